From an optimization exercise on the open Yosys and OpenROAD flow, aimed at small area; shortcuts taken in it are not production practice.
RTL that was checked went through simulation tests only; none was proved equivalent to the original.
Order is by start time. A run may have started before the one above it ended, and the first run may already hold edits.
The series may have gaps, and a smaller design here may also do less where the tests do not look.
Function not checked in runs 1, 4 to 7 and 13: the RTL went through the layout flow alone.
Power is estimated from default activity; no workload was simulated.

[flow/design.v]
module vb_sense (
    input  wire         clk,
    input  wire         rst,           
    input  wire         enable,        
    input  wire         tick,          
    input  wire [5:0]   s_ls,          
    input  wire         s_hs,          
    input  wire         hs_en,         
    input  wire [95:0]  sense_fs,      
    input  wire [95:0]  i_oc,          
    input  wire [15:0]  hs_fs,         
    input  wire [15:0]  bank_oc,       
    output reg  [48:0]  f_code,        
    output reg  [5:0]   oc_fault,      
    output reg          bank_oc_fault, 
    output reg          meas_valid,    
    output reg  [101:0] meas_x         
);
    function [6:0] hi_thr;
        input [15:0] fs;
        input [15:0] i;
        reg   [16:0] rem;
        reg   [4:0]  q;
        integer      k;
        begin
            if (i >= fs) begin
                hi_thr = 7'd64;
            end else begin
                rem = {1'b0, i};
                q   = 5'd0;
                for (k = 4; k >= 0; k = k - 1) begin
                    rem = {rem[15:0], 1'b0};
                    if (rem >= {1'b0, fs}) begin
                        rem  = rem - {1'b0, fs};
                        q[k] = 1'b1;
                    end
                end
                hi_thr = 7'd32 + {2'b00, q} + ((rem != 17'd0) ? 7'd1 : 7'd0);
            end
        end
    endfunction
    function [6:0] sinc2;
        input [14:0] h;    
        integer      j;
        reg   [6:0]  acc;
        reg   [6:0]  w;
        begin
            acc = 7'd0;
            for (j = 0; j < 15; j = j + 1)
            begin
                w = (j < 8) ? j[6:0] + 7'd1 : 7'd15 - j[6:0];
                if (h[j]) acc = acc + w;
            end
            sinc2 = acc;
        end
    endfunction
    wire       run  = enable & tick;
    wire [6:0] bits = {s_hs, s_ls};
    reg  [13:0] hist [0:6];            
    reg  [6:0]  thr  [0:6];
    reg  [6:0]  prev_hit;
    wire [14:0] hist_nx [0:6];
    wire [6:0]  f_nx    [0:6];
    wire [6:0]  hit;
    genvar c;
    generate
        for (c = 0; c < 7; c = c + 1) begin : g_fast
            assign hist_nx[c] = {hist[c][13:0], bits[c]};
            assign f_nx[c]    = sinc2(hist_nx[c]);
            assign hit[c]     = (f_nx[c] >= thr[c]);
        end
    endgenerate
    reg  [15:0] cfg_fs [0:6];
    reg  [15:0] cfg_i  [0:6];
    integer n;
    always @(posedge clk) begin
        for (n = 0; n < 6; n = n + 1) begin
            cfg_fs[n] <= sense_fs[16*n +: 16];
            cfg_i[n]  <= i_oc[16*n +: 16];
        end
        cfg_fs[6] <= hs_fs;
        cfg_i[6]  <= bank_oc;
        for (n = 0; n < 7; n = n + 1)
            thr[n] <= hi_thr(cfg_fs[n], cfg_i[n]);
    end
    always @(posedge clk) begin
        if (rst || !enable) begin
            for (n = 0; n < 7; n = n + 1) hist[n] <= 14'd0;
            f_code        <= 49'd0;
            prev_hit      <= 7'd0;
            oc_fault      <= 6'd0;
            bank_oc_fault <= 1'b0;
        end else if (tick) begin
            for (n = 0; n < 7; n = n + 1) begin
                hist[n]            <= hist_nx[n][13:0];
                f_code[7*n +: 7]   <= f_nx[n];
            end
            prev_hit <= hit;
            oc_fault <= oc_fault | (hit[5:0] & prev_hit[5:0]);
            if (hs_en && hit[6] && prev_hit[6]) bank_oc_fault <= 1'b1;
        end
    end
    reg  [5:0]  dcnt;                  
    reg  [18:0] i1 [0:5];
    reg  [18:0] i2 [0:5];
    reg  [18:0] i3 [0:5];
    reg  [18:0] d1 [0:5];              
    reg  [18:0] d2 [0:5];
    reg  [18:0] d3 [0:5];
    reg  [18:0] y_q [0:5];
    reg  [15:0] fs_q [0:5];
    reg         y_valid;
    wire        dec = (dcnt == 6'd63);
    wire [18:0] i1_nx [0:5];
    wire [18:0] i2_nx [0:5];
    wire [18:0] i3_nx [0:5];
    wire [18:0] c1 [0:5];
    wire [18:0] c2 [0:5];
    wire [18:0] c3 [0:5];
    generate
        for (c = 0; c < 6; c = c + 1) begin : g_meas
            assign i1_nx[c] = i1[c] + {18'd0, bits[c]};
            assign i2_nx[c] = i2[c] + i1_nx[c];
            assign i3_nx[c] = i3[c] + i2_nx[c];
            assign c1[c]    = i3_nx[c] - d1[c];
            assign c2[c]    = c1[c] - d2[c];
            assign c3[c]    = c2[c] - d3[c];
        end
    endgenerate
    always @(posedge clk) begin
        if (rst || !enable) begin
            dcnt <= 6'd0;
            for (n = 0; n < 6; n = n + 1) begin
                i1[n] <= 19'd0; i2[n] <= 19'd0; i3[n] <= 19'd0;
                d1[n] <= 19'd0; d2[n] <= 19'd0; d3[n] <= 19'd0;
            end
        end else if (tick) begin
            dcnt <= dcnt + 6'd1;
            for (n = 0; n < 6; n = n + 1) begin
                i1[n] <= i1_nx[n];
                i2[n] <= i2_nx[n];
                i3[n] <= i3_nx[n];
                if (dec) begin
                    d1[n] <= i3_nx[n];
                    d2[n] <= c1[n];
                    d3[n] <= c2[n];
                end
            end
        end
    end
    always @(posedge clk) begin
        if (rst) begin
            y_valid <= 1'b0;
        end else begin
            y_valid <= run & dec;
        end
        if (run & dec) begin
            for (n = 0; n < 6; n = n + 1) begin
                y_q[n]  <= c3[n];
                fs_q[n] <= sense_fs[16*n +: 16];
            end
        end
    end
    wire signed [35:0] prod [0:5];
    wire signed [35:0] prod_adj [0:5];
    generate
        for (c = 0; c < 6; c = c + 1) begin : g_conv
            assign prod[c] = ($signed({1'b0, y_q[c]}) - $signed(36'd131072))
                             * $signed({1'b0, fs_q[c]});
            assign prod_adj[c] = prod[c] + (prod[c][35] ? 36'sd131071 : 36'sd0);
        end
    endgenerate
    always @(posedge clk) begin
        if (rst) begin
            meas_valid <= 1'b0;
            meas_x     <= 102'd0;
        end else begin
            meas_valid <= y_valid;
            if (y_valid)
                for (n = 0; n < 6; n = n + 1)
                    meas_x[17*n +: 17] <= prod_adj[n][33:17];
        end
    end
endmodule
[flow/run.sh]
#!/bin/bash
# synth_recipe.tcl (not shown) runs the flow's synth.tcl, then flattens the netlist and writes it again
# the make line also repeats each setting of config.mk as NAME=value (left out here)
make -C /OpenROAD-flow-scripts/flow DESIGN_CONFIG=/design/flow/config.mk WORK_HOME=/design/flow/orfs CLKGATE_MAP_FILE= SYNTH_SCRIPT=/design/flow/synth_recipe.tcl finish
[flow/config.mk]
export PLATFORM = sky130hd
export DESIGN_NAME = vb_sense
export DESIGN_NICKNAME = vb_sense
export VERILOG_FILES = /design/flow/design.v
export SDC_FILE = /design/flow/constraint.sdc
export NUM_CORES = 4
export LEC_CHECK = 0
export CAP_MARGIN = 20
export CORE_MARGIN = 2
export CORE_UTILIZATION = 40
export PLACE_DENSITY = 0.6
export SLEW_MARGIN = 20
[flow/constraint.sdc]
create_clock -name core_clock -period 15.0 [get_ports {clk}]
set_input_delay 3.0000 -clock core_clock [delete_from_list [all_inputs] [get_ports {clk}]]
set_output_delay 3.0000 -clock core_clock [all_outputs]
set_load 0.01 [all_outputs]
==> impl_metrics.py, run 1 <==
metrics = {
    "outcome": {
        "outcome": "finished clean",
    },
    "cells_and_area": {
        "drive_gt1_frac": 0.05031,
        "nFillCells": 46541,
        "fin_cells": 29008,
        "final_nets": 26780,
        "seqCellArea_um2": 30890,
        "finish.instance_area_um2": 207600,
        "synthToLayoutAreaGrowth_pct": 9.781,
        "multi_input_area_um2": 143600,
        "fin_util": 0.4409,
    },
    "floorplan": {
        "fp-row-count": 252,
        "die_x_um": 691.5,
        "dieHeight_um": 691.5,
        "core_um2": 470700,
        "num_io_pins": 395,
        "die-area_um2": 478200,
        "initial_core_util": 0.4016,
    },
    "critical_path": {
        "critPathKind": "reg2reg",
        "r2r_cells": 53,
        "cp_max_fo": 17,
        "startpoint_type": "register",
        "timing.rr.end": "thr[5][6]$_SDFF_PP1_",
        "critPathMaxStageDelay_ns": 0.47,
        "reg2reg_from": "cfg_fs[5][14]$_DFF_P_",
        "critPathRequiredTime_ns": 15.77,
        "cp.arrival_ns": 14.95,
        "crit_path_top_delay_cell": "o31a_2",
        "worst_setup_path_end_kind": "register",
        "r2r_slack_ns": 0.81,
    },
    "power": {
        "power_mw": 27.32,
        "power_density_nw_per_um2": 131.6,
        "p_leak_nw": 93.31,
        "vdd_drop_max_uv": 243.7,
    },
    "synth": {
        "synth_area_leader_cell": "fa_1",
        "synthTopCellsByCount": "inv_1, nand2_1, ha_1, fa_1, nor2_1",
        "synth_edf_count": 210,
        "yosysWarningCount": 13,
        "yosysMostFrequentCell": "inv_1",
        "syn_inst": 22440,
        "synth.area.top_cells": "fa_1, ha_1, dfxtp_1, inv_1, nand2_1",
        "ys_ff_latch": 1438,
        "seq_area_frac_synth": 0.1634,
        "synth.top_cell.area_share": 0.2047,
        "dominantRegCellSynth": "dfxtp_1",
        "synth-async-reset-ratio": 0,
        "avgSynthCellArea_um2": 8.426,
        "synth_area_um2": 189100,
        "ys_types": 140,
    },
    "global_routing": {
        "grt_pass1_wl_um": 798100,
        "antenna_found_initial": 35,
        "grt_pass1_vias": 148460,
        "globalRouteTotalUtil": 0.2027,
        "grt_remaining_overflow": 0,
        "grt_max_degree": 183,
    },
    "cts": {
        "clk_pin_slew_ns": 0.06,
        "hold_buffers": 0,
        "clock_sinks": 1438,
        "cts_buffers": 196,
        "cts_tree": "done",
        "cts_root_buf": "clkbuf_16",
        "cts_buffer_depth": 4,
        "clock_latency_ns": 0.96,
        "htreeDepth": 4,
    },
    "timing": {
        "skew_ns": 0.06735,
        "setup_viol": 0,
        "fin_crit_sh": 0.9457,
        "slew_headroom": 0.1648,
        "max_freq_mhz": 70.50,
        "hold_viol": 0,
        "fin_crit_ns": 14.19,
        "worstMarginPinSlew_ns": 1.253,
        "whs_ns": 0.4505,
        "slew_viol_final": 0,
    },
    "placement": {
        "io_buffers": 394,
        "gp_congestion": 0.9046,
        "dpl-instance-area_um2": 200400,
        "place_hpwl_um": 387400,
        "dpl.cell_count": 28626,
    },
    "drt": {
        "drt_iter0_drc": 8086,
        "drc": 0,
        "via_count": 148897,
        "postRouteAntennaNets": 0,
        "via_per_inst": 5.133,
        "first_pass_iters": 6,
        "drt-total-wl_um": 491900,
        "wl_per_cell_um": 16.96,
    },
    "hold_path": {
        "hp-class": "reg2reg",
        "worstHoldEndpoint": "d2[5][5]$_SDFFE_PP0P_",
        "holdPathStages": 2,
        "worstHoldStart": "d2[5][5]$_SDFFE_PP0P_",
    },
    "run": {
        "drv_cap": 0,
    },
}
[cell usage in the layout, fill, tap and decap left out, drive strengths merged, types with 95 or more instances in the layout]
cell	instances
a211oi	232
nor3	334
a21boi	145
nor2	1604
o21bai	124
fa	1933
a21o	464
o211ai	95
or3	104
nor2b	274
xnor2	1035
dfxtp	1228
inv	3239
edfxtp	210
mux2i	430
ha	1995
o21a	178
nand2	2581
buf	333
nand4	158
nand2b	270
and2	796
a21oi	1230
and3	174
clkbuf	265
o21ai	742
mux2	201
xor2	599
clkdlybuf4s50	392
nand3	361
[where the power goes]
group          leakage, nW  total [mW]  switching [mW]  internal, mW
combinational         78.1        18.1            10.0          8.06
sequential            11.9        4.30           0.150          4.15
clock                 3.30        4.93            2.04          2.88
total                 93.3        27.3            12.2          15.1
[routing by layer]
layer | share of wire | GRT usage
met3 | 0.044 | 0.02494
met4 | 0.022 | 0.04254
met2 | 0.46 | 0.3391
met5 | 0.000069 | 0
met1 | 0.47 | 0.2802
[area by class of cell]
type                            count  area share
Antenna cell                        5  0.00006028
Clock buffer                      265     0.02710
Multi-Input combinational cell  17037      0.6917
Tap cell                         6223     0.03751
Sequential cell                  1438      0.1488
Inverter                         3218     0.05820
Clock inverter                     97    0.005317
Timing Repair Buffer              725     0.03132
[registers in the layout, indices dropped and copies added (netlist names), 98 cells and up]
register and flops:
d1 114, d2 114, d3 114, i1 114, i2 114, i3 114, y_q 114, cfg_fs 112
cfg_i 112, meas_x 102, hist 98
[critical path: cells and delay by family (launching register included)]
| family | cells | cell delay (ns) |
|---|---|---|
| compound gates | 25 | 6.10 |
| fa+ha+maj | 6 | 2.06 |
| buf+inv | 5 | 1.18 |
| flops | 1 | 0.31 |
| mux | 3 | 1.18 |
| simple gates | 14 | 3.20 |
[repair_timing]
item	4_1_cts	5_1_grt
gates resized for setup	0	65
endpoints found under the setup margin	0	44
setup buffers	0	12
[logic make-up (layout without fill, tap and decap cells)]
logic type / count (synthesis) / after routing / synth area share
AOI/OAI and AO/OA: 3862 / 3862 / 0.1326
xor gates and xnor gates: 1664 / 1664 / 0.08076
adders and majority gates: 3932 / 3932 / 0.3369
buffers and inverters: 3965 / 4305 / 0.07915
DFF: 1438 / 1438 / 0.1634
muxes: 631 / 631 / 0.03507
other: 0 / 5 / 0
and+or+nand+nor: 6948 / 6948 / 0.1722
[through the flow]
step | setup TNS [ns] | setup WS [ns]
2_1_floorplan | 0 | 0.4121
3_3_place_gp | 0 | 0.5683
3_5_place_dp | 0 | 0.4265
4_1_cts | 0 | 0.3759
5_1_grt | -0.1234 | -0.03462
6_report | 0 | 0.8146
[how the worst max path moves through the flow]
stage	depth (start not counted)	to	slack, ns	start
floorplan	72	thr[0][6]$_SDFF_PP1_	0.41	cfg_fs[0][1]$_DFF_P_
global placement	63	thr[3][2]$_SDFF_PP0_	0.57	cfg_fs[3][1]$_DFF_P_
detailed placement	65	thr[1][4]$_SDFF_PP0_	0.43	cfg_fs[1][1]$_DFF_P_
CTS	65	thr[1][4]$_SDFF_PP0_	0.38	cfg_fs[1][1]$_DFF_P_
global route	66	thr[1][4]$_SDFF_PP0_	-0.03	cfg_fs[1][1]$_DFF_P_
finish	53	thr[5][6]$_SDFF_PP1_	0.81	cfg_fs[5][14]$_DFF_P_
==> run 2, diff against run 1 <==
==> flow/design.v (replaced) <==
module vb_sense (
    input  wire         clk,
    input  wire         rst,
    input  wire         enable,
    input  wire         tick,
    input  wire [5:0]   s_ls,
    input  wire         s_hs,
    input  wire         hs_en,
    input  wire [95:0]  sense_fs,
    input  wire [95:0]  i_oc,
    input  wire [15:0]  hs_fs,
    input  wire [15:0]  bank_oc,
    output wire [48:0]  f_code,
    output wire [5:0]   oc_fault,
    output wire         bank_oc_fault,
    output reg          meas_valid,
    output wire [101:0] meas_x
);
    function [6:0] sinc2;
        input [14:0] h;    
        integer      j;
        reg   [6:0]  acc;
        reg   [6:0]  w;
        begin
            acc = 7'd0;
            for (j = 0; j < 15; j = j + 1)
            begin
                w = (j < 8) ? j[6:0] + 7'd1 : 7'd15 - j[6:0];
                if (h[j]) acc = acc + w;
            end
            sinc2 = acc;
        end
    endfunction
    function [11:0] wtab;
        input [7:0] idx;
        begin
            case (idx)
            8'd0: wtab = 12'd2080;
            8'd1: wtab = 12'd2016;
            8'd2: wtab = 12'd1953;
            8'd3: wtab = 12'd1891;
            8'd4: wtab = 12'd1830;
            8'd5: wtab = 12'd1770;
            8'd6: wtab = 12'd1711;
            8'd7: wtab = 12'd1653;
            8'd8: wtab = 12'd1596;
            8'd9: wtab = 12'd1540;
            8'd10: wtab = 12'd1485;
            8'd11: wtab = 12'd1431;
            8'd12: wtab = 12'd1378;
            8'd13: wtab = 12'd1326;
            8'd14: wtab = 12'd1275;
            8'd15: wtab = 12'd1225;
            8'd16: wtab = 12'd1176;
            8'd17: wtab = 12'd1128;
            8'd18: wtab = 12'd1081;
            8'd19: wtab = 12'd1035;
            8'd20: wtab = 12'd990;
            8'd21: wtab = 12'd946;
            8'd22: wtab = 12'd903;
            8'd23: wtab = 12'd861;
            8'd24: wtab = 12'd820;
            8'd25: wtab = 12'd780;
            8'd26: wtab = 12'd741;
            8'd27: wtab = 12'd703;
            8'd28: wtab = 12'd666;
            8'd29: wtab = 12'd630;
            8'd30: wtab = 12'd595;
            8'd31: wtab = 12'd561;
            8'd32: wtab = 12'd528;
            8'd33: wtab = 12'd496;
            8'd34: wtab = 12'd465;
            8'd35: wtab = 12'd435;
            8'd36: wtab = 12'd406;
            8'd37: wtab = 12'd378;
            8'd38: wtab = 12'd351;
            8'd39: wtab = 12'd325;
            8'd40: wtab = 12'd300;
            8'd41: wtab = 12'd276;
            8'd42: wtab = 12'd253;
            8'd43: wtab = 12'd231;
            8'd44: wtab = 12'd210;
            8'd45: wtab = 12'd190;
            8'd46: wtab = 12'd171;
            8'd47: wtab = 12'd153;
            8'd48: wtab = 12'd136;
            8'd49: wtab = 12'd120;
            8'd50: wtab = 12'd105;
            8'd51: wtab = 12'd91;
            8'd52: wtab = 12'd78;
            8'd53: wtab = 12'd66;
            8'd54: wtab = 12'd55;
            8'd55: wtab = 12'd45;
            8'd56: wtab = 12'd36;
            8'd57: wtab = 12'd28;
            8'd58: wtab = 12'd21;
            8'd59: wtab = 12'd15;
            8'd60: wtab = 12'd10;
            8'd61: wtab = 12'd6;
            8'd62: wtab = 12'd3;
            8'd63: wtab = 12'd1;
            8'd64: wtab = 12'd2016;
            8'd65: wtab = 12'd2080;
            8'd66: wtab = 12'd2142;
            8'd67: wtab = 12'd2202;
            8'd68: wtab = 12'd2260;
            8'd69: wtab = 12'd2316;
            8'd70: wtab = 12'd2370;
            8'd71: wtab = 12'd2422;
            8'd72: wtab = 12'd2472;
            8'd73: wtab = 12'd2520;
            8'd74: wtab = 12'd2566;
            8'd75: wtab = 12'd2610;
            8'd76: wtab = 12'd2652;
            8'd77: wtab = 12'd2692;
            8'd78: wtab = 12'd2730;
            8'd79: wtab = 12'd2766;
            8'd80: wtab = 12'd2800;
            8'd81: wtab = 12'd2832;
            8'd82: wtab = 12'd2862;
            8'd83: wtab = 12'd2890;
            8'd84: wtab = 12'd2916;
            8'd85: wtab = 12'd2940;
            8'd86: wtab = 12'd2962;
            8'd87: wtab = 12'd2982;
            8'd88: wtab = 12'd3000;
            8'd89: wtab = 12'd3016;
            8'd90: wtab = 12'd3030;
            8'd91: wtab = 12'd3042;
            8'd92: wtab = 12'd3052;
            8'd93: wtab = 12'd3060;
            8'd94: wtab = 12'd3066;
            8'd95: wtab = 12'd3070;
            8'd96: wtab = 12'd3072;
            8'd97: wtab = 12'd3072;
            8'd98: wtab = 12'd3070;
            8'd99: wtab = 12'd3066;
            8'd100: wtab = 12'd3060;
            8'd101: wtab = 12'd3052;
            8'd102: wtab = 12'd3042;
            8'd103: wtab = 12'd3030;
            8'd104: wtab = 12'd3016;
            8'd105: wtab = 12'd3000;
            8'd106: wtab = 12'd2982;
            8'd107: wtab = 12'd2962;
            8'd108: wtab = 12'd2940;
            8'd109: wtab = 12'd2916;
            8'd110: wtab = 12'd2890;
            8'd111: wtab = 12'd2862;
            8'd112: wtab = 12'd2832;
            8'd113: wtab = 12'd2800;
            8'd114: wtab = 12'd2766;
            8'd115: wtab = 12'd2730;
            8'd116: wtab = 12'd2692;
            8'd117: wtab = 12'd2652;
            8'd118: wtab = 12'd2610;
            8'd119: wtab = 12'd2566;
            8'd120: wtab = 12'd2520;
            8'd121: wtab = 12'd2472;
            8'd122: wtab = 12'd2422;
            8'd123: wtab = 12'd2370;
            8'd124: wtab = 12'd2316;
            8'd125: wtab = 12'd2260;
            8'd126: wtab = 12'd2202;
            8'd127: wtab = 12'd2142;
            8'd128: wtab = 12'd0;
            8'd129: wtab = 12'd0;
            8'd130: wtab = 12'd1;
            8'd131: wtab = 12'd3;
            8'd132: wtab = 12'd6;
            8'd133: wtab = 12'd10;
            8'd134: wtab = 12'd15;
            8'd135: wtab = 12'd21;
            8'd136: wtab = 12'd28;
            8'd137: wtab = 12'd36;
            8'd138: wtab = 12'd45;
            8'd139: wtab = 12'd55;
            8'd140: wtab = 12'd66;
            8'd141: wtab = 12'd78;
            8'd142: wtab = 12'd91;
            8'd143: wtab = 12'd105;
            8'd144: wtab = 12'd120;
            8'd145: wtab = 12'd136;
            8'd146: wtab = 12'd153;
            8'd147: wtab = 12'd171;
            8'd148: wtab = 12'd190;
            8'd149: wtab = 12'd210;
            8'd150: wtab = 12'd231;
            8'd151: wtab = 12'd253;
            8'd152: wtab = 12'd276;
            8'd153: wtab = 12'd300;
            8'd154: wtab = 12'd325;
            8'd155: wtab = 12'd351;
            8'd156: wtab = 12'd378;
            8'd157: wtab = 12'd406;
            8'd158: wtab = 12'd435;
            8'd159: wtab = 12'd465;
            8'd160: wtab = 12'd496;
            8'd161: wtab = 12'd528;
            8'd162: wtab = 12'd561;
            8'd163: wtab = 12'd595;
            8'd164: wtab = 12'd630;
            8'd165: wtab = 12'd666;
            8'd166: wtab = 12'd703;
            8'd167: wtab = 12'd741;
            8'd168: wtab = 12'd780;
            8'd169: wtab = 12'd820;
            8'd170: wtab = 12'd861;
            8'd171: wtab = 12'd903;
            8'd172: wtab = 12'd946;
            8'd173: wtab = 12'd990;
            8'd174: wtab = 12'd1035;
            8'd175: wtab = 12'd1081;
            8'd176: wtab = 12'd1128;
            8'd177: wtab = 12'd1176;
            8'd178: wtab = 12'd1225;
            8'd179: wtab = 12'd1275;
            8'd180: wtab = 12'd1326;
            8'd181: wtab = 12'd1378;
            8'd182: wtab = 12'd1431;
            8'd183: wtab = 12'd1485;
            8'd184: wtab = 12'd1540;
            8'd185: wtab = 12'd1596;
            8'd186: wtab = 12'd1653;
            8'd187: wtab = 12'd1711;
            8'd188: wtab = 12'd1770;
            8'd189: wtab = 12'd1830;
            8'd190: wtab = 12'd1891;
            8'd191: wtab = 12'd1953;
            default: wtab = 12'd0;
            endcase
        end
    endfunction
    wire       clr  = rst | ~enable;
    wire       inst = tick & enable & ~rst;
    wire [6:0] bits = {s_hs, s_ls};
    integer n;
    genvar  c;
    reg  [14:0] hist [0:6];            
    reg  [5:0]  q    [0:6];            
    reg  [6:0]  prev_hit;
    reg  [6:0]  sticky;
    wire [6:0]  hit;
    generate
        for (c = 0; c < 7; c = c + 1) begin : g_fast
            wire [6:0] f = sinc2(hist[c]);
            assign f_code[7*c +: 7] = f;
            assign hit[c] = (f[6] | f[5]) & ({f[6], f[4:0]} >= q[c]);
        end
    endgenerate
    assign oc_fault      = sticky[5:0] | (hit[5:0] & prev_hit[5:0]);
    assign bank_oc_fault = sticky[6]   | (hit[6] & prev_hit[6]);
    always @(posedge clk) begin
        if (clr) begin
            for (n = 0; n < 7; n = n + 1) hist[n] <= 15'd0;
            prev_hit <= 7'd0;
            sticky   <= 7'd0;
        end else if (tick) begin
            for (n = 0; n < 7; n = n + 1) hist[n] <= {hist[n][13:0], bits[n]};
            prev_hit <= hit;
            sticky   <= {bank_oc_fault, oc_fault};
        end
    end
    reg  [2:0]  dch;                   
    reg  [1:0]  dph;                   
    reg  [15:0] rem;
    reg  [3:0]  qq;
    reg  [15:0] d_fs, d_i;
    always @(*) begin
        case (dch)
            3'd0: begin d_fs = sense_fs[15:0];  d_i = i_oc[15:0];  end
            3'd1: begin d_fs = sense_fs[31:16]; d_i = i_oc[31:16]; end
            3'd2: begin d_fs = sense_fs[47:32]; d_i = i_oc[47:32]; end
            3'd3: begin d_fs = sense_fs[63:48]; d_i = i_oc[63:48]; end
            3'd4: begin d_fs = sense_fs[79:64]; d_i = i_oc[79:64]; end
            3'd5: begin d_fs = sense_fs[95:80]; d_i = i_oc[95:80]; end
            default: begin d_fs = hs_fs;        d_i = bank_oc;     end
        endcase
    end
    wire [15:0] r0  = (dph == 2'd0) ? d_i : rem;
    wire [16:0] t1  = {r0, 1'b0} - {1'b0, d_fs};
    wire        qa  = ~t1[16] | r0[15];
    wire [15:0] r1  = qa ? t1[15:0] : {r0[14:0], 1'b0};
    wire [16:0] t2  = {r1, 1'b0} - {1'b0, d_fs};
    wire        qb  = ~t2[16] | r1[15];
    wire [15:0] r2  = qb ? t2[15:0] : {r1[14:0], 1'b0};
    wire [5:0]  qfin = {1'b0, qq, qa} + {5'd0, (r1 != 16'd0)};
    always @(posedge clk) begin
        if (clr) begin
            dch <= 3'd0;
            dph <= 2'd0;
        end else if (dph == 2'd2) begin
            dph <= 2'd0;
            dch <= (dch == 3'd6) ? 3'd0 : dch + 3'd1;
        end else begin
            dph <= dph + 2'd1;
        end
        rem <= r2;
        qq  <= (dph == 2'd0) ? {2'b00, qa, qb} : {qq[1:0], qa, qb};
        if (dph == 2'd2)
            for (n = 0; n < 7; n = n + 1)
                if (dch == n)
                    q[n] <= (n == 6 && !hs_en) ? 6'd63 : qfin;
    end
    reg  [5:0]  pos;                   
    reg  [1:0]  blk;                   
    reg  [1:0]  ph;                    
    reg  [2:0]  fl;                    
    reg  [2:0]  zl;                    
    reg  [2:0]  dl;                    
    wire        apply = |fl;
    wire        zero  = |zl;
    wire [1:0]  role  = (ph == blk) ? 2'd0 :
                        (ph == ((blk == 2'd2) ? 2'd0 : blk + 2'd1)) ? 2'd1 : 2'd2;
    wire        zc    = apply & (role == 2'd2) & (pos == 6'd0);
    wire [11:0] w     = wtab({role, pos});
    wire        dec   = inst & (pos == 6'd62);
    wire        cap   = (|dl) & (role == 2'd0);
    always @(posedge clk) begin
        if (rst) begin
            blk <= 2'd0;
            ph  <= 2'd0;
            dl  <= 3'd0;
        end else begin
            if (inst && pos == 6'd63) blk <= (blk == 2'd2) ? 2'd0 : blk + 2'd1;
            ph  <= (ph == 2'd2) ? 2'd0 : ph + 2'd1;
            dl  <= {dl[1:0], dec};
        end
        if (clr) begin
            pos <= 6'd63;
            fl  <= 3'd0;
        end else begin
            if (inst) pos <= pos + 6'd1;
            fl  <= {fl[1:0], inst};
        end
        zl <= {zl[1:0], clr};
    end
    reg         mact;
    reg  [4:0]  mstep;
    always @(posedge clk) begin
        if (rst) begin
            mact       <= 1'b0;
            meas_valid <= 1'b0;
        end else begin
            meas_valid <= mact & (mstep == 5'd17);
            if (cap) mact <= 1'b1;
            else if (mstep == 5'd17) mact <= 1'b0;
        end
        mstep <= cap ? 5'd0 : mstep + 5'd1;
    end
    generate
        for (c = 0; c < 6; c = c + 1) begin : g_meas
            reg  [18:0] r0q, r1q, r2q;     
            reg  [15:0] fs_q;
            reg         mbit;
            reg         sgn;
            reg  [15:0] pu;
            reg  [17:0] pl;
            wire [18:0] base = (zero | zc) ? 19'd0 : r2q;
            wire [18:0] sum  = base + ((apply & hist[c][0]) ? {7'd0, w} : 19'd0);
            always @(posedge clk) begin
                r0q <= sum;
                r1q <= r0q;
                r2q <= r1q;
                if (dec) begin
                    fs_q <= sense_fs[16*c +: 16];
                    mbit <= s_ls[c];
                end
                if (cap) sgn <= ~r2q[17];
            end
            wire        last = (mstep == 5'd17);
            wire [16:0] opnd = pl[0] ? (last ? ~{1'b0, fs_q} : {1'b0, fs_q}) : 17'd0;
            wire        cin  = last ? pl[0] : sgn;
            wire [16:0] s    = {1'b0, pu} + opnd + {16'd0, cin};
            always @(posedge clk) begin
                if (cap) begin
                    pu <= mbit ? fs_q : 16'd0;
                    pl <= {~r2q[17], r2q[16:0]};
                end else begin
                    pu <= s[16:1];
                    pl <= {s[0], pl[17:1]};
                end
            end
            assign meas_x[17*c +: 17] = {pu, pl[17]};
        end
    endgenerate
endmodule
==> run 2 against run 1 <==
Compared with the run above: still clean; combinational power decreased by 86%; maximum frequency is 20% higher; clock skew is 0.014 ns lower; total power shrank 71%; first-iteration DRC count fell by 70%; hold slack got worse by 0.17 ns; final area is 72% lower; non-clock buffer count fell by 293; via count is 73% lower; clock power fell by 49%; clock-buffer cell count down 136; critical path depth shrank 17; critical endpoint is now oc_fault[1]; largest cell class unchanged; largest power group is now registers; highest routed layer unchanged.
==> impl_metrics.py, run 2 <==
metrics = {
    "outcome": {
        "outcome": "finished clean",
    },
    "cts": {
        "clock_sinks": 848,
        "cts_buffer_depth": 3,
        "cts_buffers": 96,
        "cts-resized-gates": 0,
        "post-cts-setup-buffers": 0,
        "htreeDepth": 3,
        "clk_pin_slew_ns": 0.06,
        "hold_buffers": 0,
        "cts_root_buf": "clkbuf_16",
        "clock_latency_ns": 0.71,
        "cts_tree": "done",
    },
    "floorplan": {
        "die_x_um": 356.3,
        "initial_core_util": 0.4021,
        "num_io_pins": 395,
        "dieHeight_um": 356.3,
        "die-area_um2": 126900,
        "fp-row-count": 129,
        "core_um2": 123500,
    },
    "timing": {
        "max_freq_mhz": 84.62,
        "skew_ns": 0.05352,
        "hold_viol": 0,
        "worstMarginPinSlew_ns": 1.148,
        "slew_headroom": 0.2347,
        "slew_viol_final": 0,
        "setup_viol": 0,
        "finalSetupTns_ns": 0,
        "rsz0062_at_grt": "false",
        "fin_crit_ns": 11.82,
        "fin_crit_sh": 0.7879,
        "whs_ns": 0.2767,
    },
    "critical_path": {
        "critPathKind": "reg2out",
        "cp.arrival_ns": 8.82,
        "cp_max_fo": 8,
        "startpoint_type": "register",
        "critPathMaxStageDelay_ns": 0.53,
        "worst_setup_path_end_kind": "output pin",
        "crit_path_top_delay_cell": "xnor2_1",
        "crit_top_cell": "ha_1",
        "critPathRequiredTime_ns": 12.00,
    },
    "global_routing": {
        "grt_pass1_vias": 38125,
        "met3_usage": 0.03238,
        "grt_remaining_overflow": 0,
        "grt.busiest_layer": "met2",
        "grt_pass1_wl_um": 219700,
        "met1_usage": 0.2761,
        "antenna_found_initial": 10,
        "use_met2": 0.3757,
        "globalRouteTotalUtil": 0.2203,
        "grt_max_degree": 145,
    },
    "cells_and_area": {
        "final_nets": 6455,
        "synthToLayoutAreaGrowth_pct": 17.79,
        "finish.instance_area_um2": 58480,
        "most-common-layout-cells": "dfxtp_1, nand2_1, xnor2_1, nor2_1, clkdlybuf4s50_1",
        "drive_gt1_frac": 0.05584,
        "final_common_cell": "dfxtp_1",
        "seqCellArea_um2": 18480,
        "nFillCells": 11756,
        "fin_cells": 7572,
        "multi_input_area_um2": 29050,
    },
    "drt": {
        "via_per_inst": 5.250,
        "drt_iter0_drc": 2386,
        "via_count": 39756,
        "first_pass_iters": 7,
        "wl_per_cell_um": 19.01,
        "drt-total-wl_um": 143900,
        "drc": 0,
        "postRouteAntennaNets": 0,
    },
    "run": {
        "drv_cap": 0,
    },
    "placement": {
        "place_hpwl_um": 106700,
        "dpl.cell_count": 7388,
        "io_buffers": 394,
        "dpl-instance-area_um2": 55010,
        "gp_congestion": 0.9382,
    },
    "synth": {
        "syn_inst": 5575,
        "synth.area.top_cells": "dfxtp_1, edfxtp_1, ha_1, xnor2_1, nand2_1",
        "synth_area_leader_cell": "dfxtp_1",
        "ys_ff_latch": 848,
        "synth_area_um2": 49650,
        "synth-async-reset-ratio": 0,
        "avgSynthCellArea_um2": 8.905,
        "seq_area_frac_synth": 0.3722,
        "synth_edf_count": 150,
        "ys_types": 105,
        "yosysMostFrequentCell": "dfxtp_1",
        "synthTopCellsByCount": "dfxtp_1, nand2_1, xnor2_1, nor2_1, ha_1",
        "dominantRegCellSynth": "dfxtp_1",
        "synth.top_cell.area_share": 0.2815,
        "yosysWarningCount": 3,
    },
    "hold_path": {
        "hp-class": "reg2reg",
    },
    "power": {
        "vdd_drop_max_uv": 91.00,
        "power_density_nw_per_um2": 137.3,
        "p_leak_nw": 24.16,
    },
}
==> run 2: cell count changes in the layout (fill, tap and decap cells not counted), sizes merged, moves of 294 or more <==
cell and change:
inv -2921, xnor2 -595, nor2 -1185, o21ai -462
xor2 -452, a21oi -980, ha -1644, a21o -381
dfxtp -530, buf -294, nand2 -1982, and2 -585
fa -1914
==> run 2: cells by family (layout without fill, tap and decap cells) <==
group / Yosys count / after routing / synth area share
buffers and inverters: 573 / 926 / 0.04421
AOI/OAI and AO/OA: 1120 / 1120 / 0.1489
DFF: 848 / 848 / 0.3722
adders and majority gates: 379 / 379 / 0.09796
other: 0 / 7 / 0
xor gates and xnor gates: 613 / 613 / 0.1166
muxes: 204 / 204 / 0.04262
and+or+nand+nor: 1838 / 1838 / 0.1775
==> run 2: power by group <==
group	switching [mW]	total [mW]	internal [mW]
registers	0.248	2.95	2.70
logic	1.37	2.59	1.23
clock network	1.04	2.49	1.45
total	2.66	8.03	5.38
==> run 2: layout make-up <==
type | count | area share
timing repair buffer | 432 | 0.07255
sequential | 848 | 0.3160
multi-input combinational | 4154 | 0.4968
clock buffer | 129 | 0.04885
clock inverter | 48 | 0.009949
inverter | 317 | 0.02052
tap | 1637 | 0.03503
antenna | 7 | 0.0002995
==> run 2: path summary, 6_finish.rpt <==
check	startpoint	slack, ns	depth (start not counted)	to
max	hist[1][0]$_SDFFE_PP0P_	3.18	36	oc_fault[1]
min	g_meas[1].r1q[3]$_DFF_P_	0.28	0	g_meas[1].r2q[3]$_DFF_P_
max reg2reg	dch[2]$_SDFFE_PP0P_	5.74	36	rem[9]$_DFF_P_
min reg2reg	g_meas[1].r1q[3]$_DFF_P_	0.28	0	g_meas[1].r2q[3]$_DFF_P_
==> run 2: worst max-delay path: cells and delay by family (launching register included) <==
family	cells	cell delay, ns
adder cells (fa/ha/maj)	7	1.93
buffers and inverters	5	0.88
flip-flops	1	0.46
XOR/XNOR	7	1.85
AND/OR/NAND/NOR	10	1.48
AO/OA/AOI/OAI	7	1.56
==> run 2: through the flow <==
stage	power (mW)	setup slack, ns	utilization
after detailed placement	5.564	3.972	0.4455
after CTS	8.091	3.190	0.4734
after floorplan	4.647	5.131	-
after global routing	8.506	2.391	0.4735
after global placement	5.537	4.227	0.4455
final	8.031	3.182	0.4736
==> run 2: metal layers <==
layer,part of all wire,up-vias,wire length (um)
li1,-,19848,-
met3,0.053,219,7592
met1,0.44,18787,63010
met5,0.000049,-,7
met2,0.47,900,66930
met4,0.044,2,6365
==> run 3, diff against run 2 <==
--- a/flow/design.v
+++ b/flow/design.v
@@ -1,3 +1,72 @@
+module vbs_rca #(parameter W = 8) (
+    input  wire [W-1:0] a,
+    input  wire [W-1:0] b,
+    input  wire         ci,
+    output wire [W-1:0] s,
+    output wire         co
+);
+    wire [W:0] c;
+    assign c[0] = ci;
+    genvar i;
+    generate
+        for (i = 0; i < W; i = i + 1) begin : g
+            assign s[i]   = a[i] ^ b[i] ^ c[i];
+            assign c[i+1] = (a[i] & b[i]) | (a[i] & c[i]) | (b[i] & c[i]);
+        end
+    endgenerate
+    assign co = c[W];
+endmodule
+module vbs_sinc2(input [14:0] h, output [6:0] f);
+    wire n1 = h[0] ^ h[2] ^ h[4];
+    wire n2 = (h[0] & h[2]) | (h[0] & h[4]) | (h[2] & h[4]);
+    wire n3 = h[6] ^ h[8] ^ h[10];
+    wire n4 = (h[6] & h[8]) | (h[6] & h[10]) | (h[8] & h[10]);
+    wire n5 = h[1] ^ h[13] ^ h[2];
+    wire n6 = (h[1] & h[13]) | (h[1] & h[2]) | (h[13] & h[2]);
+    wire n7 = h[12] ^ h[5] ^ h[9];
+    wire n8 = (h[12] & h[5]) | (h[12] & h[9]) | (h[5] & h[9]);
+    wire n9 = h[3] ^ h[11] ^ h[4];
+    wire n10 = (h[3] & h[11]) | (h[3] & h[4]) | (h[11] & h[4]);
+    wire n11 = h[10] ^ h[5] ^ h[9];
+    wire n12 = (h[10] & h[5]) | (h[10] & h[9]) | (h[5] & h[9]);
+    wire n13 = n1 ^ n3 ^ h[12];
+    wire n14 = (n1 & n3) | (n1 & h[12]) | (n3 & h[12]);
+    wire n15 = n2 ^ n4 ^ n5;
+    wire n16 = (n2 & n4) | (n2 & n5) | (n4 & n5);
+    wire n17 = n7 ^ h[6] ^ h[8];
+    wire n18 = (n7 & h[6]) | (n7 & h[8]) | (h[6] & h[8]);
+    wire n19 = n6 ^ n8 ^ n9;
+    wire n20 = (n6 & n8) | (n6 & n9) | (n8 & n9);
+    wire n21 = n11 ^ h[6] ^ h[8];
+    wire n22 = (n11 & h[6]) | (n11 & h[8]) | (h[6] & h[8]);
+    wire n23 = n10 ^ n12 ^ h[7];
+    wire n24 = (n10 & n12) | (n10 & h[7]) | (n12 & h[7]);
+    wire n25 = n14 ^ n15 ^ n17;
+    wire n26 = (n14 & n15) | (n14 & n17) | (n15 & n17);
+    wire n27 = n16 ^ n18 ^ n19;
+    wire n28 = (n16 & n18) | (n16 & n19) | (n18 & n19);
+    wire n29 = n20 ^ n22 ^ n23;
+    wire n30 = (n20 & n22) | (n20 & n23) | (n22 & n23);
+    wire n31 = n26 ^ n27 ^ n21;
+    wire n32 = (n26 & n27) | (n26 & n21) | (n27 & n21);
+    wire n33 = n32 ^ n28 ^ n29;
+    wire n34 = (n32 & n28) | (n32 & n29) | (n28 & n29);
+    wire n35 = n34 ^ n30 ^ n24;
+    wire n36 = (n34 & n30) | (n34 & n24) | (n30 & n24);
+    wire n37 = n13 ^ h[14];
+    wire n38 = n13 & h[14];
+    wire n39 = n25 ^ n38;
+    wire n40 = n25 & n38;
+    wire n41 = n31 ^ n40;
+    wire n42 = n31 & n40;
+    wire n43 = n33 ^ n42;
+    wire n44 = n33 & n42;
+    wire n45 = n35 ^ n44;
+    wire n46 = n35 & n44;
+    wire n47 = n36 ^ n46;
+    wire n48 = n36 & n46;
+    assign f = {n48, n47, n45, n43, n41, n39, n37};
+endmodule
 module vb_sense (
     input  wire         clk,
     input  wire         rst,
@@ -16,21 +85,6 @@
     output reg          meas_valid,
     output wire [101:0] meas_x
 );
-    function [6:0] sinc2;
-        input [14:0] h;    
-        integer      j;
-        reg   [6:0]  acc;
-        reg   [6:0]  w;
-        begin
-            acc = 7'd0;
-            for (j = 0; j < 15; j = j + 1)
-            begin
-                w = (j < 8) ? j[6:0] + 7'd1 : 7'd15 - j[6:0];
-                if (h[j]) acc = acc + w;
-            end
-            sinc2 = acc;
-        end
-    endfunction
     function [11:0] wtab;
         input [7:0] idx;
         begin
@@ -236,27 +290,39 @@
     wire [6:0] bits = {s_hs, s_ls};
     integer n;
     genvar  c;
-    reg  [14:0] hist [0:6];            
+    reg         fresh;                 
     reg  [5:0]  q    [0:6];            
     reg  [6:0]  prev_hit;
     reg  [6:0]  sticky;
     wire [6:0]  hit;
+    always @(posedge clk) begin
+        if (clr)       fresh <= 1'b1;
+        else if (inst) fresh <= 1'b0;
+    end
     generate
         for (c = 0; c < 7; c = c + 1) begin : g_fast
-            wire [6:0] f = sinc2(hist[c]);
+            reg  [14:0] h;             
+            wire        h0 = h[0] & ~fresh;
+            wire [6:0]  f;
+            vbs_sinc2 u_s (.h({h[14:1], h0}), .f(f));
+            always @(posedge clk) begin
+                if (clr)       h[14:1] <= 14'd0;
+                else if (inst) h[14:1] <= {h[13:1], h0};
+                if (inst)      h[0] <= bits[c];
+            end
             assign f_code[7*c +: 7] = f;
-            assign hit[c] = (f[6] | f[5]) & ({f[6], f[4:0]} >= q[c]);
+            wire        ge;
+            vbs_rca #(6) u_c (.a({f[6], f[4:0]}), .b(~q[c]), .ci(1'b1), .s(), .co(ge));
+            assign hit[c] = (f[6] | f[5]) & ge;
         end
     endgenerate
     assign oc_fault      = sticky[5:0] | (hit[5:0] & prev_hit[5:0]);
     assign bank_oc_fault = sticky[6]   | (hit[6] & prev_hit[6]);
     always @(posedge clk) begin
         if (clr) begin
-            for (n = 0; n < 7; n = n + 1) hist[n] <= 15'd0;
             prev_hit <= 7'd0;
             sticky   <= 7'd0;
         end else if (tick) begin
-            for (n = 0; n < 7; n = n + 1) hist[n] <= {hist[n][13:0], bits[n]};
             prev_hit <= hit;
             sticky   <= {bank_oc_fault, oc_fault};
         end
@@ -277,14 +343,18 @@
             default: begin d_fs = hs_fs;        d_i = bank_oc;     end
         endcase
     end
-    wire [15:0] r0  = (dph == 2'd0) ? d_i : rem;
-    wire [16:0] t1  = {r0, 1'b0} - {1'b0, d_fs};
-    wire        qa  = ~t1[16] | r0[15];
-    wire [15:0] r1  = qa ? t1[15:0] : {r0[14:0], 1'b0};
-    wire [16:0] t2  = {r1, 1'b0} - {1'b0, d_fs};
-    wire        qb  = ~t2[16] | r1[15];
-    wire [15:0] r2  = qb ? t2[15:0] : {r1[14:0], 1'b0};
-    wire [5:0]  qfin = {1'b0, qq, qa} + {5'd0, (r1 != 16'd0)};
+    wire [15:0] r0 = (dph == 2'd0) ? d_i : rem;
+    wire [15:0] t1, t2;
+    wire        nb1, nb2;
+    vbs_rca #(16) u_d1 (.a({r0[14:0], 1'b0}), .b(~d_fs), .ci(1'b1), .s(t1), .co(nb1));
+    wire        qa = nb1 | r0[15];
+    wire [15:0] r1 = qa ? t1 : {r0[14:0], 1'b0};
+    vbs_rca #(16) u_d2 (.a({r1[14:0], 1'b0}), .b(~d_fs), .ci(1'b1), .s(t2), .co(nb2));
+    wire        qb = nb2 | r1[15];
+    wire [15:0] r2 = qb ? t2 : {r1[14:0], 1'b0};
+    wire [4:0]  qfl = {qq, qa};
+    wire [5:0]  qfin;
+    vbs_rca #(5) u_d3 (.a(qfl), .b(5'd0), .ci(r1 != 16'd0), .s(qfin[4:0]), .co(qfin[5]));
     always @(posedge clk) begin
         if (clr) begin
             dch <= 3'd0;
@@ -315,7 +385,6 @@
     wire        zc    = apply & (role == 2'd2) & (pos == 6'd0);
     wire [11:0] w     = wtab({role, pos});
     wire        dec   = inst & (pos == 6'd62);
-    wire        cap   = (|dl) & (role == 2'd0);
     always @(posedge clk) begin
         if (rst) begin
             blk <= 2'd0;
@@ -335,53 +404,76 @@
         end
         zl <= {zl[1:0], clr};
     end
-    reg         mact;
-    reg  [4:0]  mstep;
-    always @(posedge clk) begin
-        if (rst) begin
-            mact       <= 1'b0;
-            meas_valid <= 1'b0;
-        end else begin
-            meas_valid <= mact & (mstep == 5'd17);
-            if (cap) mact <= 1'b1;
-            else if (mstep == 5'd17) mact <= 1'b0;
-        end
-        mstep <= cap ? 5'd0 : mstep + 5'd1;
-    end
+    reg         cact;                  
+    reg  [2:0]  cch;                   
+    reg  [3:0]  cstep;                 
+    wire        cfirst = (cstep == 4'd0);
+    wire        clast  = (cstep == 4'd15);
+    wire        capv   = (|dl) & (role == 2'd0);
+    reg  [18:0] mv;                    
+    reg         mm;                    
+    wire [17:0] u_in;
+    reg  [17:0] u;
+    wire [18:0] ms;
     generate
         for (c = 0; c < 6; c = c + 1) begin : g_meas
-            reg  [18:0] r0q, r1q, r2q;     
-            reg  [15:0] fs_q;
-            reg         mbit;
-            reg         sgn;
-            reg  [15:0] pu;
-            reg  [17:0] pl;
-            wire [18:0] base = (zero | zc) ? 19'd0 : r2q;
-            wire [18:0] sum  = base + ((apply & hist[c][0]) ? {7'd0, w} : 19'd0);
+            reg  [17:0] r0q, r1q, r2q;     
+            reg  [18:0] v;                 
+            reg  [15:0] fsr;               
+            wire        zb   = (zero | zc) & ~capv;
+            wire [17:0] base = zb ? 18'd0 : r2q;
+            wire [11:0] wadd = ((apply | capv) & g_fast[c].h[0]) ? w : 12'd0;
+            wire [17:0] sum;
+            wire        sco;
+            vbs_rca #(18) u_r (.a(base), .b({6'd0, wadd}), .ci(1'b0), .s(sum), .co(sco));
+            wire        mine = cact & (cch == c);
             always @(posedge clk) begin
                 r0q <= sum;
                 r1q <= r0q;
                 r2q <= r1q;
-                if (dec) begin
-                    fs_q <= sense_fs[16*c +: 16];
-                    mbit <= s_ls[c];
-                end
-                if (cap) sgn <= ~r2q[17];
+                if (capv)
+                    v <= {~sco & ~sum[17], ~sum[17], sum[16:0]};
+                else if (mine && clast)
+                    v[16:0] <= ms[18:2];
+                if (dec)
+                    fsr <= sense_fs[16*c +: 16];
+                else if (mine)
+                    fsr <= {1'b0, fsr[15:1]};
             end
-            wire        last = (mstep == 5'd17);
-            wire [16:0] opnd = pl[0] ? (last ? ~{1'b0, fs_q} : {1'b0, fs_q}) : 17'd0;
-            wire        cin  = last ? pl[0] : sgn;
-            wire [16:0] s    = {1'b0, pu} + opnd + {16'd0, cin};
-            always @(posedge clk) begin
-                if (cap) begin
-                    pu <= mbit ? fs_q : 16'd0;
-                    pl <= {~r2q[17], r2q[16:0]};
-                end else begin
-                    pu <= s[16:1];
-                    pl <= {s[0], pl[17:1]};
+            assign meas_x[17*c +: 17] = v[16:0];
+        end
+    endgenerate
+    always @(*) begin
+        case (cch)
+            3'd0: begin mv = g_meas[0].v; mm = g_meas[0].fsr[0]; end
+            3'd1: begin mv = g_meas[1].v; mm = g_meas[1].fsr[0]; end
+            3'd2: begin mv = g_meas[2].v; mm = g_meas[2].fsr[0]; end
+            3'd3: begin mv = g_meas[3].v; mm = g_meas[3].fsr[0]; end
+            3'd4: begin mv = g_meas[4].v; mm = g_meas[4].fsr[0]; end
+            default: begin mv = g_meas[5].v; mm = g_meas[5].fsr[0]; end
+        endcase
+    end
+    assign u_in = cfirst ? {1'b0, mv[18], 16'd0} : u;
+    vbs_rca #(19) u_m (.a({u_in[17], u_in}), .b(mm ? mv : 19'd0), .ci(mv[18]),
+                       .s(ms), .co());
+    always @(posedge clk) begin
+        u <= ms[18:1];
+        if (rst) begin
+            cact       <= 1'b0;
+            meas_valid <= 1'b0;
+        end else begin
+            meas_valid <= cact & clast & (cch == 3'd5);
+            if (capv) begin
+                cact  <= 1'b1;
+                cch   <= 3'd0;
+                cstep <= 4'd0;
+            end else if (cact) begin
+                cstep <= cstep + 4'd1;
+                if (clast) begin
+                    cch <= cch + 3'd1;
+                    if (cch == 3'd5) cact <= 1'b0;
                 end
             end
-            assign meas_x[17*c +: 17] = {pu, pl[17]};
         end
-    endgenerate
+    end
 endmodule
==> run 3 against run 2 <==
Compared with the run above: clock-buffer cell count decreased by 8; sequential share of layout area increased by 9.0 points; global-route usage decreased by 0.92 points; maximum frequency decreased by 20%; die area decreased by 25%; total power decreased by 34%; critical path type is now in2reg; largest cell class is now sequential cells.
==> impl_metrics.py, run 3 <==
metrics = {
    "cts": {
        "clock_sinks": 767,
        "clock_latency_ns": 0.67,
        "cts_buffers": 83,
        "hold_buffers": 0,
        "cts_root_buf": "clkbuf_16",
        "clk_pin_slew_ns": 0.06,
        "cts_tree": "done",
        "cts_buffer_depth": 3,
        "htreeDepth": 3,
    },
    "timing": {
        "max_freq_mhz": 67.50,
        "slew_headroom": 0.2755,
        "skew_ns": 0.05955,
        "finalSetupTns_ns": 0,
        "setup_ws_ns": 0.1859,
        "whs_ns": 0.3113,
        "fin_crit_sh": 0.9876,
        "hold_viol": 0,
        "setup_viol": 0,
        "rsz0062_at_grt": "true",
        "fin_crit_ns": 14.81,
        "slew_viol_final": 0,
        "worstMarginPinSlew_ns": 1.083,
    },
    "power": {
        "vdd_drop_max_uv": 84.55,
        "p_leak_nw": 18.25,
        "power_density_nw_per_um2": 118.8,
        "power.switching_mw": 1.389,
        "p_sw_frac": 0.2634,
        "p_comb_frac": 0.150,
        "p_clk_frac": 0.405,
        "seqPwrFrac": 0.445,
        "power_mw": 5.273,
        "internal_power_mw": 3.884,
    },
    "floorplan": {
        "die-area_um2": 94920,
        "dieHeight_um": 308.1,
        "num_io_pins": 395,
        "die_x_um": 308.1,
        "fp-row-count": 111,
        "initial_core_util": 0.4035,
        "core_um2": 91660,
    },
    "cells_and_area": {
        "final_common_cell": "nand2_1",
        "drive_gt1_frac": 0.08191,
        "regMostFlops": "g_meas.v",
        "fin_util": 0.4841,
        "final_nets": 4274,
        "most-common-layout-cells": "nand2_1, dfxtp_1, clkdlybuf4s50_1, edfxtp_1, nor2_1",
        "largest_reg_flops": 114,
        "nFillCells": 8479,
        "finish.instance_area_um2": 44370,
        "fin_cells": 4941,
        "synthToLayoutAreaGrowth_pct": 19.95,
    },
    "critical_path": {
        "crit_path_top_delay_cell": "fa_2",
        "critPathRequiredTime_ns": 15.55,
        "cp.arrival_ns": 15.37,
        "crit_top_cell": "fa_2",
        "critPathMaxStageDelay_ns": 0.40,
        "cp_top_family": "adder cells",
        "critPathBufInv": 5,
        "worst_setup_path_end_kind": "register",
        "cp_max_fo": 4,
        "critPathKind": "in2reg",
        "startpoint_type": "primary input",
    },
    "synth": {
        "seq_area_frac_synth": 0.4871,
        "synth-async-reset-ratio": 0,
        "synth_edf_count": 266,
        "ys_ff_latch": 767,
        "avgSynthCellArea_um2": 10.72,
        "synth_area_leader_cell": "dfxtp_1",
        "dominantRegCellSynth": "dfxtp_1",
        "synth_area_um2": 36990,
        "ys_types": 85,
        "synthTopCellsByCount": "nand2_1, dfxtp_1, edfxtp_1, nor2_1, inv_1",
        "synth.area.top_cells": "dfxtp_1, edfxtp_1, fa_1, nand2_1, ha_1",
        "yosysMostFrequentCell": "nand2_1",
        "syn_inst": 3451,
        "synth.top_cell.area_share": 0.2711,
        "yosysWarningCount": 2,
    },
    "placement": {
        "place_hpwl_um": 72450,
        "dpl.cell_count": 4775,
        "io_buffers": 394,
        "gp_congestion": 0.8728,
        "dpl-instance-area_um2": 41300,
        "pre_cts_ws_ns": -1.177,
    },
    "hold_path": {
        "hp-class": "reg2reg",
    },
    "drt": {
        "via_count": 25005,
        "via_per_inst": 5.061,
        "drc": 0,
        "wl_per_cell_um": 20.36,
        "drt_iter0_drc": 1770,
        "drt-total-wl_um": 100600,
        "postRouteAntennaNets": 0,
        "first_pass_iters": 7,
    },
    "global_routing": {
        "antenna_found_initial": 15,
        "grt_pass1_wl_um": 151900,
        "globalRouteTotalUtil": 0.2110,
        "grt_max_degree": 98,
        "grt_remaining_overflow": 0,
        "grt_pass1_vias": 25062,
    },
    "outcome": {
        "outcome": "finished clean",
    },
    "run": {
        "drv_cap": 0,
    },
}
[run 3: changes by cell type after synthesis, sizes merged, moves of 93 or more]
cell,change
xnor2,-429
ha,-229
fa,+220
dfxtp,-197
and2,-178
nand3,-174
o21ai,-173
a21oi,-172
buf,+153
nor2,-153
xor2,-142
edfxtp,+116
clkbuf,-93
[run 3: logic make-up after synthesis]
kind of cell | share of synthesized area
xor+xnor | 0.003788
flops | 0.4871
mux | 0.04685
compound gates | 0.07831
fa+ha+maj | 0.1741
simple gates | 0.1335
buf+inv | 0.07631
[run 3: worst paths after layout]
path	start	to	slack (ns)	depth (start not counted)
max	sense_fs[81]	rem[7]$_DFF_P_	0.19	44
min	g_meas[0].r0q[9]$_DFF_P_	g_meas[0].r1q[9]$_DFF_P_	0.31	0
max reg2reg	dch[0]$_SDFFE_PP0P_	rem[7]$_DFF_P_	1.27	44
min reg2reg	g_meas[0].r0q[9]$_DFF_P_	g_meas[0].r1q[9]$_DFF_P_	0.31	0
[run 3: power by group through the flow]
stage	clock, mW	combinational, mW	sequential [mW]
floorplan	0	0.494	2.37
global placement	0	0.772	2.39
detailed placement	0	0.783	2.39
CTS	2.17	0.792	2.35
global route	2.26	0.881	2.35
finish	2.13	0.793	2.35
[run 3: layout make-up]
type,count,area (um2),area share
diodes,7,17.52,0.0003948
clock buffers,121,2495,0.05623
clock inverters,35,439.2,0.009898
inverters,268,1008,0.02273
multi-input cells,2100,16470,0.3712
flip-flops and latches,767,18020,0.4062
well taps,1186,1484,0.03344
repair buffers,457,4433,0.09991
[run 3: worst register-to-register path: cells and delay by family, from the launching register on]
kind	cells	cell delay (ns)
AO/OA/AOI/OAI	5	1.10
adder cells (fa/ha/maj)	30	10.58
AND/OR/NAND/NOR	3	0.54
flip-flops	1	0.63
multiplexers	2	0.43
buffers and inverters	4	0.35
[run 3: layer usage]
metal  GRT usage  up-vias  wire length [um]
li1            -    11759                 -
met1      0.2869    12328             44050
met2      0.3432      751             47260
met3     0.03807      151              6545
met4     0.06353       16              2638
met5           0        -               107
[run 3: repair_timing]
action | CTS | global route
resized for setup | 21 | 32
pin swaps | 3 | 3
setup endpoints to repair | 17 | 17
setup buffers | 1 | 2
==> run 4, diff against run 3 <==
--- a/flow/design.v
+++ b/flow/design.v
@@ -291,7 +291,8 @@
     integer n;
     genvar  c;
     reg         fresh;                 
-    reg  [5:0]  q    [0:6];            
+    reg  [4:0]  q    [0:6];            
+    reg  [6:0]  qz;                    
     reg  [6:0]  prev_hit;
     reg  [6:0]  sticky;
     wire [6:0]  hit;
@@ -312,7 +313,7 @@
             end
             assign f_code[7*c +: 7] = f;
             wire        ge;
-            vbs_rca #(6) u_c (.a({f[6], f[4:0]}), .b(~q[c]), .ci(1'b1), .s(), .co(ge));
+            vbs_rca #(6) u_c (.a({f[6], f[4:0]}), .b(~{1'b0, q[c]}), .ci(qz[c]), .s(), .co(ge));
             assign hit[c] = (f[6] | f[5]) & ge;
         end
     endgenerate
@@ -323,26 +324,29 @@
             prev_hit <= 7'd0;
             sticky   <= 7'd0;
         end else if (tick) begin
-            prev_hit <= hit;
+            prev_hit <= {hit[6] & hs_en, hit[5:0]};
             sticky   <= {bank_oc_fault, oc_fault};
         end
     end
-    reg  [2:0]  dch;                   
+    reg  [6:0]  dsel;                  
     reg  [1:0]  dph;                   
     reg  [15:0] rem;
     reg  [3:0]  qq;
-    reg  [15:0] d_fs, d_i;
-    always @(*) begin
-        case (dch)
-            3'd0: begin d_fs = sense_fs[15:0];  d_i = i_oc[15:0];  end
-            3'd1: begin d_fs = sense_fs[31:16]; d_i = i_oc[31:16]; end
-            3'd2: begin d_fs = sense_fs[47:32]; d_i = i_oc[47:32]; end
-            3'd3: begin d_fs = sense_fs[63:48]; d_i = i_oc[63:48]; end
-            3'd4: begin d_fs = sense_fs[79:64]; d_i = i_oc[79:64]; end
-            3'd5: begin d_fs = sense_fs[95:80]; d_i = i_oc[95:80]; end
-            default: begin d_fs = hs_fs;        d_i = bank_oc;     end
-        endcase
-    end
+    wire [111:0] fs_all = {hs_fs, sense_fs};
+    wire [111:0] i_all  = {bank_oc, i_oc};
+    wire [15:0]  d_fs, d_i;
+    generate
+        for (c = 0; c < 16; c = c + 1) begin : g_dmux
+            wire [6:0] tf, ti;
+            genvar k;
+            for (k = 0; k < 7; k = k + 1) begin : g_k
+                assign tf[k] = dsel[k] & fs_all[16*k + c];
+                assign ti[k] = dsel[k] & i_all[16*k + c];
+            end
+            assign d_fs[c] = |tf;
+            assign d_i[c]  = |ti;
+        end
+    endgenerate
     wire [15:0] r0 = (dph == 2'd0) ? d_i : rem;
     wire [15:0] t1, t2;
     wire        nb1, nb2;
@@ -352,25 +356,23 @@
     vbs_rca #(16) u_d2 (.a({r1[14:0], 1'b0}), .b(~d_fs), .ci(1'b1), .s(t2), .co(nb2));
     wire        qb = nb2 | r1[15];
     wire [15:0] r2 = qb ? t2 : {r1[14:0], 1'b0};
-    wire [4:0]  qfl = {qq, qa};
-    wire [5:0]  qfin;
-    vbs_rca #(5) u_d3 (.a(qfl), .b(5'd0), .ci(r1 != 16'd0), .s(qfin[4:0]), .co(qfin[5]));
     always @(posedge clk) begin
         if (clr) begin
-            dch <= 3'd0;
-            dph <= 2'd0;
+            dsel <= 7'd1;
+            dph  <= 2'd0;
         end else if (dph == 2'd2) begin
-            dph <= 2'd0;
-            dch <= (dch == 3'd6) ? 3'd0 : dch + 3'd1;
+            dph  <= 2'd0;
+            dsel <= {dsel[5:0], dsel[6]};
         end else begin
-            dph <= dph + 2'd1;
+            dph  <= dph + 2'd1;
         end
         rem <= r2;
         qq  <= (dph == 2'd0) ? {2'b00, qa, qb} : {qq[1:0], qa, qb};
-        if (dph == 2'd2)
-            for (n = 0; n < 7; n = n + 1)
-                if (dch == n)
-                    q[n] <= (n == 6 && !hs_en) ? 6'd63 : qfin;
+        for (n = 0; n < 7; n = n + 1)
+            if (dph == 2'd2 && dsel[n]) begin
+                q[n]  <= {qq, qa};
+                qz[n] <= (r1 == 16'd0);
+            end
     end
     reg  [5:0]  pos;                   
     reg  [1:0]  blk;                   
@@ -405,16 +407,18 @@
         zl <= {zl[1:0], clr};
     end
     reg         cact;                  
-    reg  [2:0]  cch;                   
+    reg  [5:0]  csel;                  
     reg  [3:0]  cstep;                 
     wire        cfirst = (cstep == 4'd0);
     wire        clast  = (cstep == 4'd15);
     wire        capv   = (|dl) & (role == 2'd0);
-    reg  [18:0] mv;                    
-    reg         mm;                    
+    wire [18:0] mv;                    
+    wire        mm;                    
     wire [17:0] u_in;
     reg  [17:0] u;
     wire [18:0] ms;
+    wire [18:0] vsel [0:5];
+    wire [5:0]  msel;
     generate
         for (c = 0; c < 6; c = c + 1) begin : g_meas
             reg  [17:0] r0q, r1q, r2q;     
@@ -426,33 +430,24 @@
             wire [17:0] sum;
             wire        sco;
             vbs_rca #(18) u_r (.a(base), .b({6'd0, wadd}), .ci(1'b0), .s(sum), .co(sco));
-            wire        mine = cact & (cch == c);
             always @(posedge clk) begin
                 r0q <= sum;
                 r1q <= r0q;
                 r2q <= r1q;
                 if (capv)
                     v <= {~sco & ~sum[17], ~sum[17], sum[16:0]};
-                else if (mine && clast)
+                else if (cact && csel[c] && clast)
                     v[16:0] <= ms[18:2];
-                if (dec)
-                    fsr <= sense_fs[16*c +: 16];
-                else if (mine)
-                    fsr <= {1'b0, fsr[15:1]};
+                if (dec) fsr <= sense_fs[16*c +: 16];
+                else     fsr <= {fsr[0], fsr[15:1]};
             end
+            assign vsel[c] = csel[c] ? v : 19'd0;
+            assign msel[c] = csel[c] & fsr[13];
             assign meas_x[17*c +: 17] = v[16:0];
         end
     endgenerate
-    always @(*) begin
-        case (cch)
-            3'd0: begin mv = g_meas[0].v; mm = g_meas[0].fsr[0]; end
-            3'd1: begin mv = g_meas[1].v; mm = g_meas[1].fsr[0]; end
-            3'd2: begin mv = g_meas[2].v; mm = g_meas[2].fsr[0]; end
-            3'd3: begin mv = g_meas[3].v; mm = g_meas[3].fsr[0]; end
-            3'd4: begin mv = g_meas[4].v; mm = g_meas[4].fsr[0]; end
-            default: begin mv = g_meas[5].v; mm = g_meas[5].fsr[0]; end
-        endcase
-    end
+    assign mv = vsel[0] | vsel[1] | vsel[2] | vsel[3] | vsel[4] | vsel[5];
+    assign mm = |msel;
     assign u_in = cfirst ? {1'b0, mv[18], 16'd0} : u;
     vbs_rca #(19) u_m (.a({u_in[17], u_in}), .b(mm ? mv : 19'd0), .ci(mv[18]),
                        .s(ms), .co());
@@ -462,16 +457,16 @@
             cact       <= 1'b0;
             meas_valid <= 1'b0;
         end else begin
-            meas_valid <= cact & clast & (cch == 3'd5);
-            if (capv) begin
+            meas_valid <= cact & clast & csel[5];
+            if (dl[2]) begin
                 cact  <= 1'b1;
-                cch   <= 3'd0;
+                csel  <= 6'd1;
                 cstep <= 4'd0;
             end else if (cact) begin
                 cstep <= cstep + 4'd1;
                 if (clast) begin
-                    cch <= cch + 3'd1;
-                    if (cch == 3'd5) cact <= 1'b0;
+                    csel <= {csel[4:0], 1'b0};
+                    if (csel[5]) cact <= 1'b0;
                 end
             end
         end
--- a/flow/config.mk
+++ b/flow/config.mk
@@ -5,8 +5,10 @@
 export SDC_FILE = /design/flow/constraint.sdc
 export NUM_CORES = 4
 export LEC_CHECK = 0
+export ABC_AREA = 1
 export CAP_MARGIN = 20
 export CORE_MARGIN = 2
 export CORE_UTILIZATION = 40
+export CTS_BUF_LIST = sky130_fd_sc_hd__clkbuf_4 sky130_fd_sc_hd__clkbuf_8
 export PLACE_DENSITY = 0.6
 export SLEW_MARGIN = 20
==> run 4 against run 3 <==
Compared with the run above: global-route usage decreased by 0.084 points; wire length decreased by 4.1%; final area decreased by 2.5%; combinational power increased by 54%; largest cell class unchanged; highest routed layer unchanged.
==> impl_metrics.py, run 4 <==
metrics = {
    "global_routing": {
        "grt_pass1_vias": 26645,
        "globalRouteTotalUtil": 0.2102,
        "antenna_found_initial": 2,
        "grt_max_degree": 95,
        "grt_pass1_wl_um": 151000,
        "grt_remaining_overflow": 0,
    },
    "critical_path": {
        "critPathMaxStageDelay_ns": 0.43,
        "worst_setup_path_end_kind": "register",
        "cp_max_fo": 5,
        "startpoint": "bank_oc[0]",
        "startpoint_type": "primary input",
        "crit_top_cell": "fa_2",
        "critPathKind": "in2reg",
        "critPathRequiredTime_ns": 15.72,
        "reg2reg_from": "dsel[5]$_SDFFE_PP0N_",
        "cp.arrival_ns": 15.41,
        "cp_top_family": "adder cells",
        "crit_path_top_delay_cell": "fa_2",
        "critPathBufInv": 5,
    },
    "cells_and_area": {
        "regMostFlops": "g_meas.v",
        "drive_gt1_frac": 0.09315,
        "most-common-layout-cells": "nand2_1, dfxtp_1, inv_1, clkdlybuf4s50_1, fa_1",
        "final_common_cell": "nand2_1",
        "final_nets": 4777,
        "synthToLayoutAreaGrowth_pct": 19.90,
        "largest_reg_flops": 114,
        "nFillCells": 8521,
    },
    "cts": {
        "clock_sinks": 774,
        "htreeDepth": 4,
        "cts_root_buf": "clkbuf_8",
        "cts_buffer_depth": 3,
        "cts_tree": "done",
        "cts_buffers": 134,
        "clk_pin_slew_ns": 0.06,
        "clock_latency_ns": 0.81,
    },
    "synth": {
        "yosysWarningCount": 2,
        "synthTopCellsByCount": "nand2_1, dfxtp_1, inv_1, fa_1, nor2_1",
        "yosysMostFrequentCell": "nand2_1",
        "synth.top_cell.area_share": 0.3335,
        "synth_area_um2": 36080,
        "dominantRegCellSynth": "dfxtp_1",
        "ys_ff_latch": 774,
        "synth_area_leader_cell": "dfxtp_1",
        "syn_inst": 3892,
        "ys_types": 46,
        "seq_area_frac_synth": 0.4775,
        "synth.area.top_cells": "dfxtp_1, edfxtp_1, fa_1, nand2_1, inv_1",
        "synth-async-reset-ratio": 0,
        "synth_edf_count": 173,
        "avgSynthCellArea_um2": 9.269,
    },
    "run": {
        "drv_cap": 0,
    },
    "floorplan": {
        "dieHeight_um": 304.3,
        "die_x_um": 304.3,
        "die-area_um2": 92610,
        "num_io_pins": 395,
        "initial_core_util": 0.4020,
        "core_um2": 89740,
        "fp-row-count": 110,
    },
    "timing": {
        "hold_viol": 0,
        "whs_ns": 0.3032,
        "max_freq_mhz": 68.06,
        "worstMarginPinSlew_ns": 1.056,
        "skew_ns": 0.04296,
        "setup_viol": 0,
        "fin_crit_sh": 0.9795,
        "slew_headroom": 0.2957,
        "finalSetupTns_ns": 0,
        "fin_crit_ns": 14.69,
        "slew_viol_final": 0,
    },
    "drt": {
        "drt-total-wl_um": 96490,
        "wl_per_cell_um": 17.63,
        "drc": 0,
        "via_per_inst": 4.748,
        "postRouteAntennaNets": 0,
        "first_pass_iters": 5,
        "via_count": 25982,
        "drt_iter0_drc": 1524,
    },
    "power": {
        "power_density_nw_per_um2": 132.5,
        "p_leak_nw": 19.31,
        "power_mw": 5.729,
        "vdd_drop_max_uv": 74.78,
    },
    "placement": {
        "gp_congestion": 0.9101,
        "io_buffers": 394,
        "place_hpwl_um": 71220,
    },
    "outcome": {
        "outcome": "finished clean",
    },
    "hold_path": {
        "hp-class": "reg2reg",
        "worstHoldStart": "g_meas[5].r1q[3]$_DFF_P_",
    },
}
## run 4: logic make-up (layout without fill, tap and decap cells)
kind of cell,after synthesis,count (layout),synth area share
XOR/XNOR,6,6,0.001457
other,0,2,0
AND/OR/NAND/NOR,1472,1473,0.1631
AO/OA/AOI/OAI,518,518,0.08657
buffers and inverters,773,1174,0.1008
flip-flops,774,774,0.4775
adder cells (fa/ha/maj),349,349,0.1706
## run 4: path summary, 6_finish.rpt
check	slack, ns	cells past startpoint	end
worst max register to register	2.13	44	rem[10]$_DFF_P_
worst min-delay path	0.30	0	g_meas[5].r2q[3]$_DFF_P_
worst max-delay path	0.31	45	rem[10]$_DFF_P_
worst min register to register	0.30	0	g_meas[5].r2q[3]$_DFF_P_
## run 4: area by class of cell
type                    count  area, um2  area share
inverters                 457       1717     0.03969
clock buffers             208       2469     0.05707
flip-flops and latches    774      17230      0.3982
multi-input cells        2346      15370      0.3554
well taps                1176       1471     0.03402
repair buffers            479       4612      0.1066
diodes                      2      5.005   0.0001157
clock inverters            30      382.9    0.008851
## run 4: what timing repair did
| item | in CTS | in global routing |
|---|---|---|
| gates resized for setup | 2 | 12 |
| hold buffers | 0 | 0 |
| setup buffers | 0 | 2 |
| cloned | 0 | 2 |
| pin swaps | 3 | 30 |
| setup endpoints to repair | 14 | 17 |
## run 4: worst register-to-register path, delay by kind of cell (launching register included)
family	cells	cell delay [ns]
AO/OA/AOI/OAI	3	0.46
adder cells (fa/ha/maj)	28	10.10
buffers and inverters	3	0.20
flip-flops	1	0.90
AND/OR/NAND/NOR	10	1.13
## run 4: routing by layer
layer | global-route usage | vias to the layer above | part of all wire
li1 | - | 12765 | -
met1 | 0.2669 | 12322 | 0.43
met2 | 0.3553 | 704 | 0.48
met3 | 0.04603 | 189 | 0.056
met4 | 0.06965 | 2 | 0.026
met5 | 0 | - | 0.00012
## run 4: metrics by stage
stage                     setup WS, ns  cells    util  cell area (um2)
after floorplan                0.04398   3892       -            36160
after global placement         -0.9112   5228  0.4493            40310
after CTS                     0.007313   5466  0.4811            43170
after global routing         -0.002748   5472  0.4820            43260
after detailed placement       -0.9139   5228  0.4493            40310
final                           0.3072   5472  0.4820            43260
## run 4: power breakdown
part / leakage (nW) / switching [mW] / internal [mW]
combinational: 11.3 / 0.729 / 0.492
clock: 1.52 / 0.897 / 1.14
sequential: 6.47 / 0.0614 / 2.41
total: 19.3 / 1.69 / 4.04
==> run 5, diff against run 4 <==
==> flow/flow/run.sh (new file) <==
#!/bin/bash
# The standard layout (standard.sh), with the ports buffered by the
# smallest buffer (sky130_fd_sc_hd__buf_1) instead of the default choice.
# make's output goes to flow_make.log; each ORFS step logs under orfs/logs.
set -euo pipefail
bash standard.sh "BUFFER_PORTS_ARGS=-buffer_cell sky130_fd_sc_hd__buf_1" finish > flow_make.log 2>&1
==> flow/standard.sh (new file) <==
#!/bin/bash
# synth_recipe.tcl (not shown) runs the flow's synth.tcl, then flattens the netlist and writes it again
# the make line also repeats each setting of config.mk as NAME=value (left out here)
make -C /OpenROAD-flow-scripts/flow DESIGN_CONFIG=/design/flow/config.mk WORK_HOME=/design/flow/orfs CLKGATE_MAP_FILE= SYNTH_SCRIPT=/design/flow/synth_recipe.tcl "${@:-finish}"
==> flow/config.mk (replaced) <==
export PLATFORM = sky130hd
export DESIGN_NAME = vb_sense
export DESIGN_NICKNAME = vb_sense
export VERILOG_FILES = /design/flow/design.v
export SDC_FILE = /design/flow/constraint.sdc
export NUM_CORES = 4
export LEC_CHECK = 0
export CAP_MARGIN = 20
export CORE_MARGIN = 2
export CORE_UTILIZATION = 40
export CTS_CLUSTER_DIAMETER = 60
export CTS_CLUSTER_SIZE = 30
export PLACE_DENSITY = 0.6
export SLEW_MARGIN = 20
removed: flow/run.sh
==> run 5 against run 4 <==
Compared with the run above: flip-flop and latch count stayed put; sequential power is essentially flat; largest power group unchanged; synthesized cell count is 15% lower; first-iteration DRC count rose by 44%; clock-buffer cell count shrank 144; final cell count is 14% lower; hold slack worse by 0.038 ns.
==> impl_metrics.py, run 5 <==
metrics = {
    "synth": {
        "synth_edf_count": 173,
        "synth.area.top_cells": "dfxtp_1, edfxtp_1, fa_1, nand2_1, ha_1",
        "synth_area_leader_cell": "dfxtp_1",
        "synth.top_cell.area_share": 0.3421,
        "yosysWarningCount": 2,
        "synth-async-reset-ratio": 0,
        "synth_area_um2": 35170,
        "seq_area_frac_synth": 0.4898,
        "dominantRegCellSynth": "dfxtp_1",
        "ys_ff_latch": 774,
        "yosysMostFrequentCell": "dfxtp_1",
        "ys_types": 73,
        "avgSynthCellArea_um2": 10.67,
        "synthTopCellsByCount": "dfxtp_1, nand2_1, inv_1, fa_1, nor2_1",
        "syn_inst": 3296,
    },
    "critical_path": {
        "critPathRequiredTime_ns": 15.61,
        "r2r_cells": 41,
        "startpoint_type": "primary input",
        "timing.rr.end": "rem[10]$_DFF_P_",
        "cp_max_fo": 4,
        "crit_top_cell": "fa_2",
        "r2r_slack_ns": 1.83,
        "reg2reg_from": "dsel[6]$_SDFFE_PP0N_",
        "critPathMaxStageDelay_ns": 0.47,
        "critPathKind": "in2reg",
        "cp.arrival_ns": 15.30,
        "worst_setup_path_end_kind": "register",
        "crit_path_top_delay_cell": "fa_2",
    },
    "hold_path": {
        "worstHoldStart": "g_meas[0].r1q[16]$_DFF_P_",
        "hp-class": "reg2reg",
        "holdPathStages": 0,
        "worstHoldEndpoint": "g_meas[0].r2q[16]$_DFF_P_",
    },
    "global_routing": {
        "antenna_found_initial": 4,
        "grt_max_degree": 97,
        "globalRouteTotalUtil": 0.2081,
        "grt_remaining_overflow": 0,
        "grt_pass1_vias": 23915,
        "grt_pass1_wl_um": 144100,
    },
    "power": {
        "vdd_drop_max_uv": 118.5,
        "p_comb_frac": 0.176,
        "power_density_nw_per_um2": 133.9,
        "internal_power_mw": 3.618,
        "power_mw": 5.253,
        "p_leak_nw": 16.21,
        "seqPwrFrac": 0.466,
        "p_clk_frac": 0.358,
        "power.switching_mw": 1.635,
        "p_sw_frac": 0.3112,
    },
    "floorplan": {
        "initial_core_util": 0.4048,
        "num_io_pins": 395,
        "fp-row-count": 108,
        "core_um2": 86890,
        "die-area_um2": 90320,
        "die_x_um": 300.5,
        "dieHeight_um": 300.5,
    },
    "cts": {
        "clock_sinks": 774,
        "cts_buffers": 61,
        "cts_root_buf": "clkbuf_16",
        "cts_buffer_depth": 3,
        "cts_tree": "done",
        "clk_pin_slew_ns": 0.10,
        "htreeDepth": 2,
        "clock_latency_ns": 0.72,
    },
    "timing": {
        "slew_headroom": 0.3199,
        "worstMarginPinSlew_ns": 1.020,
        "fin_crit_ns": 14.69,
        "skew_ns": 0.1137,
        "hold_viol": 0,
        "setup_viol": 0,
        "max_freq_mhz": 68.07,
        "fin_crit_sh": 0.9794,
        "finalSetupTns_ns": 0,
        "slew_viol_final": 0,
        "whs_ns": 0.2656,
    },
    "drt": {
        "routed-wl-met3_um": 6819,
        "postRouteAntennaNets": 0,
        "drt_iter0_drc": 2201,
        "wl_met1_um": 41860,
        "drc": 0,
        "via_per_inst": 5.093,
        "wl_per_cell_um": 20.13,
        "top_layer_used": "met5",
        "drt-total-wl_um": 94750,
        "via_count": 23974,
        "wl_met2_um": 42890,
        "first_pass_iters": 10,
    },
    "placement": {
        "io_buffers": 394,
        "dpl.cell_count": 4582,
        "gp_congestion": 0.9345,
        "place_hpwl_um": 68090,
    },
    "cells_and_area": {
        "drive_gt1_frac": 0.06652,
        "final_common_cell": "dfxtp_1",
        "most-common-layout-cells": "dfxtp_1, nand2_1, buf_1, inv_1, nor2_1",
        "final_nets": 4080,
        "regMostFlops": "g_meas.v",
        "fin_util": 0.4515,
        "largest_reg_flops": 114,
        "fin_cells": 4707,
        "synthToLayoutAreaGrowth_pct": 11.55,
    },
    "run": {
        "drv_cap": 0,
    },
    "outcome": {
        "outcome": "finished clean",
    },
}
-- run 5: worst max-delay path by stage --
| stage | startpoint | end | cells after the start |
|---|---|---|---|
| floorplan | i_oc[32] | rem[10]$_DFF_P_ | 44 |
| global placement | i_oc[32] | rem[5]$_DFF_P_ | 42 |
| detailed placement | i_oc[32] | rem[8]$_DFF_P_ | 42 |
| CTS | i_oc[32] | rem[8]$_DFF_P_ | 42 |
| global route | i_oc[32] | rem[2]$_DFF_P_ | 42 |
| finish | i_oc[80] | rem[10]$_DFF_P_ | 42 |
-- run 5: per-layer routing --
metal,track usage,up-vias
li1,-,11140
met5,0,-
met2,0.3241,805
met4,0.07250,4
met1,0.2895,11851
met3,0.04069,174
-- run 5: kinds of logic after synthesis --
group	synth area share
xor+xnor	0.003486
flops	0.4898
mux	0.03632
fa+ha+maj	0.1784
compound gates	0.08029
buf+inv	0.08061
simple gates	0.1311
-- run 5: layout make-up --
class | instances | area, um2
well taps | 1155 | 1445
fillers | 8186 | 47650
multi-input cells | 1954 | 15250
repair buffers | 449 | 1903
clock inverters | 52 | 834.6
inverters | 255 | 962.2
diodes | 4 | 10.01
flip-flops and latches | 774 | 17230
clock buffers | 64 | 1602
-- run 5: stage by stage --
stage / cell area (um2) / setup WS, ns
after floorplan: 35240 / 0.02865
after global placement: 36710 / -0.2456
after detailed placement: 36710 / -0.4243
after CTS: 39150 / 0.2652
after global routing: 39220 / -0.02200
final: 39230 / 0.3093
-- run 5: repair_timing --
item,CTS,global route
hold buffers,0,0
setup buffers,0,1
setup endpoints to repair,0,16
hold endpoints to repair,0,0
gates resized for setup,0,7
-- run 5: power by group through the flow --
stage,Sequential (mW),Combinational [mW],Clock [mW]
final,2.45,0.924,1.88
after global routing,2.46,1.06,2.01
after CTS,2.45,0.907,1.92
after detailed placement,2.49,0.900,0
after global placement,2.49,0.880,0
after floorplan,2.47,0.631,0
-- run 5: worst max-delay path: cells and delay by family --
kind                     cells  cell delay, ns
AO/OA/AOI/OAI                4            0.81
XOR/XNOR                     1            0.16
adder cells (fa/ha/maj)     29           10.44
buffers and inverters        3            0.22
multiplexers                 1            0.19
AND/OR/NAND/NOR              4            0.46
==> run 6, diff against run 5 <==
--- a/flow/config.mk
+++ b/flow/config.mk
@@ -8,7 +8,7 @@
 export CAP_MARGIN = 20
 export CORE_MARGIN = 2
 export CORE_UTILIZATION = 40
-export CTS_CLUSTER_DIAMETER = 60
-export CTS_CLUSTER_SIZE = 30
+export CTS_CLUSTER_DIAMETER = 80
+export CTS_CLUSTER_SIZE = 25
 export PLACE_DENSITY = 0.6
 export SLEW_MARGIN = 20
==> run 6 against run 5 <==
Compared with the run above: flip-flop and latch count did not move; final cell count fell by 0.79%; total power fell by 9.9%; highest routed layer is now met4.
==> impl_metrics.py, run 6 <==
metrics = {
    "timing": {
        "hold_viol": 0,
        "slew_viol_final": 0,
        "rsz0062_at_grt": "true",
        "slew_headroom": 0.3137,
        "skew_ns": 0.04329,
        "worstMarginPinSlew_ns": 1.029,
        "fin_crit_ns": 14.78,
        "fin_crit_sh": 0.9854,
        "setup_viol": 0,
        "max_freq_mhz": 67.65,
        "finalSetupTns_ns": 0,
    },
    "floorplan": {
        "die_x_um": 300.5,
        "core_um2": 86890,
        "initial_core_util": 0.4048,
        "num_io_pins": 395,
        "fp-row-count": 108,
        "die-area_um2": 90320,
        "dieHeight_um": 300.5,
    },
    "synth": {
        "syn_inst": 3296,
        "yosysMostFrequentCell": "dfxtp_1",
        "seq_area_frac_synth": 0.4898,
        "synth-adder-area-share": 0.1784,
        "synth_comb_area_leader": "adder cells",
        "synth.area.top_cells": "dfxtp_1, edfxtp_1, fa_1, nand2_1, ha_1",
        "synth_edf_count": 173,
        "synth-async-reset-ratio": 0,
        "synth.top_cell.area_share": 0.3421,
        "avgSynthCellArea_um2": 10.67,
        "ys_ff_latch": 774,
        "dominantRegCellSynth": "dfxtp_1",
        "synth_area_um2": 35170,
        "synthSimpleGateAreaFrac": 0.1311,
        "synthTopCellsByCount": "dfxtp_1, nand2_1, inv_1, fa_1, nor2_1",
        "synth_area_leader_cell": "dfxtp_1",
        "ys_types": 73,
        "yosysWarningCount": 2,
        "synth_xor_area_frac": 0.003486,
        "synthMuxAreaShare": 0.03632,
        "synth_compound_area_frac": 0.08029,
    },
    "cts": {
        "clock_sinks": 774,
        "htreeDepth": 2,
        "clk_pin_slew_ns": 0.10,
        "hold_buffers": 0,
        "clock_latency_ns": 0.63,
        "cts_buffers": 44,
        "cts_buffer_depth": 3,
        "cts_root_buf": "clkbuf_16",
        "cts_tree": "done",
    },
    "power": {
        "vdd_drop_max_uv": 92.37,
        "power_density_nw_per_um2": 123.7,
        "internal_power_mw": 3.310,
        "p_clk_frac": 0.287,
        "p_sw_frac": 0.3007,
        "power.switching_mw": 1.423,
        "seqPwrFrac": 0.517,
        "p_leak_nw": 15.72,
        "p_comb_frac": 0.196,
    },
    "global_routing": {
        "globalRouteTotalUtil": 0.2061,
        "grt_pass1_wl_um": 142800,
        "grt_remaining_overflow": 0,
        "grt_max_degree": 97,
        "antenna_found_initial": 3,
        "grt_pass1_vias": 23611,
    },
    "drt": {
        "wl_per_cell_um": 20.17,
        "postRouteAntennaNets": 0,
        "drt_iter0_drc": 2293,
        "first_pass_iters": 8,
        "drc": 0,
        "via_per_inst": 5.103,
        "via_count": 23833,
        "drt-total-wl_um": 94200,
    },
    "critical_path": {
        "r2r_cells": 42,
        "crit_top_cell": "fa_2",
        "startpoint_type": "primary input",
        "critPathRequiredTime_ns": 15.55,
        "timing.rr.end": "rem[15]$_DFF_P_",
        "cp_max_fo": 4,
        "worst_setup_path_end_kind": "register",
        "startpoint": "i_oc[80]",
        "cp.depth": 42,
        "cp_top_family": "adder cells",
        "reg2reg_from": "dph[0]$_SDFF_PP0_",
        "critPathMaxStageDelay_ns": 0.52,
        "critPathBufInv": 3,
        "endpoint": "rem[15]$_DFF_P_",
        "r2r_slack_ns": 1.80,
        "crit_path_top_delay_cell": "fa_2",
        "cp.arrival_ns": 15.33,
        "critPathKind": "in2reg",
    },
    "placement": {
        "io_buffers": 394,
        "dpl.cell_count": 4582,
        "place_hpwl_um": 68090,
        "gp_congestion": 0.9345,
    },
    "cells_and_area": {
        "drive_gt1_frac": 0.05266,
        "regMostFlops": "g_meas.v",
        "final_nets": 4063,
        "most-common-layout-cells": "dfxtp_1, nand2_1, buf_1, inv_1, nor2_1",
        "fin_cells": 4670,
        "largest_reg_flops": 114,
        "final_common_cell": "dfxtp_1",
        "synthToLayoutAreaGrowth_pct": 8.783,
    },
    "outcome": {
        "outcome": "finished clean",
    },
    "hold_path": {
        "hp-class": "reg2reg",
    },
    "run": {
        "drv_cap": 0,
    },
}
-- run 6: layout make-up --
| type | count | area (um2) |
|---|---|---|
| antenna | 2 | 5.005 |
| clock buffer | 61 | 1165 |
| clock inverter | 20 | 290.3 |
| fill | 8288 | 48630 |
| inverter | 255 | 962.2 |
| multi-input combinational | 1953 | 15260 |
| sequential | 774 | 17230 |
| tap | 1155 | 1445 |
| timing repair buffer | 450 | 1911 |
-- run 6: logic make-up after synthesis --
family	Yosys count
buffers and inverters	571
AO/OA/AOI/OAI	385
adder cells (fa/ha/maj)	361
multiplexers	125
XOR/XNOR	14
flip-flops	774
AND/OR/NAND/NOR	1066
-- run 6: metrics by stage --
| stage | power (mW) | hold WS (ns) | utilization | instance area, um2 | worst slack (ns) |
|---|---|---|---|---|---|
| 6_report | 4.733 | 0.3202 | 0.4403 | 38260 | 0.2184 |
| 5_1_grt | 4.988 | 0.3329 | 0.4403 | 38260 | -0.08344 |
| 4_1_cts | 4.751 | 0.3204 | 0.4393 | 38170 | 0.2047 |
| 3_5_place_dp | 3.393 | 0.3121 | 0.4225 | 36710 | -0.4243 |
| 3_3_place_gp | 3.372 | 0.3095 | 0.4225 | 36710 | -0.2456 |
| 2_1_floorplan | 3.096 | 0.3096 | - | 35240 | 0.02865 |
-- run 6: worst min-delay path by stage --
| stage | from | to | slack (ns) | cells past startpoint |
|---|---|---|---|---|
| after detailed placement | g_meas[1].r0q[12]$_DFF_P_ | g_meas[1].r1q[12]$_DFF_P_ | 0.31 | 0 |
| after floorplan | g_meas[0].r0q[0]$_DFF_P_ | g_meas[0].r1q[0]$_DFF_P_ | 0.31 | 0 |
| after global placement | g_meas[2].r1q[7]$_DFF_P_ | g_meas[2].r2q[7]$_DFF_P_ | 0.31 | 0 |
| final | g_meas[1].r1q[3]$_DFF_P_ | g_meas[1].r2q[3]$_DFF_P_ | 0.32 | 0 |
| after global routing | g_meas[0].r0q[6]$_DFF_P_ | g_meas[0].r1q[6]$_DFF_P_ | 0.33 | 0 |
| after CTS | g_meas[1].r1q[3]$_DFF_P_ | g_meas[1].r2q[3]$_DFF_P_ | 0.32 | 0 |
-- run 6: routing by layer --
layer | wire (um) | part of all wire | GRT usage
met5 | 0 | 0 | 0
met1 | 42050 | 0.45 | 0.2903
met2 | 42330 | 0.45 | 0.3216
met4 | 3183 | 0.034 | 0.06786
met3 | 6637 | 0.070 | 0.03600
-- run 6: timing repair --
item                                    in CTS  in global routing
setup buffers                                0                  2
endpoints found under the setup margin       0                 16
gates resized for setup                      0                  9
-- run 6: power by group through the flow --
stage | clock network [mW] | logic (mW) | registers (mW)
final | 1.36 | 0.928 | 2.45
after global routing | 1.47 | 1.06 | 2.46
after CTS | 1.40 | 0.907 | 2.45
after detailed placement | 0 | 0.900 | 2.49
after global placement | 0 | 0.880 | 2.49
after floorplan | 0 | 0.631 | 2.47
==> run 7, diff against run 6 <==
==> flow/flow/run.sh (replaced) <==
#!/bin/bash
# The standard layout (standard.sh) with two changes: the ports are
# buffered by the smallest buffer (sky130_fd_sc_hd__buf_1), and clock tree
# synthesis uses larger sink clusters and no dummy loads.
# make's output goes to flow_make.log; each ORFS step logs under orfs/logs.
set -euo pipefail
bash standard.sh \
  "BUFFER_PORTS_ARGS=-buffer_cell sky130_fd_sc_hd__buf_1" \
  "CTS_ARGS=-sink_clustering_enable -repair_clock_nets -sink_clustering_size 35 -sink_clustering_max_diameter 80 -dont_use_dummy_load" \
  finish > flow_make.log 2>&1
--- a/flow/config.mk
+++ b/flow/config.mk
@@ -8,7 +8,5 @@
 export CAP_MARGIN = 20
 export CORE_MARGIN = 2
 export CORE_UTILIZATION = 40
-export CTS_CLUSTER_DIAMETER = 80
-export CTS_CLUSTER_SIZE = 25
 export PLACE_DENSITY = 0.6
 export SLEW_MARGIN = 20
==> run 7 against run 6 <==
Compared with the run above: global-route usage about the same; first-iteration DRC count decreased by 2.7%; via count shrank 0.61%; clock skew up 0.11 ns; total power fell by 4.7%; final area shrank 1.1%; sequential power is essentially flat; critical path type unchanged.
==> impl_metrics.py, run 7 <==
metrics = {
    "global_routing": {
        "grt_remaining_overflow": 0,
        "grt_pass1_vias": 23574,
        "globalRouteTotalUtil": 0.2058,
        "grt_pass1_wl_um": 142300,
        "grt_max_degree": 97,
        "antenna_found_initial": 4,
    },
    "critical_path": {
        "cp_max_fo": 5,
        "r2r_slack_ns": 1.74,
        "worst_setup_path_end_kind": "register",
        "startpoint": "i_oc[80]",
        "crit_path_top_delay_cell": "fa_2",
        "critPathMaxStageDelay_ns": 0.53,
        "reg2reg_from": "dph[0]$_SDFF_PP0_",
        "critPathRequiredTime_ns": 15.50,
        "critPathKind": "in2reg",
        "r2r_cells": 42,
        "timing.rr.end": "rem[8]$_DFF_P_",
        "cp.arrival_ns": 15.34,
        "crit_top_cell": "fa_2",
        "endpoint": "rem[8]$_DFF_P_",
        "startpoint_type": "primary input",
    },
    "timing": {
        "slew_viol_final": 0,
        "fin_crit_sh": 0.9894,
        "hold_viol": 0,
        "setup_viol": 0,
        "whs_ns": 0.3093,
        "slew_headroom": 0.3192,
        "max_freq_mhz": 67.38,
        "fin_crit_ns": 14.84,
        "skew_ns": 0.1510,
        "worstMarginPinSlew_ns": 1.021,
        "rsz0062_at_grt": "true",
    },
    "cells_and_area": {
        "final_common_cell": "dfxtp_1",
        "regMostFlops": "g_meas.v",
        "most-common-layout-cells": "dfxtp_1, nand2_1, buf_1, inv_1, nor2_1",
        "final_nets": 4059,
        "synthToLayoutAreaGrowth_pct": 7.549,
        "largest_reg_flops": 114,
        "drive_gt1_frac": 0.04637,
        "fin_cells": 4630,
    },
    "placement": {
        "gp_congestion": 0.9345,
        "dpl.cell_count": 4582,
        "io_buffers": 394,
        "place_hpwl_um": 68090,
    },
    "synth": {
        "syn_inst": 3296,
        "synthMuxAreaShare": 0.03632,
        "synth-adder-area-share": 0.1784,
        "synth_comb_area_leader": "adder cells",
        "avgSynthCellArea_um2": 10.67,
        "synth_xor_area_frac": 0.003486,
        "seq_area_frac_synth": 0.4898,
        "synth_compound_area_frac": 0.08029,
        "yosysWarningCount": 2,
        "yosysMostFrequentCell": "dfxtp_1",
        "synth_area_um2": 35170,
        "synthTopCellsByCount": "dfxtp_1, nand2_1, inv_1, fa_1, nor2_1",
        "synth.area.top_cells": "dfxtp_1, edfxtp_1, fa_1, nand2_1, ha_1",
        "synth.top_cell.area_share": 0.3421,
        "synthSimpleGateAreaFrac": 0.1311,
        "dominantRegCellSynth": "dfxtp_1",
        "synth_edf_count": 173,
        "ys_ff_latch": 774,
        "synth_area_leader_cell": "dfxtp_1",
        "synth-async-reset-ratio": 0,
        "ys_types": 73,
    },
    "cts": {
        "cts_buffers": 41,
        "htreeDepth": 2,
        "hold_buffers": 0,
        "cts_buffer_depth": 3,
        "cts_tree": "done",
        "cts_root_buf": "clkbuf_16",
        "clock_sinks": 774,
        "clk_pin_slew_ns": 0.12,
        "clock_latency_ns": 0.66,
    },
    "run": {
        "drv_cap": 0,
    },
    "drt": {
        "postRouteAntennaNets": 0,
        "drt-total-wl_um": 93880,
        "via_count": 23687,
        "via_per_inst": 5.116,
        "drc": 0,
        "first_pass_iters": 10,
        "wl_per_cell_um": 20.28,
        "drt_iter0_drc": 2230,
    },
    "outcome": {
        "outcome": "finished clean",
    },
    "floorplan": {
        "core_um2": 86890,
        "fp-row-count": 108,
        "dieHeight_um": 300.5,
        "num_io_pins": 395,
        "initial_core_util": 0.4048,
        "die_x_um": 300.5,
        "die-area_um2": 90320,
    },
    "hold_path": {
        "hp-class": "reg2reg",
    },
    "power": {
        "power_density_nw_per_um2": 119.3,
        "vdd_drop_max_uv": 92.75,
        "p_leak_nw": 15.53,
        "power_mw": 4.512,
    },
}
==> run 7: cell counts after synthesis <==
No cell type changed its count.
==> run 7: worst min path at each step <==
| stage | start | end | depth (start not counted) |
|---|---|---|---|
| floorplan | g_meas[0].r0q[0]$_DFF_P_ | g_meas[0].r1q[0]$_DFF_P_ | 0 |
| global placement | g_meas[2].r1q[7]$_DFF_P_ | g_meas[2].r2q[7]$_DFF_P_ | 0 |
| detailed placement | g_meas[1].r0q[12]$_DFF_P_ | g_meas[1].r1q[12]$_DFF_P_ | 0 |
| CTS | g_meas[5].r1q[14]$_DFF_P_ | g_meas[5].r2q[14]$_DFF_P_ | 0 |
| global route | g_meas[5].r1q[14]$_DFF_P_ | g_meas[5].r2q[14]$_DFF_P_ | 0 |
| finish | g_meas[5].r1q[14]$_DFF_P_ | g_meas[5].r2q[14]$_DFF_P_ | 0 |
==> run 7: metal layers <==
| layer | track usage | vias to the layer above | routed length (um) |
|---|---|---|---|
| met5 | 0 | - | 11 |
| met3 | 0.03579 | 175 | 6342 |
| met4 | 0.07345 | 2 | 3394 |
| met2 | 0.3197 | 784 | 41990 |
| met1 | 0.2890 | 11707 | 42150 |
| li1 | - | 11019 | - |
==> run 7: kinds of logic after synthesis <==
kind of cell               after synthesis
and+or+nand+nor                       1066
adders and majority gates              361
AOI/OAI and AO/OA                      385
DFF                                    774
muxes                                  125
buffers and inverters                  571
xor gates and xnor gates                14
==> run 7: area by class of cell <==
| class | instances | area [um2] |
|---|---|---|
| multi-input combinational | 1953 | 15260 |
| sequential | 774 | 17230 |
| clock buffer | 41 | 1026 |
| tap | 1155 | 1445 |
| timing repair buffer | 449 | 1903 |
| inverter | 255 | 962.2 |
| fill | 8303 | 49060 |
| antenna | 3 | 7.507 |
==> run 7: power by group <==
group          internal, mW  switching (mW)
clock                 0.488           0.649
sequential             2.39          0.0582
combinational         0.331           0.597
==> run 7: per-stage QoR <==
step / cell area, um2 / util / TNS (ns) / setup WS (ns)
final: 37830 / 0.4353 / 0 / 0.1595
after global placement: 36710 / 0.4225 / -3.881 / -0.2456
after CTS: 37740 / 0.4344 / 0 / 0.1736
after detailed placement: 36710 / 0.4225 / -6.567 / -0.4243
after floorplan: 35240 / - / 0 / 0.02865
after global routing: 37820 / 0.4353 / -1.627 / -0.1240
==> run 7: repair_timing <==
action	in CTS	in global routing
gates resized for setup	0	9
endpoints found under the setup margin	0	17
hold endpoints to repair	0	0
setup buffers	0	1
==> run 7: worst max-delay path: cells and delay by family <==
| family | cells | cell delay [ns] |
|---|---|---|
| AO/OA/AOI/OAI | 4 | 0.83 |
| buffers and inverters | 3 | 0.22 |
| AND/OR/NAND/NOR | 4 | 0.42 |
| adder cells (fa/ha/maj) | 29 | 10.47 |
| XOR/XNOR | 1 | 0.16 |
| multiplexers | 1 | 0.21 |
==> run 8, diff against run 7 <==
--- a/flow/design.v
+++ b/flow/design.v
@@ -85,206 +85,6 @@
     output reg          meas_valid,
     output wire [101:0] meas_x
 );
-    function [11:0] wtab;
-        input [7:0] idx;
-        begin
-            case (idx)
-            8'd0: wtab = 12'd2080;
-            8'd1: wtab = 12'd2016;
-            8'd2: wtab = 12'd1953;
-            8'd3: wtab = 12'd1891;
-            8'd4: wtab = 12'd1830;
-            8'd5: wtab = 12'd1770;
-            8'd6: wtab = 12'd1711;
-            8'd7: wtab = 12'd1653;
-            8'd8: wtab = 12'd1596;
-            8'd9: wtab = 12'd1540;
-            8'd10: wtab = 12'd1485;
-            8'd11: wtab = 12'd1431;
-            8'd12: wtab = 12'd1378;
-            8'd13: wtab = 12'd1326;
-            8'd14: wtab = 12'd1275;
-            8'd15: wtab = 12'd1225;
-            8'd16: wtab = 12'd1176;
-            8'd17: wtab = 12'd1128;
-            8'd18: wtab = 12'd1081;
-            8'd19: wtab = 12'd1035;
-            8'd20: wtab = 12'd990;
-            8'd21: wtab = 12'd946;
-            8'd22: wtab = 12'd903;
-            8'd23: wtab = 12'd861;
-            8'd24: wtab = 12'd820;
-            8'd25: wtab = 12'd780;
-            8'd26: wtab = 12'd741;
-            8'd27: wtab = 12'd703;
-            8'd28: wtab = 12'd666;
-            8'd29: wtab = 12'd630;
-            8'd30: wtab = 12'd595;
-            8'd31: wtab = 12'd561;
-            8'd32: wtab = 12'd528;
-            8'd33: wtab = 12'd496;
-            8'd34: wtab = 12'd465;
-            8'd35: wtab = 12'd435;
-            8'd36: wtab = 12'd406;
-            8'd37: wtab = 12'd378;
-            8'd38: wtab = 12'd351;
-            8'd39: wtab = 12'd325;
-            8'd40: wtab = 12'd300;
-            8'd41: wtab = 12'd276;
-            8'd42: wtab = 12'd253;
-            8'd43: wtab = 12'd231;
-            8'd44: wtab = 12'd210;
-            8'd45: wtab = 12'd190;
-            8'd46: wtab = 12'd171;
-            8'd47: wtab = 12'd153;
-            8'd48: wtab = 12'd136;
-            8'd49: wtab = 12'd120;
-            8'd50: wtab = 12'd105;
-            8'd51: wtab = 12'd91;
-            8'd52: wtab = 12'd78;
-            8'd53: wtab = 12'd66;
-            8'd54: wtab = 12'd55;
-            8'd55: wtab = 12'd45;
-            8'd56: wtab = 12'd36;
-            8'd57: wtab = 12'd28;
-            8'd58: wtab = 12'd21;
-            8'd59: wtab = 12'd15;
-            8'd60: wtab = 12'd10;
-            8'd61: wtab = 12'd6;
-            8'd62: wtab = 12'd3;
-            8'd63: wtab = 12'd1;
-            8'd64: wtab = 12'd2016;
-            8'd65: wtab = 12'd2080;
-            8'd66: wtab = 12'd2142;
-            8'd67: wtab = 12'd2202;
-            8'd68: wtab = 12'd2260;
-            8'd69: wtab = 12'd2316;
-            8'd70: wtab = 12'd2370;
-            8'd71: wtab = 12'd2422;
-            8'd72: wtab = 12'd2472;
-            8'd73: wtab = 12'd2520;
-            8'd74: wtab = 12'd2566;
-            8'd75: wtab = 12'd2610;
-            8'd76: wtab = 12'd2652;
-            8'd77: wtab = 12'd2692;
-            8'd78: wtab = 12'd2730;
-            8'd79: wtab = 12'd2766;
-            8'd80: wtab = 12'd2800;
-            8'd81: wtab = 12'd2832;
-            8'd82: wtab = 12'd2862;
-            8'd83: wtab = 12'd2890;
-            8'd84: wtab = 12'd2916;
-            8'd85: wtab = 12'd2940;
-            8'd86: wtab = 12'd2962;
-            8'd87: wtab = 12'd2982;
-            8'd88: wtab = 12'd3000;
-            8'd89: wtab = 12'd3016;
-            8'd90: wtab = 12'd3030;
-            8'd91: wtab = 12'd3042;
-            8'd92: wtab = 12'd3052;
-            8'd93: wtab = 12'd3060;
-            8'd94: wtab = 12'd3066;
-            8'd95: wtab = 12'd3070;
-            8'd96: wtab = 12'd3072;
-            8'd97: wtab = 12'd3072;
-            8'd98: wtab = 12'd3070;
-            8'd99: wtab = 12'd3066;
-            8'd100: wtab = 12'd3060;
-            8'd101: wtab = 12'd3052;
-            8'd102: wtab = 12'd3042;
-            8'd103: wtab = 12'd3030;
-            8'd104: wtab = 12'd3016;
-            8'd105: wtab = 12'd3000;
-            8'd106: wtab = 12'd2982;
-            8'd107: wtab = 12'd2962;
-            8'd108: wtab = 12'd2940;
-            8'd109: wtab = 12'd2916;
-            8'd110: wtab = 12'd2890;
-            8'd111: wtab = 12'd2862;
-            8'd112: wtab = 12'd2832;
-            8'd113: wtab = 12'd2800;
-            8'd114: wtab = 12'd2766;
-            8'd115: wtab = 12'd2730;
-            8'd116: wtab = 12'd2692;
-            8'd117: wtab = 12'd2652;
-            8'd118: wtab = 12'd2610;
-            8'd119: wtab = 12'd2566;
-            8'd120: wtab = 12'd2520;
-            8'd121: wtab = 12'd2472;
-            8'd122: wtab = 12'd2422;
-            8'd123: wtab = 12'd2370;
-            8'd124: wtab = 12'd2316;
-            8'd125: wtab = 12'd2260;
-            8'd126: wtab = 12'd2202;
-            8'd127: wtab = 12'd2142;
-            8'd128: wtab = 12'd0;
-            8'd129: wtab = 12'd0;
-            8'd130: wtab = 12'd1;
-            8'd131: wtab = 12'd3;
-            8'd132: wtab = 12'd6;
-            8'd133: wtab = 12'd10;
-            8'd134: wtab = 12'd15;
-            8'd135: wtab = 12'd21;
-            8'd136: wtab = 12'd28;
-            8'd137: wtab = 12'd36;
-            8'd138: wtab = 12'd45;
-            8'd139: wtab = 12'd55;
-            8'd140: wtab = 12'd66;
-            8'd141: wtab = 12'd78;
-            8'd142: wtab = 12'd91;
-            8'd143: wtab = 12'd105;
-            8'd144: wtab = 12'd120;
-            8'd145: wtab = 12'd136;
-            8'd146: wtab = 12'd153;
-            8'd147: wtab = 12'd171;
-            8'd148: wtab = 12'd190;
-            8'd149: wtab = 12'd210;
-            8'd150: wtab = 12'd231;
-            8'd151: wtab = 12'd253;
-            8'd152: wtab = 12'd276;
-            8'd153: wtab = 12'd300;
-            8'd154: wtab = 12'd325;
-            8'd155: wtab = 12'd351;
-            8'd156: wtab = 12'd378;
-            8'd157: wtab = 12'd406;
-            8'd158: wtab = 12'd435;
-            8'd159: wtab = 12'd465;
-            8'd160: wtab = 12'd496;
-            8'd161: wtab = 12'd528;
-            8'd162: wtab = 12'd561;
-            8'd163: wtab = 12'd595;
-            8'd164: wtab = 12'd630;
-            8'd165: wtab = 12'd666;
-            8'd166: wtab = 12'd703;
-            8'd167: wtab = 12'd741;
-            8'd168: wtab = 12'd780;
-            8'd169: wtab = 12'd820;
-            8'd170: wtab = 12'd861;
-            8'd171: wtab = 12'd903;
-            8'd172: wtab = 12'd946;
-            8'd173: wtab = 12'd990;
-            8'd174: wtab = 12'd1035;
-            8'd175: wtab = 12'd1081;
-            8'd176: wtab = 12'd1128;
-            8'd177: wtab = 12'd1176;
-            8'd178: wtab = 12'd1225;
-            8'd179: wtab = 12'd1275;
-            8'd180: wtab = 12'd1326;
-            8'd181: wtab = 12'd1378;
-            8'd182: wtab = 12'd1431;
-            8'd183: wtab = 12'd1485;
-            8'd184: wtab = 12'd1540;
-            8'd185: wtab = 12'd1596;
-            8'd186: wtab = 12'd1653;
-            8'd187: wtab = 12'd1711;
-            8'd188: wtab = 12'd1770;
-            8'd189: wtab = 12'd1830;
-            8'd190: wtab = 12'd1891;
-            8'd191: wtab = 12'd1953;
-            default: wtab = 12'd0;
-            endcase
-        end
-    endfunction
     wire       clr  = rst | ~enable;
     wire       inst = tick & enable & ~rst;
     wire [6:0] bits = {s_hs, s_ls};
@@ -385,7 +185,22 @@
     wire [1:0]  role  = (ph == blk) ? 2'd0 :
                         (ph == ((blk == 2'd2) ? 2'd0 : blk + 2'd1)) ? 2'd1 : 2'd2;
     wire        zc    = apply & (role == 2'd2) & (pos == 6'd0);
-    wire [11:0] w     = wtab({role, pos});
+    reg  [11:0] wr0, wr1, wr2;         
+    wire        p0    = (pos == 6'd0);
+    wire [11:0] w     = (role == 2'd0) ? (p0 ? 12'd2080 : wr2) :
+                        (role == 2'd1) ? (p0 ? 12'd2016 : wr2) :
+                                         (p0 ? 12'd0    : wr2);
+    wire [7:0]  db;                    
+    vbs_rca #(8) u_db (.a(8'd65), .b(~{1'b0, pos, 1'b0}), .ci(1'b0), .s(db), .co());
+    wire [11:0] wd    = (role == 2'd0) ? {6'b111111, pos} :
+                        (role == 2'd1) ? {{4{db[7]}}, db} : {6'd0, pos};
+    wire [11:0] wn;
+    vbs_rca #(12) u_w (.a(w), .b(wd), .ci(1'b0), .s(wn), .co());
+    always @(posedge clk) begin
+        wr0 <= apply ? wn : wr2;
+        wr1 <= wr0;
+        wr2 <= wr1;
+    end
     wire        dec   = inst & (pos == 6'd62);
     always @(posedge clk) begin
         if (rst) begin
--- a/flow/flow/run.sh
+++ b/flow/flow/run.sh
@@ -6,5 +6,5 @@
 set -euo pipefail
 bash standard.sh \
   "BUFFER_PORTS_ARGS=-buffer_cell sky130_fd_sc_hd__buf_1" \
-  "CTS_ARGS=-sink_clustering_enable -repair_clock_nets -sink_clustering_size 35 -sink_clustering_max_diameter 80 -dont_use_dummy_load" \
+  "CTS_ARGS=-sink_clustering_enable -repair_clock_nets -sink_clustering_size 30 -sink_clustering_max_diameter 80 -dont_use_dummy_load" \
   finish > flow_make.log 2>&1
--- a/flow/config.mk
+++ b/flow/config.mk
@@ -9,4 +9,5 @@
 export CORE_MARGIN = 2
 export CORE_UTILIZATION = 40
 export PLACE_DENSITY = 0.6
+export SETUP_SLACK_MARGIN = 0.3
 export SLEW_MARGIN = 20
==> run 8 against run 7 <==
Compared with the run above: hold slack got worse by 0.025 ns; largest power group unchanged; final area decreased by 0.27%; maximum frequency increased by 1.2%; register-to-register slack improved by 0.37 ns; setup slack improved by 0.17 ns; sequential power increased by 7%; wire length decreased by 10%; largest cell class unchanged; total power increased by 4.9%.
==> impl_metrics.py, run 8 <==
metrics = {
    "outcome": {
        "outcome": "finished clean",
    },
    "drt": {
        "drc": 0,
        "drt_iter0_drc": 1826,
        "wl_per_cell_um": 18.67,
        "postRouteAntennaNets": 0,
        "first_pass_iters": 6,
        "drt-total-wl_um": 84450,
        "via_per_inst": 4.886,
        "via_count": 22105,
    },
    "power": {
        "internal_power_mw": 3.401,
        "power_density_nw_per_um2": 125.5,
        "p_leak_nw": 15.68,
        "power.switching_mw": 1.333,
        "seqPwrFrac": 0.553,
        "power_mw": 4.734,
        "p_comb_frac": 0.201,
        "p_sw_frac": 0.2815,
        "p_clk_frac": 0.247,
        "vdd_drop_max_uv": 78.02,
    },
    "critical_path": {
        "cp.depth": 42,
        "cp_top_family": "adder cells",
        "startpoint_type": "primary input",
        "critPathKind": "in2reg",
        "crit_path_top_delay_cell": "fa_2",
        "startpoint": "i_oc[32]",
        "crit_top_cell": "fa_2",
        "endpoint": "rem[15]$_DFF_P_",
        "critPathMaxStageDelay_ns": 0.45,
        "timing.rr.end": "rem[15]$_DFF_P_",
        "critPathRequiredTime_ns": 15.51,
        "reg2reg_from": "dsel[2]$_SDFFE_PP0N_",
        "worst_setup_path_end_kind": "register",
        "critPathBufInv": 3,
        "r2r_cells": 41,
        "cp_max_fo": 9,
        "cp.arrival_ns": 15.18,
        "r2r_slack_ns": 2.11,
    },
    "synth": {
        "synth_comb_area_leader": "adder cells",
        "synthTopCellsByCount": "dfxtp_1, nand2_1, inv_1, fa_1, nor2_1",
        "syn_inst": 3172,
        "synth_area_um2": 34900,
        "synth.area.top_cells": "dfxtp_1, edfxtp_1, fa_1, nand2_1, ha_1",
        "synthMuxAreaShare": 0.03639,
        "yosysWarningCount": 2,
        "yosysMostFrequentCell": "dfxtp_1",
        "synth_area_leader_cell": "dfxtp_1",
        "synth_edf_count": 173,
        "synth_xor_area_frac": 0.003513,
        "seq_area_frac_synth": 0.5142,
        "synth-adder-area-share": 0.1833,
        "ys_ff_latch": 810,
        "ys_types": 50,
        "dominantRegCellSynth": "dfxtp_1",
        "synth_compound_area_frac": 0.06266,
        "avgSynthCellArea_um2": 11.00,
        "synthSimpleGateAreaFrac": 0.1240,
        "synth.top_cell.area_share": 0.3654,
        "synth-async-reset-ratio": 0,
    },
    "timing": {
        "rsz0062_at_grt": "true",
        "skew_ns": 0.07258,
        "hold_viol": 0,
        "setup_viol": 0,
        "worstMarginPinSlew_ns": 1.069,
        "slew_headroom": 0.2872,
        "slew_viol_final": 0,
        "fin_crit_ns": 14.67,
        "max_freq_mhz": 68.17,
        "fin_crit_sh": 0.9779,
    },
    "cts": {
        "htreeDepth": 2,
        "cts_buffers": 42,
        "clk_pin_slew_ns": 0.09,
        "cts_buffer_depth": 3,
        "clock_sinks": 810,
        "clock_latency_ns": 0.62,
        "cts_tree": "done",
        "cts_root_buf": "clkbuf_16",
    },
    "floorplan": {
        "dieHeight_um": 299.4,
        "initial_core_util": 0.4030,
        "fp-row-count": 108,
        "die_x_um": 299.4,
        "core_um2": 86620,
        "die-area_um2": 89640,
        "num_io_pins": 395,
    },
    "global_routing": {
        "grt_max_degree": 98,
        "globalRouteTotalUtil": 0.1879,
        "grt_remaining_overflow": 0,
        "grt_pass1_wl_um": 131200,
        "grt_pass1_vias": 22494,
        "antenna_found_initial": 3,
    },
    "run": {
        "drv_cap": 0,
    },
    "placement": {
        "place_hpwl_um": 63270,
        "dpl-instance-area_um2": 36610,
        "io_buffers": 394,
        "gp_congestion": 0.8768,
    },
    "cells_and_area": {
        "diodes": 0,
        "most-common-layout-cells": "dfxtp_1, nand2_1, buf_1, inv_1, nor2_1",
        "regMostFlops": "g_meas.v",
        "final_common_cell": "dfxtp_1",
        "drive_gt1_frac": 0.04304,
        "final_nets": 3959,
        "finish.instance_area_um2": 37720,
        "largest_reg_flops": 114,
        "synthToLayoutAreaGrowth_pct": 8.084,
    },
    "hold_path": {
        "hp-class": "reg2reg",
    },
}
==> run 8: worst min path at each step <==
stage | startpoint | to | slack, ns | cells after the start
final | wr0[10]$_DFF_P_ | wr1[10]$_DFF_P_ | 0.28 | 0
after global routing | wr0[10]$_DFF_P_ | wr1[10]$_DFF_P_ | 0.29 | 0
after CTS | wr0[10]$_DFF_P_ | wr1[10]$_DFF_P_ | 0.28 | 0
after detailed placement | g_meas[0].r0q[1]$_DFF_P_ | g_meas[0].r1q[1]$_DFF_P_ | 0.31 | 0
after global placement | g_meas[5].r1q[1]$_DFF_P_ | g_meas[5].r2q[1]$_DFF_P_ | 0.31 | 0
after floorplan | g_meas[0].r0q[0]$_DFF_P_ | g_meas[0].r1q[0]$_DFF_P_ | 0.31 | 0
==> run 8: kinds of logic (layout without fill, tap and decap cells) <==
| logic type | count (synthesis) | in the layout |
|---|---|---|
| and+or+nand+nor | 1014 | 1016 |
| DFF | 810 | 810 |
| buffers and inverters | 547 | 742 |
| adders and majority gates | 365 | 365 |
| AOI/OAI and AO/OA | 296 | 296 |
| muxes | 126 | 126 |
| xor gates and xnor gates | 14 | 14 |
==> run 8: repair_timing <==
item	in CTS	in global routing
hold buffers	0	0
resized for setup	0	7
setup endpoints to repair	0	17
setup buffers	0	2
==> run 8: worst reg2reg max path: cells and delay by family, from the launching register on <==
kind	cells	cell delay [ns]
adders and majority gates	29	10.26
buffers and inverters	3	0.55
AOI/OAI and AO/OA	3	0.44
and+or+nand+nor	4	0.46
xor gates and xnor gates	1	0.16
DFF	1	0.77
muxes	1	0.19
==> run 8: routing by layer <==
metal  vias to the layer above  share of wire  track usage
li1                      10507              -            -
met1                     10895           0.44       0.2557
met2                       575           0.49       0.3158
met3                       124          0.049      0.02298
met4                         4          0.026      0.05381
met5                         -        0.00032            0
==> run 8: layout make-up <==
cell class	instances	area (um2)
Sequential cell	810	17950
Clock buffer	42	1051
Fill cell	8234	48890
Tap cell	1155	1445
Multi-Input combinational cell	1817	14460
Inverter	259	975.9
Timing Repair Buffer	441	1843
==> run 8: through the flow <==
step | setup WS (ns) | util | setup TNS, ns | std cells | hold slack [ns]
after floorplan | 0.3005 | - | 0 | 3172 | 0.3096
after global placement | -0.1294 | 0.4225 | -2.032 | 4477 | 0.3095
after CTS | 0.3139 | 0.4348 | 0 | 4520 | 0.2843
after detailed placement | -0.3031 | 0.4226 | -4.753 | 4478 | 0.3121
after global routing | 0.02283 | 0.4355 | 0 | 4524 | 0.2907
final | 0.3318 | 0.4355 | 0 | 4524 | 0.2843
==> run 8: power groups by stage <==
stage / sequential, mW / clock (mW) / combinational (mW)
finish: 2.62 / 1.17 / 0.950
floorplan: 2.63 / 0 / 0.674
global route: 2.64 / 1.28 / 1.10
global placement: 2.66 / 0 / 0.922
detailed placement: 2.67 / 0 / 0.944
CTS: 2.62 / 1.21 / 0.946
==> run 9, diff against run 8 <==
--- a/flow/config.mk
+++ b/flow/config.mk
@@ -7,7 +7,7 @@
 export LEC_CHECK = 0
 export CAP_MARGIN = 20
 export CORE_MARGIN = 2
-export CORE_UTILIZATION = 40
-export PLACE_DENSITY = 0.6
+export CORE_UTILIZATION = 55
+export PLACE_DENSITY = 0.7
 export SETUP_SLACK_MARGIN = 0.3
 export SLEW_MARGIN = 20
==> run 9 against run 8 <==
Compared with the run above: hold slack got worse by 0.016 ns; clock-buffer cell count decreased by 3; wire length decreased by 1.5%; critical path depth decreased by 1; clock skew increased by 0.0028 ns.
==> impl_metrics.py, run 9 <==
metrics = {
    "outcome": {
        "outcome": "finished clean",
    },
    "critical_path": {
        "cp_top_family": "adder cells",
        "critPathKind": "in2reg",
        "r2r_slack_ns": 1.91,
        "critPathBufInv": 3,
        "critPathRequiredTime_ns": 15.46,
        "crit_top_cell": "fa_2",
        "startpoint_type": "primary input",
        "critPathMaxStageDelay_ns": 0.51,
        "worst_setup_path_end_kind": "register",
        "crit_path_top_delay_cell": "fa_2",
        "cp_max_fo": 4,
        "cp.arrival_ns": 15.13,
    },
    "floorplan": {
        "dieHeight_um": 255.9,
        "die-area_um2": 65490,
        "die_x_um": 255.9,
        "core_um2": 62850,
        "num_io_pins": 395,
        "initial_core_util": 0.5553,
        "fp-row-count": 92,
    },
    "cells_and_area": {
        "regMostFlops": "g_meas.v",
        "final_nets": 3958,
        "most-common-layout-cells": "dfxtp_1, nand2_1, buf_1, inv_1, nor2_1",
        "multi_input_area_um2": 14470,
        "synthToLayoutAreaGrowth_pct": 6.847,
        "seqCellArea_um2": 17950,
        "nFillCells": 5310,
        "fin_util": 0.5934,
        "final_common_cell": "dfxtp_1",
        "drive_gt1_frac": 0.04335,
        "largest_reg_flops": 114,
    },
    "drt": {
        "drt-total-wl_um": 83200,
        "drt_iter0_drc": 1833,
        "routed-wl-met3_um": 5231,
        "wl_per_cell_um": 19.74,
        "wl_met2_um": 40770,
        "via_per_inst": 5.352,
        "top_layer_used": "met4",
        "drc": 0,
        "postRouteAntennaNets": 0,
        "first_pass_iters": 7,
        "wl_met1_um": 34540,
        "via_count": 22560,
    },
    "placement": {
        "gp_congestion": 0.9450,
        "place_hpwl_um": 61530,
        "io_buffers": 394,
    },
    "synth": {
        "seq_area_frac_synth": 0.5142,
        "synth_edf_count": 173,
        "synth.top_cell.area_share": 0.3654,
        "synth_area_leader_cell": "dfxtp_1",
        "yosysMostFrequentCell": "dfxtp_1",
        "ys_ff_latch": 810,
        "avgSynthCellArea_um2": 11.00,
        "synth.area.top_cells": "dfxtp_1, edfxtp_1, fa_1, nand2_1, ha_1",
        "dominantRegCellSynth": "dfxtp_1",
        "synthTopCellsByCount": "dfxtp_1, nand2_1, inv_1, fa_1, nor2_1",
        "ys_types": 50,
        "syn_inst": 3172,
        "yosysWarningCount": 2,
        "synth_area_um2": 34900,
        "synth-async-reset-ratio": 0,
    },
    "global_routing": {
        "globalRouteTotalUtil": 0.2538,
        "antenna_found_initial": 2,
        "grt_remaining_overflow": 0,
        "grt_pass1_wl_um": 130400,
        "grt_pass1_vias": 23894,
        "grt_max_degree": 98,
    },
    "timing": {
        "skew_ns": 0.07542,
        "slew_viol_final": 0,
        "worstMarginPinSlew_ns": 1.085,
        "max_freq_mhz": 68.15,
        "rsz0062_at_grt": "true",
        "whs_ns": 0.2681,
        "fin_crit_ns": 14.67,
        "finalSetupTns_ns": 0,
        "setup_viol": 0,
        "hold_viol": 0,
        "slew_headroom": 0.2768,
        "fin_crit_sh": 0.9782,
    },
    "power": {
        "p_leak_nw": 15.66,
        "power_mw": 4.701,
        "power_density_nw_per_um2": 126.1,
        "vdd_drop_max_uv": 75.19,
    },
    "cts": {
        "hold_buffers": 0,
        "cts_buffers": 39,
        "clock_sinks": 810,
        "cts_tree": "done",
        "clk_pin_slew_ns": 0.11,
        "cts_buffer_depth": 3,
        "cts_root_buf": "clkbuf_16",
        "htreeDepth": 2,
        "clock_latency_ns": 0.61,
    },
    "hold_path": {
        "hp-class": "reg2reg",
    },
    "run": {
        "drv_cap": 0,
    },
}
-- run 9: cell types whose count changed in the layout (fill, tap and decap cells not counted) --
cell and change:
clkbuf_16 -3, buf_4 +2, buf_6 +2, inv_2 +2, buf_1 -1, buf_8 -1
clkinv_2 -1, diode_2 +1, inv_1 -1, nor2_2 -1, nor2_4 +1, nor2b_2 -1
nor2b_4 +1
-- run 9: per-stage QoR --
stage / instance area (um2) / worst slack [ns] / instances
final: 37290 / 0.3271 / 4215
after global routing: 37290 / 0.03054 / 4215
after CTS: 37200 / 0.3644 / 4208
after detailed placement: 36210 / -0.2637 / 4169
after global placement: 36210 / -0.06546 / 4169
after floorplan: 34990 / 0.3005 / 3172
-- run 9: final cells by class --
cell class	instances	share of cell area
flip-flops and latches	810	0.4812
well taps	846	0.02838
repair buffers	443	0.04992
clock buffers	39	0.02617
multi-input cells	1817	0.3881
inverters	259	0.02614
diodes	1	0.00006710
-- run 9: per-layer routing --
layer | up-vias | global-route usage
met1 | 11115 | 0.3298
met2 | 760 | 0.4346
met4 | 0 | 0.08642
met3 | 164 | 0.03961
li1 | 10521 | -
met5 | - | 0
-- run 9: repair_timing --
item	CTS	global route
setup buffers	0	3
pin swaps	0	4
setup endpoints to repair	1	17
resized for setup	1	11
gates cloned	0	2
-- run 9: worst paths after layout --
kind | depth (start not counted) | start | to
setup / recovery | 41 | i_oc[33] | rem[15]$_DFF_P_
hold / removal | 0 | wr1[2]$_DFF_P_ | wr2[2]$_DFF_P_
setup reg to reg | 41 | dsel[3]$_SDFFE_PP0N_ | rem[15]$_DFF_P_
hold reg to reg | 0 | wr1[2]$_DFF_P_ | wr2[2]$_DFF_P_
-- run 9: worst register-to-register path: cells and delay by family (launching register included) --
family                     cells  cell delay (ns)
adders and majority gates     29            10.37
DFF                            1             0.81
buffers and inverters          3             0.50
and+or+nand+nor                4             0.50
AOI/OAI and AO/OA              3             0.46
muxes                          1             0.20
xor gates and xnor gates       1             0.16
-- run 9: cell families (layout without fill, tap and decap cells) --
group / Yosys count / after routing / share of synthesized area
buffers and inverters: 547 / 741 / 0.07596
muxes: 126 / 126 / 0.03639
and+or+nand+nor: 1014 / 1016 / 0.1240
xor gates and xnor gates: 14 / 14 / 0.003513
adders and majority gates: 365 / 365 / 0.1833
AOI/OAI and AO/OA: 296 / 296 / 0.06266
other: 0 / 1 / 0
DFF: 810 / 810 / 0.5142
-- run 9: power breakdown --
| group | total, mW | internal (mW) | switching (mW) |
|---|---|---|---|
| combinational | 0.962 | 0.354 | 0.608 |
| sequential | 2.62 | 2.55 | 0.0745 |
| clock | 1.12 | 0.467 | 0.652 |
==> run 10, diff against run 9 <==
--- a/flow/design.v
+++ b/flow/design.v
@@ -251,14 +251,14 @@
                 r2q <= r1q;
                 if (capv)
                     v <= {~sco & ~sum[17], ~sum[17], sum[16:0]};
-                else if (cact && csel[c] && clast)
+                else if (c < 5 && cact && csel[c] && clast)
                     v[16:0] <= ms[18:2];
                 if (dec) fsr <= sense_fs[16*c +: 16];
                 else     fsr <= {fsr[0], fsr[15:1]};
             end
             assign vsel[c] = csel[c] ? v : 19'd0;
             assign msel[c] = csel[c] & fsr[13];
-            assign meas_x[17*c +: 17] = v[16:0];
+            assign meas_x[17*c +: 17] = (c < 5) ? v[16:0] : ms[18:2];
         end
     endgenerate
     assign mv = vsel[0] | vsel[1] | vsel[2] | vsel[3] | vsel[4] | vsel[5];
@@ -272,7 +272,7 @@
             cact       <= 1'b0;
             meas_valid <= 1'b0;
         end else begin
-            meas_valid <= cact & clast & csel[5];
+            meas_valid <= cact & (cstep == 4'd14) & csel[5];
             if (dl[2]) begin
                 cact  <= 1'b1;
                 csel  <= 6'd1;
==> flow/flow/run.sh (replaced) <==
#!/bin/bash
# The standard layout (standard.sh) with two changes: the ports are
# buffered by the smallest buffer (sky130_fd_sc_hd__buf_1), and clock tree
# synthesis uses clkbuf_8 sink buffers, larger sink clusters and no dummy loads.
# make's output goes to flow_make.log; each ORFS step logs under orfs/logs.
set -euo pipefail
bash standard.sh \
  "BUFFER_PORTS_ARGS=-buffer_cell sky130_fd_sc_hd__buf_1" \
  "CTS_ARGS=-sink_clustering_enable -repair_clock_nets -sink_clustering_size 20 -sink_clustering_max_diameter 60 -dont_use_dummy_load -buf_list sky130_fd_sc_hd__clkbuf_8 -root_buf sky130_fd_sc_hd__clkbuf_16" \
  finish > flow_make.log 2>&1
==> run 10 against run 9 <==
Compared with the run above: still clean on timing, DRC and antenna; sequential power about the same; sequential share of layout area is 0.33 points higher; die area shrank 0.32%; wire length increased by 4.2%; critical path depth increased by 2; flip-flop and latch count unchanged; global-route usage up 1.2 points; first-iteration DRC count is 4.3% lower; hold slack better by 0.034 ns; final cell count fell by 0.40%; via count grew 0.29%; critical endpoint is now rem[8]$_DFF_P_.
==> impl_metrics.py, run 10 <==
metrics = {
    "power": {
        "seqPwrFrac": 0.552,
        "vdd_drop_max_uv": 77.22,
        "p_comb_frac": 0.232,
        "internal_power_mw": 3.310,
        "p_sw_frac": 0.3009,
        "p_clk_frac": 0.216,
        "power_density_nw_per_um2": 127.9,
        "power.switching_mw": 1.425,
        "p_leak_nw": 15.53,
    },
    "cells_and_area": {
        "final_nets": 3942,
        "seqCellArea_um2": 17950,
        "regMostFlops": "g_meas.v",
        "largest_reg_flops": 114,
        "finish.instance_area_um2": 37040,
        "fin_cells": 4198,
        "most-common-layout-cells": "dfxtp_1, nand2_1, buf_1, inv_1, fa_1",
        "synthToLayoutAreaGrowth_pct": 6.459,
        "nFillCells": 5345,
        "multi_input_area_um2": 14330,
        "final_common_cell": "dfxtp_1",
        "drive_gt1_frac": 0.04954,
    },
    "synth": {
        "ys_types": 52,
        "synth_area_leader_cell": "dfxtp_1",
        "dominantRegCellSynth": "dfxtp_1",
        "synth.top_cell.area_share": 0.3665,
        "synth-async-reset-ratio": 0,
        "synth_edf_count": 173,
        "syn_inst": 3133,
        "yosysMostFrequentCell": "dfxtp_1",
        "seq_area_frac_synth": 0.5159,
        "ys_ff_latch": 810,
        "synth_area_um2": 34790,
        "synthTopCellsByCount": "dfxtp_1, nand2_1, inv_1, fa_1, nor2_1",
        "synth.area.top_cells": "dfxtp_1, edfxtp_1, fa_1, nand2_1, ha_1",
        "yosysWarningCount": 2,
        "avgSynthCellArea_um2": 11.10,
    },
    "drt": {
        "postRouteAntennaNets": 0,
        "via_per_inst": 5.389,
        "drc": 0,
        "via_count": 22625,
        "drt_iter0_drc": 1755,
        "drt-total-wl_um": 86720,
        "first_pass_iters": 7,
        "wl_per_cell_um": 20.66,
    },
    "timing": {
        "setup_viol": 0,
        "max_freq_mhz": 67.66,
        "finalSetupTns_ns": 0,
        "fin_crit_ns": 14.78,
        "setup_ws_ns": 0.2192,
        "fin_crit_sh": 0.9854,
        "worstMarginPinSlew_ns": 1.112,
        "slew_viol_final": 0,
        "rsz0062_at_grt": "true",
        "slew_headroom": 0.2590,
        "hold_viol": 0,
        "skew_ns": 0.07760,
    },
    "critical_path": {
        "cp.arrival_ns": 15.26,
        "crit_top_cell": "fa_2",
        "critPathRequiredTime_ns": 15.48,
        "startpoint_type": "primary input",
        "critPathMaxStageDelay_ns": 0.46,
        "critPathKind": "in2reg",
        "crit_path_top_delay_cell": "a222oi_1",
        "r2r_cells": 42,
        "cp_max_fo": 8,
        "worst_setup_path_end_kind": "register",
    },
    "placement": {
        "dpl-instance-area_um2": 36100,
        "gp_congestion": 0.9828,
        "io_buffers": 394,
        "pre_cts_ws_ns": -0.2725,
        "place_hpwl_um": 63720,
        "dpl.cell_count": 4134,
    },
    "global_routing": {
        "grt_max_degree": 98,
        "globalRouteTotalUtil": 0.2660,
        "grt_pass1_wl_um": 135400,
        "antenna_found_initial": 4,
        "grt_remaining_overflow": 0,
        "grt_pass1_vias": 23922,
    },
    "hold_path": {
        "hp-class": "reg2reg",
        "holdPathStages": 0,
    },
    "floorplan": {
        "num_io_pins": 395,
        "core_um2": 62850,
        "dieHeight_um": 255.5,
        "fp-row-count": 92,
        "initial_core_util": 0.5536,
        "die-area_um2": 65280,
        "die_x_um": 255.5,
    },
    "cts": {
        "hold_buffers": 0,
        "cts_tree": "done",
        "cts_buffers": 55,
        "clock_sinks": 810,
        "htreeDepth": 2,
        "cts_buffer_depth": 3,
        "clock_latency_ns": 0.60,
        "clk_pin_slew_ns": 0.11,
        "cts_root_buf": "clkbuf_16",
    },
    "outcome": {
        "outcome": "finished clean",
    },
    "run": {
        "drv_cap": 0,
    },
}
run 10: worst paths after layout:
| path | from | slack [ns] | end |
|---|---|---|---|
| worst min-delay path | g_meas[3].r1q[2]$_DFF_P_ | 0.30 | g_meas[3].r2q[2]$_DFF_P_ |
| worst max register to register | dsel[1]$_SDFFE_PP0N_ | 1.90 | rem[8]$_DFF_P_ |
| worst max-delay path | i_oc[32] | 0.22 | rem[8]$_DFF_P_ |
| worst min register to register | g_meas[3].r1q[2]$_DFF_P_ | 0.30 | g_meas[3].r2q[2]$_DFF_P_ |
run 10: power groups by stage:
stage | logic, mW | registers (mW) | clock network, mW
finish | 1.10 | 2.61 | 1.02
global route | 1.24 | 2.63 | 1.12
CTS | 1.07 | 2.61 | 1.05
detailed placement | 1.06 | 2.66 | 0
global placement | 1.02 | 2.65 | 0
floorplan | 0.809 | 2.63 | 0
run 10: logic make-up after synthesis:
| kind of cell | share of synthesized area |
|---|---|
| buffers and inverters | 0.07631 |
| flip-flops | 0.5159 |
| adder cells (fa/ha/maj) | 0.1845 |
| multiplexers | 0.03622 |
| XOR/XNOR | 0.003524 |
| AO/OA/AOI/OAI | 0.06283 |
| AND/OR/NAND/NOR | 0.1208 |
run 10: what timing repair did:
action                     4_1_cts  5_1_grt
setup endpoints to repair       13       17
pin swaps                        0        6
resized for setup                1       11
setup buffers                    0        8
hold endpoints to repair         0        0
run 10: per-stage QoR:
stage	hold WS [ns]	total power [mW]	util
floorplan	0.3096	3.436	-
global placement	0.3096	3.675	0.5744
detailed placement	0.3121	3.720	0.5744
CTS	0.3067	4.734	0.5875
global route	0.3064	4.984	0.5893
finish	0.3022	4.735	0.5893
run 10: final cells by class:
cell class,instances,area share
well taps,846,0.02858
multi-input cells,1779,0.3869
diodes,1,0.00006756
clock buffers,55,0.02196
flip-flops and latches,810,0.4846
repair buffers,448,0.05162
inverters,259,0.02632
run 10: worst max-delay path: cells and delay by family:
kind	cells	cell delay, ns
adders and majority gates	29	10.24
AOI/OAI and AO/OA	4	0.88
and+or+nand+nor	4	0.43
buffers and inverters	4	0.34
muxes	1	0.18
xor gates and xnor gates	1	0.16
run 10: routing by layer:
metal | GRT usage | wire length [um] | vias up
met1 | 0.3604 | 36840 | 11178
li1 | - | - | 10442
met3 | 0.05645 | 6483 | 164
met2 | 0.4304 | 40640 | 833
met4 | 0.08463 | 2702 | 8
met5 | 0 | 56 | -
==> run 11, diff against run 10 <==
==> flow/flow/run.sh (replaced) <==
#!/bin/bash
# The standard layout (standard.sh) with two changes: the ports are
# buffered by the smallest buffer (sky130_fd_sc_hd__buf_1), and clock tree
# synthesis uses larger sink clusters and no dummy loads.
# make's output goes to flow_make.log; each ORFS step logs under orfs/logs.
set -euo pipefail
bash standard.sh \
  "BUFFER_PORTS_ARGS=-buffer_cell sky130_fd_sc_hd__buf_1" \
  "CTS_ARGS=-sink_clustering_enable -repair_clock_nets -sink_clustering_size 30 -sink_clustering_max_diameter 80 -dont_use_dummy_load" \
  finish > flow_make.log 2>&1
==> run 11 against run 10 <==
Compared with the run above: still clean on timing, DRC and antenna; synthesized cell count unchanged; clock power increased by 12%; register-to-register slack improved by 0.06 ns; sequential power about the same; via count increased by 0.38%; critical path depth decreased by 1; combinational power about the same; critical endpoint is now rem[2]$_DFF_P_; largest cell class unchanged.
==> impl_metrics.py, run 11 <==
metrics = {
    "global_routing": {
        "antenna_found_initial": 4,
        "grt_pass1_vias": 23842,
        "globalRouteTotalUtil": 0.2655,
        "grt_remaining_overflow": 0,
        "grt_pass1_wl_um": 135100,
        "grt_max_degree": 98,
    },
    "synth": {
        "synth_area_leader_cell": "dfxtp_1",
        "synthTopCellsByCount": "dfxtp_1, nand2_1, inv_1, fa_1, nor2_1",
        "synth_area_um2": 34790,
        "syn_inst": 3133,
        "synth.area.top_cells": "dfxtp_1, edfxtp_1, fa_1, nand2_1, ha_1",
        "avgSynthCellArea_um2": 11.10,
        "dominantRegCellSynth": "dfxtp_1",
        "ys_types": 52,
        "synth_edf_count": 173,
        "ys_ff_latch": 810,
        "yosysWarningCount": 2,
        "seq_area_frac_synth": 0.5159,
        "synth-async-reset-ratio": 0,
        "synth.top_cell.area_share": 0.3665,
        "yosysMostFrequentCell": "dfxtp_1",
    },
    "timing": {
        "slew_headroom": 0.2500,
        "slew_viol_final": 0,
        "worstMarginPinSlew_ns": 1.125,
        "max_freq_mhz": 68.22,
        "rsz0062_at_grt": "true",
        "hold_viol": 0,
        "setup_viol": 0,
        "fin_crit_ns": 14.66,
        "skew_ns": 0.07100,
        "fin_crit_sh": 0.9772,
    },
    "placement": {
        "place_hpwl_um": 63720,
        "io_buffers": 394,
        "gp_congestion": 0.9828,
    },
    "power": {
        "vdd_drop_max_uv": 83.16,
        "power_density_nw_per_um2": 130.2,
        "power_mw": 4.839,
        "p_leak_nw": 15.58,
    },
    "critical_path": {
        "critPathRequiredTime_ns": 15.54,
        "cp_max_fo": 9,
        "critPathKind": "in2reg",
        "critPathMaxStageDelay_ns": 0.50,
        "r2r_slack_ns": 1.96,
        "crit_top_cell": "fa_2",
        "startpoint_type": "primary input",
        "r2r_cells": 41,
        "worst_setup_path_end_kind": "register",
        "reg2reg_from": "dsel[1]$_SDFFE_PP0N_",
        "cp.arrival_ns": 15.20,
        "timing.rr.end": "rem[2]$_DFF_P_",
        "crit_path_top_delay_cell": "fa_2",
    },
    "cts": {
        "htreeDepth": 2,
        "cts_root_buf": "clkbuf_16",
        "cts_buffers": 40,
        "clock_sinks": 810,
        "clk_pin_slew_ns": 0.11,
        "clock_latency_ns": 0.61,
        "cts_tree": "done",
        "cts_buffer_depth": 3,
    },
    "outcome": {
        "outcome": "finished clean",
    },
    "cells_and_area": {
        "regMostFlops": "g_meas.v",
        "drive_gt1_frac": 0.04382,
        "most-common-layout-cells": "dfxtp_1, nand2_1, buf_1, inv_1, fa_1",
        "final_nets": 3923,
        "largest_reg_flops": 114,
        "fin_util": 0.5915,
        "synthToLayoutAreaGrowth_pct": 6.858,
        "final_common_cell": "dfxtp_1",
    },
    "drt": {
        "drt_iter0_drc": 1894,
        "drt-total-wl_um": 86460,
        "drc": 0,
        "first_pass_iters": 6,
        "postRouteAntennaNets": 0,
        "via_count": 22710,
        "via_per_inst": 5.434,
        "wl_per_cell_um": 20.69,
    },
    "floorplan": {
        "initial_core_util": 0.5536,
        "dieHeight_um": 255.5,
        "die_x_um": 255.5,
        "num_io_pins": 395,
        "core_um2": 62850,
        "fp-row-count": 92,
        "die-area_um2": 65280,
    },
    "run": {
        "drv_cap": 0,
    },
    "hold_path": {
        "worstHoldEndpoint": "wr2[6]$_DFF_P_",
        "worstHoldStart": "wr1[6]$_DFF_P_",
        "hp-class": "reg2reg",
        "holdPathStages": 0,
    },
}
-- run 11: cell counts after synthesis --
No cell type changed its count.
-- run 11: how the worst max path moves through the flow --
stage / startpoint / end / cells after the start
4_1_cts: i_oc[32] / rem[4]$_DFF_P_ / 42
3_5_place_dp: i_oc[32] / rem[14]$_DFF_P_ / 42
6_report: i_oc[32] / rem[2]$_DFF_P_ / 42
2_1_floorplan: i_oc[32] / rem[10]$_DFF_P_ / 44
3_3_place_gp: i_oc[32] / rem[1]$_DFF_P_ / 43
5_1_grt: i_oc[32] / rem[6]$_DFF_P_ / 42
-- run 11: cells by family after synthesis --
group | synth area share
buffers and inverters | 0.07631
DFF | 0.5159
and+or+nand+nor | 0.1208
adders and majority gates | 0.1845
muxes | 0.03622
xor gates and xnor gates | 0.003524
AOI/OAI and AO/OA | 0.06283
-- run 11: what timing repair did --
action                     in CTS  in global routing
setup endpoints to repair       1                 17
setup buffers                   0                  2
cloned                          0                  2
resized for setup               1                  7
hold buffers                    0                  0
pin swaps                       0                  7
-- run 11: area by class of cell --
| class | instances | area, um2 |
|---|---|---|
| Fill cell | 5306 | 25670 |
| Sequential cell | 810 | 17950 |
| Clock buffer | 40 | 1001 |
| Tap cell | 846 | 1059 |
| Antenna cell | 1 | 2.502 |
| Timing Repair Buffer | 442 | 1843 |
| Multi-Input combinational cell | 1781 | 14350 |
| Inverter | 259 | 974.7 |
-- run 11: per-layer routing --
layer  vias up  wire, um  global-route usage
met4         8      2662             0.07862
met5         -        52                   0
met1     11245     36610              0.3605
li1      10412         -                   -
met3       161      6579             0.05823
met2       884     40550              0.4302
-- run 11: worst max-delay path: cells and delay by family --
kind	cells	cell delay, ns
xor+xnor	1	0.16
mux	1	0.20
buf+inv	3	0.19
compound gates	4	0.85
fa+ha+maj	29	10.27
simple gates	4	0.50
-- run 11: stage by stage --
step / std cells / setup TNS [ns] / hold slack [ns] / area, um2 / setup slack (ns)
after floorplan: 3133 / 0 / 0.3096 / 34890 / 0.1885
after global placement: 4134 / -1.603 / 0.3096 / 36100 / -0.1039
after global routing: 4178 / 0 / 0.3010 / 37170 / 0.03252
after CTS: 4174 / 0 / 0.2809 / 37110 / 0.3564
after detailed placement: 4134 / -3.971 / 0.3121 / 36100 / -0.2725
final: 4179 / 0 / 0.2972 / 37180 / 0.3418
-- run 11: power breakdown --
part | switching (mW) | internal [mW] | total [mW]
registers | 0.0769 | 2.54 | 2.61
logic | 0.691 | 0.394 | 1.09
clock network | 0.660 | 0.479 | 1.14
total | 1.43 | 3.41 | 4.84
==> run 12, diff against run 11 <==
==> flow/flow/run.sh (replaced) <==
#!/bin/bash
# The standard layout (standard.sh) with two changes: the ports are
# buffered by the smallest buffer (sky130_fd_sc_hd__buf_1), and clock tree
# synthesis uses clkbuf_8 sink buffers, larger sink clusters and no dummy loads.
# make's output goes to flow_make.log; each ORFS step logs under orfs/logs.
set -euo pipefail
bash standard.sh \
  "BUFFER_PORTS_ARGS=-buffer_cell sky130_fd_sc_hd__buf_1" \
  "CTS_ARGS=-sink_clustering_enable -repair_clock_nets -sink_clustering_size 18 -sink_clustering_max_diameter 50 -dont_use_dummy_load -buf_list sky130_fd_sc_hd__clkbuf_8 -root_buf sky130_fd_sc_hd__clkbuf_16" \
  finish > flow_make.log 2>&1
==> run 12 against run 11 <==
Compared with the run above: final cell count up 1.0%; die area unchanged; final area up 0.63%.
==> impl_metrics.py, run 12 <==
metrics = {
    "power": {
        "power_density_nw_per_um2": 131.9,
        "p_leak_nw": 15.72,
        "power_mw": 4.934,
        "vdd_drop_max_uv": 72.22,
    },
    "timing": {
        "hold_viol": 0,
        "slew_headroom": 0.2570,
        "setup_ws_ns": 0.2374,
        "worstMarginPinSlew_ns": 1.115,
        "rsz0062_at_grt": "true",
        "skew_ns": 0.09569,
        "fin_crit_ns": 14.76,
        "fin_crit_sh": 0.9842,
        "setup_viol": 0,
        "finalSetupTns_ns": 0,
        "slew_viol_final": 0,
        "max_freq_mhz": 67.74,
    },
    "critical_path": {
        "cp.depth": 42,
        "r2r_cells": 41,
        "crit_top_cell": "fa_2",
        "reg2reg_from": "dsel[1]$_SDFFE_PP0N_",
        "critPathMaxStageDelay_ns": 0.51,
        "cp_max_fo": 4,
        "crit_path_top_delay_cell": "fa_2",
        "timing.rr.end": "rem[3]$_DFF_P_",
        "startpoint": "i_oc[32]",
        "cp_top_family": "adder cells",
        "worst_setup_path_end_kind": "register",
        "endpoint": "rem[3]$_DFF_P_",
        "critPathBufInv": 3,
        "startpoint_type": "primary input",
        "cp.arrival_ns": 15.23,
        "critPathKind": "in2reg",
        "critPathRequiredTime_ns": 15.47,
        "r2r_slack_ns": 1.98,
    },
    "cells_and_area": {
        "drive_gt1_frac": 0.05600,
        "synthToLayoutAreaGrowth_pct": 7.534,
        "final_common_cell": "dfxtp_1",
        "most-common-layout-cells": "dfxtp_1, nand2_1, buf_1, inv_1, fa_1",
        "largest_reg_flops": 114,
        "regMostFlops": "g_meas.v",
        "final_nets": 3966,
    },
    "cts": {
        "cts_root_buf": "clkbuf_16",
        "htreeDepth": 3,
        "hold_buffers": 0,
        "cts_tree": "done",
        "clk_pin_slew_ns": 0.10,
        "clock_sinks": 810,
        "cts_buffer_depth": 3,
        "cts_buffers": 82,
        "clock_latency_ns": 0.63,
    },
    "floorplan": {
        "fp-row-count": 92,
        "core_um2": 62850,
        "initial_core_util": 0.5536,
        "num_io_pins": 395,
        "die-area_um2": 65280,
        "dieHeight_um": 255.5,
        "die_x_um": 255.5,
    },
    "global_routing": {
        "grt_max_degree": 98,
        "globalRouteTotalUtil": 0.2680,
        "grt_pass1_vias": 24139,
        "antenna_found_initial": 4,
        "grt_remaining_overflow": 0,
        "grt_pass1_wl_um": 136100,
    },
    "drt": {
        "wl_met1_um": 36750,
        "drc": 0,
        "first_pass_iters": 9,
        "top_layer_used": "met5",
        "wl_per_cell_um": 20.64,
        "drt_iter0_drc": 1735,
        "via_count": 22793,
        "via_per_inst": 5.399,
        "drt-total-wl_um": 87160,
        "routed-wl-met3_um": 6688,
        "postRouteAntennaNets": 0,
        "wl_met2_um": 40780,
    },
    "synth": {
        "syn_inst": 3133,
        "yosysMostFrequentCell": "dfxtp_1",
        "ys_ff_latch": 810,
        "synth.area.top_cells": "dfxtp_1, edfxtp_1, fa_1, nand2_1, ha_1",
        "seq_area_frac_synth": 0.5159,
        "synth_area_um2": 34790,
        "ys_types": 52,
        "synthTopCellsByCount": "dfxtp_1, nand2_1, inv_1, fa_1, nor2_1",
        "synth.top_cell.area_share": 0.3665,
        "synth_edf_count": 173,
        "avgSynthCellArea_um2": 11.10,
        "synth_area_leader_cell": "dfxtp_1",
        "synth-async-reset-ratio": 0,
        "dominantRegCellSynth": "dfxtp_1",
        "yosysWarningCount": 2,
    },
    "placement": {
        "pre_cts_ws_ns": -0.2725,
        "gp_congestion": 0.9828,
        "io_buffers": 394,
        "place_hpwl_um": 63720,
    },
    "hold_path": {
        "hp-class": "reg2reg",
    },
    "outcome": {
        "outcome": "finished clean",
    },
    "run": {
        "drv_cap": 0,
    },
}
-- run 12: where the power goes --
group | leakage (nW) | switching (mW) | internal (mW)
Combinational | 8.31 | 0.691 | 0.394
Sequential | 6.77 | 0.0762 | 2.54
Clock | 0.636 | 0.691 | 0.542
Total | 15.7 | 1.46 | 3.48
-- run 12: how the worst min path moves through the flow --
stage,start,to,slack [ns],cells after the start
after floorplan,g_meas[0].r0q[0]$_DFF_P_,g_meas[0].r1q[0]$_DFF_P_,0.31,0
after detailed placement,g_meas[0].r0q[10]$_DFF_P_,g_meas[0].r1q[10]$_DFF_P_,0.31,0
after CTS,wr1[3]$_DFF_P_,wr2[3]$_DFF_P_,0.30,0
after global routing,wr0[8]$_DFF_P_,wr1[8]$_DFF_P_,0.31,0
final,g_meas[3].r0q[16]$_DFF_P_,g_meas[3].r1q[16]$_DFF_P_,0.30,0
after global placement,g_meas[3].r0q[0]$_DFF_P_,g_meas[3].r1q[0]$_DFF_P_,0.31,0
-- run 12: kinds of logic (layout without fill, tap and decap cells) --
kind of cell | Yosys count | after routing | synth area share
adders and majority gates | 367 | 367 | 0.1845
muxes | 125 | 125 | 0.03622
xor gates and xnor gates | 14 | 14 | 0.003524
DFF | 810 | 810 | 0.5159
AOI/OAI and AO/OA | 295 | 295 | 0.06283
buffers and inverters | 544 | 783 | 0.07631
and+or+nand+nor | 978 | 981 | 0.1208
other | 0 | 1 | 0
-- run 12: layout make-up --
| cell class | instances | area, um2 |
|---|---|---|
| sequential | 810 | 17950 |
| inverter | 259 | 974.7 |
| multi-input combinational | 1782 | 14360 |
| antenna | 1 | 2.502 |
| timing repair buffer | 442 | 1843 |
| clock buffer | 82 | 1230 |
| tap | 846 | 1059 |
| fill | 5318 | 25440 |
-- run 12: layer usage --
layer  vias to the layer above  global-route usage
met4                         8             0.08788
met5                         -                   0
met1                     11245              0.3587
li1                      10499                   -
met2                       854              0.4311
met3                       187             0.06536
-- run 12: timing repair --
item,4_1_cts,5_1_grt
pin swaps,0,8
setup endpoints to repair,6,17
gates resized for setup,1,7
setup buffers,0,2
hold endpoints to repair,0,0
gates cloned,0,3
-- run 12: per-stage QoR --
stage                     utilization  instance area (um2)  hold WS [ns]  std cells
after floorplan                     -                34890        0.3096       3133
after global placement         0.5744                36100        0.3096       4134
after detailed placement       0.5744                36100        0.3121       4134
after CTS                      0.5941                37340        0.3021       4216
after global routing           0.5952                37410        0.3081       4221
final                          0.5953                37410        0.3036       4222
==> run 13, diff against run 12 <==
--- a/flow/design.v
+++ b/flow/design.v
@@ -85,6 +85,206 @@
     output reg          meas_valid,
     output wire [101:0] meas_x
 );
+    function [11:0] wtab;
+        input [7:0] idx;
+        begin
+            case (idx)
+            8'd0: wtab = 12'd2080;
+            8'd1: wtab = 12'd2016;
+            8'd2: wtab = 12'd1953;
+            8'd3: wtab = 12'd1891;
+            8'd4: wtab = 12'd1830;
+            8'd5: wtab = 12'd1770;
+            8'd6: wtab = 12'd1711;
+            8'd7: wtab = 12'd1653;
+            8'd8: wtab = 12'd1596;
+            8'd9: wtab = 12'd1540;
+            8'd10: wtab = 12'd1485;
+            8'd11: wtab = 12'd1431;
+            8'd12: wtab = 12'd1378;
+            8'd13: wtab = 12'd1326;
+            8'd14: wtab = 12'd1275;
+            8'd15: wtab = 12'd1225;
+            8'd16: wtab = 12'd1176;
+            8'd17: wtab = 12'd1128;
+            8'd18: wtab = 12'd1081;
+            8'd19: wtab = 12'd1035;
+            8'd20: wtab = 12'd990;
+            8'd21: wtab = 12'd946;
+            8'd22: wtab = 12'd903;
+            8'd23: wtab = 12'd861;
+            8'd24: wtab = 12'd820;
+            8'd25: wtab = 12'd780;
+            8'd26: wtab = 12'd741;
+            8'd27: wtab = 12'd703;
+            8'd28: wtab = 12'd666;
+            8'd29: wtab = 12'd630;
+            8'd30: wtab = 12'd595;
+            8'd31: wtab = 12'd561;
+            8'd32: wtab = 12'd528;
+            8'd33: wtab = 12'd496;
+            8'd34: wtab = 12'd465;
+            8'd35: wtab = 12'd435;
+            8'd36: wtab = 12'd406;
+            8'd37: wtab = 12'd378;
+            8'd38: wtab = 12'd351;
+            8'd39: wtab = 12'd325;
+            8'd40: wtab = 12'd300;
+            8'd41: wtab = 12'd276;
+            8'd42: wtab = 12'd253;
+            8'd43: wtab = 12'd231;
+            8'd44: wtab = 12'd210;
+            8'd45: wtab = 12'd190;
+            8'd46: wtab = 12'd171;
+            8'd47: wtab = 12'd153;
+            8'd48: wtab = 12'd136;
+            8'd49: wtab = 12'd120;
+            8'd50: wtab = 12'd105;
+            8'd51: wtab = 12'd91;
+            8'd52: wtab = 12'd78;
+            8'd53: wtab = 12'd66;
+            8'd54: wtab = 12'd55;
+            8'd55: wtab = 12'd45;
+            8'd56: wtab = 12'd36;
+            8'd57: wtab = 12'd28;
+            8'd58: wtab = 12'd21;
+            8'd59: wtab = 12'd15;
+            8'd60: wtab = 12'd10;
+            8'd61: wtab = 12'd6;
+            8'd62: wtab = 12'd3;
+            8'd63: wtab = 12'd1;
+            8'd64: wtab = 12'd2016;
+            8'd65: wtab = 12'd2080;
+            8'd66: wtab = 12'd2142;
+            8'd67: wtab = 12'd2202;
+            8'd68: wtab = 12'd2260;
+            8'd69: wtab = 12'd2316;
+            8'd70: wtab = 12'd2370;
+            8'd71: wtab = 12'd2422;
+            8'd72: wtab = 12'd2472;
+            8'd73: wtab = 12'd2520;
+            8'd74: wtab = 12'd2566;
+            8'd75: wtab = 12'd2610;
+            8'd76: wtab = 12'd2652;
+            8'd77: wtab = 12'd2692;
+            8'd78: wtab = 12'd2730;
+            8'd79: wtab = 12'd2766;
+            8'd80: wtab = 12'd2800;
+            8'd81: wtab = 12'd2832;
+            8'd82: wtab = 12'd2862;
+            8'd83: wtab = 12'd2890;
+            8'd84: wtab = 12'd2916;
+            8'd85: wtab = 12'd2940;
+            8'd86: wtab = 12'd2962;
+            8'd87: wtab = 12'd2982;
+            8'd88: wtab = 12'd3000;
+            8'd89: wtab = 12'd3016;
+            8'd90: wtab = 12'd3030;
+            8'd91: wtab = 12'd3042;
+            8'd92: wtab = 12'd3052;
+            8'd93: wtab = 12'd3060;
+            8'd94: wtab = 12'd3066;
+            8'd95: wtab = 12'd3070;
+            8'd96: wtab = 12'd3072;
+            8'd97: wtab = 12'd3072;
+            8'd98: wtab = 12'd3070;
+            8'd99: wtab = 12'd3066;
+            8'd100: wtab = 12'd3060;
+            8'd101: wtab = 12'd3052;
+            8'd102: wtab = 12'd3042;
+            8'd103: wtab = 12'd3030;
+            8'd104: wtab = 12'd3016;
+            8'd105: wtab = 12'd3000;
+            8'd106: wtab = 12'd2982;
+            8'd107: wtab = 12'd2962;
+            8'd108: wtab = 12'd2940;
+            8'd109: wtab = 12'd2916;
+            8'd110: wtab = 12'd2890;
+            8'd111: wtab = 12'd2862;
+            8'd112: wtab = 12'd2832;
+            8'd113: wtab = 12'd2800;
+            8'd114: wtab = 12'd2766;
+            8'd115: wtab = 12'd2730;
+            8'd116: wtab = 12'd2692;
+            8'd117: wtab = 12'd2652;
+            8'd118: wtab = 12'd2610;
+            8'd119: wtab = 12'd2566;
+            8'd120: wtab = 12'd2520;
+            8'd121: wtab = 12'd2472;
+            8'd122: wtab = 12'd2422;
+            8'd123: wtab = 12'd2370;
+            8'd124: wtab = 12'd2316;
+            8'd125: wtab = 12'd2260;
+            8'd126: wtab = 12'd2202;
+            8'd127: wtab = 12'd2142;
+            8'd128: wtab = 12'd0;
+            8'd129: wtab = 12'd0;
+            8'd130: wtab = 12'd1;
+            8'd131: wtab = 12'd3;
+            8'd132: wtab = 12'd6;
+            8'd133: wtab = 12'd10;
+            8'd134: wtab = 12'd15;
+            8'd135: wtab = 12'd21;
+            8'd136: wtab = 12'd28;
+            8'd137: wtab = 12'd36;
+            8'd138: wtab = 12'd45;
+            8'd139: wtab = 12'd55;
+            8'd140: wtab = 12'd66;
+            8'd141: wtab = 12'd78;
+            8'd142: wtab = 12'd91;
+            8'd143: wtab = 12'd105;
+            8'd144: wtab = 12'd120;
+            8'd145: wtab = 12'd136;
+            8'd146: wtab = 12'd153;
+            8'd147: wtab = 12'd171;
+            8'd148: wtab = 12'd190;
+            8'd149: wtab = 12'd210;
+            8'd150: wtab = 12'd231;
+            8'd151: wtab = 12'd253;
+            8'd152: wtab = 12'd276;
+            8'd153: wtab = 12'd300;
+            8'd154: wtab = 12'd325;
+            8'd155: wtab = 12'd351;
+            8'd156: wtab = 12'd378;
+            8'd157: wtab = 12'd406;
+            8'd158: wtab = 12'd435;
+            8'd159: wtab = 12'd465;
+            8'd160: wtab = 12'd496;
+            8'd161: wtab = 12'd528;
+            8'd162: wtab = 12'd561;
+            8'd163: wtab = 12'd595;
+            8'd164: wtab = 12'd630;
+            8'd165: wtab = 12'd666;
+            8'd166: wtab = 12'd703;
+            8'd167: wtab = 12'd741;
+            8'd168: wtab = 12'd780;
+            8'd169: wtab = 12'd820;
+            8'd170: wtab = 12'd861;
+            8'd171: wtab = 12'd903;
+            8'd172: wtab = 12'd946;
+            8'd173: wtab = 12'd990;
+            8'd174: wtab = 12'd1035;
+            8'd175: wtab = 12'd1081;
+            8'd176: wtab = 12'd1128;
+            8'd177: wtab = 12'd1176;
+            8'd178: wtab = 12'd1225;
+            8'd179: wtab = 12'd1275;
+            8'd180: wtab = 12'd1326;
+            8'd181: wtab = 12'd1378;
+            8'd182: wtab = 12'd1431;
+            8'd183: wtab = 12'd1485;
+            8'd184: wtab = 12'd1540;
+            8'd185: wtab = 12'd1596;
+            8'd186: wtab = 12'd1653;
+            8'd187: wtab = 12'd1711;
+            8'd188: wtab = 12'd1770;
+            8'd189: wtab = 12'd1830;
+            8'd190: wtab = 12'd1891;
+            8'd191: wtab = 12'd1953;
+            default: wtab = 12'd0;
+            endcase
+        end
+    endfunction
     wire       clr  = rst | ~enable;
     wire       inst = tick & enable & ~rst;
     wire [6:0] bits = {s_hs, s_ls};
@@ -185,22 +385,7 @@
     wire [1:0]  role  = (ph == blk) ? 2'd0 :
                         (ph == ((blk == 2'd2) ? 2'd0 : blk + 2'd1)) ? 2'd1 : 2'd2;
     wire        zc    = apply & (role == 2'd2) & (pos == 6'd0);
-    reg  [11:0] wr0, wr1, wr2;         
-    wire        p0    = (pos == 6'd0);
-    wire [11:0] w     = (role == 2'd0) ? (p0 ? 12'd2080 : wr2) :
-                        (role == 2'd1) ? (p0 ? 12'd2016 : wr2) :
-                                         (p0 ? 12'd0    : wr2);
-    wire [7:0]  db;                    
-    vbs_rca #(8) u_db (.a(8'd65), .b(~{1'b0, pos, 1'b0}), .ci(1'b0), .s(db), .co());
-    wire [11:0] wd    = (role == 2'd0) ? {6'b111111, pos} :
-                        (role == 2'd1) ? {{4{db[7]}}, db} : {6'd0, pos};
-    wire [11:0] wn;
-    vbs_rca #(12) u_w (.a(w), .b(wd), .ci(1'b0), .s(wn), .co());
-    always @(posedge clk) begin
-        wr0 <= apply ? wn : wr2;
-        wr1 <= wr0;
-        wr2 <= wr1;
-    end
+    wire [11:0] w     = wtab({role, pos});
     wire        dec   = inst & (pos == 6'd62);
     always @(posedge clk) begin
         if (rst) begin
==> flow/flow/run.sh (replaced) <==
#!/bin/bash
# The standard layout (standard.sh) with three changes:
#  - synthesis is synth_recipe.tcl with two changes to its combinational
#    logic optimisation, made by flow_synth.tcl written below: yosys synth
#    skips its generic abc pass (-noabc; the -nofsm -noshare of synth_recipe.tcl
#    stay), so the explicit full-adder chains of the RTL reach extract_fa
#    unchanged, and the technology-mapping abc call uses flow/area.script,
#    a deeper ABC script. Registers are mapped before abc and are untouched.
#  - the ports are buffered by the smallest buffer (sky130_fd_sc_hd__buf_1);
#  - clock tree synthesis uses larger sink clusters and no dummy loads.
# make's output goes to flow_make.log; each ORFS step logs under orfs/logs.
set -euo pipefail
WORK=$(pwd)
export VBS_ABC_SCRIPT=$WORK/flow/area.script
{
  cat <<'T'
proc abc {args} {
  set i [lsearch -exact $args -script]
  if {$i >= 0} { lset args [expr {$i + 1}] $::env(VBS_ABC_SCRIPT) }
  yosys abc {*}$args
}
T
  sed 's/yosys synth -nofsm -noshare {\*}\$args/yosys synth -nofsm -noshare -noabc {*}$args/' synth_recipe.tcl
} > flow_synth.tcl
grep -q -- '-noabc' flow_synth.tcl
bash standard.sh \
  "SYNTH_SCRIPT=$WORK/flow_synth.tcl" \
  "BUFFER_PORTS_ARGS=-buffer_cell sky130_fd_sc_hd__buf_1" \
  "CTS_ARGS=-sink_clustering_enable -repair_clock_nets -sink_clustering_size 30 -sink_clustering_max_diameter 80 -dont_use_dummy_load" \
  finish > flow_make.log 2>&1
==> flow/flow/area.script (new file) <==
&get -n
&st
&deepsyn -T 20
&dch -f
&nf -R 1000
&st
&syn2
&dch -f
&nf -R 1000
&put
topo
==> run 13 against run 12 <==
Compared with the run above: wire length shrank 4.1%; clock power shrank 12%; largest power group unchanged; first-iteration DRC count grew 10%; utilization grew 0.72 points; sequential power shrank 7.6%; final cell count shrank 8.5%; die area shrank 6.3%; sequential share of layout area grew 0.66 points; critical path depth shrank 5; synthesized cell count shrank 12%.
==> impl_metrics.py, run 13 <==
metrics = {
    "outcome": {
        "outcome": "finished clean",
    },
    "critical_path": {
        "critPathKind": "in2reg",
        "reg2reg_from": "dsel[1]$_SDFFE_PP0N_",
        "timing.rr.end": "rem[4]$_DFF_P_",
        "cp.arrival_ns": 15.01,
        "critPathMaxStageDelay_ns": 0.46,
        "crit_path_top_delay_cell": "a222oi_1",
        "r2r_cells": 37,
        "crit_top_cell": "fa_2",
        "cp.depth": 37,
        "critPathRequiredTime_ns": 15.43,
        "r2r_slack_ns": 1.96,
        "worst_setup_path_end_kind": "register",
        "cp_top_family": "adder cells",
        "cp_max_fo": 8,
        "startpoint_type": "primary input",
        "critPathBufInv": 1,
    },
    "cts": {
        "hold_buffers": 0,
        "cts_buffer_depth": 3,
        "htreeDepth": 2,
        "cts_tree": "done",
        "clock_sinks": 774,
        "clk_pin_slew_ns": 0.10,
        "clock_latency_ns": 0.61,
        "cts_buffers": 38,
        "cts_root_buf": "clkbuf_16",
    },
    "placement": {
        "pre_cts_ws_ns": -0.1843,
        "io_buffers": 394,
        "dpl-instance-area_um2": 34400,
        "place_hpwl_um": 61120,
        "gp_congestion": 0.9729,
    },
    "cells_and_area": {
        "finish.instance_area_um2": 35420,
        "final_common_cell": "dfxtp_1",
        "final_nets": 3664,
        "regMostFlops": "g_meas.v",
        "most-common-layout-cells": "dfxtp_1, nand2_1, buf_1, fa_1, edfxtp_1",
        "drive_gt1_frac": 0.04411,
        "synthToLayoutAreaGrowth_pct": 8.821,
        "largest_reg_flops": 114,
    },
    "floorplan": {
        "num_io_pins": 395,
        "die_x_um": 247.3,
        "fp-row-count": 89,
        "die-area_um2": 61150,
        "dieHeight_um": 247.3,
        "initial_core_util": 0.5536,
        "core_um2": 58800,
    },
    "global_routing": {
        "grt_pass1_vias": 22682,
        "antenna_found_initial": 8,
        "globalRouteTotalUtil": 0.2741,
        "grt_pass1_wl_um": 128300,
        "grt_max_degree": 106,
        "grt_remaining_overflow": 0,
    },
    "power": {
        "p_sw_frac": 0.2905,
        "internal_power_mw": 3.158,
        "power.switching_mw": 1.293,
        "seqPwrFrac": 0.545,
        "vdd_drop_max_uv": 105.5,
        "p_leak_nw": 14.86,
        "p_clk_frac": 0.243,
        "power_density_nw_per_um2": 125.6,
        "p_comb_frac": 0.212,
    },
    "timing": {
        "hold_viol": 0,
        "slew_viol_final": 0,
        "setup_ws_ns": 0.4210,
        "whs_ns": 0.2939,
        "max_freq_mhz": 68.59,
        "fin_crit_sh": 0.9719,
        "fin_crit_ns": 14.58,
        "slew_headroom": 0.2800,
        "setup_viol": 0,
        "rsz0062_at_grt": "true",
        "skew_ns": 0.07990,
        "worstMarginPinSlew_ns": 1.080,
    },
    "synth": {
        "synth_edf_count": 173,
        "synth_area_leader_cell": "dfxtp_1",
        "yosysWarningCount": 2,
        "synth_area_um2": 32550,
        "avgSynthCellArea_um2": 11.85,
        "yosysMostFrequentCell": "dfxtp_1",
        "ys_types": 51,
        "synth.area.top_cells": "dfxtp_1, edfxtp_1, fa_1, nand2_1, ha_1",
        "synth-async-reset-ratio": 0,
        "dominantRegCellSynth": "dfxtp_1",
        "ys_ff_latch": 774,
        "seq_area_frac_synth": 0.5292,
        "synthTopCellsByCount": "dfxtp_1, nand2_1, fa_1, edfxtp_1, buf_4",
        "syn_inst": 2747,
        "synth.top_cell.area_share": 0.3696,
    },
    "hold_path": {
        "hp-class": "reg2reg",
        "worstHoldEndpoint": "g_meas[3].r1q[1]$_DFF_P_",
        "holdPathStages": 0,
        "worstHoldStart": "g_meas[3].r0q[1]$_DFF_P_",
    },
    "drt": {
        "drt-total-wl_um": 83580,
        "drt_iter0_drc": 1917,
        "wl_per_cell_um": 21.62,
        "via_count": 22137,
        "via_per_inst": 5.728,
        "drc": 0,
        "first_pass_iters": 8,
        "postRouteAntennaNets": 0,
    },
    "run": {
        "drv_cap": 0,
    },
}
run 13: logic make-up (layout without fill, tap and decap cells):
| kind of cell | Yosys count | in the layout | synth area share |
|---|---|---|---|
| XOR/XNOR | 13 | 13 | 0.003498 |
| AND/OR/NAND/NOR | 922 | 924 | 0.1230 |
| buffers and inverters | 220 | 554 | 0.04278 |
| adder cells (fa/ha/maj) | 359 | 359 | 0.1919 |
| flip-flops | 774 | 774 | 0.5292 |
| other | 0 | 9 | 0 |
| AO/OA/AOI/OAI | 429 | 429 | 0.09986 |
| multiplexers | 30 | 30 | 0.009763 |
run 13: cell type report:
class | count | area, um2
Inverter | 69 | 260.3
Sequential cell | 774 | 17230
Timing Repair Buffer | 447 | 1877
Tap cell | 773 | 967.2
Fill cell | 4874 | 23370
Multi-Input combinational cell | 1755 | 14120
Clock buffer | 38 | 950.9
Antenna cell | 9 | 22.52
run 13: what timing repair did:
action                     CTS  global route
setup buffers                0             2
gates resized for setup      0             4
setup endpoints to repair    0            16
run 13: worst max path at each step:
stage | slack (ns) | startpoint | to
after detailed placement | -0.18 | hs_fs[0] | rem[9]$_DFF_P_
after floorplan | 0.30 | hs_fs[0] | rem[10]$_DFF_P_
after global placement | -0.06 | hs_fs[0] | rem[5]$_DFF_P_
final | 0.42 | hs_fs[0] | rem[4]$_DFF_P_
after CTS | 0.35 | hs_fs[0] | rem[9]$_DFF_P_
after global routing | 0.27 | hs_fs[0] | rem[4]$_DFF_P_
run 13: power groups by stage:
stage	clock network, mW	logic (mW)	registers, mW
6_report	1.08	0.944	2.42
3_3_place_gp	0	0.893	2.47
3_5_place_dp	0	0.927	2.47
5_1_grt	1.18	1.06	2.43
4_1_cts	1.11	0.931	2.42
2_1_floorplan	0	0.685	2.45
run 13: metal layers:
metal	vias to the layer above	GRT usage	wire, um
li1	10054	-	-
met1	11033	0.3821	35710
met2	885	0.4380	39320
met3	165	0.04526	6052
met4	0	0.09105	2485
met5	-	0	0
run 13: stage by stage:
| stage | power (mW) | utilization | setup TNS [ns] | instances |
|---|---|---|---|---|
| 6_report | 4.451 | 0.6025 | 0 | 3865 |
| 5_1_grt | 4.674 | 0.6024 | 0 | 3864 |
| 4_1_cts | 4.464 | 0.6012 | 0 | 3852 |
| 3_5_place_dp | 3.397 | 0.5850 | -2.600 | 3814 |
| 3_3_place_gp | 3.360 | 0.5850 | -0.9150 | 3814 |
| 2_1_floorplan | 3.133 | - | 0 | 2747 |
==> run 14, diff against run 13 <==
--- a/flow/design.v
+++ b/flow/design.v
@@ -291,7 +291,7 @@
     integer n;
     genvar  c;
     reg         fresh;                 
-    reg  [4:0]  q    [0:6];            
+    reg  [4:0]  qn   [0:6];            
     reg  [6:0]  qz;                    
     reg  [6:0]  prev_hit;
     reg  [6:0]  sticky;
@@ -313,7 +313,7 @@
             end
             assign f_code[7*c +: 7] = f;
             wire        ge;
-            vbs_rca #(6) u_c (.a({f[6], f[4:0]}), .b(~{1'b0, q[c]}), .ci(qz[c]), .s(), .co(ge));
+            vbs_rca #(6) u_c (.a({f[6], f[4:0]}), .b({1'b1, qn[c]}), .ci(qz[c]), .s(), .co(ge));
             assign hit[c] = (f[6] | f[5]) & ge;
         end
     endgenerate
@@ -370,7 +370,7 @@
         qq  <= (dph == 2'd0) ? {2'b00, qa, qb} : {qq[1:0], qa, qb};
         for (n = 0; n < 7; n = n + 1)
             if (dph == 2'd2 && dsel[n]) begin
-                q[n]  <= {qq, qa};
+                qn[n] <= ~{qq, qa};
                 qz[n] <= (r1 == 16'd0);
             end
     end
==> run 14 against run 13 <==
Compared with the run above: synthesized cell count decreased by 0.69%; critical endpoint is now rem[2]$_DFF_P_; combinational power up 8%; highest routed layer is now met5; sequential power about the same.
==> impl_metrics.py, run 14 <==
metrics = {
    "cells_and_area": {
        "most-common-layout-cells": "dfxtp_1, nor2_1, buf_1, nand2_1, fa_1",
        "final_common_cell": "dfxtp_1",
        "synthToLayoutAreaGrowth_pct": 8.672,
        "drive_gt1_frac": 0.04376,
        "fin_util": 0.6006,
        "largest_reg_flops": 114,
        "regMostFlops": "g_meas.v",
        "final_nets": 3643,
        "finish.instance_area_um2": 35250,
        "nFillCells": 4782,
    },
    "timing": {
        "setup_viol": 0,
        "worstMarginPinSlew_ns": 1.113,
        "skew_ns": 0.05466,
        "slew_viol_final": 0,
        "setup_ws_ns": 0.4662,
        "hold_viol": 0,
        "slew_headroom": 0.2505,
        "max_freq_mhz": 68.81,
        "fin_crit_ns": 14.53,
        "whs_ns": 0.3169,
        "fin_crit_sh": 0.9689,
        "rsz0062_at_grt": "true",
    },
    "drt": {
        "drt-total-wl_um": 80950,
        "wl_per_cell_um": 21.10,
        "top_layer_used": "met5",
        "postRouteAntennaNets": 0,
        "drt_iter0_drc": 1923,
        "wl_met1_um": 35060,
        "first_pass_iters": 9,
        "via_count": 21788,
        "routed-wl-met3_um": 6122,
        "via_per_inst": 5.680,
        "wl_met2_um": 37850,
        "drc": 0,
    },
    "synth": {
        "synth.top_cell.area_share": 0.3710,
        "syn_inst": 2728,
        "synth_edf_count": 173,
        "yosysWarningCount": 2,
        "synth_area_um2": 32430,
        "synth_area_leader_cell": "dfxtp_1",
        "yosysMostFrequentCell": "dfxtp_1",
        "ys_ff_latch": 774,
        "seq_area_frac_synth": 0.5311,
        "dominantRegCellSynth": "dfxtp_1",
        "synthTopCellsByCount": "dfxtp_1, nor2_1, nand2_1, fa_1, edfxtp_1",
        "avgSynthCellArea_um2": 11.89,
        "ys_types": 53,
        "synth.area.top_cells": "dfxtp_1, edfxtp_1, fa_1, nor2_1, ha_1",
        "synth-async-reset-ratio": 0,
    },
    "floorplan": {
        "num_io_pins": 395,
        "dieHeight_um": 246.8,
        "core_um2": 58690,
        "die-area_um2": 60930,
        "fp-row-count": 89,
        "initial_core_util": 0.5527,
        "die_x_um": 246.8,
    },
    "critical_path": {
        "cp.arrival_ns": 14.94,
        "timing.rr.end": "rem[2]$_DFF_P_",
        "critPathKind": "in2reg",
        "critPathRequiredTime_ns": 15.41,
        "cp_max_fo": 5,
        "r2r_cells": 37,
        "crit_path_top_delay_cell": "fa_2",
        "critPathBufInv": 1,
        "critPathMaxStageDelay_ns": 0.45,
        "cp.depth": 37,
        "worst_setup_path_end_kind": "register",
        "cp_top_family": "adder cells",
        "crit_top_cell": "fa_2",
        "r2r_slack_ns": 1.99,
        "reg2reg_from": "dsel[1]$_SDFFE_PP0N_",
        "startpoint_type": "primary input",
    },
    "cts": {
        "cts_buffer_depth": 3,
        "htreeDepth": 2,
        "clock_sinks": 774,
        "clock_latency_ns": 0.58,
        "cts_buffers": 36,
        "hold_buffers": 0,
        "cts_root_buf": "clkbuf_16",
        "cts_tree": "done",
        "clk_pin_slew_ns": 0.11,
    },
    "global_routing": {
        "globalRouteTotalUtil": 0.2666,
        "grt_pass1_wl_um": 125100,
        "grt_remaining_overflow": 0,
        "grt_max_degree": 109,
        "antenna_found_initial": 3,
        "grt_pass1_vias": 22245,
    },
    "placement": {
        "io_buffers": 394,
        "place_hpwl_um": 58800,
        "dpl-instance-area_um2": 34270,
        "pre_cts_ws_ns": -0.1031,
        "gp_congestion": 0.9802,
    },
    "run": {
        "drv_cap": 0,
    },
    "power": {
        "power_mw": 4.514,
        "power_density_nw_per_um2": 128.1,
        "vdd_drop_max_uv": 123.7,
        "p_leak_nw": 14.53,
    },
    "hold_path": {
        "worstHoldStart": "g_meas[3].r0q[1]$_DFF_P_",
        "worstHoldEndpoint": "g_meas[3].r1q[1]$_DFF_P_",
        "hp-class": "reg2reg",
        "holdPathStages": 0,
    },
    "outcome": {
        "outcome": "finished clean",
    },
}
run 14: worst register-to-register path: cells and delay by family (launching register included):
family | cells | cell delay (ns)
AOI/OAI and AO/OA | 1 | 0.41
muxes | 1 | 0.17
DFF | 1 | 0.58
adders and majority gates | 30 | 10.74
and+or+nand+nor | 4 | 0.56
buffers and inverters | 1 | 0.37
run 14: routing by layer:
metal	track usage	up-vias
met1	0.3764	10751
met3	0.04884	136
met5	0	-
met2	0.4253	883
met4	0.07229	2
li1	-	10016
run 14: how the worst max path moves through the flow:
| stage | slack [ns] | from | to |
|---|---|---|---|
| after floorplan | 0.31 | sense_fs[0] | rem[9]$_DFF_P_ |
| after global placement | 0.02 | sense_fs[0] | rem[9]$_DFF_P_ |
| after detailed placement | -0.10 | sense_fs[0] | rem[9]$_DFF_P_ |
| after CTS | 0.44 | sense_fs[0] | rem[2]$_DFF_P_ |
| after global routing | 0.24 | sense_fs[1] | rem[9]$_DFF_P_ |
| final | 0.47 | sense_fs[1] | rem[2]$_DFF_P_ |
run 14: stage by stage:
stage,setup TNS (ns),instances
floorplan,0,2728
global route,0,3835
detailed placement,-1.399,3794
global placement,0,3794
CTS,0,3830
finish,0,3836
run 14: layout make-up:
type | count | area [um2] | share of cell area
Antenna cell | 1 | 2.502 | 0.00007100
Clock buffer | 36 | 900.9 | 0.02556
Inverter | 54 | 203.9 | 0.005786
Multi-Input combinational cell | 1751 | 14050 | 0.3986
Sequential cell | 774 | 17230 | 0.4887
Tap cell | 773 | 967.2 | 0.02744
Timing Repair Buffer | 447 | 1897 | 0.05382
run 14: power breakdown:
| group | leakage (nW) | switching (mW) | total [mW] | internal, mW |
|---|---|---|---|---|
| clock network | 0.444 | 0.612 | 1.04 | 0.433 |
| logic | 7.59 | 0.648 | 1.02 | 0.368 |
| registers | 6.49 | 0.0487 | 2.45 | 2.40 |
run 14: logic make-up after synthesis:
kind of cell    count (synthesis)  synth area share
xor+xnor                       11          0.002970
flops                         774            0.5311
buf+inv                       205           0.04120
compound gates                446            0.1042
mux                            30          0.009721
simple gates                  916            0.1222
fa+ha+maj                     346            0.1886
run 14: timing repair:
action                     in CTS  in global routing
setup buffers                   0                  2
gates resized for setup         0                  4
setup endpoints to repair       0                 16
==> run 15, diff against run 14 <==
--- a/flow/config.mk
+++ b/flow/config.mk
@@ -7,7 +7,7 @@
 export LEC_CHECK = 0
 export CAP_MARGIN = 20
 export CORE_MARGIN = 2
-export CORE_UTILIZATION = 55
-export PLACE_DENSITY = 0.7
+export CORE_UTILIZATION = 65
+export PLACE_DENSITY = 0.8
 export SETUP_SLACK_MARGIN = 0.3
 export SLEW_MARGIN = 20
==> run 15 against run 14 <==
Compared with the run above: clock power barely moved; maximum frequency fell by 0.76%; synthesized cell count did not move; total power fell by 0.42%; final cell count fell by 3.0%; wire length rose by 0.55%; utilization rose by 11 points; die area fell by 15%; flip-flop and latch count did not move; via count rose by 1.5%; clock-buffer cell count fell by 2; critical path type unchanged; critical endpoint is now rem[15]$_DFF_P_; highest routed layer unchanged.
==> impl_metrics.py, run 15 <==
metrics = {
    "cts": {
        "cts_buffer_depth": 3,
        "hold_buffers": 0,
        "clk_pin_slew_ns": 0.11,
        "cts_tree": "done",
        "cts_root_buf": "clkbuf_16",
        "cts_buffers": 34,
        "clock_sinks": 774,
        "clock_latency_ns": 0.57,
        "htreeDepth": 2,
    },
    "cells_and_area": {
        "most-common-layout-cells": "dfxtp_1, nor2_1, buf_1, nand2_1, fa_1",
        "synthToLayoutAreaGrowth_pct": 8.101,
        "nFillCells": 3529,
        "drive_gt1_frac": 0.04221,
        "largest_reg_flops": 114,
        "final_common_cell": "dfxtp_1",
        "fin_cells": 3721,
        "regMostFlops": "g_meas.v",
        "final_nets": 3637,
        "finish.instance_area_um2": 35060,
    },
    "critical_path": {
        "r2r_cells": 37,
        "critPathKind": "in2reg",
        "reg2reg_from": "dsel[1]$_SDFFE_PP0N_",
        "crit_path_top_delay_cell": "a222oi_1",
        "worst_setup_path_end_kind": "register",
        "critPathRequiredTime_ns": 15.43,
        "critPathMaxStageDelay_ns": 0.42,
        "critPathBufInv": 2,
        "cp.arrival_ns": 15.08,
        "startpoint_type": "primary input",
        "cp_top_family": "adder cells",
        "crit_top_cell": "fa_2",
        "cp_max_fo": 5,
        "timing.rr.end": "rem[15]$_DFF_P_",
        "r2r_slack_ns": 1.92,
    },
    "drt": {
        "postRouteAntennaNets": 0,
        "first_pass_iters": 7,
        "drt_iter0_drc": 2347,
        "via_per_inst": 5.944,
        "drc": 0,
        "drt-total-wl_um": 81390,
        "via_count": 22117,
        "wl_per_cell_um": 21.87,
    },
    "synth": {
        "yosysMostFrequentCell": "dfxtp_1",
        "synthTopCellsByCount": "dfxtp_1, nor2_1, nand2_1, fa_1, edfxtp_1",
        "synth_area_um2": 32430,
        "ys_ff_latch": 774,
        "synth-async-reset-ratio": 0,
        "ys_types": 53,
        "avgSynthCellArea_um2": 11.89,
        "synth_area_leader_cell": "dfxtp_1",
        "synth_edf_count": 173,
        "dominantRegCellSynth": "dfxtp_1",
        "synth.top_cell.area_share": 0.3710,
        "syn_inst": 2728,
        "yosysWarningCount": 2,
        "seq_area_frac_synth": 0.5311,
        "synth.area.top_cells": "dfxtp_1, edfxtp_1, fa_1, nor2_1, ha_1",
    },
    "power": {
        "internal_power_mw": 3.188,
        "p_sw_frac": 0.2907,
        "seqPwrFrac": 0.546,
        "power.switching_mw": 1.307,
        "p_leak_nw": 14.50,
        "p_comb_frac": 0.227,
        "vdd_drop_max_uv": 152.5,
        "power_density_nw_per_um2": 128.2,
        "p_clk_frac": 0.226,
    },
    "global_routing": {
        "antenna_found_initial": 2,
        "grt_remaining_overflow": 0,
        "grt_max_degree": 106,
        "grt_pass1_vias": 22810,
        "globalRouteTotalUtil": 0.3197,
        "grt_pass1_wl_um": 126000,
    },
    "placement": {
        "pre_cts_ws_ns": -0.2753,
        "gp_congestion": 1.007,
        "dpl-instance-area_um2": 34090,
        "dpl.cell_count": 3679,
        "place_hpwl_um": 59560,
        "io_buffers": 394,
    },
    "timing": {
        "worstMarginPinSlew_ns": 1.104,
        "setup_viol": 0,
        "fin_crit_ns": 14.65,
        "fin_crit_sh": 0.9763,
        "slew_headroom": 0.2638,
        "skew_ns": 0.05393,
        "finalSetupTns_ns": 0,
        "max_freq_mhz": 68.28,
        "hold_viol": 0,
        "slew_viol_final": 0,
        "rsz0062_at_grt": "true",
        "setup_ws_ns": 0.3549,
    },
    "floorplan": {
        "fp-row-count": 81,
        "die_x_um": 227.4,
        "initial_core_util": 0.6612,
        "dieHeight_um": 227.4,
        "core_um2": 49050,
        "num_io_pins": 395,
        "die-area_um2": 51700,
    },
    "outcome": {
        "outcome": "finished clean",
    },
    "hold_path": {
        "worstHoldStart": "g_meas[5].r0q[0]$_DFF_P_",
        "holdPathStages": 0,
        "worstHoldEndpoint": "g_meas[5].r1q[0]$_DFF_P_",
        "hp-class": "reg2reg",
    },
    "run": {
        "drv_cap": 0,
    },
}
[run 15: cell counts after synthesis]
No cell type changed its count.
[run 15: what timing repair did]
action | 4_1_cts | 5_1_grt
gates resized for setup | 0 | 11
setup buffers | 0 | 3
setup endpoints to repair | 0 | 17
[run 15: final cells by class]
class	instances	area, um2	area share
clock buffer	34	850.8	0.02427
tap	664	830.8	0.02370
inverter	54	203.9	0.005817
sequential	774	17230	0.4913
antenna	1	2.502	0.00007137
multi-input combinational	1752	14080	0.4015
timing repair buffer	442	1871	0.05335
[run 15: kinds of logic after synthesis]
kind of cell	Yosys count	share of synthesized area
compound gates	446	0.1042
xor+xnor	11	0.002970
fa+ha+maj	346	0.1886
buf+inv	205	0.04120
flops	774	0.5311
mux	30	0.009721
simple gates	916	0.1222
[run 15: worst max-delay path by stage]
stage | endpoint | depth (start not counted) | start | slack (ns)
floorplan | rem[9]$_DFF_P_ | 37 | sense_fs[0] | 0.31
global route | rem[10]$_DFF_P_ | 39 | sense_fs[0] | 0.14
global placement | rem[9]$_DFF_P_ | 39 | sense_fs[0] | -0.02
CTS | rem[10]$_DFF_P_ | 39 | sense_fs[0] | 0.32
finish | rem[15]$_DFF_P_ | 38 | sense_fs[0] | 0.35
detailed placement | rem[10]$_DFF_P_ | 39 | sense_fs[0] | -0.28
[run 15: power by group through the flow]
| stage | Sequential, mW | Combinational, mW | Clock [mW] |
|---|---|---|---|
| floorplan | 2.48 | 0.749 | 0 |
| global placement | 2.50 | 0.944 | 0 |
| detailed placement | 2.50 | 0.988 | 0 |
| CTS | 2.46 | 0.995 | 1.03 |
| global route | 2.47 | 1.15 | 1.10 |
| finish | 2.46 | 1.02 | 1.02 |
[run 15: metrics by stage]
step	power, mW	utilization	hold WS, ns
6_report	4.495	0.7148	0.3276
5_1_grt	4.715	0.7148	0.3352
4_1_cts	4.482	0.7122	0.3271
3_5_place_dp	3.490	0.6949	0.3121
3_3_place_gp	3.441	0.6949	0.3099
2_1_floorplan	3.233	-	0.3096
[run 15: layer usage]
layer	GRT usage	wire length, um	up-vias
met5	0	10	-
met1	0.4317	32800	10918
li1	-	-	10016
met3	0.06156	6773	173
met2	0.5207	39010	1008
met4	0.1130	2808	2
==> run 16, diff against run 15 <==
==> flow/config.mk (replaced) <==
export PLATFORM = sky130hd
export DESIGN_NAME = vb_sense
export DESIGN_NICKNAME = vb_sense
export VERILOG_FILES = /design/flow/design.v
export SDC_FILE = /design/flow/constraint.sdc
export NUM_CORES = 4
export LEC_CHECK = 0
export CAP_MARGIN = 5
export CORE_MARGIN = 2
export CORE_UTILIZATION = 55
export PLACE_DENSITY = 0.7
export SETUP_SLACK_MARGIN = 0.3
export SLEW_MARGIN = 5
==> run 16 against run 15 <==
Compared with the run above: sequential share of layout area shrank 0.25 points; wire length shrank 0.55%; largest cell class unchanged; clock power is essentially flat; critical path depth shrank 1; total power grew 0.55%; global-route usage shrank 5.2 points; sequential power is essentially flat; still clean; critical path type unchanged; die area grew 18%.
==> impl_metrics.py, run 16 <==
metrics = {
    "timing": {
        "worstMarginPinSlew_ns": 1.185,
        "skew_ns": 0.06580,
        "max_freq_mhz": 68.78,
        "slew_viol_final": 0,
        "finalSetupTns_ns": 0,
        "rsz0062_at_grt": "true",
        "hold_viol": 0,
        "fin_crit_sh": 0.9693,
        "setup_viol": 0,
        "fin_crit_ns": 14.54,
        "slew_headroom": 0.2040,
        "whs_ns": 0.3169,
    },
    "global_routing": {
        "antenna_found_initial": 2,
        "grt_pass1_vias": 22243,
        "grt_max_degree": 109,
        "grt_remaining_overflow": 0,
        "grt_pass1_wl_um": 125400,
        "globalRouteTotalUtil": 0.2675,
    },
    "power": {
        "vdd_drop_max_uv": 114.0,
        "power_density_nw_per_um2": 128.3,
        "p_leak_nw": 14.53,
    },
    "cells_and_area": {
        "fin_util": 0.6005,
        "drive_gt1_frac": 0.04378,
        "final_nets": 3642,
        "final_common_cell": "dfxtp_1",
        "synthToLayoutAreaGrowth_pct": 8.649,
        "most-common-layout-cells": "dfxtp_1, nor2_1, buf_1, nand2_1, fa_1",
        "finish.instance_area_um2": 35240,
        "largest_reg_flops": 114,
        "regMostFlops": "g_meas.v",
        "fin_cells": 3834,
        "diodes": 0,
    },
    "drt": {
        "wl_per_cell_um": 21.11,
        "via_count": 21833,
        "drc": 0,
        "postRouteAntennaNets": 0,
        "first_pass_iters": 9,
        "via_per_inst": 5.695,
        "drt_iter0_drc": 1882,
        "drt-total-wl_um": 80940,
    },
    "critical_path": {
        "cp_top_family": "adder cells",
        "crit_path_top_delay_cell": "fa_2",
        "critPathBufInv": 1,
        "crit_top_cell": "fa_2",
        "critPathMaxStageDelay_ns": 0.44,
        "critPathKind": "in2reg",
        "critPathRequiredTime_ns": 15.41,
        "worst_setup_path_end_kind": "register",
        "cp.arrival_ns": 14.95,
        "cp_max_fo": 5,
        "startpoint_type": "primary input",
    },
    "floorplan": {
        "die-area_um2": 60930,
        "dieHeight_um": 246.8,
        "num_io_pins": 395,
        "fp-row-count": 89,
        "die_x_um": 246.8,
        "core_um2": 58690,
        "initial_core_util": 0.5527,
    },
    "synth": {
        "synthTopCellsByCount": "dfxtp_1, nor2_1, nand2_1, fa_1, edfxtp_1",
        "ys_types": 53,
        "seq_area_frac_synth": 0.5311,
        "ys_ff_latch": 774,
        "synth_area_leader_cell": "dfxtp_1",
        "synth_edf_count": 173,
        "syn_inst": 2728,
        "dominantRegCellSynth": "dfxtp_1",
        "yosysMostFrequentCell": "dfxtp_1",
        "yosysWarningCount": 2,
        "synth.area.top_cells": "dfxtp_1, edfxtp_1, fa_1, nor2_1, ha_1",
        "synth.top_cell.area_share": 0.3710,
        "avgSynthCellArea_um2": 11.89,
        "synth-async-reset-ratio": 0,
        "synth_area_um2": 32430,
    },
    "placement": {
        "place_hpwl_um": 58730,
        "dpl-instance-area_um2": 34270,
        "io_buffers": 394,
        "gp_congestion": 0.9802,
        "dpl.cell_count": 3794,
    },
    "cts": {
        "cts_tree": "done",
        "clock_sinks": 774,
        "cts_buffer_depth": 3,
        "cts_root_buf": "clkbuf_16",
        "htreeDepth": 2,
        "hold_buffers": 0,
        "cts_buffers": 36,
        "clock_latency_ns": 0.59,
        "clk_pin_slew_ns": 0.11,
    },
    "outcome": {
        "outcome": "finished clean",
    },
    "hold_path": {
        "hp-class": "reg2reg",
    },
    "run": {
        "drv_cap": 0,
    },
}
==> run 16: cell types whose count changed in the layout (fill, tap and decap cells not counted), sizes merged <==
| cell | before | now |
|---|---|---|
| diode | 1 | 0 |
| nor2b | 39 | 38 |
| buf | 442 | 446 |
| clkbuf | 34 | 36 |
==> run 16: kinds of logic (layout without fill, tap and decap cells) <==
family | count (synthesis) | after routing | synth area share
xor gates and xnor gates | 11 | 11 | 0.002970
DFF | 774 | 774 | 0.5311
adders and majority gates | 346 | 346 | 0.1886
muxes | 30 | 30 | 0.009721
AOI/OAI and AO/OA | 446 | 446 | 0.1042
and+or+nand+nor | 916 | 918 | 0.1222
buffers and inverters | 205 | 536 | 0.04120
==> run 16: path summary, 6_finish.rpt <==
path | to | from | depth (start not counted) | slack (ns)
setup reg to reg | rem[13]$_DFF_P_ | dsel[1]$_SDFFE_PP0N_ | 37 | 1.98
hold reg to reg | g_meas[3].r1q[1]$_DFF_P_ | g_meas[3].r0q[1]$_DFF_P_ | 0 | 0.32
setup / recovery | rem[13]$_DFF_P_ | sense_fs[1] | 37 | 0.46
hold / removal | g_meas[3].r1q[1]$_DFF_P_ | g_meas[3].r0q[1]$_DFF_P_ | 0 | 0.32
==> run 16: power by group <==
group	switching [mW]	leakage, nW	internal [mW]
clock	0.617	0.444	0.433
combinational	0.649	7.59	0.368
sequential	0.0488	6.49	2.40
total	1.31	14.5	3.21
==> run 16: worst reg2reg max path, delay by kind of cell, from the launching register on <==
family	cells	cell delay, ns
AO/OA/AOI/OAI	1	0.41
adder cells (fa/ha/maj)	30	10.73
buffers and inverters	1	0.38
flip-flops	1	0.59
multiplexers	1	0.16
AND/OR/NAND/NOR	4	0.55
==> run 16: metal layers <==
| layer | up-vias | GRT usage | routed length (um) |
|---|---|---|---|
| met5 | - | 0 | 13 |
| met1 | 10740 | 0.3778 | 34760 |
| li1 | 10026 | - | - |
| met3 | 146 | 0.04417 | 6331 |
| met4 | 2 | 0.07725 | 2087 |
| met2 | 919 | 0.4280 | 37750 |
==> run 16: area by class of cell <==
cell class              count  area (um2)
flip-flops and latches    774       17230
clock buffers              36       900.9
fillers                  4775       23450
repair buffers            446        1884
multi-input cells        1751       14060
well taps                 773       967.2
inverters                  54       203.9
==> run 16: metrics by stage <==
stage	power [mW]	setup WS [ns]
finish	4.520	0.4600
global route	4.756	0.2650
CTS	4.531	0.4523
detailed placement	3.498	-0.09439
global placement	3.459	0.01958
floorplan	3.233	0.3052
==> run 16: repair_timing <==
item,4_1_cts,5_1_grt
setup endpoints to repair,0,16
setup buffers,0,2
resized for setup,0,9
==> run 17, diff against run 16 <==
--- a/flow/flow/run.sh
+++ b/flow/flow/run.sh
@@ -25,6 +25,7 @@
 grep -q -- '-noabc' flow_synth.tcl
 bash standard.sh \
   "SYNTH_SCRIPT=$WORK/flow_synth.tcl" \
+  "REMOVE_ABC_BUFFERS=1" \
   "BUFFER_PORTS_ARGS=-buffer_cell sky130_fd_sc_hd__buf_1" \
   "CTS_ARGS=-sink_clustering_enable -repair_clock_nets -sink_clustering_size 30 -sink_clustering_max_diameter 80 -dont_use_dummy_load" \
   finish > flow_make.log 2>&1
--- a/flow/config.mk
+++ b/flow/config.mk
@@ -5,9 +5,10 @@
 export SDC_FILE = /design/flow/constraint.sdc
 export NUM_CORES = 4
 export LEC_CHECK = 0
-export CAP_MARGIN = 5
+export CAP_MARGIN = 20
 export CORE_MARGIN = 2
 export CORE_UTILIZATION = 55
+export GPL_TIMING_DRIVEN = 0
 export PLACE_DENSITY = 0.7
 export SETUP_SLACK_MARGIN = 0.3
-export SLEW_MARGIN = 5
+export SLEW_MARGIN = 20
==> run 17 against run 16 <==
Compared with the run above: still clean; total power increased by 0.72%; first-iteration DRC count up 20%; clock skew increased by 0.014 ns; area after synthesis unchanged; combinational power barely moved; final cell count down 0.16%; flip-flop and latch count unchanged; largest cell class unchanged; largest power group unchanged.
==> impl_metrics.py, run 17 <==
metrics = {
    "outcome": {
        "outcome": "finished clean",
    },
    "power": {
        "p_comb_frac": 0.228,
        "p_leak_nw": 14.59,
        "internal_power_mw": 3.227,
        "p_clk_frac": 0.232,
        "power_mw": 4.553,
        "p_sw_frac": 0.2911,
        "power.switching_mw": 1.325,
        "seqPwrFrac": 0.540,
        "vdd_drop_max_uv": 99.93,
        "power_density_nw_per_um2": 128.4,
    },
    "timing": {
        "slew_headroom": 0.2629,
        "rsz0062_at_grt": "true",
        "slew_viol_final": 0,
        "setup_viol": 0,
        "fin_crit_ns": 14.60,
        "fin_crit_sh": 0.9731,
        "hold_viol": 0,
        "skew_ns": 0.07967,
        "worstMarginPinSlew_ns": 1.106,
        "max_freq_mhz": 68.51,
    },
    "hold_path": {
        "hp-class": "reg2reg",
        "holdPathStages": 0,
    },
    "drt": {
        "first_pass_iters": 9,
        "drt_iter0_drc": 2250,
        "via_count": 22059,
        "drt-total-wl_um": 81260,
        "postRouteAntennaNets": 0,
        "wl_per_cell_um": 21.23,
        "via_per_inst": 5.763,
        "drc": 0,
    },
    "cts": {
        "clk_pin_slew_ns": 0.10,
        "cts_buffer_depth": 3,
        "clock_latency_ns": 0.57,
        "clock_sinks": 774,
        "cts_root_buf": "clkbuf_16",
        "hold_buffers": 0,
        "cts_buffers": 37,
        "htreeDepth": 2,
        "cts_tree": "done",
    },
    "synth": {
        "seq_area_frac_synth": 0.5311,
        "yosysWarningCount": 2,
        "synth_area_um2": 32430,
        "ys_ff_latch": 774,
        "avgSynthCellArea_um2": 11.89,
        "syn_inst": 2728,
        "synth-async-reset-ratio": 0,
        "synthTopCellsByCount": "dfxtp_1, nor2_1, nand2_1, fa_1, edfxtp_1",
        "synth_edf_count": 173,
        "synth.top_cell.area_share": 0.3710,
        "ys_types": 53,
        "yosysMostFrequentCell": "dfxtp_1",
        "synth_area_leader_cell": "dfxtp_1",
        "dominantRegCellSynth": "dfxtp_1",
        "synth.area.top_cells": "dfxtp_1, edfxtp_1, fa_1, nor2_1, ha_1",
    },
    "run": {
        "drv_cap": 0,
    },
    "cells_and_area": {
        "fin_cells": 3828,
        "nFillCells": 4770,
        "drive_gt1_frac": 0.04748,
        "synthToLayoutAreaGrowth_pct": 9.332,
        "seqCellArea_um2": 17240,
        "finish.instance_area_um2": 35460,
        "largest_reg_flops": 114,
        "regMostFlops": "g_meas.v",
        "multi_input_area_um2": 14050,
        "final_nets": 3635,
        "most-common-layout-cells": "dfxtp_1, nor2_1, buf_1, nand2_1, fa_1",
        "final_common_cell": "dfxtp_1",
    },
    "critical_path": {
        "startpoint_type": "primary input",
        "crit_path_top_delay_cell": "fa_2",
        "critPathMaxStageDelay_ns": 0.39,
        "r2r_cells": 38,
        "critPathRequiredTime_ns": 15.42,
        "crit_top_cell": "fa_2",
        "worst_setup_path_end_kind": "register",
        "cp.arrival_ns": 15.02,
        "critPathKind": "in2reg",
        "cp_max_fo": 6,
    },
    "placement": {
        "dpl.cell_count": 3780,
        "place_hpwl_um": 59950,
        "io_buffers": 394,
        "dpl-instance-area_um2": 34300,
        "gp_congestion": 0.9172,
    },
    "floorplan": {
        "die_x_um": 246.8,
        "initial_core_util": 0.5527,
        "num_io_pins": 395,
        "fp-row-count": 89,
        "core_um2": 58690,
        "die-area_um2": 60930,
        "dieHeight_um": 246.8,
    },
    "global_routing": {
        "grt_remaining_overflow": 0,
        "grt_pass1_vias": 22499,
        "globalRouteTotalUtil": 0.2682,
        "antenna_found_initial": 2,
        "grt_max_degree": 98,
        "grt_pass1_wl_um": 125800,
    },
}
-- run 17: routing by layer --
layer	vias up	GRT usage	part of all wire
met5	-	0	0
met4	0	0.08434	0.030
met3	152	0.04493	0.074
met2	918	0.4317	0.47
met1	10971	0.3731	0.42
li1	10018	-	-
-- run 17: worst paths after layout --
kind / to / start / slack, ns
hold reg to reg: g_meas[3].r1q[5]$_DFF_P_ / g_meas[3].r0q[5]$_DFF_P_ / 0.30
hold / removal: g_meas[3].r1q[5]$_DFF_P_ / g_meas[3].r0q[5]$_DFF_P_ / 0.30
setup reg to reg: rem[5]$_DFF_P_ / dsel[4]$_SDFFE_PP0N_ / 2.01
setup / recovery: rem[5]$_DFF_P_ / sense_fs[0] / 0.40
-- run 17: what timing repair did --
item,CTS,global route
resized for setup,37,14
pin swaps,6,6
setup buffers,7,1
setup endpoints to repair,17,18
cloned,0,1
-- run 17: logic make-up (layout without fill, tap and decap cells) --
kind of cell / after synthesis / after routing / synth area share
AO/OA/AOI/OAI: 446 / 446 / 0.1042
XOR/XNOR: 11 / 11 / 0.002970
AND/OR/NAND/NOR: 916 / 916 / 0.1222
multiplexers: 30 / 30 / 0.009721
flip-flops: 774 / 774 / 0.5311
buffers and inverters: 205 / 531 / 0.04120
adder cells (fa/ha/maj): 346 / 346 / 0.1886
other: 0 / 1 / 0
-- run 17: area by class of cell --
class / instances / area share
antenna: 1 / 0.00007057
clock buffer: 37 / 0.02611
inverter: 54 / 0.006140
multi-input combinational: 1749 / 0.3964
sequential: 774 / 0.4860
tap: 773 / 0.02727
timing repair buffer: 440 / 0.05801
-- run 17: stage by stage --
step	hold WS, ns	setup TNS, ns	util	setup WS [ns]
5_1_grt	0.2929	0	0.6042	0.1372
4_1_cts	0.2924	0	0.6030	0.3036
6_report	0.2956	0	0.6042	0.4040
3_5_place_dp	0.3121	-41.85	0.5845	-2.565
3_3_place_gp	0.3098	-1430.89	0.5750	-7.640
2_1_floorplan	0.3096	-22.22	-	-1.328
-- run 17: critical path, delay by kind of cell --
kind,cells,cell delay (ns)
AND/OR/NAND/NOR,3,0.38
multiplexers,2,0.44
adder cells (fa/ha/maj),29,10.24
AO/OA/AOI/OAI,1,0.34
buffers and inverters,4,0.61
-- run 17: power by group through the flow --
stage	registers (mW)	logic [mW]	clock network [mW]
after floorplan	2.49	0.656	0
after global placement	2.50	0.946	0
after detailed placement	2.51	0.986	0
after CTS	2.46	1.01	1.08
after global routing	2.47	1.15	1.15
final	2.46	1.04	1.06
==> run 18, diff against run 17 <==
--- a/flow/flow/run.sh
+++ b/flow/flow/run.sh
@@ -25,7 +25,6 @@
 grep -q -- '-noabc' flow_synth.tcl
 bash standard.sh \
   "SYNTH_SCRIPT=$WORK/flow_synth.tcl" \
-  "REMOVE_ABC_BUFFERS=1" \
   "BUFFER_PORTS_ARGS=-buffer_cell sky130_fd_sc_hd__buf_1" \
   "CTS_ARGS=-sink_clustering_enable -repair_clock_nets -sink_clustering_size 30 -sink_clustering_max_diameter 80 -dont_use_dummy_load" \
   finish > flow_make.log 2>&1
--- a/flow/config.mk
+++ b/flow/config.mk
@@ -7,8 +7,7 @@
 export LEC_CHECK = 0
 export CAP_MARGIN = 20
 export CORE_MARGIN = 2
-export CORE_UTILIZATION = 55
-export GPL_TIMING_DRIVEN = 0
-export PLACE_DENSITY = 0.7
+export CORE_UTILIZATION = 75
+export PLACE_DENSITY = 0.88
 export SETUP_SLACK_MARGIN = 0.3
 export SLEW_MARGIN = 20
==> run 18 against run 17 <==
Compared with the run above: still clean; register-to-register slack improved by 0.02 ns; area after synthesis did not move; clock power fell by 5%; final area fell by 1.4%; clock-buffer cell count fell by 3; sequential share of layout area rose by 0.67 points; hold slack improved by 0.032 ns; flip-flop and latch count did not move; first-iteration DRC count rose by 25%; non-clock buffer count rose by 2; maximum frequency fell by 0.38%.
==> impl_metrics.py, run 18 <==
metrics = {
    "outcome": {
        "outcome": "finished clean",
    },
    "cells_and_area": {
        "fin_cells": 3642,
        "largest_reg_flops": 114,
        "synthToLayoutAreaGrowth_pct": 7.781,
        "final_common_cell": "dfxtp_1",
        "drive_gt1_frac": 0.04221,
        "regMostFlops": "g_meas.v",
        "nFillCells": 2370,
        "fin_util": 0.8151,
        "final_nets": 3637,
        "finish.instance_area_um2": 34960,
        "most-common-layout-cells": "dfxtp_1, nor2_1, buf_1, nand2_1, fa_1",
    },
    "hold_path": {
        "hp-class": "reg2reg",
    },
    "global_routing": {
        "grt_pass1_vias": 23976,
        "globalRouteTotalUtil": 0.4001,
        "antenna_found_initial": 3,
        "grt_pass1_wl_um": 134800,
        "grt_remaining_overflow": 0,
        "met1_usage": 0.5092,
        "use_met2": 0.6509,
        "grt.busiest_layer": "met2",
        "grt_max_degree": 109,
        "met3_usage": 0.09479,
    },
    "synth": {
        "dominantRegCellSynth": "dfxtp_1",
        "syn_inst": 2728,
        "synth_area_leader_cell": "dfxtp_1",
        "synth_area_um2": 32430,
        "ys_types": 53,
        "yosysWarningCount": 2,
        "synth.top_cell.area_share": 0.3710,
        "yosysMostFrequentCell": "dfxtp_1",
        "seq_area_frac_synth": 0.5311,
        "ys_ff_latch": 774,
        "synthTopCellsByCount": "dfxtp_1, nor2_1, nand2_1, fa_1, edfxtp_1",
        "synth_edf_count": 173,
        "synth-async-reset-ratio": 0,
        "synth.area.top_cells": "dfxtp_1, edfxtp_1, fa_1, nor2_1, ha_1",
        "avgSynthCellArea_um2": 11.89,
    },
    "drt": {
        "drc": 0,
        "wl_per_cell_um": 24.31,
        "postRouteAntennaNets": 0,
        "first_pass_iters": 6,
        "drt_iter0_drc": 2818,
        "drt-total-wl_um": 88540,
        "via_per_inst": 6.342,
        "via_count": 23097,
    },
    "floorplan": {
        "fp-row-count": 76,
        "core_um2": 42890,
        "die_x_um": 212.0,
        "dieHeight_um": 212.0,
        "num_io_pins": 395,
        "initial_core_util": 0.7563,
        "die-area_um2": 44920,
    },
    "cts": {
        "htreeDepth": 2,
        "cts_buffer_depth": 3,
        "cts_root_buf": "clkbuf_16",
        "clock_sinks": 774,
        "clk_pin_slew_ns": 0.11,
        "clock_latency_ns": 0.58,
        "cts_tree": "done",
        "cts_buffers": 34,
    },
    "critical_path": {
        "crit_top_cell": "fa_2",
        "startpoint_type": "primary input",
        "critPathRequiredTime_ns": 15.46,
        "cp.arrival_ns": 15.11,
        "worst_setup_path_end_kind": "register",
        "crit_path_top_delay_cell": "fa_2",
        "cp_top_family": "adder cells",
        "critPathBufInv": 2,
        "cp_max_fo": 4,
        "critPathMaxStageDelay_ns": 0.43,
        "critPathKind": "in2reg",
    },
    "timing": {
        "slew_viol_final": 0,
        "max_freq_mhz": 68.25,
        "setup_viol": 0,
        "rsz0062_at_grt": "true",
        "worstMarginPinSlew_ns": 1.162,
        "hold_viol": 0,
        "slew_headroom": 0.2256,
        "skew_ns": 0.06388,
        "whs_ns": 0.3281,
        "fin_crit_ns": 14.65,
        "fin_crit_sh": 0.9768,
    },
    "placement": {
        "place_hpwl_um": 63230,
        "gp_congestion": 1.021,
        "dpl-instance-area_um2": 33990,
        "io_buffers": 394,
        "dpl.cell_count": 3600,
    },
    "power": {
        "power_mw": 4.531,
        "power_density_nw_per_um2": 129.6,
        "p_leak_nw": 14.49,
        "vdd_drop_max_uv": 128.0,
    },
    "run": {
        "drv_cap": 0,
    },
}
[run 18: cell count changes in the layout (fill, tap and decap cells not counted), sizes merged]
| cell | delta |
|---|---|
| inv | +1 |
| nor2b | +3 |
| buf | +3 |
| clkinv | -1 |
| clkbuf | -4 |
[run 18: cell type report]
cell class / instances / area (um2) / share of cell area
Sequential cell: 774 / 17230 / 0.4928
Antenna cell: 1 / 2.502 / 0.00007158
Multi-Input combinational cell: 1752 / 14070 / 0.4025
Clock buffer: 34 / 850.8 / 0.02434
Timing Repair Buffer: 442 / 1871 / 0.05351
Inverter: 54 / 203.9 / 0.005834
Tap cell: 585 / 732.0 / 0.02094
[run 18: metal layers]
metal,up-vias,wire (um)
met5,-,27
met4,4,4624
met3,349,9095
met2,1401,42270
met1,11321,32520
li1,10022,-
[run 18: repair_timing]
| item | in CTS | in global routing |
|---|---|---|
| resized for setup | 0 | 8 |
| pin swaps | 0 | 5 |
| setup endpoints to repair | 1 | 17 |
| gates cloned | 1 | 2 |
| hold buffers | 0 | 0 |
| setup buffers | 0 | 3 |
[run 18: power by group]
part           switching, mW  internal [mW]  total, mW
registers             0.0524           2.40       2.46
logic                  0.689          0.369       1.06
clock network          0.605          0.410       1.01
[run 18: final timing paths]
check                      startpoint                       end  slack, ns  cells past startpoint
max                       sense_fs[0]           rem[14]$_DFF_P_       0.35                     38
min          g_meas[5].r0q[0]$_DFF_P_  g_meas[5].r1q[0]$_DFF_P_       0.33                      0
max reg2reg         dph[0]$_SDFF_PP0_           rem[14]$_DFF_P_       2.03                     38
min reg2reg  g_meas[5].r0q[0]$_DFF_P_  g_meas[5].r1q[0]$_DFF_P_       0.33                      0
[run 18: cell families (layout without fill, tap and decap cells)]
group                      after synthesis  after routing  share of synthesized area
other                                    0              1                          0
xor gates and xnor gates                11             11                   0.002970
adders and majority gates              346            346                     0.1886
buffers and inverters                  205            530                    0.04120
muxes                                   30             30                   0.009721
DFF                                    774            774                     0.5311
AOI/OAI and AO/OA                      446            446                     0.1042
and+or+nand+nor                        916            919                     0.1222
[run 18: worst register-to-register path, delay by kind of cell, from the launching register on]
family | cells | cell delay, ns
fa+ha+maj | 31 | 11.35
buf+inv | 2 | 0.42
simple gates | 3 | 0.38
flops | 1 | 0.32
compound gates | 1 | 0.23
mux | 1 | 0.18
[run 18: metrics by stage]
stage                     TNS (ns)  worst slack (ns)
after detailed placement    -3.128           -0.2482
after CTS                        0            0.2999
final                            0            0.3485
after global placement           0           0.05065
after global routing             0            0.1120
after floorplan                  0            0.3052
==> run 19, diff against run 18 <==
--- a/flow/config.mk
+++ b/flow/config.mk
@@ -7,7 +7,7 @@
 export LEC_CHECK = 0
 export CAP_MARGIN = 20
 export CORE_MARGIN = 2
-export CORE_UTILIZATION = 75
-export PLACE_DENSITY = 0.88
-export SETUP_SLACK_MARGIN = 0.3
+export CORE_UTILIZATION = 65
+export PLACE_DENSITY = 0.8
+export SETUP_SLACK_MARGIN = 0.1
 export SLEW_MARGIN = 20
==> run 19 against run 18 <==
Compared with the run above: still clean on timing, DRC and antenna; sequential power is essentially flat; via count is 3.5% lower; clock-buffer cell count is 1 higher; hold slack got worse by 0.0049 ns; synthesized cell count unchanged; maximum frequency fell by 0.44%; global-route usage shrank 8.4 points; utilization shrank 10 points; die area up 15%; setup slack worse by 0.064 ns; first-iteration DRC count down 11%.
==> impl_metrics.py, run 19 <==
metrics = {
    "outcome": {
        "outcome": "finished clean",
    },
    "synth": {
        "synth_area_um2": 32430,
        "seq_area_frac_synth": 0.5311,
        "dominantRegCellSynth": "dfxtp_1",
        "yosysMostFrequentCell": "dfxtp_1",
        "ys_types": 53,
        "synth_edf_count": 173,
        "synth.area.top_cells": "dfxtp_1, edfxtp_1, fa_1, nor2_1, ha_1",
        "yosysWarningCount": 2,
        "synth-async-reset-ratio": 0,
        "synth_area_leader_cell": "dfxtp_1",
        "synth.top_cell.area_share": 0.3710,
        "syn_inst": 2728,
        "ys_ff_latch": 774,
        "synthTopCellsByCount": "dfxtp_1, nor2_1, nand2_1, fa_1, edfxtp_1",
        "avgSynthCellArea_um2": 11.89,
    },
    "global_routing": {
        "antenna_found_initial": 1,
        "grt_pass1_wl_um": 125200,
        "grt_max_degree": 106,
        "grt_remaining_overflow": 0,
        "globalRouteTotalUtil": 0.3158,
        "grt_pass1_vias": 23071,
    },
    "critical_path": {
        "r2r_cells": 37,
        "cp_max_fo": 9,
        "cp.arrival_ns": 15.16,
        "worst_setup_path_end_kind": "register",
        "critPathRequiredTime_ns": 15.44,
        "startpoint": "sense_fs[0]",
        "reg2reg_from": "dsel[5]$_SDFFE_PP0N_",
        "critPathMaxStageDelay_ns": 0.42,
        "crit_path_top_delay_cell": "fa_1",
        "crit_top_cell": "fa_2",
        "startpoint_type": "primary input",
        "critPathKind": "in2reg",
    },
    "drt": {
        "postRouteAntennaNets": 0,
        "drt_iter0_drc": 2515,
        "wl_per_cell_um": 21.62,
        "drc": 0,
        "drt-total-wl_um": 80660,
        "first_pass_iters": 10,
        "via_count": 22294,
        "via_per_inst": 5.977,
    },
    "cts": {
        "clk_pin_slew_ns": 0.10,
        "cts_buffer_depth": 3,
        "cts_root_buf": "clkbuf_16",
        "htreeDepth": 2,
        "post-cts-setup-buffers": 0,
        "cts-resized-gates": 0,
        "hold_buffers": 0,
        "clock_sinks": 774,
        "clock_latency_ns": 0.58,
        "cts_buffers": 35,
        "cts_tree": "done",
    },
    "timing": {
        "whs_ns": 0.3231,
        "worstMarginPinSlew_ns": 1.152,
        "finalSetupTns_ns": 0,
        "hold_viol": 0,
        "setup_viol": 0,
        "max_freq_mhz": 67.95,
        "rsz0062_at_grt": "false",
        "fin_crit_ns": 14.72,
        "skew_ns": 0.06843,
        "fin_crit_sh": 0.9810,
        "slew_viol_final": 0,
        "slew_headroom": 0.2319,
    },
    "power": {
        "vdd_drop_max_uv": 102.7,
        "power_density_nw_per_um2": 128.2,
        "p_leak_nw": 14.51,
        "power_mw": 4.495,
    },
    "run": {
        "drv_cap": 0,
    },
    "cells_and_area": {
        "regMostFlops": "g_meas.v",
        "final_nets": 3642,
        "synthToLayoutAreaGrowth_pct": 8.090,
        "final_common_cell": "dfxtp_1",
        "fin_util": 0.7147,
        "most-common-layout-cells": "dfxtp_1, nor2_1, buf_1, nand2_1, fa_1",
        "drive_gt1_frac": 0.04182,
        "largest_reg_flops": 114,
    },
    "placement": {
        "gp_congestion": 0.9588,
        "place_hpwl_um": 58180,
        "io_buffers": 394,
    },
    "floorplan": {
        "die_x_um": 227.4,
        "dieHeight_um": 227.4,
        "fp-row-count": 81,
        "die-area_um2": 51700,
        "num_io_pins": 395,
        "initial_core_util": 0.6612,
        "core_um2": 49050,
    },
    "hold_path": {
        "holdPathStages": 0,
        "hp-class": "reg2reg",
        "worstHoldStart": "g_meas[5].r1q[5]$_DFF_P_",
    },
}
run 19: cell counts after synthesis:
Identical to the previous run, type by type.
run 19: metal layers:
layer	wire length, um	GRT usage
met1	33320	0.4394
met5	0	0
met3	6537	0.04969
met2	38510	0.5161
met4	2291	0.09488
run 19: final timing paths:
kind,endpoint,slack [ns]
hold reg to reg,g_meas[5].r2q[5]$_DFF_P_,0.32
setup / recovery,rem[6]$_DFF_P_,0.28
setup reg to reg,rem[6]$_DFF_P_,1.84
hold / removal,g_meas[5].r2q[5]$_DFF_P_,0.32
run 19: logic make-up after synthesis:
| kind of cell | after synthesis | synth area share |
|---|---|---|
| flops | 774 | 0.5311 |
| simple gates | 916 | 0.1222 |
| mux | 30 | 0.009721 |
| compound gates | 446 | 0.1042 |
| fa+ha+maj | 346 | 0.1886 |
| buf+inv | 205 | 0.04120 |
| xor+xnor | 11 | 0.002970 |
run 19: critical path: cells and delay by family:
kind / cells / cell delay, ns
fa+ha+maj: 30 / 10.82
simple gates: 4 / 0.47
compound gates: 1 / 0.37
mux: 1 / 0.17
buf+inv: 2 / 0.30
run 19: where the power goes:
part / internal, mW / total [mW] / switching [mW]
Sequential: 2.40 / 2.46 / 0.0512
Combinational: 0.366 / 1.01 / 0.642
Clock: 0.421 / 1.03 / 0.609
Total: 3.19 / 4.50 / 1.30
run 19: layout make-up:
type / instances / area (um2)
flip-flops and latches: 774 / 17230
repair buffers: 447 / 1877
fillers: 3534 / 13990
diodes: 5 / 12.51
inverters: 54 / 203.9
clock buffers: 35 / 875.8
well taps: 664 / 830.8
multi-input cells: 1751 / 14030
run 19: per-stage QoR:
stage / std cells / area [um2] / setup WS (ns)
2_1_floorplan: 2728 / 32520 / 0.1013
6_report: 3730 / 35060 / 0.2843
5_1_grt: 3725 / 35040 / 0.09669
3_5_place_dp: 3688 / 34130 / -0.4316
4_1_cts: 3723 / 35010 / 0.1233
3_3_place_gp: 3688 / 34130 / -0.2001

-- port drivers added, routing unchanged --
Ports are ideal in the flow. The routed layouts listed here were re-timed in OpenROAD. Step 1 (the two cells are an assumption about what drives the block):
set clk [get_ports {clk}]
set_driving_cell -lib_cell sky130_fd_sc_hd__clkbuf_16 $clk
set_driving_cell -lib_cell sky130_fd_sc_hd__buf_2 [delete_from_list [all_inputs] $clk]
Step 2 times the ports against the registers' clock, not the clock port: input delays grow and output delays shrink by t, the midpoint of the rising clock arrivals with the driver on. Three values: ideal ports, drivers, drivers and shift; two values: the first two.
| run | shift t [ns] | slack for setup (ns) | hold WS [ns] | worst data-port slew with drivers (ns) | pins driven straight from the clock port |
|---|---|---|---|---|---|
| run 1 | 1.044 | 0.815 / 0.815 / 0.815 | 0.451 / 0.451 / 0.451 | 0.21 | 1 |
| run 2 | 0.752 | 3.182 / 3.110 / 3.861 | 0.277 / 0.277 / 0.277 | 0.17 | 1 |
| run 3 | 0.701 | 0.186 / 0.211 / -0.490 | 0.311 / 0.311 / 0.311 | 0.12 | 1 |
| run 4 | 0.851 | 0.307 / 0.343 / -0.507 | 0.303 / 0.303 / 0.303 | 0.08 | 1 |
| run 5 | 0.738 | 0.309 / 0.349 / -0.389 | 0.266 / 0.266 / 0.266 | 0.14 | 1 |
| run 6 | 0.679 | 0.218 / 0.256 / -0.423 | 0.320 / 0.320 / 0.320 | 0.13 | 1 |
| run 7 | 0.652 | 0.160 / 0.198 / -0.454 | 0.309 / 0.309 / 0.309 | 0.13 | 1 |
| run 8 | 0.625 | 0.332 / 0.363 / -0.262 | 0.284 / 0.284 / 0.284 | 0.10 | 1 |
| run 9 | 0.628 | 0.327 / 0.362 / -0.266 | 0.268 / 0.268 / 0.268 | 0.09 | 1 |
| run 10 | 0.633 | 0.219 / 0.264 / -0.369 | 0.302 / 0.302 / 0.302 | 0.09 | 1 |
| run 11 | 0.645 | 0.342 / 0.383 / -0.262 | 0.297 / 0.297 / 0.297 | 0.09 | 1 |
| run 12 | 0.642 | 0.237 / 0.281 / -0.361 | 0.304 / 0.304 / 0.304 | 0.09 | 1 |
| run 13 | 0.637 | 0.421 / 0.463 / -0.174 | 0.294 / 0.294 / 0.294 | 0.09 | 1 |
| run 14 | 0.617 | 0.466 / 0.496 / -0.121 | 0.317 / 0.317 / 0.317 | 0.08 | 1 |
| run 15 | 0.611 | 0.355 / 0.385 / -0.227 | 0.328 / 0.328 / 0.328 | 0.12 | 1 |
| run 16 | 0.623 | 0.460 / 0.492 / -0.131 | 0.317 / 0.317 / 0.317 | 0.09 | 1 |
| run 17 | 0.612 | 0.404 / 0.434 / -0.178 | 0.296 / 0.296 / 0.296 | 0.19 | 1 |
| run 18 | 0.610 | 0.348 / 0.373 / -0.237 | 0.328 / 0.328 / 0.328 | 0.10 | 1 |
| run 19 | 0.611 | 0.284 / 0.323 / -0.289 | 0.323 / 0.323 / 0.323 | 0.10 | 1 |
Met with ideal ports but missed after step 2: setup timing in 17 of these runs. For run 4, which loses most, drivers alone change the setup slack by +0.036 ns; drivers and shift together by -0.814 ns.
